From an optimization exercise on the open Yosys and OpenROAD flow, aimed at small area, a short achievable clock period and few clock cycles per item; shortcuts taken in it are not production practice.
At most, simulation tests tie the RTL to the original design; equivalence was not proved.
The runs stand in the order in which they began. Some may have run side by side, so a run need not build on the results above it, and the first need not be the original design.
Not every run is shown, and edits may drop behaviour that the tests do not exercise.
The RTL of runs 2, 3, 8 to 10, 12 and 18 was laid out without a check of its function.

**flow/constraint.sdc**
```tcl
create_clock -name core_clock -period 22.0 [get_ports {clk}]
set_input_delay 4.4000 -clock core_clock [delete_from_list [all_inputs] [get_ports {clk}]]
set_output_delay 4.4000 -clock core_clock [all_outputs]
set_load 0.01 [all_outputs]
```
**flow/design.v**
```verilog
module vrc_dec (
    input  wire        clk,
    input  wire        rst,
    input  wire        in_valid,
    output wire        in_ready,
    input  wire [31:0] in_data,
    input  wire [15:0] in_len,
    output reg         px_valid,
    output reg  [2:0]  px_count,
    output reg  [31:0] px_data,
    output reg         done,
    output reg  [2:0]  done_cause
);
    localparam MAXPPL = 32;
    reg  [31:0] wreg;
    reg  [2:0]  wbytes;         
    reg  [16:0] bi;             
    reg  [15:0] blen;           
    reg         blk_in_done;    
    reg  [7:0]  hdr [0:15];
    reg  [7:0]  trl [0:7];
    wire [16:0] len17     = {1'b0, blen};
    wire [16:0] body_end  = len17 - 17'd8;               
    wire [16:0] word_end  = {len17[16:2] + {14'd0, |len17[1:0]}, 2'b00};
    wire        byte_here = (wbytes != 3'd0);
    wire        is_hdr    = (bi < 17'd16);
    wire        is_body   = !is_hdr && (bi < body_end);
    wire        is_trl    = !is_hdr && !is_body && (bi < len17);
    reg  [63:0] bb;
    reg  [6:0]  bcnt;
    reg  [15:0] body_loaded;    
    wire        bb_room   = (bcnt <= 7'd56);
    wire        body_take = byte_here && is_body && bb_room;
    wire        byte_go   = byte_here && (!is_body || bb_room);
    wire        last_byte = byte_go && (bi + 17'd1 == word_end);
    assign in_ready = !rst && !blk_in_done &&
                      ((wbytes == 3'd0) || ((wbytes == 3'd1) && byte_go && !last_byte));
    wire [15:0] h_sync  = {hdr[1], hdr[0]};
    wire [7:0]  h_ver   = hdr[2];
    wire [7:0]  h_cod   = hdr[3];
    wire [15:0] h_ppl   = {hdr[5], hdr[4]};
    wire [7:0]  h_lines = hdr[6];
    wire [7:0]  h_fill  = hdr[7];
    wire [1:0]  h_mode  = h_cod[1:0];
    wire [1:0]  h_pred  = h_cod[3:2];
    wire        h_roff  = h_cod[4];
    wire hdr_bad = (h_sync != 16'h5256) || (h_ver != 8'h01) || (h_cod[7:6] != 2'b00) ||
                   (hdr[13] != 8'h00) || (hdr[14] != 8'h00) || (hdr[15] != 8'h00) ||
                   (h_mode == 2'd3) ||
                   ((h_mode != 2'd0) && ((h_pred != 2'd0) || h_roff)) ||
                   ((h_mode != 2'd2) && (h_fill != 8'h00)) ||
                   (h_ppl == 16'd0) || (h_ppl > MAXPPL) ||
                   (h_lines == 8'd0) || (h_lines > 8'd64);
    wire [15:0] body_len  = blen - 16'd24;
    wire [15:0] raw_len   = h_ppl[6:0] * h_lines[6:0];
    wire body_len_bad = ((h_mode == 2'd1) && (body_len != raw_len)) ||
                        ((h_mode == 2'd2) && (body_len != 16'd0));
    localparam C_HDR  = 3'd0,    
               C_CHK  = 3'd1,    
               C_PIX  = 3'd2,    
               C_RUN  = 3'd3,    
               C_END  = 3'd4,    
               C_FAIL = 3'd5;    
    reg  [2:0]  st;
    reg  [1:0]  mode;
    reg  [1:0]  pred_sel;
    reg         runoff;
    reg  [7:0]  fillv;
    reg  [6:0]  ppl;
    reg  [6:0]  lines;
    reg  [6:0]  x;
    reg  [6:0]  y;
    reg         ends_run;
    reg  [15:0] run_left;
    reg  [7:0]  a_reg;           
    reg  [7:0]  run_val;         
    reg  [7:0]  p0_2;            
    reg  [2:0]  kr;
    reg  [2:0]  cause;
    reg  [31:0] crc;
    reg  [7:0]  buf0 [0:MAXPPL-1];
    reg  [7:0]  buf1 [0:MAXPPL-1];
    reg         cb;              
    reg  [15:0] ctxA [0:63];
    reg  [6:0]  ctxN [0:63];
    wire [6:0] xm1 = x - 7'd1;
    wire [6:0] xp1 = (x + 7'd1 < ppl) ? x + 7'd1 : ppl - 7'd1;
    wire [4:0] ix0 = x[4:0];
    wire [4:0] ixm = xm1[4:0];
    wire [4:0] ixp = xp1[4:0];
    wire [7:0] pv_x  = cb ? buf0[ix0] : buf1[ix0];
    wire [7:0] pv_xm = cb ? buf0[ixm] : buf1[ixm];
    wire [7:0] pv_xp = cb ? buf0[ixp] : buf1[ixp];
    wire [7:0] pv_0  = cb ? buf0[0]   : buf1[0];
    reg [7:0] na, nb, nc, nd;
    always @(*) begin
        if (y == 7'd0) begin
            nb = 8'd0; nc = 8'd0; nd = 8'd0;
            na = (x == 7'd0) ? 8'd0 : a_reg;
        end else begin
            nb = pv_x;
            nd = pv_xp;
            if (x == 7'd0) begin
                na = pv_0;
                nc = (y == 7'd1) ? 8'd0 : p0_2;
            end else begin
                na = a_reg;
                nc = pv_xm;
            end
        end
    end
    wire [7:0] mx = (na > nb) ? na : nb;
    wire [7:0] mn = (na > nb) ? nb : na;
    wire [8:0] sum_ab = {1'b0, na} + {1'b0, nb};
    reg  [7:0] pred;
    always @(*) begin
        case (pred_sel)
            2'd0: begin
                if (nc >= mx)      pred = mn;
                else if (nc <= mn) pred = mx;
                else               pred = na + nb - nc;
            end
            2'd1: pred = na;
            2'd2: pred = nb;
            default: pred = sum_ab[8:1];
        endcase
    end
    wire [7:0] d_db = (nd > nb) ? nd - nb : nb - nd;
    wire [7:0] d_bc = (nb > nc) ? nb - nc : nc - nb;
    wire [7:0] d_ca = (nc > na) ? nc - na : na - nc;
    wire [9:0] act  = {2'b00, d_db} + {2'b00, d_bc} + {2'b00, d_ca};
    reg  [2:0] qa;
    always @(*) begin
        if (act == 10'd0)       qa = 3'd0;
        else if (act <= 10'd2)  qa = 3'd1;
        else if (act <= 10'd6)  qa = 3'd2;
        else if (act <= 10'd14) qa = 3'd3;
        else if (act <= 10'd30) qa = 3'd4;
        else if (act <= 10'd62) qa = 3'd5;
        else if (act <= 10'd126) qa = 3'd6;
        else                    qa = 3'd7;
    end
    wire [5:0] ctx = {qa, (nd > nb), (nb > nc), (nc > na)};
    wire [15:0] cA = ctxA[ctx];
    wire [6:0]  cN = ctxN[ctx];
    reg [2:0] kk;
    integer t;
    always @(*) begin
        kk = 3'd7;
        for (t = 7; t >= 0; t = t - 1)
            if (({9'd0, cN} << t) >= cA) kk = t[2:0];
    end
    wire run_mode = !runoff && !ends_run && (na == nb) && (nb == nc) && (nc == nd);
    reg [4:0] q;                
    integer u;
    always @(*) begin
        q = 5'd24;
        for (u = 23; u >= 0; u = u - 1)
            if (!bb[63 - u]) q = u[4:0];
    end
    wire        q_esc  = (q == 5'd24);
    wire        marker = q_esc && bb[39];
    wire [63:0] bb_after = bb << (q + 5'd1);      
    wire [2:0]  kfield   = run_mode ? kr : kk;
    wire [15:0] low16    = bb_after[63:48];
    wire [15:0] lowk     = (kfield == 3'd0) ? 16'd0 : (low16 >> (5'd16 - {2'b00, kfield}));
    wire [15:0] r_len    = q_esc ? low16 : (({11'd0, q} << kr) | lowk);
    wire [15:0] m_full   = ({11'd0, q} << kk) | lowk;
    wire [7:0]  esc_pix  = low16[15:8];
    reg  [6:0]  cw_len;
    always @(*) begin
        if (mode == 2'd1)      cw_len = 7'd8;
        else if (mode == 2'd2) cw_len = 7'd0;
        else if (run_mode)     cw_len = q_esc ? 7'd41 : {2'b00, q} + 7'd1 + {4'd0, kr};
        else                   cw_len = q_esc ? 7'd33 : {2'b00, q} + 7'd1 + {4'd0, kk};
    end
    wire body_all = (body_loaded == body_len);
    wire bits_ok  = (bcnt >= 7'd41) || body_all;
    wire short_cw = (cw_len > bcnt);
    wire [7:0] e_esc   = esc_pix - pred;
    wire [7:0] m_esc   = e_esc[7] ? ~(e_esc << 1) : (e_esc << 1);   
    wire [7:0] m_use   = q_esc ? m_esc : m_full[7:0];
    wire [7:0] e_dec   = m_full[0] ? ~(m_full[7:0] >> 1) : (m_full[7:0] >> 1);
    wire [7:0] reg_pix = q_esc ? esc_pix : pred + e_dec;
    wire [16:0] run_end = {10'd0, x} + {1'b0, r_len};
    function [31:0] crc_byte;
        input [31:0] c;
        input [7:0]  d;
        integer j;
        reg [31:0] v;
        begin
            v = c ^ {24'd0, d};
            for (j = 0; j < 8; j = j + 1)
                v = v[0] ? ((v >> 1) ^ 32'hEDB88320) : (v >> 1);
            crc_byte = v;
        end
    endfunction
    reg  [17:0] bpos;                             
    wire [2:0]  pad = 3'd0 - bpos[2:0];
    wire [7:0]  pad_mask = ~(8'hFF >> pad);
    wire        pad_nz = |(bb[63:56] & pad_mask);
    wire [15:0] tr_lines = {trl[1], trl[0]};
    wire [31:0] tr_crc   = {trl[7], trl[6], trl[5], trl[4]};
    reg        emit;
    reg  [7:0] emit_pix;
    reg  [6:0] consume;
    reg        ctx_upd;
    reg        fail;
    reg  [2:0] fail_cause;
    integer i;
    always @(*) begin
        emit = 1'b0;
        emit_pix = 8'd0;
        consume = 7'd0;
        ctx_upd = 1'b0;
        fail = 1'b0;
        fail_cause = 3'd0;
        if (st == C_PIX) begin
            if (mode == 2'd2) begin
                emit = 1'b1;
                emit_pix = fillv;
            end else if (mode == 2'd1) begin
                if (bcnt >= 7'd8) begin
                    emit = 1'b1;
                    emit_pix = bb[63:56];
                    consume = 7'd8;
                end else if (body_all) begin
                    fail = 1'b1; fail_cause = 3'd2;
                end
            end else if (bits_ok) begin
                if (short_cw || marker) begin
                    fail = 1'b1; fail_cause = 3'd2;
                end else if (run_mode) begin
                    if (run_end > {10'd0, ppl}) begin
                        fail = 1'b1; fail_cause = 3'd2;
                    end else begin
                        consume = cw_len;
                    end
                end else if (!q_esc && (m_full > 16'd255)) begin
                    fail = 1'b1; fail_cause = 3'd2;
                end else begin
                    emit = 1'b1;
                    emit_pix = reg_pix;
                    consume = cw_len;
                    ctx_upd = 1'b1;
                end
            end
        end else if (st == C_RUN) begin
            emit = 1'b1;
            emit_pix = run_val;
        end
    end
    wire [6:0] x_next   = x + 7'd1;
    wire       line_end = emit && (x_next == ppl) && !(st == C_RUN && run_left != 16'd1);
    always @(posedge clk) begin
        if (rst) begin
            wbytes      <= 3'd0;
            bi          <= 17'd0;
            blk_in_done <= 1'b0;
            bcnt        <= 7'd0;
            bb          <= 64'd0;
            body_loaded <= 16'd0;
            st          <= C_HDR;
            px_valid    <= 1'b0;
            px_count    <= 3'd0;
            px_data     <= 32'd0;
            done        <= 1'b0;
            done_cause  <= 3'd0;
            cause       <= 3'd0;
            bpos        <= 18'd0;
        end else begin
            px_valid <= 1'b0;
            done     <= 1'b0;
            if (byte_go) begin
                wreg   <= wreg >> 8;
                wbytes <= wbytes - 3'd1;
                bi     <= bi + 17'd1;
                if (is_hdr) hdr[bi[3:0]] <= wreg[7:0];
                if (is_trl) trl[bi[2:0] - body_end[2:0]] <= wreg[7:0];
                if (last_byte) blk_in_done <= 1'b1;
            end
            if (in_valid && in_ready) begin
                wreg   <= in_data;
                wbytes <= 3'd4;
                if (bi == 17'd0) blen <= in_len;
            end
            begin : bitbuf
                reg [63:0] nbb;
                reg [6:0]  ncnt;
                nbb  = bb << consume;
                ncnt = bcnt - consume;
                if (st == C_FAIL) begin
                    nbb  = 64'd0;
                    ncnt = 7'd0;
                end
                if (body_take) begin
                    nbb  = nbb | ({56'd0, wreg[7:0]} << (7'd56 - ncnt));
                    ncnt = ncnt + 7'd8;
                    body_loaded <= body_loaded + 16'd1;
                end
                bb   <= nbb;
                bcnt <= ncnt;
                bpos <= bpos + {11'd0, consume};
            end
            if (emit) begin
                px_valid <= 1'b1;
                px_count <= 3'd1;
                px_data  <= {24'd0, emit_pix};
                crc      <= crc_byte(crc, emit_pix);
                if (cb) buf1[x[4:0]] <= emit_pix;
                else    buf0[x[4:0]] <= emit_pix;
                a_reg    <= emit_pix;
                x        <= x_next;
                if (st != C_RUN) ends_run <= 1'b0;
            end
            if (ctx_upd) begin
                if (cN == 7'd63) begin
                    ctxA[ctx] <= (cA + {8'd0, m_use}) >> 1;
                    ctxN[ctx] <= 7'd32;
                end else begin
                    ctxA[ctx] <= cA + {8'd0, m_use};
                    ctxN[ctx] <= cN + 7'd1;
                end
            end
            case (st)
                C_HDR: begin
                    if (!is_hdr) st <= C_CHK;
                end
                C_CHK: begin
                    mode     <= h_mode;
                    pred_sel <= h_pred;
                    runoff   <= h_roff;
                    fillv    <= h_fill;
                    ppl      <= h_ppl[6:0];
                    lines    <= h_lines[6:0];
                    x        <= 7'd0;
                    y        <= 7'd0;
                    ends_run <= 1'b0;
                    cb       <= 1'b0;
                    kr       <= 3'd3;
                    crc      <= 32'hFFFFFFFF;
                    bpos     <= 18'd0;
                    for (i = 0; i < 64; i = i + 1) begin
                        ctxA[i] <= 16'd4;
                        ctxN[i] <= 7'd1;
                    end
                    if (hdr_bad) begin
                        st <= C_FAIL; cause <= 3'd1;
                    end else if (body_len_bad) begin
                        st <= C_FAIL; cause <= 3'd2;
                    end else begin
                        st <= C_PIX;
                    end
                end
                C_PIX: begin
                    if (fail) begin
                        st <= C_FAIL; cause <= fail_cause;
                    end else if (run_mode && mode == 2'd0 && bits_ok && consume != 7'd0) begin
                        if (r_len >= ({13'd0, 3'd2} << kr))
                            kr <= (kr == 3'd7) ? 3'd7 : kr + 3'd1;
                        else if (kr != 3'd0 && r_len < (16'd1 << (kr - 3'd1)))
                            kr <= kr - 3'd1;
                        ends_run <= 1'b1;
                        if (r_len != 16'd0) begin
                            run_left <= r_len;
                            run_val  <= na;
                            st       <= C_RUN;
                        end
                    end
                end
                C_RUN: begin
                    run_left <= run_left - 16'd1;
                    if (run_left == 16'd1) st <= C_PIX;
                end
                C_END: begin
                    if (pad_nz || bcnt > {4'd0, pad}) begin
                        st <= C_FAIL; cause <= 3'd2;
                    end else if (body_all && blk_in_done) begin
                        if (trl[3] != 8'hC3 || tr_lines != {9'd0, lines} || trl[2] != 8'h00)
                            done_cause <= 3'd3;
                        else if (~crc != tr_crc)
                            done_cause <= 3'd4;
                        else
                            done_cause <= 3'd0;
                        done        <= 1'b1;
                        st          <= C_HDR;
                        bi          <= 17'd0;
                        blk_in_done <= 1'b0;
                        body_loaded <= 16'd0;
                        bcnt        <= 7'd0;
                        bb          <= 64'd0;
                    end
                end
                C_FAIL: begin
                    if (blk_in_done) begin
                        done        <= 1'b1;
                        done_cause  <= cause;
                        st          <= C_HDR;
                        bi          <= 17'd0;
                        blk_in_done <= 1'b0;
                        body_loaded <= 16'd0;
                    end
                end
                default: st <= C_HDR;
            endcase
            if (line_end && !fail) begin
                x        <= 7'd0;
                y        <= y + 7'd1;
                cb       <= ~cb;
                ends_run <= 1'b0;
                p0_2     <= pv_0;
                if (y + 7'd1 == lines) st <= C_END;
                else if (st == C_RUN) st <= C_PIX;
            end
        end
    end
endmodule
```
**flow/config.mk**
```make
export PLATFORM = sky130hd
export DESIGN_NAME = vrc_dec
export DESIGN_NICKNAME = vrc_dec
export VERILOG_FILES = /design/flow/design.v
export SDC_FILE = /design/flow/constraint.sdc
export NUM_CORES = 4
export LEC_CHECK = 0
export CAP_MARGIN = 20
export CELL_PAD_IN_SITES_DETAIL_PLACEMENT = 1
export CELL_PAD_IN_SITES_GLOBAL_PLACEMENT = 2
export CORE_MARGIN = 2
export CORE_UTILIZATION = 25
export PLACE_DENSITY = 0.45
export SLEW_MARGIN = 20
export SYNTH_MEMORY_MAX_BITS = 65536
```
**flow/run.sh**
```bash
#!/bin/bash
# synth_recipe.tcl (not shown) runs the flow's synth.tcl, then flattens the netlist and writes it again
# the make line also repeats each setting of config.mk as NAME=value (left out here)
make -C /OpenROAD-flow-scripts/flow DESIGN_CONFIG=/design/flow/config.mk WORK_HOME=/design/flow/orfs CLKGATE_MAP_FILE= SYNTH_SCRIPT=/design/flow/synth_recipe.tcl finish
```
==> flow_summary_export.csv, run 1 <==
group,metric,value,unit
yosys,synth_seq_area_share,42.7,%
status,status,"no timing/DRC/antenna violations",
drt,ant_nets,0,
finish,drive_gt1_share,18.6,%
min_path,hold_class,"reg2reg",
yosys,synth_cell_types,136,
yosys,yosys_warnings,1,
placement,dp_cells,22400,
drt,wl_met2,364000,microns
floorplan,dieArea,540000,sq um
clock_tree,clk_pin_slew,60,ps
sta,hold_viol,0,
drt,viasPerCell,5.36,
global_routing,grt_pass1_vias,129000,
finish,regArea,57100,sq um
placement,gp_congestion,0.885,
drt,drt_iter0_drc,9334,
placement,place_ws,-1030,ps
sta,worst_slew_pin_slew,1290,ps
min_path,min_from,"ctxA[19][9]",
yosys,avgSynthCellArea,8.99,sq um
floorplan,rows,268,
sta,min_period_over_period,95.4,%
yosys,synth_enable_flop_cells,829,
floorplan,pin_count,92,
clock_tree,clock_path_buffers,4,
setup_path,arrival,21860,ps
setup_path,critPathLaunchType,"flop",
clock_tree,cts_tree,"built",
sta,setup_ws,1000,ps
yosys,syn_area,134000,sq um
yosys,asyncSetResetFlopFracSynth,0,%
finish,multi_input_area,71900,sq um
global_routing,grt_max_degree,204,
sta,fmax,47.6,MHz
setup_path,crit_path_top_delay_cell,"mux4_2",
global_routing,grt_first_pass_wirelength,1050000,microns
setup_path,crit_type,"reg2reg",
setup_path,critPathMaxFanout,43,
drt,drc,0,
floorplan,start_util,25.1,%
sta,setup_viol,0,
setup_path,r2r-start,"x[0]",
placement,portBuffers,65,
drt,totalWireLength,750000,microns
sta,drv_slew,0,
global_routing,antenna_found_initial,42,
finish,final_nets,16200,
global_routing,grt_use_total,27.0,%
setup_path,crit_path_start,"x[0]",
setup_path,cp.required,22860,ps
run,max_cap_violations,0,
clock_tree,cts_buffers,328,
yosys,syn_inst,14900,
floorplan,die_w,735,microns
finish,largest_reg_flops,1024,
drt,wl_per_cell,32.6,microns
drt,wl_met3,29500,microns
sta,fin_crit,21000,ps
finish,layout.cells.non_filler,23000,
finish,fillCellCount,60500,
clock_tree,cts_root_buffer,"clkbuf_16",
placement,hpwl,532000,microns
yosys,synth-main-ff-cell,"dfxtp_1",
drt,met1Wirelength,332000,microns
global_routing,grt_overflow,0,
drt,dr.pass1.iters,5,
finish,top_register,"ctxA",
clock_tree,htreeDepth,5,
floorplan,coreArea,532000,sq um
sta,finClkSkew,83.7,ps
sta,relSlewSlack,13.2,%
clock_tree,cts_hold_buf,0,
finish,final_util,31.0,%
drt,via_count,123000,
setup_path,cpPeakStageDelay,560,ps
clock_tree,cts_sinks,2436,
setup_path,crit_path_frequent_cell,"buf_4",
setup_path,end_kind,"flop",
finish,area_growth,23.5,%
drt,top_layer,"met5",
clock_tree,clock_latency,1010,ps
finish,reg_top3,"ctxA (1024), ctxN (448)",
yosys,synth_seq_cells,2436,
floorplan,chipHeight,735,microns
-- cell usage after synthesis (235+ instances only) --
cell type / n / share of area (%)
o21ai_0: 300 / 1.1
clkbuf_1: 908 / 2.6
mux2i_1: 457 / 3.4
inv_1: 252 / 0.71
mux4_2: 361 / 6.1
ha_1: 331 / 3.1
a211oi_1: 748 / 4.2
dfxtp_1: 1607 / 24
nand3_1: 422 / 1.6
edfxtp_1: 829 / 19
nor2_1: 1480 / 4.2
a21oi_1: 1324 / 5.0
nand2_1: 2874 / 8.1
xnor2_1: 235 / 1.5
-- cell type report --
type                       instances  area share [%]
inverter                         264           0.608
sequential                      2436            34.6
antenna                            8          0.0121
clock inverter                   148            1.05
clock buffer                     440            5.57
multi-input combinational      10900            43.6
tap                             7020            5.33
timing repair buffer            1752            9.20
-- stage by stage --
| step | hold WS (ps) | TNS, ps | cell area [sq um] |
|---|---|---|---|
| 6_report | 452 | 0 | 165000 |
| 5_1_grt | 467 | -127 | 165000 |
| 4_1_cts | 453 | 0 | 164000 |
| 3_5_place_dp | 445 | -53470 | 153000 |
| 3_3_place_gp | 434 | -56320 | 153000 |
| 2_1_floorplan | 427 | 0 | 134000 |
-- layout by cell type (no fill, tap or decap), drive strengths merged, types with 142 or more instances in the layout --
cell type	instances
buf	1688
mux4	361
o21ai	316
o211ai	195
mux2i	462
ha	331
and3	142
inv	277
nor3	179
xnor2	239
clkbuf	440
nor2	1484
dfxtp	1607
nand2	2874
nand3	424
edfxtp	829
a21oi	1335
a211oi	752
-- worst paths after layout --
path | endpoint | slack (ps) | depth (start not counted)
max reg2reg | bb[37] | 1000 | 100
min reg2reg | ctxA[19][9] | 450 | 2
max | bb[37] | 1000 | 100
min | ctxA[19][9] | 450 | 2
-- cell families after synthesis --
group	share of synthesized area [%]
AND/OR/NAND/NOR	17.8
multiplexers	10.2
other	0.00281
AO/OA/AOI/OAI	18.1
adder cells (fa/ha/maj)	3.94
XOR/XNOR	2.55
flip-flops	42.7
buffers and inverters	4.68
-- what timing repair did --
action,in CTS,in global routing
endpoints found under the setup margin,85,71
resized for setup,22,74
pin swaps,2,10
setup buffers,1,5
-- per-layer routing --
layer / global-route usage, % / up-vias
li1: - / 55300
met1: 35.3 / 64200
met2: 46.8 / 2957
met3: 2.97 / 850
met4: 7.84 / 10
met5: 0 / -
-- worst max-delay path, delay by kind of cell, from the launching register on --
kind	cells	cell delay (ps)
compound gates	24	4740
xor+xnor	4	930
fa+ha+maj	10	3090
buf+inv	28	5030
flops	1	400
mux	6	2080
simple gates	28	4480
Testbench counts, summed over its fixed seeds: cycles 344,267, pixels 318,010.
Power of run 1 is not shown: the default activity estimate is doubtful for this run.
==> inputs of run 2 (changes only) <==
==> flow/design.v (replaced) <==
module vrc_dec (
    input  wire        clk,
    input  wire        rst,
    input  wire        in_valid,
    output wire        in_ready,
    input  wire [31:0] in_data,
    input  wire [15:0] in_len,
    output reg         px_valid,
    output reg  [2:0]  px_count,
    output reg  [31:0] px_data,
    output reg         done,
    output reg  [2:0]  done_cause
);
    localparam S_HDR  = 3'd0,    
               S_DEC  = 3'd1,    
               S_RUN  = 3'd2,    
               S_END  = 3'd3,    
               S_FAIL = 3'd4;    
    reg  [2:0]  st;
    reg  [2:0]  cause;
    reg  [31:0] wreg;
    reg         wfull;
    reg  [13:0] widx;           
    reg  [13:0] wcnt;           
    reg  [15:0] blen;
    reg         blk_taken;      
    wire [15:0] len_m1   = blen - 16'd1;
    wire [15:0] len_m9   = blen - 16'd9;
    wire [13:0] lastw    = len_m1[15:2];             
    wire [13:0] lastbw   = len_m9[15:2];             
    wire        hasbody  = (blen > 16'd24);
    wire [1:0]  nb_last  = len_m9[1:0];              
    wire        w_hdr    = (widx < 14'd4);
    wire        w_body   = !w_hdr && hasbody && (widx <= lastbw);
    wire        w_lastb  = w_body && (widx == lastbw);
    reg  [6:0]  avail;          
    wire        ring_free = (avail <= 7'd32);
    wire        wgo      = wfull && (!w_body || ring_free || st == S_FAIL);
    assign in_ready = !blk_taken && (!wfull || wgo);
    wire        take     = in_valid && in_ready;
    assign      clr_ctx  = wgo && (widx == 14'd0);
    reg  [1:0]  mode;
    reg  [1:0]  pred_sel;
    reg         runoff;
    reg  [7:0]  fillv;
    reg  [5:0]  ppl;            
    reg  [6:0]  lines;          
    reg         hbad;
    wire [7:0]  wb0 = wreg[7:0];
    wire [7:0]  wb1 = wreg[15:8];
    wire [7:0]  wb2 = wreg[23:16];
    wire [7:0]  wb3 = wreg[31:24];
    wire [1:0]  h0_mode  = wb3[1:0];
    wire        h0_bad   = ({wb1, wb0} != 16'h5256) || (wb2 != 8'h01) || (wb3[7:6] != 2'b00) ||
                           (h0_mode == 2'd3) ||
                           ((h0_mode != 2'd0) && ((wb3[3:2] != 2'd0) || wb3[4]));
    wire [15:0] h1_ppl   = {wb1, wb0};
    wire        h1_bad   = (h1_ppl == 16'd0) || (h1_ppl > 16'd32) ||
                           (wb2 == 8'd0) || (wb2 > 8'd64) ||
                           ((mode != 2'd2) && (wb3 != 8'h00));
    wire        h3_bad   = (wb1 != 8'h00) || (wb2 != 8'h00) || (wb3 != 8'h00);
    reg  [31:0] pcrc;
    reg         tbad;
    wire [15:0] trel = {widx, 2'b00} - blen + 16'd8;    
    reg  [31:0] slot0, slot1;
    reg         wslot;
    reg  [5:0]  ptr;
    reg         body_done;      
    wire [31:0] wstream = {wreg[7:0], wreg[15:8], wreg[23:16], wreg[31:24]};
    wire [63:0] ring    = {slot0, slot1};
    wire [127:0] ring2  = {ring, ring} << ptr;
    wire [40:0] W       = ring2[127:87];                
    reg  [4:0]  q;              
    integer u;
    always @(*) begin
        q = 5'd24;
        for (u = 23; u >= 0; u = u - 1)
            if (!W[40 - u]) q = u[4:0];
    end
    wire        q_esc   = (q == 5'd24);
    wire        marker  = q_esc && W[16];
    wire [40:0] Wq      = W << q;
    wire [6:0]  T7      = Wq[39:33];                    
    wire [7:0]  esc_pix = W[15:8];
    wire [15:0] esc_run = W[15:0];
    reg  [5:0]  x;
    reg  [6:0]  y;
    reg  [7:0]  na, nb, nc, nd;      
    reg  [7:0]  p0b;                 
    reg         ends_run;
    reg  [2:0]  kr;
    reg         resc;            
    reg  [11:0] run_left;
    reg  [31:0] crc;
    reg  [7:0]  lb [0:31];           
    wire [7:0] mx = (na > nb) ? na : nb;
    wire [7:0] mn = (na > nb) ? nb : na;
    wire [8:0] sum_ab = {1'b0, na} + {1'b0, nb};
    reg  [7:0] pred;
    always @(*) begin
        case (pred_sel)
            2'd0: begin
                if (nc >= mx)      pred = mn;
                else if (nc <= mn) pred = mx;
                else               pred = na + nb - nc;
            end
            2'd1: pred = na;
            2'd2: pred = nb;
            default: pred = sum_ab[8:1];
        endcase
    end
    wire [7:0] d_db = (nd > nb) ? nd - nb : nb - nd;
    wire [7:0] d_bc = (nb > nc) ? nb - nc : nc - nb;
    wire [7:0] d_ca = (nc > na) ? nc - na : na - nc;
    wire [9:0] act  = {2'b00, d_db} + {2'b00, d_bc} + {2'b00, d_ca};
    reg  [2:0] qa;
    always @(*) begin
        if (act == 10'd0)        qa = 3'd0;
        else if (act <= 10'd2)   qa = 3'd1;
        else if (act <= 10'd6)   qa = 3'd2;
        else if (act <= 10'd14)  qa = 3'd3;
        else if (act <= 10'd30)  qa = 3'd4;
        else if (act <= 10'd62)  qa = 3'd5;
        else if (act <= 10'd126) qa = 3'd6;
        else                     qa = 3'd7;
    end
    wire [5:0] ctx = {qa, (nd > nb), (nb > nc), (nc > na)};
    wire run_mode = !runoff && !ends_run && (na == nb) && (nb == nc) && (nc == nd);
    function [2:0] kfun;
        input [13:0] A;
        input [5:0]  N;
        integer t;
        begin
            kfun = 3'd7;
            for (t = 6; t >= 0; t = t - 1)
                if (({8'd0, N} << t) >= A) kfun = t[2:0];
        end
    endfunction
    reg         wb_v;
    wire        clr_ctx;
    reg  [5:0]  wb_ctx;
    reg  [13:0] wb_A;
    reg  [5:0]  wb_N;
    reg  [7:0]  wb_m;
    wire [13:0] wb_sum  = wb_A + {6'd0, wb_m};
    wire        wb_half = (wb_N == 6'd63);
    wire [13:0] new_A   = wb_half ? {1'b0, wb_sum[13:1]} : wb_sum;
    wire [5:0]  new_N   = wb_half ? 6'd32 : wb_N + 6'd1;
    wire [2:0]  new_k   = kfun(new_A, new_N);
    function used_ctx;
        input integer i;
        used_ctx = !((i >= 1 && i <= 7) || i == 15);
    endfunction
    wire [64*24-1:0] cflat;         
    genvar gi;
    generate
        for (gi = 0; gi < 64; gi = gi + 1) begin : ctxs
            if (used_ctx(gi)) begin : u
                reg        v;
                reg [22:0] r;
                always @(posedge clk) begin
                    if (wb_v && wb_ctx == gi)
                        r <= {new_A, new_N, new_k};
                    if (clr_ctx)
                        v <= 1'b0;
                    else if (wb_v && wb_ctx == gi)
                        v <= 1'b1;
                end
                assign cflat[gi*24 +: 24] = {v, r};
            end else begin : n
                assign cflat[gi*24 +: 24] = 24'd0;
            end
        end
    endgenerate
    wire [23:0] crd   = cflat[ctx*24 +: 24];
    wire        hit   = wb_v && (wb_ctx == ctx);
    wire        cv    = crd[23];
    wire [13:0] A_eff = hit ? new_A : (cv ? crd[22:9] : 14'd4);
    wire [5:0]  N_eff = hit ? new_N : (cv ? crd[8:3] : 6'd1);
    wire [2:0]  k_eff = hit ? new_k : (cv ? crd[2:0] : 3'd2);
    reg  [7:0] m_k   [0:7];
    reg  [7:0] pix_k [0:7];
    reg        ovf_k [0:7];
    reg  [6:0] len_k [0:7];
    reg  [7:0] e_t;
    reg  [15:0] mf;
    integer kk;
    always @(*) begin
        for (kk = 0; kk < 8; kk = kk + 1) begin
            mf = ({11'd0, q} << kk) | ({9'd0, T7} >> (7 - kk));
            m_k[kk]   = mf[7:0];
            ovf_k[kk] = (mf > 16'd255);
            e_t       = mf[0] ? ~({1'b0, mf[7:1]}) : {1'b0, mf[7:1]};
            pix_k[kk] = pred + e_t;
            len_k[kk] = {2'b00, q} + 7'd1 + kk[6:0];
        end
    end
    wire [7:0] e_esc  = esc_pix - pred;
    wire [7:0] m_esc  = e_esc[7] ? ~(e_esc << 1) : (e_esc << 1);
    wire [7:0] reg_pix = q_esc ? esc_pix : pix_k[k_eff];
    wire [7:0] reg_m   = q_esc ? m_esc : m_k[k_eff];
    wire [6:0] reg_len = q_esc ? 7'd33 : len_k[k_eff];
    wire       reg_ovf = !q_esc && ovf_k[k_eff];
    wire        resc_pre = q_esc && !resc;
    wire [15:0] r_len   = resc ? W[40:25] : (({11'd0, q} << kr) | ({9'd0, T7} >> (3'd7 - kr)));
    wire [6:0]  run_len = resc ? 7'd16 : resc_pre ? 7'd25 : {2'b00, q} + 7'd1 + {4'd0, kr};
    wire [16:0] run_end = {11'd0, x} + {1'b0, r_len};
    wire        run_bad = (run_end > {11'd0, ppl});
    wire [5:0]  ppl_x   = ppl - x;                          
    wire [2:0]  chunk4  = (ppl_x >= 6'd4) ? 3'd4 : ppl_x[2:0];
    wire [2:0]  run_s   = (r_len >= 16'd4) ? 3'd4 : r_len[2:0];
    wire [2:0]  left_s  = (run_left >= 12'd4) ? 3'd4 : run_left[2:0];
    wire [6:0]  raw_len = {1'b0, chunk4, 3'b000};
    wire is_vrc  = (mode == 2'd0);
    wire is_raw  = (mode == 2'd1);
    wire is_fill = (mode == 2'd2);
    wire in_dec  = (st == S_DEC);
    wire in_run  = (st == S_RUN);
    wire        do_run  = in_dec && is_vrc && run_mode;
    wire        do_reg  = in_dec && is_vrc && !run_mode;
    wire [6:0]  need    = is_raw ? raw_len : (run_mode ? run_len : reg_len);
    wire        enough  = (need <= avail);
    wire        starve  = !enough && body_done;             
    wire        cw_bad  = run_mode ? (resc ? run_bad : (marker || (!q_esc && run_bad))) :
                                     (marker || reg_ovf);
    wire        dec_fail = in_dec && !is_fill && (starve || (is_vrc && enough && cw_bad));
    wire        pre_ok  = do_run && resc_pre && enough && !cw_bad;
    wire        run_ok  = do_run && !resc_pre && enough && !cw_bad;
    wire        reg_ok  = do_reg && enough && !cw_bad;
    wire        raw_ok  = in_dec && is_raw && enough;
    wire        fill_ok = in_dec && is_fill;
    reg  [2:0]  s;             
    always @(*) begin
        if (in_run)                 s = left_s;
        else if (run_ok)            s = run_s;
        else if (reg_ok)            s = 3'd1;
        else if (raw_ok || fill_ok) s = chunk4;
        else                        s = 3'd0;
    end
    wire        moved    = (s != 3'd0);
    wire [5:0]  x_next   = x + {3'd0, s};
    wire        line_end = moved && (x_next == ppl);
    wire        last_line = (y + 7'd1 == {1'b0, lines});
    wire [6:0]  consume  = (run_ok || pre_ok) ? run_len : reg_ok ? reg_len : raw_ok ? raw_len : 7'd0;
    wire [5:0]  rx      = x + {3'd0, (in_run ? left_s : run_s)};    
    wire [4:0]  rc_a    = rx[4:0] - 5'd1;
    wire [4:0]  rb_a    = rx[4:0];
    wire [5:0]  rd_p    = rx + 6'd1;
    wire [5:0]  xd_p    = x + 6'd2;
    wire        rd_clip = (rd_p >= {1'b0, ppl});
    wire        xd_clip = (xd_p >= {1'b0, ppl});
    wire [7:0]  rd_c    = lb[rc_a];
    wire [7:0]  rd_b    = lb[rb_a];
    wire [7:0]  rd_d    = lb[rd_p[4:0]];
    wire [7:0]  rd_dx   = lb[xd_p[4:0]];
    wire [7:0]  wval    = do_reg ? reg_pix : na;             
    function [31:0] crc_byte;
        input [31:0] c;
        input [7:0]  dd;
        integer j;
        reg [31:0] v;
        begin
            v = c ^ {24'd0, dd};
            for (j = 0; j < 8; j = j + 1)
                v = v[0] ? ((v >> 1) ^ 32'hEDB88320) : (v >> 1);
            crc_byte = v;
        end
    endfunction
    wire [31:0] crc1 = crc_byte(crc,  px_data[7:0]);
    wire [31:0] crc2 = crc_byte(crc1, px_data[15:8]);
    wire [31:0] crc3 = crc_byte(crc2, px_data[23:16]);
    wire [31:0] crc4 = crc_byte(crc3, px_data[31:24]);
    wire [7:0]  pad_mask = ~(8'hFF >> avail[2:0]);
    wire        pad_bad  = (avail >= 7'd8) || ((W[40:33] & pad_mask) != 8'd0);
    integer i, li;
    reg [15:0] tp;
    always @(posedge clk) begin
        for (li = 0; li < 32; li = li + 1) begin
            if ((do_reg && x == li) ||
                ((run_ok || in_run) && li >= x && li < x + s))
                lb[li] <= wval;
        end
        wb_v   <= reg_ok && !rst;
        wb_ctx <= ctx;
        wb_A   <= A_eff;
        wb_N   <= N_eff;
        wb_m   <= reg_m;
        px_count <= s;
        if (is_raw)
            px_data <= {W[16:9], W[24:17], W[32:25], W[40:33]};
        else if (is_fill)
            px_data <= {4{fillv}};
        else
            px_data <= {{3{na}}, wval};
        if (px_valid) begin
            case (px_count)
                3'd1:    crc <= crc1;
                3'd2:    crc <= crc2;
                3'd3:    crc <= crc3;
                default: crc <= crc4;
            endcase
        end
        if (rst) begin
            wfull     <= 1'b0;
            wcnt      <= 14'd0;
            blk_taken <= 1'b0;
            st        <= S_HDR;
            px_valid  <= 1'b0;
            done      <= 1'b0;
            done_cause <= 3'd0;
        end else begin
            px_valid <= moved;
            done     <= 1'b0;
            if (wgo) wfull <= 1'b0;
            if (take) begin
                wreg  <= in_data;
                wfull <= 1'b1;
                widx  <= wcnt;
                wcnt  <= wcnt + 14'd1;
                if (wcnt == 14'd0) blen <= in_len;
                if (wcnt != 14'd0 && wcnt == lastw) blk_taken <= 1'b1;
            end
            if (wgo) begin
                if (widx == 14'd0) begin
                    mode     <= h0_mode;
                    pred_sel <= wb3[3:2];
                    runoff   <= wb3[4];
                    hbad     <= h0_bad;
                    ptr      <= 6'd0;
                    avail    <= 7'd0;
                    wslot    <= 1'b0;
                    body_done <= 1'b0;
                    tbad     <= 1'b0;
                end
                if (widx == 14'd1) begin
                    ppl   <= wb0[5:0];
                    lines <= wb2[6:0];
                    fillv <= wb3;
                    if (h1_bad) hbad <= 1'b1;
                end
                for (i = 0; i < 4; i = i + 1) begin
                    tp = trel + i;
                    if (!w_hdr && tp < 16'd8) begin
                        case (tp[2:0])
                            3'd0: if (wreg[8*i +: 8] != {1'b0, lines}) tbad <= 1'b1;
                            3'd1: if (wreg[8*i +: 8] != 8'h00) tbad <= 1'b1;
                            3'd2: if (wreg[8*i +: 8] != 8'h00) tbad <= 1'b1;
                            3'd3: if (wreg[8*i +: 8] != 8'hC3) tbad <= 1'b1;
                            default: pcrc[8*(tp[1:0]) +: 8] <= wreg[8*i +: 8];
                        endcase
                    end
                end
            end
            begin : ringblk
                reg [6:0] ld;
                ld = 7'd0;
                if (wgo && w_body) begin
                    if (wslot) slot1 <= wstream; else slot0 <= wstream;
                    wslot <= ~wslot;
                    ld = w_lastb ? {2'b00, nb_last, 3'b000} + 7'd8 : 7'd32;
                    if (w_lastb) body_done <= 1'b1;
                end
                if (!(wgo && widx == 14'd0)) begin
                    avail <= avail - consume + ld;
                    ptr   <= ptr + consume[5:0];
                end
            end
            if (moved) begin
                x <= line_end ? 6'd0 : x_next;
                if (run_ok || in_run) run_left <= (in_run ? run_left : r_len[11:0]) - {9'd0, s};
                if (line_end) begin
                    y        <= y + 7'd1;
                    ends_run <= 1'b0;
                    nb  <= (x == 6'd0) ? wval : lb[0];
                    na  <= (x == 6'd0) ? wval : lb[0];
                    nd  <= (ppl == 6'd1) ? ((x == 6'd0) ? wval : lb[0]) :
                           ((x <= 6'd1) ? wval : lb[1]);
                    nc  <= p0b;
                    p0b <= (x == 6'd0) ? wval : lb[0];
                end else if (y == 7'd0) begin
                    if (reg_ok) na <= reg_pix;
                end else if (reg_ok) begin
                    na <= reg_pix;
                    nc <= nb;
                    nb <= nd;
                    nd <= xd_clip ? nd : rd_dx;
                end else if (run_ok || in_run) begin
                    nc <= rd_c;
                    nb <= rd_b;
                    nd <= rd_clip ? rd_b : rd_d;
                end
            end
            if (reg_ok) ends_run <= 1'b0;
            if (pre_ok) resc <= 1'b1;
            if (run_ok || dec_fail) resc <= 1'b0;
            if (run_ok) begin
                if (r_len >= ({13'd0, 3'd2} << kr))
                    kr <= (kr == 3'd7) ? 3'd7 : kr + 3'd1;
                else if (kr != 3'd0 && r_len < (16'd1 << (kr - 3'd1)))
                    kr <= kr - 3'd1;
                if (!line_end) ends_run <= 1'b1;
            end
            case (st)
                S_HDR: begin
                    if (wgo && widx == 14'd3) begin
                        x        <= 6'd0;
                        y        <= 7'd0;
                        na       <= 8'd0;
                        nb       <= 8'd0;
                        nc       <= 8'd0;
                        nd       <= 8'd0;
                        p0b      <= 8'd0;
                        ends_run <= 1'b0;
                        resc     <= 1'b0;
                        kr       <= 3'd3;
                        crc      <= 32'hFFFFFFFF;
                        if (hbad || h3_bad) begin
                            st <= S_FAIL; cause <= 3'd1;
                        end else if (mode == 2'd2 && hasbody) begin
                            st <= S_FAIL; cause <= 3'd2;
                        end else begin
                            st <= S_DEC;
                            if (!hasbody) body_done <= 1'b1;
                        end
                    end
                end
                S_DEC: begin
                    if (dec_fail) begin
                        st <= S_FAIL; cause <= 3'd2;
                    end else if (line_end && last_line) begin
                        st <= S_END;
                    end else if (run_ok && r_len > 16'd4) begin
                        st <= S_RUN;
                    end
                end
                S_RUN: begin
                    if (line_end && last_line) st <= S_END;
                    else if (run_left <= 12'd4) st <= S_DEC;
                end
                S_END: begin
                    if (pad_bad) begin
                        st <= S_FAIL; cause <= 3'd2;
                    end else if (body_done && blk_taken && !wfull && !px_valid) begin
                        done <= 1'b1;
                        if (tbad)              done_cause <= 3'd3;
                        else if (~crc != pcrc) done_cause <= 3'd4;
                        else                   done_cause <= 3'd0;
                        st        <= S_HDR;
                        wcnt      <= 14'd0;
                        blk_taken <= 1'b0;
                    end
                end
                default: begin    
                    if (blk_taken && !wfull) begin
                        done       <= 1'b1;
                        done_cause <= cause;
                        st         <= S_HDR;
                        wcnt       <= 14'd0;
                        blk_taken  <= 1'b0;
                    end
                end
            endcase
        end
    end
endmodule
==> run 2 against run 1 <==
Compared with the run above: still clean on timing, DRC and antenna; synthesized cell count is 27% lower; maximum frequency is 3.3% higher; design area is 20% lower; first-iteration DRC count is 0.80% higher; via count is 22% lower; register-to-register slack better by 660 ps; worst setup slack better by 660 ps; sequential share of layout area is 9.5 points higher; count of clock-buffer cells in the layout is 114 lower; wire length is 18% lower; highest routed layer unchanged.
==> flow_summary_export.csv, run 2 <==
group,metric,value,unit
sta,finClkSkew,63.1,ps
drt,drc,0,
clock_tree,cts_hold_buf,0,
yosys,yosys_warnings,6,
floorplan,coreArea,449000,sq um
yosys,synth_common_cells,"1842 x nand2_1, 1817 x edfxtp_1, 789 x nand3_1",
drt,viasPerCell,5.58,
setup_path,crit_path_frequent_cell,"inv_1",
finish,top_register,"ctxs.u.r",
yosys,syn_area,113000,sq um
yosys,synth_cell_types,121,
clock_tree,ctsResizeCount,0,
floorplan,dieArea,456000,sq um
floorplan,chipHeight,676,microns
sta,fmax,49.2,MHz
setup_path,cp.buffers_inverters,11,
drt,ant_nets,0,
clock_tree,cts_setup_buffers,0,
yosys,synth_seq_cells,1999,
floorplan,rows,246,
drt,totalWireLength,618000,microns
drt,dr.pass1.iters,9,
global_routing,grt_pass1_vias,96200,
sta,hold_viol,0,
setup_path,cp.required,22530,ps
yosys,synth_area_leaders,"edfxtp_1 48%, nand2_1 6.1%, ha_1 3.6%",
global_routing,grt_first_pass_wirelength,844000,microns
yosys,avgSynthCellArea,10.4,sq um
finish,largest_reg_flops,1288,
floorplan,start_util,25.1,%
drt,via_count,95800,
yosys,asyncSetResetFlopFracSynth,0,%
setup_path,end_kind,"flop",
sta,fin_crit,20330,ps
placement,gp_congestion,0.955,
yosys,synth-main-ff-cell,"edfxtp_1",
global_routing,antenna_found_initial,59,
finish,reg_top3,"ctxs.u.r (1288), lb (256), ctxs.u.v (56)",
finish,mostFrequentLayoutCell,"nand2_1",
clock_tree,clock_path_buffers,4,
finish,fillCellCount,49600,
floorplan,die_w,676,microns
clock_tree,htreeDepth,5,
global_routing,grt_overflow,0,
drt,wl_per_cell,36.0,microns
drt,drt_iter0_drc,9409,
sta,worst_slew_pin_slew,1240,ps
finish,final_nets,11400,
yosys,yosysTopAreaCellShare,48.4,%
yosys,synth_seq_area_share,51.6,%
yosys,syn_inst,10800,
sta,setup_viol,0,
setup_path,crit_type,"reg2reg",
yosys,synth_enable_flop_cells,1817,
sta,setup_tns,0,ps
sta,min_period_over_period,92.4,%
setup_path,crit_path_top_delay_cell,"a31o_4",
clock_tree,cts_tree,"built",
finish,layout_common_cells,"1841 x nand2_1, 1817 x edfxtp_1, 788 x nand3_1",
yosys,synth_most_common_cell,"nand2_1",
min_path,hold_class,"reg2reg",
status,status,"no timing/DRC/antenna violations",
finish,drive_gt1_share,11.9,%
setup_path,crit_path_start,"nb[0]",
run,max_cap_violations,0,
placement,hpwl,435000,microns
clock_tree,cts_buffers,264,
sta,drv_slew,0,
global_routing,grt_use_total,26.3,%
clock_tree,clk_pin_slew,60,ps
setup_path,critPathMaxFanout,63,
placement,portBuffers,91,
setup_path,critPathLaunchType,"flop",
yosys,yosysTopAreaCell,"edfxtp_1",
finish,area_growth,17.1,%
floorplan,pin_count,92,
global_routing,grt_max_degree,133,
clock_tree,cts_sinks,1999,
clock_tree,cts_root_buffer,"clkbuf_16",
sta,grt_setup_unrepaired,"false",
setup_path,crit_family,"compound AO/OA/AOI/OAI gates",
setup_path,arrival,20860,ps
min_path,min_from,"ctxs[42].u.v",
setup_path,cpPeakStageDelay,720,ps
sta,relSlewSlack,17.2,%
setup_path,r2r-start,"nb[0]",
clock_tree,clock_latency,920,ps
-- run 2: cell type report --
type	instances	area (sq um)	share of cell area [%]
sequential	1999	58200	44.1
multi-input combinational	7864	52000	39.4
tap	5952	7450	5.64
clock buffer	326	6950	5.27
timing repair buffer	562	4780	3.62
clock inverter	140	1450	1.09
inverter	285	1100	0.834
antenna	24	60.1	0.0455
-- run 2: metal layers --
layer  global-route usage (%)  up-vias  routed length, microns
met3                     3.94      856                   34300
li1                         -    41200                       -
met4                     7.99       10                   20800
met1                     36.4    50500                  280000
met2                     42.3     3236                  283000
met5                        0        -                     107
-- run 2: worst paths after layout --
| check | endpoint | slack, ps | depth (start not counted) |
|---|---|---|---|
| max | lb[25][7] | 1670 | 65 |
| min | ctxs[42].u.v | 470 | 2 |
| max reg2reg | lb[25][7] | 1670 | 65 |
| min reg2reg | ctxs[42].u.v | 470 | 2 |
-- run 2: logic make-up (layout without fill, tap and decap cells) --
kind of cell | count (synthesis) | in the layout | synth area share (%)
compound gates | 2414 | 2414 | 15.3
xor+xnor | 572 | 572 | 4.50
fa+ha+maj | 360 | 360 | 4.25
buf+inv | 948 | 1313 | 3.39
flops | 1999 | 1999 | 51.6
mux | 379 | 379 | 4.57
other cells | 1 | 25 | 0.00333
simple gates | 4138 | 4138 | 16.4
-- run 2: worst min-delay path, stage by stage (launching register included) --
cell,delay [ps]
dfxtp_1,320
nor2_1,50
nor2_1,70
-- run 2: through the flow --
step / hold WS, ps / utilization [%] / setup WS (ps) / std cells / area (sq um)
after floorplan: 406 / - / 5930 / 10800 / 113000
after global placement: 449 / 27.4 / 1600 / 16600 / 123000
after detailed placement: 458 / 27.5 / 1270 / 16700 / 123000
after CTS: 472 / 29.4 / 1230 / 17100 / 132000
after global routing: 489 / 29.4 / 230 / 17100 / 132000
final: 470 / 29.4 / 1670 / 17200 / 132000
Power of run 2 is not shown: the default activity estimate is doubtful for this run.
==> inputs of run 3 (changes only) <==
==> flow/design.v (replaced) <==
module vrc_dec (
    input  wire        clk,
    input  wire        rst,
    input  wire        in_valid,
    output wire        in_ready,
    input  wire [31:0] in_data,
    input  wire [15:0] in_len,
    output reg         px_valid,
    output reg  [2:0]  px_count,
    output reg  [31:0] px_data,
    output reg         done,
    output reg  [2:0]  done_cause
);
    localparam S_HDR  = 3'd0,    
               S_DEC  = 3'd1,    
               S_RUN  = 3'd2,    
               S_END  = 3'd3,    
               S_FAIL = 3'd4;    
    reg  [2:0]  st;
    reg  [2:0]  cause;
    reg  [31:0] wreg;
    reg         wfull;
    reg  [13:0] wcnt;           
    reg  [15:0] blen;
    reg         blk_taken;      
    reg  [1:0]  w_hi;           
    reg         w_hdr, w_body, w_lastb;
    reg  [4:0]  w_trel;         
    reg         w_trl;
    wire [15:0] len_m1   = blen - 16'd1;
    wire [15:0] len_m9   = blen - 16'd9;
    wire [13:0] lastw    = len_m1[15:2];             
    wire [13:0] lastbw   = len_m9[15:2];             
    wire        hasbody  = (blen > 16'd24);
    wire [1:0]  nb_last  = len_m9[1:0];              
    wire [15:0] trel_in  = {wcnt, 2'b00} - blen + 16'd8;
    reg  [6:0]  avail;          
    wire        ring_free = !avail[6] && !(avail[5] && (avail[4:0] != 5'd0));
    wire        wgo      = wfull && (!w_body || ring_free || st == S_FAIL);
    assign in_ready = !blk_taken && (!wfull || wgo);
    wire        take     = in_valid && in_ready;
    wire        clr_ctx  = wgo && w_hdr && (w_hi == 2'd0);
    reg  [1:0]  mode;
    reg  [1:0]  pred_sel;
    reg         runoff;
    reg  [7:0]  fillv;
    reg  [5:0]  ppl;            
    reg  [6:0]  lines;          
    reg         hbad;
    wire [7:0]  wb0 = wreg[7:0];
    wire [7:0]  wb1 = wreg[15:8];
    wire [7:0]  wb2 = wreg[23:16];
    wire [7:0]  wb3 = wreg[31:24];
    wire [1:0]  h0_mode  = wb3[1:0];
    wire        h0_bad   = ({wb1, wb0} != 16'h5256) || (wb2 != 8'h01) || (wb3[7:6] != 2'b00) ||
                           (h0_mode == 2'd3) ||
                           ((h0_mode != 2'd0) && ((wb3[3:2] != 2'd0) || wb3[4]));
    wire [15:0] h1_ppl   = {wb1, wb0};
    wire        h1_bad   = (h1_ppl == 16'd0) || (h1_ppl > 16'd32) ||
                           (wb2 == 8'd0) || (wb2 > 8'd64) ||
                           ((mode != 2'd2) && (wb3 != 8'h00));
    wire        h3_bad   = (wb1 != 8'h00) || (wb2 != 8'h00) || (wb3 != 8'h00);
    reg  [31:0] pcrc;
    reg         tbad;
    reg  [31:0] slot0, slot1;
    reg         wslot;
    reg  [5:0]  ptr;
    reg         body_done;      
    wire [31:0] wstream = {wreg[7:0], wreg[15:8], wreg[23:16], wreg[31:24]};
    reg  [40:0] W;              
    reg  [4:0]  q;              
    integer u;
    always @(*) begin
        q = 5'd24;
        for (u = 23; u >= 0; u = u - 1)
            if (!W[40 - u]) q = u[4:0];
    end
    wire        q_esc   = (q == 5'd24);
    wire        marker  = q_esc && W[16];
    wire [40:0] Wq      = W << q;
    wire [6:0]  T7      = Wq[39:33];                    
    wire [7:0]  esc_pix = W[15:8];
    reg  [5:0]  x;
    reg  [6:0]  y;
    reg  [7:0]  na, nb, nc, nd;      
    reg  [7:0]  p0b;                 
    reg         ends_run;
    reg  [2:0]  kr;
    reg         resc;                
    reg         retry;               
    reg  [2:0]  k_hold;
    reg  [5:0]  run_left;
    reg  [31:0] crc;
    reg  [7:0]  lb [0:31];           
    wire        first_line = (y == 7'd0);
    wire [5:0]  ppl_x      = ppl - x;                   
    wire        x_last     = (ppl_x == 6'd1);
    wire [7:0] mx = (na > nb) ? na : nb;
    wire [7:0] mn = (na > nb) ? nb : na;
    wire [8:0] sum_ab = {1'b0, na} + {1'b0, nb};
    reg  [7:0] pred;
    always @(*) begin
        case (pred_sel)
            2'd0: begin
                if (nc >= mx)      pred = mn;
                else if (nc <= mn) pred = mx;
                else               pred = na + nb - nc;
            end
            2'd1: pred = na;
            2'd2: pred = nb;
            default: pred = sum_ab[8:1];
        endcase
    end
    wire [8:0] s_db = {1'b0, nd} - {1'b0, nb};
    wire [8:0] t_db = {1'b0, nb} - {1'b0, nd};
    wire [8:0] s_bc = {1'b0, nb} - {1'b0, nc};
    wire [8:0] t_bc = {1'b0, nc} - {1'b0, nb};
    wire [8:0] s_ca = {1'b0, nc} - {1'b0, na};
    wire [8:0] t_ca = {1'b0, na} - {1'b0, nc};
    wire [7:0] d_db = s_db[8] ? t_db[7:0] : s_db[7:0];
    wire [7:0] d_bc = s_bc[8] ? t_bc[7:0] : s_bc[7:0];
    wire [7:0] d_ca = s_ca[8] ? t_ca[7:0] : s_ca[7:0];
    wire       g_db = t_db[8];
    wire       g_bc = t_bc[8];
    wire       g_ca = t_ca[8];
    wire [9:0] s1p1 = {2'b00, d_db} + {2'b00, d_bc} + 10'd1;
    wire [9:0] act1 = s1p1 + {2'b00, d_ca};
    reg  [2:0] qa;
    always @(*) begin
        if (act1[9:7] != 3'd0) qa = 3'd7;
        else if (act1[6])      qa = 3'd6;
        else if (act1[5])      qa = 3'd5;
        else if (act1[4])      qa = 3'd4;
        else if (act1[3])      qa = 3'd3;
        else if (act1[2])      qa = 3'd2;
        else if (act1[1])      qa = 3'd1;
        else                   qa = 3'd0;
    end
    wire [5:0] ctx = {qa, g_db, g_bc, g_ca};
    wire run_mode = !runoff && !ends_run && (na == nb) && (nb == nc) && (nc == nd);
    function [2:0] kfun;
        input [13:0] A;
        input [5:0]  N;
        integer t;
        begin
            kfun = 3'd7;
            for (t = 6; t >= 0; t = t - 1)
                if (({8'd0, N} << t) >= A) kfun = t[2:0];
        end
    endfunction
    reg         wb_v;
    reg  [5:0]  wb_ctx;
    reg  [7:0]  wb_m;
    wire [13:0] wb_A;                
    wire [5:0]  wb_N;
    wire [13:0] wb_sum  = wb_A + {6'd0, wb_m};
    wire        wb_half = (wb_N == 6'd63);
    wire [13:0] new_A   = wb_half ? {1'b0, wb_sum[13:1]} : wb_sum;
    wire [5:0]  new_N   = wb_half ? 6'd32 : wb_N + 6'd1;
    wire [2:0]  new_k   = wb_half ? kfun({1'b0, wb_sum[13:1]}, 6'd32) : kfun(wb_sum, wb_N + 6'd1);
    function used_ctx;
        input integer i;
        used_ctx = !((i >= 1 && i <= 7) || i == 15);
    endfunction
    wire [64*4-1:0]  kflat;          
    wire [64*20-1:0] aflat;          
    genvar gi;
    generate
        for (gi = 0; gi < 64; gi = gi + 1) begin : ctxs
            if (used_ctx(gi)) begin : u
                reg        v;
                reg [2:0]  k;
                reg [19:0] an;
                always @(posedge clk) begin
                    if (wb_v && wb_ctx == gi) begin
                        an <= {new_A, new_N};
                        k  <= new_k;
                    end
                    if (clr_ctx)
                        v <= 1'b0;
                    else if (wb_v && wb_ctx == gi)
                        v <= 1'b1;
                end
                assign kflat[gi*4 +: 4]   = {v, k};
                assign aflat[gi*20 +: 20] = v ? an : {14'd4, 6'd1};
            end else begin : n
                assign kflat[gi*4 +: 4]   = 4'd0;
                assign aflat[gi*20 +: 20] = 20'd0;
            end
        end
    endgenerate
    function [19:0] anent;
        input integer i;
        begin
            if (i >= 1 && i <= 7)  anent = aflat[0 +: 20];
            else if (i == 15)      anent = aflat[14*20 +: 20];
            else                   anent = aflat[i*20 +: 20];
        end
    endfunction
    wire [19:0] anm0_0 = wb_ctx[2] ? anent(4) : anent(0);
    wire [19:0] anm0_1 = wb_ctx[2] ? anent(5) : anent(1);
    wire [19:0] anm0_2 = wb_ctx[2] ? anent(6) : anent(2);
    wire [19:0] anm0_3 = wb_ctx[2] ? anent(7) : anent(3);
    wire [19:0] anm0_8 = wb_ctx[2] ? anent(12) : anent(8);
    wire [19:0] anm0_9 = wb_ctx[2] ? anent(13) : anent(9);
    wire [19:0] anm0_10 = wb_ctx[2] ? anent(14) : anent(10);
    wire [19:0] anm0_11 = wb_ctx[2] ? anent(15) : anent(11);
    wire [19:0] anm0_16 = wb_ctx[2] ? anent(20) : anent(16);
    wire [19:0] anm0_17 = wb_ctx[2] ? anent(21) : anent(17);
    wire [19:0] anm0_18 = wb_ctx[2] ? anent(22) : anent(18);
    wire [19:0] anm0_19 = wb_ctx[2] ? anent(23) : anent(19);
    wire [19:0] anm0_24 = wb_ctx[2] ? anent(28) : anent(24);
    wire [19:0] anm0_25 = wb_ctx[2] ? anent(29) : anent(25);
    wire [19:0] anm0_26 = wb_ctx[2] ? anent(30) : anent(26);
    wire [19:0] anm0_27 = wb_ctx[2] ? anent(31) : anent(27);
    wire [19:0] anm0_32 = wb_ctx[2] ? anent(36) : anent(32);
    wire [19:0] anm0_33 = wb_ctx[2] ? anent(37) : anent(33);
    wire [19:0] anm0_34 = wb_ctx[2] ? anent(38) : anent(34);
    wire [19:0] anm0_35 = wb_ctx[2] ? anent(39) : anent(35);
    wire [19:0] anm0_40 = wb_ctx[2] ? anent(44) : anent(40);
    wire [19:0] anm0_41 = wb_ctx[2] ? anent(45) : anent(41);
    wire [19:0] anm0_42 = wb_ctx[2] ? anent(46) : anent(42);
    wire [19:0] anm0_43 = wb_ctx[2] ? anent(47) : anent(43);
    wire [19:0] anm0_48 = wb_ctx[2] ? anent(52) : anent(48);
    wire [19:0] anm0_49 = wb_ctx[2] ? anent(53) : anent(49);
    wire [19:0] anm0_50 = wb_ctx[2] ? anent(54) : anent(50);
    wire [19:0] anm0_51 = wb_ctx[2] ? anent(55) : anent(51);
    wire [19:0] anm0_56 = wb_ctx[2] ? anent(60) : anent(56);
    wire [19:0] anm0_57 = wb_ctx[2] ? anent(61) : anent(57);
    wire [19:0] anm0_58 = wb_ctx[2] ? anent(62) : anent(58);
    wire [19:0] anm0_59 = wb_ctx[2] ? anent(63) : anent(59);
    wire [19:0] anm1_0 = wb_ctx[1] ? anm0_2 : anm0_0;
    wire [19:0] anm1_1 = wb_ctx[1] ? anm0_3 : anm0_1;
    wire [19:0] anm1_8 = wb_ctx[1] ? anm0_10 : anm0_8;
    wire [19:0] anm1_9 = wb_ctx[1] ? anm0_11 : anm0_9;
    wire [19:0] anm1_16 = wb_ctx[1] ? anm0_18 : anm0_16;
    wire [19:0] anm1_17 = wb_ctx[1] ? anm0_19 : anm0_17;
    wire [19:0] anm1_24 = wb_ctx[1] ? anm0_26 : anm0_24;
    wire [19:0] anm1_25 = wb_ctx[1] ? anm0_27 : anm0_25;
    wire [19:0] anm1_32 = wb_ctx[1] ? anm0_34 : anm0_32;
    wire [19:0] anm1_33 = wb_ctx[1] ? anm0_35 : anm0_33;
    wire [19:0] anm1_40 = wb_ctx[1] ? anm0_42 : anm0_40;
    wire [19:0] anm1_41 = wb_ctx[1] ? anm0_43 : anm0_41;
    wire [19:0] anm1_48 = wb_ctx[1] ? anm0_50 : anm0_48;
    wire [19:0] anm1_49 = wb_ctx[1] ? anm0_51 : anm0_49;
    wire [19:0] anm1_56 = wb_ctx[1] ? anm0_58 : anm0_56;
    wire [19:0] anm1_57 = wb_ctx[1] ? anm0_59 : anm0_57;
    wire [19:0] anm2_0 = wb_ctx[0] ? anm1_1 : anm1_0;
    wire [19:0] anm2_8 = wb_ctx[0] ? anm1_9 : anm1_8;
    wire [19:0] anm2_16 = wb_ctx[0] ? anm1_17 : anm1_16;
    wire [19:0] anm2_24 = wb_ctx[0] ? anm1_25 : anm1_24;
    wire [19:0] anm2_32 = wb_ctx[0] ? anm1_33 : anm1_32;
    wire [19:0] anm2_40 = wb_ctx[0] ? anm1_41 : anm1_40;
    wire [19:0] anm2_48 = wb_ctx[0] ? anm1_49 : anm1_48;
    wire [19:0] anm2_56 = wb_ctx[0] ? anm1_57 : anm1_56;
    wire [19:0] anm3_0 = wb_ctx[3] ? anm2_8 : anm2_0;
    wire [19:0] anm3_16 = wb_ctx[3] ? anm2_24 : anm2_16;
    wire [19:0] anm3_32 = wb_ctx[3] ? anm2_40 : anm2_32;
    wire [19:0] anm3_48 = wb_ctx[3] ? anm2_56 : anm2_48;
    wire [19:0] anm4_0 = wb_ctx[4] ? anm3_16 : anm3_0;
    wire [19:0] anm4_32 = wb_ctx[4] ? anm3_48 : anm3_32;
    wire [19:0] anm5_0 = wb_ctx[5] ? anm4_32 : anm4_0;
    wire [19:0] an_rd = anm5_0;
    function [3:0] ent;
        input integer i;
        begin
            if (i >= 1 && i <= 7)  ent = kflat[0 +: 4];
            else if (i == 15)      ent = kflat[14*4 +: 4];
            else                   ent = kflat[i*4 +: 4];
        end
    endfunction
    wire [3:0] km0_0 = ctx[2] ? ent(4) : ent(0);
    wire [3:0] km0_1 = ctx[2] ? ent(5) : ent(1);
    wire [3:0] km0_2 = ctx[2] ? ent(6) : ent(2);
    wire [3:0] km0_3 = ctx[2] ? ent(7) : ent(3);
    wire [3:0] km0_8 = ctx[2] ? ent(12) : ent(8);
    wire [3:0] km0_9 = ctx[2] ? ent(13) : ent(9);
    wire [3:0] km0_10 = ctx[2] ? ent(14) : ent(10);
    wire [3:0] km0_11 = ctx[2] ? ent(15) : ent(11);
    wire [3:0] km0_16 = ctx[2] ? ent(20) : ent(16);
    wire [3:0] km0_17 = ctx[2] ? ent(21) : ent(17);
    wire [3:0] km0_18 = ctx[2] ? ent(22) : ent(18);
    wire [3:0] km0_19 = ctx[2] ? ent(23) : ent(19);
    wire [3:0] km0_24 = ctx[2] ? ent(28) : ent(24);
    wire [3:0] km0_25 = ctx[2] ? ent(29) : ent(25);
    wire [3:0] km0_26 = ctx[2] ? ent(30) : ent(26);
    wire [3:0] km0_27 = ctx[2] ? ent(31) : ent(27);
    wire [3:0] km0_32 = ctx[2] ? ent(36) : ent(32);
    wire [3:0] km0_33 = ctx[2] ? ent(37) : ent(33);
    wire [3:0] km0_34 = ctx[2] ? ent(38) : ent(34);
    wire [3:0] km0_35 = ctx[2] ? ent(39) : ent(35);
    wire [3:0] km0_40 = ctx[2] ? ent(44) : ent(40);
    wire [3:0] km0_41 = ctx[2] ? ent(45) : ent(41);
    wire [3:0] km0_42 = ctx[2] ? ent(46) : ent(42);
    wire [3:0] km0_43 = ctx[2] ? ent(47) : ent(43);
    wire [3:0] km0_48 = ctx[2] ? ent(52) : ent(48);
    wire [3:0] km0_49 = ctx[2] ? ent(53) : ent(49);
    wire [3:0] km0_50 = ctx[2] ? ent(54) : ent(50);
    wire [3:0] km0_51 = ctx[2] ? ent(55) : ent(51);
    wire [3:0] km0_56 = ctx[2] ? ent(60) : ent(56);
    wire [3:0] km0_57 = ctx[2] ? ent(61) : ent(57);
    wire [3:0] km0_58 = ctx[2] ? ent(62) : ent(58);
    wire [3:0] km0_59 = ctx[2] ? ent(63) : ent(59);
    wire [3:0] km1_0 = ctx[1] ? km0_2 : km0_0;
    wire [3:0] km1_1 = ctx[1] ? km0_3 : km0_1;
    wire [3:0] km1_8 = ctx[1] ? km0_10 : km0_8;
    wire [3:0] km1_9 = ctx[1] ? km0_11 : km0_9;
    wire [3:0] km1_16 = ctx[1] ? km0_18 : km0_16;
    wire [3:0] km1_17 = ctx[1] ? km0_19 : km0_17;
    wire [3:0] km1_24 = ctx[1] ? km0_26 : km0_24;
    wire [3:0] km1_25 = ctx[1] ? km0_27 : km0_25;
    wire [3:0] km1_32 = ctx[1] ? km0_34 : km0_32;
    wire [3:0] km1_33 = ctx[1] ? km0_35 : km0_33;
    wire [3:0] km1_40 = ctx[1] ? km0_42 : km0_40;
    wire [3:0] km1_41 = ctx[1] ? km0_43 : km0_41;
    wire [3:0] km1_48 = ctx[1] ? km0_50 : km0_48;
    wire [3:0] km1_49 = ctx[1] ? km0_51 : km0_49;
    wire [3:0] km1_56 = ctx[1] ? km0_58 : km0_56;
    wire [3:0] km1_57 = ctx[1] ? km0_59 : km0_57;
    wire [3:0] km2_0 = ctx[0] ? km1_1 : km1_0;
    wire [3:0] km2_8 = ctx[0] ? km1_9 : km1_8;
    wire [3:0] km2_16 = ctx[0] ? km1_17 : km1_16;
    wire [3:0] km2_24 = ctx[0] ? km1_25 : km1_24;
    wire [3:0] km2_32 = ctx[0] ? km1_33 : km1_32;
    wire [3:0] km2_40 = ctx[0] ? km1_41 : km1_40;
    wire [3:0] km2_48 = ctx[0] ? km1_49 : km1_48;
    wire [3:0] km2_56 = ctx[0] ? km1_57 : km1_56;
    wire [3:0] km3_0 = ctx[3] ? km2_8 : km2_0;
    wire [3:0] km3_16 = ctx[3] ? km2_24 : km2_16;
    wire [3:0] km3_32 = ctx[3] ? km2_40 : km2_32;
    wire [3:0] km3_48 = ctx[3] ? km2_56 : km2_48;
    wire [3:0] km4_0 = ctx[4] ? km3_16 : km3_0;
    wire [3:0] km4_32 = ctx[4] ? km3_48 : km3_32;
    wire [3:0] km5_0 = ctx[5] ? km4_32 : km4_0;
    wire [3:0] crd = km5_0;
    wire        hit   = wb_v && (wb_ctx == ctx);
    wire [2:0]  k_eff = hit ? new_k : (crd[3] ? crd[2:0] : 3'd2);
    assign wb_A = an_rd[19:6];
    assign wb_N = an_rd[5:0];
    reg  [7:0] m_k   [0:7];
    reg  [7:0] pix_k [0:7];
    reg        ovf_k [0:7];
    reg        fit_k [0:7];
    reg  [7:0] e_t;
    reg  [15:0] mf;
    integer kk;
    always @(*) begin
        for (kk = 0; kk < 8; kk = kk + 1) begin
            mf = ({11'd0, q} << kk) | ({9'd0, T7} >> (7 - kk));
            m_k[kk]   = mf[7:0];
            ovf_k[kk] = (mf > 16'd255);
            e_t       = mf[0] ? ~({1'b0, mf[7:1]}) : {1'b0, mf[7:1]};
            pix_k[kk] = pred + e_t;
            fit_k[kk] = ({2'b00, q} + 7'd1 + kk[6:0]) <= avail;
        end
    end
    wire [7:0] e_esc  = esc_pix - pred;
    wire [7:0] m_esc  = e_esc[7] ? ~(e_esc << 1) : (e_esc << 1);
    wire [7:0] koh = 8'd1 << k_eff;
    reg  [7:0] pix_sel, m_sel;
    integer si;
    always @(*) begin
        pix_sel = 8'd0;
        m_sel   = 8'd0;
        for (si = 0; si < 8; si = si + 1) begin
            pix_sel = pix_sel | (pix_k[si] & {8{koh[si]}});
            m_sel   = m_sel   | (m_k[si]   & {8{koh[si]}});
        end
    end
    wire [7:0] reg_pix = q_esc ? esc_pix : pix_sel;
    wire [7:0] reg_m   = q_esc ? m_esc : m_sel;
    wire [6:0] reg_len = q_esc ? 7'd33 : {2'b00, q} + 7'd1 + {4'd0, k_eff};
    wire       reg_ovf = !q_esc && ovf_k[k_eff];
    wire        resc_pre = q_esc && !resc;
    wire [15:0] r_len   = resc ? W[40:25] : (({11'd0, q} << kr) | ({9'd0, T7} >> (3'd7 - kr)));
    wire [6:0]  run_len = resc ? 7'd16 : resc_pre ? 7'd25 : {2'b00, q} + 7'd1 + {4'd0, kr};
    wire        run_bad = (r_len > {10'd0, ppl_x});
    wire [2:0]  run_s   = (r_len >= 16'd4) ? 3'd4 : r_len[2:0];
    wire [2:0]  chunk4  = (ppl_x >= 6'd4) ? 3'd4 : ppl_x[2:0];
    wire [2:0]  left_s  = (run_left >= 6'd4) ? 3'd4 : run_left[2:0];
    wire [6:0]  raw_len = {1'b0, chunk4, 3'b000};
    wire is_vrc  = (mode == 2'd0);
    wire is_raw  = (mode == 2'd1);
    wire is_fill = (mode == 2'd2);
    wire in_dec  = (st == S_DEC);
    wire in_run  = (st == S_RUN);
    wire        do_run  = in_dec && is_vrc && run_mode;
    wire        do_reg  = in_dec && is_vrc && !run_mode;
    wire        esc_fit  = (avail >= 7'd33);
    wire        fast_fit = q_esc ? esc_fit : ({2'b00, q} + 7'd8 <= avail);
    wire        slow_fit = q_esc ? esc_fit : fit_k[k_hold];
    wire        reg_fit  = retry ? slow_fit : fast_fit;
    wire        reg_mv   = do_reg && reg_fit && !marker;
    wire        reg_fail = do_reg && ((marker && esc_fit) || (reg_fit && reg_ovf) ||
                                      (retry && !slow_fit && body_done));
    wire        run_fit  = (run_len <= avail);
    wire        pre_ok   = do_run && resc_pre && run_fit && !marker;
    wire        run_ok   = do_run && !resc_pre && run_fit && !run_bad;
    wire        run_fail = do_run && (run_fit ? (resc_pre ? marker : run_bad) : body_done);
    wire        raw_fit  = (raw_len <= avail);
    wire        raw_ok   = in_dec && is_raw && raw_fit;
    wire        raw_fail = in_dec && is_raw && !raw_fit && body_done;
    wire        fill_ok  = in_dec && is_fill;
    wire        dec_fail = reg_fail || run_fail || raw_fail;
    wire        le_run  = (r_len == {10'd0, ppl_x}) && (r_len <= 16'd4);
    wire        le_left = (run_left <= 6'd4) && (run_left == ppl_x);
    wire        le_blk  = (ppl_x <= 6'd4);
    wire        run_mv  = (run_ok && run_s != 3'd0) || in_run;
    wire [2:0]  rs      = in_run ? left_s : run_s;       
    wire        blk_mv  = raw_ok || fill_ok;
    reg  [2:0]  s;             
    always @(*) begin
        if (run_mv)       s = rs;
        else if (blk_mv)  s = chunk4;
        else              s = {2'b00, reg_mv};
    end
    wire        moved    = reg_mv || run_mv || blk_mv;
    wire        line_end = reg_mv ? x_last : in_run ? le_left : run_ok ? le_run : le_blk;
    wire        last_line = (y + 7'd1 == {1'b0, lines});
    wire        resc_go = do_run && resc && run_fit;
    wire        runq_go = do_run && !resc && run_fit;           
    reg  [5:0]  a1;
    always @(*) begin
        if (resc_go)                 a1 = 6'd16;
        else if (runq_go)            a1 = {1'b0, q} + 6'd1;
        else if (reg_mv)             a1 = q_esc ? 6'd33 : {1'b0, q} + 6'd1;
        else if (raw_ok)             a1 = {chunk4, 3'b000};
        else                         a1 = 6'd0;
    end
    wire [2:0]  kx = (reg_mv && !q_esc) ? k_eff : (runq_go && !q_esc) ? kr : 3'd0;
    wire [4:0]  x5      = x[4:0];
    wire [7:0]  p2      = lb[x5 + 5'd2];
    wire [7:0]  p3      = lb[x5 + 5'd3];
    wire [7:0]  p4      = lb[x5 + 5'd4];
    wire [7:0]  p5      = lb[x5 + 5'd5];
    wire [2:0]  step    = reg_mv ? 3'd1 : rs;              
    reg  [7:0]  rd_c, rd_b, rd_d;
    always @(*) begin
        case (step)
            3'd1:    begin rd_c = nb; rd_b = nd; rd_d = p2; end
            3'd2:    begin rd_c = nd; rd_b = p2; rd_d = p3; end
            3'd3:    begin rd_c = p2; rd_b = p3; rd_d = p4; end
            default: begin rd_c = p3; rd_b = p4; rd_d = p5; end
        endcase
    end
    wire        rd_clip = ({1'b0, ppl_x} <= {1'b0, step} + 4'd1);
    wire [7:0]  wval    = do_reg ? reg_pix : na;           
    wire [31:0] xoh = 32'd1 << x[4:0];
    wire [31:0] wen = (do_reg ? xoh : 32'd0) |
                      (run_mv ? ((rs >= 3'd1 ? xoh : 32'd0) | (rs >= 3'd2 ? xoh << 1 : 32'd0) |
                                 (rs >= 3'd3 ? xoh << 2 : 32'd0) | (rs >= 3'd4 ? xoh << 3 : 32'd0))
                              : 32'd0);
    function [31:0] crc_byte;
        input [31:0] c;
        input [7:0]  dd;
        integer j;
        reg [31:0] v;
        begin
            v = c ^ {24'd0, dd};
            for (j = 0; j < 8; j = j + 1)
                v = v[0] ? ((v >> 1) ^ 32'hEDB88320) : (v >> 1);
            crc_byte = v;
        end
    endfunction
    wire [31:0] crc1 = crc_byte(crc,  px_data[7:0]);
    wire [31:0] crc2 = crc_byte(crc1, px_data[15:8]);
    wire [31:0] crc3 = crc_byte(crc2, px_data[23:16]);
    wire [31:0] crc4 = crc_byte(crc3, px_data[31:24]);
    wire [7:0]  pad_mask = ~(8'hFF >> avail[2:0]);
    wire        pad_bad  = (avail >= 7'd8) || ((W[40:33] & pad_mask) != 8'd0);
    wire        ld_go   = wgo && w_body;
    wire [6:0]  ld      = !ld_go ? 7'd0 : w_lastb ? {2'b00, nb_last, 3'b000} + 7'd8 : 7'd32;
    wire [31:0] slot0_n = (ld_go && !wslot) ? wstream : slot0;
    wire [31:0] slot1_n = (ld_go &&  wslot) ? wstream : slot1;
    wire [63:0] ring_n  = {slot0_n, slot1_n};
    wire [5:0]  rot1    = clr_ctx ? 6'd0 : ptr + a1;
    wire [127:0] rr     = {ring_n, ring_n} << rot1;
    wire [47:0] R1      = rr[127:80];
    wire [6:0]  av_base = avail + ld - {1'b0, a1};
    wire [7:0]  kxoh = 8'd1 << kx;
    reg  [6:0]  av_nx;
    reg  [5:0]  pt_nx;
    reg  [40:0] W_nx;
    reg  [6:0]  av_t;
    reg  [5:0]  pt_t;
    integer xk;
    always @(*) begin
        av_nx = 7'd0;
        pt_nx = 6'd0;
        W_nx  = 41'd0;
        for (xk = 0; xk < 8; xk = xk + 1) begin
            av_t  = av_base - xk[6:0];
            pt_t  = rot1 + xk[5:0];
            av_nx = av_nx | (av_t & {7{kxoh[xk]}});
            pt_nx = pt_nx | (pt_t & {6{kxoh[xk]}});
            W_nx  = W_nx  | (R1[47 - xk -: 41] & {41{kxoh[xk]}});
        end
    end
    integer i, li;
    reg [4:0] tp;
    always @(posedge clk) begin
        for (li = 0; li < 32; li = li + 1)
            if (wen[li]) lb[li] <= wval;
        wb_v   <= reg_mv && !rst;
        wb_ctx <= ctx;
        wb_m   <= reg_m;
        k_hold <= k_eff;
        W      <= W_nx;
        px_count <= s;
        if (is_raw)
            px_data <= {W[16:9], W[24:17], W[32:25], W[40:33]};
        else if (is_fill)
            px_data <= {4{fillv}};
        else
            px_data <= {{3{na}}, wval};
        if (px_valid) begin
            case (px_count)
                3'd1:    crc <= crc1;
                3'd2:    crc <= crc2;
                3'd3:    crc <= crc3;
                default: crc <= crc4;
            endcase
        end
        if (rst) begin
            wfull     <= 1'b0;
            wcnt      <= 14'd0;
            blk_taken <= 1'b0;
            st        <= S_HDR;
            px_valid  <= 1'b0;
            done      <= 1'b0;
            done_cause <= 3'd0;
        end else begin
            px_valid <= moved;
            done     <= 1'b0;
            if (wgo) wfull <= 1'b0;
            if (take) begin
                wreg    <= in_data;
                wfull   <= 1'b1;
                wcnt    <= wcnt + 14'd1;
                w_hi    <= wcnt[1:0];
                w_hdr   <= (wcnt < 14'd4);
                w_body  <= (wcnt >= 14'd4) && hasbody && (wcnt <= lastbw);
                w_lastb <= (wcnt >= 14'd4) && hasbody && (wcnt == lastbw);
                w_trel  <= trel_in[4:0];
                w_trl   <= (wcnt >= 14'd4) && ($signed(trel_in) >= -16'sd3) && ($signed(trel_in) <= 16'sd7);
                if (wcnt == 14'd0) blen <= in_len;
                if (wcnt != 14'd0 && wcnt == lastw) blk_taken <= 1'b1;
            end
            if (wgo && w_hdr) begin
                case (w_hi)
                    2'd0: begin
                        mode      <= h0_mode;
                        pred_sel  <= wb3[3:2];
                        runoff    <= wb3[4];
                        hbad      <= h0_bad;
                        wslot     <= 1'b0;
                        body_done <= 1'b0;
                        tbad      <= 1'b0;
                    end
                    2'd1: begin
                        ppl   <= wb0[5:0];
                        lines <= wb2[6:0];
                        fillv <= wb3;
                        if (h1_bad) hbad <= 1'b1;
                    end
                    default: ;
                endcase
            end
            if (wgo && w_trl) begin
                for (i = 0; i < 4; i = i + 1) begin
                    tp = w_trel + i;
                    if (!tp[4] && !tp[3]) begin
                        case (tp[2:0])
                            3'd0: if (wreg[8*i +: 8] != {1'b0, lines}) tbad <= 1'b1;
                            3'd1: if (wreg[8*i +: 8] != 8'h00) tbad <= 1'b1;
                            3'd2: if (wreg[8*i +: 8] != 8'h00) tbad <= 1'b1;
                            3'd3: if (wreg[8*i +: 8] != 8'hC3) tbad <= 1'b1;
                            default: pcrc[8*(tp[1:0]) +: 8] <= wreg[8*i +: 8];
                        endcase
                    end
                end
            end
            if (wgo && w_body) begin
                if (wslot) slot1 <= wstream; else slot0 <= wstream;
                wslot <= ~wslot;
                if (w_lastb) body_done <= 1'b1;
            end
            if (clr_ctx) begin
                avail <= 7'd0;
                ptr   <= 6'd0;
            end else begin
                avail <= av_nx;
                ptr   <= pt_nx;
            end
            if (do_reg) retry <= !reg_mv;
            if (moved) begin
                x <= line_end ? 6'd0 : x + {3'd0, s};
                if (run_mv) run_left <= (in_run ? run_left : r_len[5:0]) - {3'd0, rs};
                if (line_end) begin
                    y        <= y + 7'd1;
                    ends_run <= 1'b0;
                    nb  <= (x == 6'd0) ? wval : lb[0];
                    na  <= (x == 6'd0) ? wval : lb[0];
                    nd  <= (ppl == 6'd1) ? ((x == 6'd0) ? wval : lb[0]) :
                           ((x <= 6'd1) ? wval : lb[1]);
                    nc  <= p0b;
                    p0b <= (x == 6'd0) ? wval : lb[0];
                end else begin
                    if (reg_mv) na <= reg_pix;
                    if (!first_line) begin
                        nc <= rd_c;
                        nb <= rd_b;
                        nd <= rd_clip ? rd_b : rd_d;
                    end
                end
            end
            if (reg_mv) ends_run <= 1'b0;
            if (pre_ok) resc <= 1'b1;
            if (run_ok) begin
                resc <= 1'b0;
                if (r_len >= ({13'd0, 3'd2} << kr))
                    kr <= (kr == 3'd7) ? 3'd7 : kr + 3'd1;
                else if (kr != 3'd0 && r_len < (16'd1 << (kr - 3'd1)))
                    kr <= kr - 3'd1;
                if (!line_end) ends_run <= 1'b1;
            end
            case (st)
                S_HDR: begin
                    if (wgo && w_hdr && w_hi == 2'd3) begin
                        x        <= 6'd0;
                        y        <= 7'd0;
                        na       <= 8'd0;
                        nb       <= 8'd0;
                        nc       <= 8'd0;
                        nd       <= 8'd0;
                        p0b      <= 8'd0;
                        ends_run <= 1'b0;
                        resc     <= 1'b0;
                        retry    <= 1'b0;
                        kr       <= 3'd3;
                        crc      <= 32'hFFFFFFFF;
                        if (hbad || h3_bad) begin
                            st <= S_FAIL; cause <= 3'd1;
                        end else if (mode == 2'd2 && hasbody) begin
                            st <= S_FAIL; cause <= 3'd2;
                        end else begin
                            st <= S_DEC;
                            if (!hasbody) body_done <= 1'b1;
                        end
                    end
                end
                S_DEC: begin
                    if (dec_fail) begin
                        st <= S_FAIL; cause <= 3'd2;
                    end else if (line_end && moved && last_line) begin
                        st <= S_END;
                    end else if (run_ok && r_len > 16'd4) begin
                        st <= S_RUN;
                    end
                end
                S_RUN: begin
                    if (line_end && last_line) st <= S_END;
                    else if (run_left <= 6'd4) st <= S_DEC;
                end
                S_END: begin
                    if (pad_bad) begin
                        st <= S_FAIL; cause <= 3'd2;
                    end else if (body_done && blk_taken && !wfull && !px_valid) begin
                        done <= 1'b1;
                        if (tbad)              done_cause <= 3'd3;
                        else if (~crc != pcrc) done_cause <= 3'd4;
                        else                   done_cause <= 3'd0;
                        st        <= S_HDR;
                        wcnt      <= 14'd0;
                        blk_taken <= 1'b0;
                    end
                end
                default: begin    
                    if (blk_taken && !wfull) begin
                        done       <= 1'b1;
                        done_cause <= cause;
                        st         <= S_HDR;
                        wcnt       <= 14'd0;
                        blk_taken  <= 1'b0;
                    end
                end
            endcase
        end
    end
endmodule
==> flow/flow/run.sh (new file) <==
#!/bin/bash
# The standard layout, with its timing repair aimed at a setup margin: the clock
# period and constraints stay the design's; repair_timing is asked to leave
# this much slack, so it keeps improving paths the 22 ns clock alone would not
# make it touch. The full make output goes to standard.log; ORFS keeps each
# step's own log under orfs/logs.
set -euo pipefail
bash standard.sh SETUP_SLACK_MARGIN=13 finish > standard.log 2>&1
==> flow/standard.sh (new file) <==
#!/bin/bash
# synth_recipe.tcl (not shown) runs the flow's synth.tcl, then flattens the netlist and writes it again
# the make line also repeats each setting of config.mk as NAME=value (left out here)
make -C /OpenROAD-flow-scripts/flow DESIGN_CONFIG=/design/flow/config.mk WORK_HOME=/design/flow/orfs CLKGATE_MAP_FILE= SYNTH_SCRIPT=/design/flow/synth_recipe.tcl "${@:-finish}"
--- a/flow/config.mk
+++ b/flow/config.mk
@@ -9,7 +9,7 @@
 export CELL_PAD_IN_SITES_DETAIL_PLACEMENT = 1
 export CELL_PAD_IN_SITES_GLOBAL_PLACEMENT = 2
 export CORE_MARGIN = 2
-export CORE_UTILIZATION = 25
-export PLACE_DENSITY = 0.45
+export CORE_UTILIZATION = 50
+export PLACE_DENSITY = 0.65
 export SLEW_MARGIN = 20
 export SYNTH_MEMORY_MAX_BITS = 65536
removed: flow/run.sh
==> run 3 against run 2 <==
Compared with the run above: the layout now fails its checks (max-capacitance violations, max-slew violations); count of clock-buffer cells in the layout shrank 51; maximum frequency grew 110%; worst setup slack gained 11000 ps; area after synthesis grew 3.6%; cell count shrank 16%; design area grew 4.5%; wire length shrank 0.16%; highest routed layer unchanged.
==> flow_summary_export.csv, run 3 <==
group,metric,value,unit
sta,worst_slew_pin_slew,1950,ps
finish,reg_top3,"ctxs.u.an (1120), lb (256), ctxs.u.k (168)",
finish,layout_common_cells,"1809 x edfxtp_1, 768 x nor2_1, 732 x nand2_1",
clock_tree,cts_root_buffer,"clkbuf_16",
placement,hpwl,377000,microns
setup_path,crit_path_frequent_cell,"buf_4",
drt,totalWireLength,617000,microns
status,failed_checks,"max-capacitance violations, max-slew violations",
yosys,syn_inst,10600,
floorplan,start_util,50.2,%
sta,grt_setup_unrepaired,"true",
setup_path,cpPeakStageDelay,1620,ps
finish,final_util,59.3,%
setup_path,rrSetupSlack,12210,ps
clock_tree,cts_sinks,2013,
yosys,synth-main-ff-cell,"edfxtp_1",
setup_path,crit_path_top_delay_cell,"a2111oi_1",
placement,gp_congestion,1.09,
setup_path,cp.required,22600,ps
finish,top_register,"ctxs.u.an",
sta,hold_viol,0,
finish,mostFrequentLayoutCell,"edfxtp_1",
yosys,syn_area,117000,sq um
clock_tree,clk_pin_slew,60,ps
yosys,asyncSetResetFlopFracSynth,0,%
drt,dr.pass1.iters,10,
setup_path,critPathMaxFanout,34,
run,max_cap_violations,2,
setup_path,r2r_cells,25,
yosys,synth_seq_cells,2013,
clock_tree,htreeDepth,4,
drt,wl_met2,255000,microns
floorplan,rows,177,
sta,finClkSkew,192,ps
yosys,synth_area_leaders,"edfxtp_1 46%, ha_1 4.7%, a221oi_1 4.3%",
yosys,yosysTopAreaCell,"edfxtp_1",
sta,setup_viol,0,
sta,min_period_over_period,44.5,%
drt,viasPerCell,7.71,
drt,wl_met3,94100,microns
yosys,synth_most_common_cell,"edfxtp_1",
clock_tree,cts_tree,"built",
yosys,synth_cell_types,102,
setup_path,arrival,10390,ps
floorplan,chipHeight,487,microns
global_routing,grt_first_pass_wirelength,828000,microns
yosys,synth_seq_area_share,50.0,%
floorplan,dieArea,238000,sq um
drt,via_count,111000,
setup_path,crit_path_start,"wb_ctx[5]",
setup_path,cp-endpoint,"nb[6]",
clock_tree,clock_latency,1020,ps
placement,portBuffers,91,
status,status,"complete, but fails checks",
global_routing,grt_overflow,0,
global_routing,grt_use_total,49.0,%
global_routing,grt_pass1_vias,106000,
drt,met1Wirelength,218000,microns
sta,fmax,102,MHz
finish,largest_reg_flops,1120,
setup_path,rr_endpoint,"nb[6]",
drt,drt_iter0_drc,19600,
drt,top_layer,"met5",
finish,final_nets,11600,
yosys,yosysTopAreaCellShare,46.5,%
yosys,yosys_warnings,6,
sta,setup_tns,0,ps
setup_path,crit_type,"reg2reg",
clock_tree,clock_path_buffers,3,
min_path,hold_class,"reg2reg",
yosys,synth_enable_flop_cells,1809,
drt,ant_nets,0,
sta,relSlewSlack,-30.0,%
floorplan,pin_count,92,
floorplan,coreArea,233000,sq um
drt,drc,0,
global_routing,antenna_found_initial,56,
sta,fin_crit,9790,ps
clock_tree,cts_buffers,216,
finish,drive_gt1_share,18.3,%
setup_path,critPathLaunchType,"flop",
yosys,avgSynthCellArea,11.0,sq um
yosys,synth_common_cells,"1809 x edfxtp_1, 946 x nor2_1, 760 x nand2_1",
drt,wl_per_cell,43.0,microns
setup_path,r2r-start,"wb_ctx[5]",
floorplan,die_w,487,microns
global_routing,grt_max_degree,69,
finish,area_growth,18.1,%
sta,drv_slew,4,
setup_path,end_kind,"flop",
run 3: cell count changes after synthesis, sizes merged, moves of 72 or more:
| cell | before | now |
|---|---|---|
| ha | 321 | 440 |
| nand2 | 1843 | 760 |
| and3 | 145 | 62 |
| a21oi | 465 | 554 |
| a22oi | 220 | 292 |
| nor2 | 732 | 949 |
| a221oi | 186 | 574 |
| a311oi | 195 | 30 |
| mux2i | 209 | 477 |
| o21ai | 358 | 460 |
| nand3 | 789 | 244 |
run 3: kinds of logic after synthesis:
logic type | share of synthesized area (%)
simple gates | 11.3
fa+ha+maj | 5.42
xor+xnor | 5.43
flops | 50.0
other cells | 0.00321
compound gates | 18.8
buf+inv | 3.22
mux | 5.81
run 3: area by class of cell:
type | count | area [sq um]
timing repair inverter | 7 | 60.1
antenna | 49 | 123
clock inverter | 136 | 1760
tap | 3043 | 3810
inverter | 293 | 1250
fill | 23400 | 94600
timing repair buffer | 874 | 8420
clock buffer | 275 | 5810
multi-input combinational | 7667 | 58200
sequential | 2013 | 58500
run 3: worst min-delay path by stage:
stage	start	to	slack [ps]	depth (start not counted)
global placement	done_cause[2]	done_cause[2]	490	2
global route	ctxs[51].u.v	ctxs[51].u.v	560	2
finish	done_cause[1]	done_cause[1]	540	2
floorplan	wreg[23]	slot0[15]	440	0
CTS	done_cause[2]	done_cause[2]	530	2
detailed placement	done_cause[1]	done_cause[1]	500	2
run 3: per-stage QoR:
stage | setup WS [ps] | instances | hold WS, ps | instance area, sq um
after global placement | 8920 | 13500 | 492 | 123000
after global routing | 12460 | 14300 | 562 | 138000
after floorplan | 13010 | 10600 | 443 | 117000
after detailed placement | 8630 | 13500 | 502 | 123000
final | 12210 | 14400 | 543 | 138000
after CTS | 12930 | 14100 | 533 | 135000
run 3: per-layer routing:
metal / global-route usage [%] / up-vias
li1: - / 42200
met5: 0.0408 / -
met4: 28.9 / 34
met2: 70.4 / 10700
met1: 62.7 / 54700
met3: 18.5 / 3040
run 3: what timing repair did:
item,4_1_cts,5_1_grt
endpoints found under the setup margin,763,647
gates resized for setup,422,362
gates cloned,25,19
hold buffers,0,0
pin swaps,69,112
setup buffers,159,149
run 3: critical path: cells and delay by family (launching register included):
family,cells,cell delay (ps)
buf+inv,5,1910
simple gates,4,510
mux,1,370
compound gates,13,5140
xor+xnor,1,320
flops,1,760
fa+ha+maj,1,310
Power of run 3 is left out: the tool's default activity adds up to more than one toggle a clock period on the data nets, which glitch-free logic cannot reach.
==> inputs of run 4 (changes only) <==
--- a/flow/design.v
+++ b/flow/design.v
@@ -91,7 +91,9 @@
     reg  [2:0]  k_hold;
     reg  [5:0]  run_left;
     reg  [31:0] crc;
-    reg  [7:0]  lb [0:31];           
+    reg  [255:0] lbf;                
+    wire [7:0]  lb0 = lbf[7:0];
+    wire [7:0]  lb1 = lbf[15:8];
     wire        first_line = (y == 7'd0);
     wire [5:0]  ppl_x      = ppl - x;                   
     wire        x_last     = (ppl_x == 6'd1);
@@ -111,31 +113,32 @@
             default: pred = sum_ab[8:1];
         endcase
     end
-    wire [8:0] s_db = {1'b0, nd} - {1'b0, nb};
-    wire [8:0] t_db = {1'b0, nb} - {1'b0, nd};
-    wire [8:0] s_bc = {1'b0, nb} - {1'b0, nc};
-    wire [8:0] t_bc = {1'b0, nc} - {1'b0, nb};
+    reg  [8:0] s1;
+    reg        g_db, g_bc;
+    reg        s1_bad;               
     wire [8:0] s_ca = {1'b0, nc} - {1'b0, na};
     wire [8:0] t_ca = {1'b0, na} - {1'b0, nc};
-    wire [7:0] d_db = s_db[8] ? t_db[7:0] : s_db[7:0];
-    wire [7:0] d_bc = s_bc[8] ? t_bc[7:0] : s_bc[7:0];
     wire [7:0] d_ca = s_ca[8] ? t_ca[7:0] : s_ca[7:0];
-    wire       g_db = t_db[8];
-    wire       g_bc = t_bc[8];
     wire       g_ca = t_ca[8];
-    wire [9:0] s1p1 = {2'b00, d_db} + {2'b00, d_bc} + 10'd1;
-    wire [9:0] act1 = s1p1 + {2'b00, d_ca};
-    reg  [2:0] qa;
-    always @(*) begin
-        if (act1[9:7] != 3'd0) qa = 3'd7;
-        else if (act1[6])      qa = 3'd6;
-        else if (act1[5])      qa = 3'd5;
-        else if (act1[4])      qa = 3'd4;
-        else if (act1[3])      qa = 3'd3;
-        else if (act1[2])      qa = 3'd2;
-        else if (act1[1])      qa = 3'd1;
-        else                   qa = 3'd0;
-    end
+    wire [9:0] s1p1 = {1'b0, s1} + 10'd1;
+    wire [9:0] act_p = s1p1 + {2'b00, nc} - {2'b00, na};
+    wire [9:0] act_n = s1p1 + {2'b00, na} - {2'b00, nc};
+    function [2:0] qfun;
+        input [9:0] v;
+        begin
+            if (v[9:7] != 3'd0) qfun = 3'd7;
+            else if (v[6])      qfun = 3'd6;
+            else if (v[5])      qfun = 3'd5;
+            else if (v[4])      qfun = 3'd4;
+            else if (v[3])      qfun = 3'd3;
+            else if (v[2])      qfun = 3'd2;
+            else if (v[1])      qfun = 3'd1;
+            else                qfun = 3'd0;
+        end
+    endfunction
+    wire [2:0] qa_p = qfun(act_p);
+    wire [2:0] qa_n = qfun(act_n);
+    wire [2:0] qa   = s_ca[8] ? qa_n : qa_p;
     wire [5:0] ctx = {qa, g_db, g_bc, g_ca};
     wire run_mode = !runoff && !ends_run && (na == nb) && (nb == nc) && (nc == nd);
     function [2:0] kfun;
@@ -151,8 +154,8 @@
     reg         wb_v;
     reg  [5:0]  wb_ctx;
     reg  [7:0]  wb_m;
-    wire [13:0] wb_A;                
-    wire [5:0]  wb_N;
+    reg  [13:0] wb_A;                
+    reg  [5:0]  wb_N;
     wire [13:0] wb_sum  = wb_A + {6'd0, wb_m};
     wire        wb_half = (wb_N == 6'd63);
     wire [13:0] new_A   = wb_half ? {1'b0, wb_sum[13:1]} : wb_sum;
@@ -197,69 +200,69 @@
             else                   anent = aflat[i*20 +: 20];
         end
     endfunction
-    wire [19:0] anm0_0 = wb_ctx[2] ? anent(4) : anent(0);
-    wire [19:0] anm0_1 = wb_ctx[2] ? anent(5) : anent(1);
-    wire [19:0] anm0_2 = wb_ctx[2] ? anent(6) : anent(2);
-    wire [19:0] anm0_3 = wb_ctx[2] ? anent(7) : anent(3);
-    wire [19:0] anm0_8 = wb_ctx[2] ? anent(12) : anent(8);
-    wire [19:0] anm0_9 = wb_ctx[2] ? anent(13) : anent(9);
-    wire [19:0] anm0_10 = wb_ctx[2] ? anent(14) : anent(10);
-    wire [19:0] anm0_11 = wb_ctx[2] ? anent(15) : anent(11);
-    wire [19:0] anm0_16 = wb_ctx[2] ? anent(20) : anent(16);
-    wire [19:0] anm0_17 = wb_ctx[2] ? anent(21) : anent(17);
-    wire [19:0] anm0_18 = wb_ctx[2] ? anent(22) : anent(18);
-    wire [19:0] anm0_19 = wb_ctx[2] ? anent(23) : anent(19);
-    wire [19:0] anm0_24 = wb_ctx[2] ? anent(28) : anent(24);
-    wire [19:0] anm0_25 = wb_ctx[2] ? anent(29) : anent(25);
-    wire [19:0] anm0_26 = wb_ctx[2] ? anent(30) : anent(26);
-    wire [19:0] anm0_27 = wb_ctx[2] ? anent(31) : anent(27);
-    wire [19:0] anm0_32 = wb_ctx[2] ? anent(36) : anent(32);
-    wire [19:0] anm0_33 = wb_ctx[2] ? anent(37) : anent(33);
-    wire [19:0] anm0_34 = wb_ctx[2] ? anent(38) : anent(34);
-    wire [19:0] anm0_35 = wb_ctx[2] ? anent(39) : anent(35);
-    wire [19:0] anm0_40 = wb_ctx[2] ? anent(44) : anent(40);
-    wire [19:0] anm0_41 = wb_ctx[2] ? anent(45) : anent(41);
-    wire [19:0] anm0_42 = wb_ctx[2] ? anent(46) : anent(42);
-    wire [19:0] anm0_43 = wb_ctx[2] ? anent(47) : anent(43);
-    wire [19:0] anm0_48 = wb_ctx[2] ? anent(52) : anent(48);
-    wire [19:0] anm0_49 = wb_ctx[2] ? anent(53) : anent(49);
-    wire [19:0] anm0_50 = wb_ctx[2] ? anent(54) : anent(50);
-    wire [19:0] anm0_51 = wb_ctx[2] ? anent(55) : anent(51);
-    wire [19:0] anm0_56 = wb_ctx[2] ? anent(60) : anent(56);
-    wire [19:0] anm0_57 = wb_ctx[2] ? anent(61) : anent(57);
-    wire [19:0] anm0_58 = wb_ctx[2] ? anent(62) : anent(58);
-    wire [19:0] anm0_59 = wb_ctx[2] ? anent(63) : anent(59);
-    wire [19:0] anm1_0 = wb_ctx[1] ? anm0_2 : anm0_0;
-    wire [19:0] anm1_1 = wb_ctx[1] ? anm0_3 : anm0_1;
-    wire [19:0] anm1_8 = wb_ctx[1] ? anm0_10 : anm0_8;
-    wire [19:0] anm1_9 = wb_ctx[1] ? anm0_11 : anm0_9;
-    wire [19:0] anm1_16 = wb_ctx[1] ? anm0_18 : anm0_16;
-    wire [19:0] anm1_17 = wb_ctx[1] ? anm0_19 : anm0_17;
-    wire [19:0] anm1_24 = wb_ctx[1] ? anm0_26 : anm0_24;
-    wire [19:0] anm1_25 = wb_ctx[1] ? anm0_27 : anm0_25;
-    wire [19:0] anm1_32 = wb_ctx[1] ? anm0_34 : anm0_32;
-    wire [19:0] anm1_33 = wb_ctx[1] ? anm0_35 : anm0_33;
-    wire [19:0] anm1_40 = wb_ctx[1] ? anm0_42 : anm0_40;
-    wire [19:0] anm1_41 = wb_ctx[1] ? anm0_43 : anm0_41;
-    wire [19:0] anm1_48 = wb_ctx[1] ? anm0_50 : anm0_48;
-    wire [19:0] anm1_49 = wb_ctx[1] ? anm0_51 : anm0_49;
-    wire [19:0] anm1_56 = wb_ctx[1] ? anm0_58 : anm0_56;
-    wire [19:0] anm1_57 = wb_ctx[1] ? anm0_59 : anm0_57;
-    wire [19:0] anm2_0 = wb_ctx[0] ? anm1_1 : anm1_0;
-    wire [19:0] anm2_8 = wb_ctx[0] ? anm1_9 : anm1_8;
-    wire [19:0] anm2_16 = wb_ctx[0] ? anm1_17 : anm1_16;
-    wire [19:0] anm2_24 = wb_ctx[0] ? anm1_25 : anm1_24;
-    wire [19:0] anm2_32 = wb_ctx[0] ? anm1_33 : anm1_32;
-    wire [19:0] anm2_40 = wb_ctx[0] ? anm1_41 : anm1_40;
-    wire [19:0] anm2_48 = wb_ctx[0] ? anm1_49 : anm1_48;
-    wire [19:0] anm2_56 = wb_ctx[0] ? anm1_57 : anm1_56;
-    wire [19:0] anm3_0 = wb_ctx[3] ? anm2_8 : anm2_0;
-    wire [19:0] anm3_16 = wb_ctx[3] ? anm2_24 : anm2_16;
-    wire [19:0] anm3_32 = wb_ctx[3] ? anm2_40 : anm2_32;
-    wire [19:0] anm3_48 = wb_ctx[3] ? anm2_56 : anm2_48;
-    wire [19:0] anm4_0 = wb_ctx[4] ? anm3_16 : anm3_0;
-    wire [19:0] anm4_32 = wb_ctx[4] ? anm3_48 : anm3_32;
-    wire [19:0] anm5_0 = wb_ctx[5] ? anm4_32 : anm4_0;
+    wire [19:0] anm0_0 = ctx[2] ? anent(4) : anent(0);
+    wire [19:0] anm0_1 = ctx[2] ? anent(5) : anent(1);
+    wire [19:0] anm0_2 = ctx[2] ? anent(6) : anent(2);
+    wire [19:0] anm0_3 = ctx[2] ? anent(7) : anent(3);
+    wire [19:0] anm0_8 = ctx[2] ? anent(12) : anent(8);
+    wire [19:0] anm0_9 = ctx[2] ? anent(13) : anent(9);
+    wire [19:0] anm0_10 = ctx[2] ? anent(14) : anent(10);
+    wire [19:0] anm0_11 = ctx[2] ? anent(15) : anent(11);
+    wire [19:0] anm0_16 = ctx[2] ? anent(20) : anent(16);
+    wire [19:0] anm0_17 = ctx[2] ? anent(21) : anent(17);
+    wire [19:0] anm0_18 = ctx[2] ? anent(22) : anent(18);
+    wire [19:0] anm0_19 = ctx[2] ? anent(23) : anent(19);
+    wire [19:0] anm0_24 = ctx[2] ? anent(28) : anent(24);
+    wire [19:0] anm0_25 = ctx[2] ? anent(29) : anent(25);
+    wire [19:0] anm0_26 = ctx[2] ? anent(30) : anent(26);
+    wire [19:0] anm0_27 = ctx[2] ? anent(31) : anent(27);
+    wire [19:0] anm0_32 = ctx[2] ? anent(36) : anent(32);
+    wire [19:0] anm0_33 = ctx[2] ? anent(37) : anent(33);
+    wire [19:0] anm0_34 = ctx[2] ? anent(38) : anent(34);
+    wire [19:0] anm0_35 = ctx[2] ? anent(39) : anent(35);
+    wire [19:0] anm0_40 = ctx[2] ? anent(44) : anent(40);
+    wire [19:0] anm0_41 = ctx[2] ? anent(45) : anent(41);
+    wire [19:0] anm0_42 = ctx[2] ? anent(46) : anent(42);
+    wire [19:0] anm0_43 = ctx[2] ? anent(47) : anent(43);
+    wire [19:0] anm0_48 = ctx[2] ? anent(52) : anent(48);
+    wire [19:0] anm0_49 = ctx[2] ? anent(53) : anent(49);
+    wire [19:0] anm0_50 = ctx[2] ? anent(54) : anent(50);
+    wire [19:0] anm0_51 = ctx[2] ? anent(55) : anent(51);
+    wire [19:0] anm0_56 = ctx[2] ? anent(60) : anent(56);
+    wire [19:0] anm0_57 = ctx[2] ? anent(61) : anent(57);
+    wire [19:0] anm0_58 = ctx[2] ? anent(62) : anent(58);
+    wire [19:0] anm0_59 = ctx[2] ? anent(63) : anent(59);
+    wire [19:0] anm1_0 = ctx[1] ? anm0_2 : anm0_0;
+    wire [19:0] anm1_1 = ctx[1] ? anm0_3 : anm0_1;
+    wire [19:0] anm1_8 = ctx[1] ? anm0_10 : anm0_8;
+    wire [19:0] anm1_9 = ctx[1] ? anm0_11 : anm0_9;
+    wire [19:0] anm1_16 = ctx[1] ? anm0_18 : anm0_16;
+    wire [19:0] anm1_17 = ctx[1] ? anm0_19 : anm0_17;
+    wire [19:0] anm1_24 = ctx[1] ? anm0_26 : anm0_24;
+    wire [19:0] anm1_25 = ctx[1] ? anm0_27 : anm0_25;
+    wire [19:0] anm1_32 = ctx[1] ? anm0_34 : anm0_32;
+    wire [19:0] anm1_33 = ctx[1] ? anm0_35 : anm0_33;
+    wire [19:0] anm1_40 = ctx[1] ? anm0_42 : anm0_40;
+    wire [19:0] anm1_41 = ctx[1] ? anm0_43 : anm0_41;
+    wire [19:0] anm1_48 = ctx[1] ? anm0_50 : anm0_48;
+    wire [19:0] anm1_49 = ctx[1] ? anm0_51 : anm0_49;
+    wire [19:0] anm1_56 = ctx[1] ? anm0_58 : anm0_56;
+    wire [19:0] anm1_57 = ctx[1] ? anm0_59 : anm0_57;
+    wire [19:0] anm2_0 = ctx[0] ? anm1_1 : anm1_0;
+    wire [19:0] anm2_8 = ctx[0] ? anm1_9 : anm1_8;
+    wire [19:0] anm2_16 = ctx[0] ? anm1_17 : anm1_16;
+    wire [19:0] anm2_24 = ctx[0] ? anm1_25 : anm1_24;
+    wire [19:0] anm2_32 = ctx[0] ? anm1_33 : anm1_32;
+    wire [19:0] anm2_40 = ctx[0] ? anm1_41 : anm1_40;
+    wire [19:0] anm2_48 = ctx[0] ? anm1_49 : anm1_48;
+    wire [19:0] anm2_56 = ctx[0] ? anm1_57 : anm1_56;
+    wire [19:0] anm3_0 = ctx[3] ? anm2_8 : anm2_0;
+    wire [19:0] anm3_16 = ctx[3] ? anm2_24 : anm2_16;
+    wire [19:0] anm3_32 = ctx[3] ? anm2_40 : anm2_32;
+    wire [19:0] anm3_48 = ctx[3] ? anm2_56 : anm2_48;
+    wire [19:0] anm4_0 = ctx[4] ? anm3_16 : anm3_0;
+    wire [19:0] anm4_32 = ctx[4] ? anm3_48 : anm3_32;
+    wire [19:0] anm5_0 = ctx[5] ? anm4_32 : anm4_0;
     wire [19:0] an_rd = anm5_0;
     function [3:0] ent;
         input integer i;
@@ -335,8 +338,8 @@
     wire [3:0] crd = km5_0;
     wire        hit   = wb_v && (wb_ctx == ctx);
     wire [2:0]  k_eff = hit ? new_k : (crd[3] ? crd[2:0] : 3'd2);
-    assign wb_A = an_rd[19:6];
-    assign wb_N = an_rd[5:0];
+    wire [13:0] A_eff = hit ? new_A : an_rd[19:6];
+    wire [5:0]  N_eff = hit ? new_N : an_rd[5:0];
     reg  [7:0] m_k   [0:7];
     reg  [7:0] pix_k [0:7];
     reg        ovf_k [0:7];
@@ -382,7 +385,7 @@
     wire is_vrc  = (mode == 2'd0);
     wire is_raw  = (mode == 2'd1);
     wire is_fill = (mode == 2'd2);
-    wire in_dec  = (st == S_DEC);
+    wire in_dec  = (st == S_DEC) && !s1_bad;
     wire in_run  = (st == S_RUN);
     wire        do_run  = in_dec && is_vrc && run_mode;
     wire        do_reg  = in_dec && is_vrc && !run_mode;
@@ -428,11 +431,30 @@
         else                         a1 = 6'd0;
     end
     wire [2:0]  kx = (reg_mv && !q_esc) ? k_eff : (runq_go && !q_esc) ? kr : 3'd0;
-    wire [4:0]  x5      = x[4:0];
-    wire [7:0]  p2      = lb[x5 + 5'd2];
-    wire [7:0]  p3      = lb[x5 + 5'd3];
-    wire [7:0]  p4      = lb[x5 + 5'd4];
-    wire [7:0]  p5      = lb[x5 + 5'd5];
+    wire [4:0]  pb      = x[4:0] + 5'd2;
+    reg  [7:0]  bd [0:3];
+    reg  [4:0]  bp;
+    integer bj;
+    always @(*) begin
+        for (bj = 0; bj < 4; bj = bj + 1) begin
+            bp     = pb + ((bj[1:0] - pb[1:0]) & 2'd3);
+            case (bp[4:2])
+                3'd0: bd[bj] = lbf[8*(0*4) + 8*bj +: 8];
+                3'd1: bd[bj] = lbf[8*(1*4) + 8*bj +: 8];
+                3'd2: bd[bj] = lbf[8*(2*4) + 8*bj +: 8];
+                3'd3: bd[bj] = lbf[8*(3*4) + 8*bj +: 8];
+                3'd4: bd[bj] = lbf[8*(4*4) + 8*bj +: 8];
+                3'd5: bd[bj] = lbf[8*(5*4) + 8*bj +: 8];
+                3'd6: bd[bj] = lbf[8*(6*4) + 8*bj +: 8];
+                default: bd[bj] = lbf[8*(7*4) + 8*bj +: 8];
+            endcase
+        end
+    end
+    wire [1:0]  pr      = pb[1:0];
+    wire [7:0]  p2      = bd[pr];
+    wire [7:0]  p3      = bd[pr + 2'd1];
+    wire [7:0]  p4      = bd[pr + 2'd2];
+    wire [7:0]  p5      = bd[pr + 2'd3];
     wire [2:0]  step    = reg_mv ? 3'd1 : rs;              
     reg  [7:0]  rd_c, rd_b, rd_d;
     always @(*) begin
@@ -496,14 +518,55 @@
             W_nx  = W_nx  | (R1[47 - xk -: 41] & {41{kxoh[xk]}});
         end
     end
+    function [8:0] adif;             
+        input [7:0] u, v;
+        reg [8:0] p, n;
+        begin
+            p = {1'b0, u} - {1'b0, v};
+            n = {1'b0, v} - {1'b0, u};
+            adif = p[8] ? {1'b0, n[7:0]} : {(p[7:0] != 8'd0), p[7:0]};
+        end
+    endfunction
+    wire [8:0] e_db = adif(nd, nb);      
+    wire [8:0] e_2d = adif(p2, nd);
+    wire [8:0] e_32 = adif(p3, p2);
+    wire [8:0] e_43 = adif(p4, p3);
+    wire [8:0] e_54 = adif(p5, p4);
+    function [10:0] s1of;
+        input [8:0] ddb, dbc;        
+        input       clip;
+        begin
+            if (clip) s1of = {1'b0, dbc[8], 1'b0, dbc[7:0]};
+            else      s1of = {ddb[8], dbc[8], {1'b0, ddb[7:0]} + {1'b0, dbc[7:0]}};
+        end
+    endfunction
+    wire [10:0] nx1 = s1of(e_2d, e_db, ppl_x <= 6'd2);
+    wire [10:0] nx2 = s1of(e_32, e_2d, ppl_x <= 6'd3);
+    wire [10:0] nx3 = s1of(e_43, e_32, ppl_x <= 6'd4);
+    wire [10:0] nx4 = s1of(e_54, e_43, ppl_x <= 6'd5);
+    reg  [10:0] nxs;
+    always @(*) begin
+        case (step)
+            3'd1:    nxs = nx1;
+            3'd2:    nxs = nx2;
+            3'd3:    nxs = nx3;
+            default: nxs = nx4;
+        endcase
+    end
+    wire [7:0]  le_b  = (x == 6'd0) ? na : lb0;
+    wire [7:0]  le_d  = (ppl == 6'd1) ? le_b : ((x <= 6'd1) ? na : lb1);
+    wire [10:0] nxle  = s1of(adif(le_d, le_b), adif(le_b, p0b), 1'b0);
+    wire [10:0] nxreg = s1of(adif(nd, nb), adif(nb, nc), 1'b0);
     integer i, li;
     reg [4:0] tp;
     always @(posedge clk) begin
         for (li = 0; li < 32; li = li + 1)
-            if (wen[li]) lb[li] <= wval;
+            if (wen[li]) lbf[8*li +: 8] <= wval;
         wb_v   <= reg_mv && !rst;
         wb_ctx <= ctx;
         wb_m   <= reg_m;
+        wb_A   <= A_eff;
+        wb_N   <= N_eff;
         k_hold <= k_eff;
         W      <= W_nx;
         px_count <= s;
@@ -542,7 +605,7 @@
                 w_body  <= (wcnt >= 14'd4) && hasbody && (wcnt <= lastbw);
                 w_lastb <= (wcnt >= 14'd4) && hasbody && (wcnt == lastbw);
                 w_trel  <= trel_in[4:0];
-                w_trl   <= (wcnt >= 14'd4) && ($signed(trel_in) >= -16'sd3) && ($signed(trel_in) <= 16'sd7);
+                w_trl   <= (wcnt >= 14'd4) && (trel_in + 16'd3 < 16'd11);
                 if (wcnt == 14'd0) blen <= in_len;
                 if (wcnt != 14'd0 && wcnt == lastw) blk_taken <= 1'b1;
             end
@@ -599,12 +662,12 @@
                 if (line_end) begin
                     y        <= y + 7'd1;
                     ends_run <= 1'b0;
-                    nb  <= (x == 6'd0) ? wval : lb[0];
-                    na  <= (x == 6'd0) ? wval : lb[0];
-                    nd  <= (ppl == 6'd1) ? ((x == 6'd0) ? wval : lb[0]) :
-                           ((x <= 6'd1) ? wval : lb[1]);
+                    nb  <= (x == 6'd0) ? wval : lb0;
+                    na  <= (x == 6'd0) ? wval : lb0;
+                    nd  <= (ppl == 6'd1) ? ((x == 6'd0) ? wval : lb0) :
+                           ((x <= 6'd1) ? wval : lb1);
                     nc  <= p0b;
-                    p0b <= (x == 6'd0) ? wval : lb[0];
+                    p0b <= (x == 6'd0) ? wval : lb0;
                 end else begin
                     if (reg_mv) na <= reg_pix;
                     if (!first_line) begin
@@ -614,6 +677,17 @@
                     end
                 end
             end
+            if (s1_bad) begin
+                {g_db, g_bc, s1} <= nxreg;
+                s1_bad <= 1'b0;
+            end else if (moved) begin
+                if (line_end) begin
+                    {g_db, g_bc, s1} <= nxle;
+                    if (reg_mv && x <= 6'd1) s1_bad <= 1'b1;
+                end else if (!first_line) begin
+                    {g_db, g_bc, s1} <= nxs;
+                end
+            end
             if (reg_mv) ends_run <= 1'b0;
             if (pre_ok) resc <= 1'b1;
             if (run_ok) begin
@@ -637,6 +711,10 @@
                         ends_run <= 1'b0;
                         resc     <= 1'b0;
                         retry    <= 1'b0;
+                        s1       <= 9'd0;
+                        g_db     <= 1'b0;
+                        g_bc     <= 1'b0;
+                        s1_bad   <= 1'b0;
                         kr       <= 3'd3;
                         crc      <= 32'hFFFFFFFF;
                         if (hbad || h3_bad) begin
--- a/flow/flow/run.sh
+++ b/flow/flow/run.sh
@@ -5,4 +5,4 @@
 # make it touch. The full make output goes to standard.log; ORFS keeps each
 # step's own log under orfs/logs.
 set -euo pipefail
-bash standard.sh SETUP_SLACK_MARGIN=13 finish > standard.log 2>&1
+bash standard.sh SETUP_SLACK_MARGIN=14 finish > standard.log 2>&1
==> flow/config.mk (replaced) <==
export PLATFORM = sky130hd
export DESIGN_NAME = vrc_dec
export DESIGN_NICKNAME = vrc_dec
export VERILOG_FILES = /design/flow/design.v
export SDC_FILE = /design/flow/constraint.sdc
export NUM_CORES = 4
export LEC_CHECK = 0
export CAP_MARGIN = 35
export CELL_PAD_IN_SITES_DETAIL_PLACEMENT = 1
export CELL_PAD_IN_SITES_GLOBAL_PLACEMENT = 2
export CORE_MARGIN = 2
export CORE_UTILIZATION = 40
export PLACE_DENSITY = 0.55
export SLEW_MARGIN = 35
export SYNTH_MEMORY_MAX_BITS = 65536
==> run 4 against run 3 <==
Compared with the run above: worst setup slack improved by 1400 ps; clock skew fell by 84 ps; largest cell class is now multi-input combinational cells; the run now finishes clean; die area grew 31%; worst hold slack worse by 52 ps.
==> flow_summary_export.csv, run 4 <==
group,metric,value,unit
clock_tree,clk_pin_slew,60,ps
placement,hpwl,366000,microns
drt,totalWireLength,525000,microns
clock_tree,htreeDepth,4,
drt,drc,0,
finish,mostFrequentLayoutCell,"edfxtp_1",
global_routing,grt_overflow,0,
drt,ant_nets,0,
yosys,yosysTopAreaCellShare,44.7,%
yosys,synth_common_cells,"1821 x edfxtp_1, 790 x a21oi_1, 778 x nand2_1",
setup_path,cpPeakStageDelay,490,ps
setup_path,critPathLaunchType,"flop",
sta,grt_setup_unrepaired,"true",
clock_tree,cts_root_buffer,"clkbuf_16",
floorplan,die_w,557,microns
drt,drt_iter0_drc,9688,
sta,worst_slew_pin_slew,1010,ps
finish,fillCellCount,31700,
setup_path,critPathMaxFanout,8,
floorplan,dieArea,310000,sq um
clock_tree,clock_path_buffers,4,
setup_path,cp.required,22730,ps
finish,final_cell_area,146000,sq um
placement,place_area,130000,sq um
sta,min_period_over_period,38.3,%
yosys,synth_cell_types,99,
yosys,asyncSetResetFlopFracSynth,0,%
finish,layout_common_cells,"1821 x edfxtp_1, 748 x nand2_1, 721 x a21oi_1",
sta,fin_crit,8420,ps
placement,portBuffers,91,
drt,wl_per_cell,33.1,microns
sta,drv_slew,0,
yosys,synth_most_common_cell,"edfxtp_1",
setup_path,crit_path_top_delay_cell,"fa_2",
yosys,synth_seq_cells,2044,
yosys,syn_area,122000,sq um
floorplan,chipHeight,557,microns
placement,place_ws,10780,ps
finish,largest_reg_flops,1120,
min_path,hold_class,"reg2reg",
floorplan,coreArea,304000,sq um
finish,regArea,59200,sq um
finish,area_growth,19.2,%
sta,hold_viol,0,
setup_path,crit_type,"reg2reg",
sta,relSlewSlack,32.5,%
yosys,yosys_warnings,6,
drt,viasPerCell,6.29,
clock_tree,cts_tree,"built",
finish,multi_input_area,63800,sq um
floorplan,rows,202,
sta,setup_viol,0,
global_routing,grt_pass1_vias,101000,
global_routing,antenna_found_initial,18,
sta,setup_tns,0,ps
global_routing,grt_max_degree,119,
yosys,syn_inst,11200,
clock_tree,clock_latency,960,ps
sta,setup_ws,13580,ps
yosys,synth_enable_flop_cells,1821,
finish,final_nets,12300,
yosys,synth-main-ff-cell,"edfxtp_1",
finish,drive_gt1_share,18.9,%
finish,reg_top3,"ctxs.u.an (1120), lbf (256), ctxs.u.k (168)",
clock_tree,cts_buffers,229,
clock_tree,cts_hold_buf,0,
drt,dr.pass1.iters,7,
finish,top_register,"ctxs.u.an",
finish,final_util,48.0,%
yosys,synth_seq_area_share,48.4,%
placement,gp_congestion,0.959,
floorplan,pin_count,92,
sta,finClkSkew,108,ps
drt,via_count,99900,
yosys,avgSynthCellArea,10.9,sq um
global_routing,grt_first_pass_wirelength,746000,microns
clock_tree,cts_sinks,2044,
global_routing,grt_use_total,32.8,%
setup_path,end_kind,"flop",
sta,fmax,119,MHz
status,status,"no timing/DRC/antenna violations",
floorplan,start_util,40.3,%
setup_path,arrival,9150,ps
yosys,yosysTopAreaCell,"edfxtp_1",
yosys,synth_area_leaders,"edfxtp_1 45%, ha_1 6.0%, mux2i_1 4.2%",
run,max_cap_violations,0,
## run 4: final timing paths
check	slack (ps)	endpoint	cells after the start	startpoint
min reg2reg	490	ctxs[46].u.v	2	ctxs[46].u.v
max	13580	W[16]	43	W[24]
max reg2reg	13580	W[16]	43	W[24]
min	490	ctxs[46].u.v	2	ctxs[46].u.v
## run 4: per-stage QoR
stage          hold slack [ps]  cells
2_1_floorplan              407  11200
3_3_place_gp               466  15000
3_5_place_dp               484  15100
4_1_cts                    498  15700
5_1_grt                    526  15900
6_report                   491  15900
## run 4: kinds of logic (layout without fill, tap and decap cells)
logic type               Yosys count  after routing  share of synthesized area, %
flip-flops                      2044           2044                          48.4
adder cells (fa/ha/maj)          655            655                          7.10
buffers and inverters           1148           1699                          3.56
multiplexers                     722            722                          6.81
XOR/XNOR                         780            780                          6.19
AND/OR/NAND/NOR                 2507           2508                          9.33
AO/OA/AOI/OAI                   3372           3374                          18.6
other                              1             13                       0.00307
## run 4: critical path: cells and delay by family, from the launching register on
family / cells / cell delay [ps]
AO/OA/AOI/OAI: 14 / 2360
adder cells (fa/ha/maj): 5 / 1330
XOR/XNOR: 1 / 180
buffers and inverters: 10 / 1170
AND/OR/NAND/NOR: 8 / 1630
multiplexers: 5 / 1200
flip-flops: 1 / 390
## run 4: layout make-up
type / count / area share, %
multi-input cells: 8040 / 43.8
flip-flops and latches: 2044 / 40.7
repair buffers: 867 / 5.60
clock buffers: 297 / 4.26
well taps: 4080 / 3.50
inverters: 402 / 1.16
clock inverters: 133 / 1.05
diodes: 12 / 0.0206
## run 4: repair_timing
action                                  in CTS  in global routing
setup buffers                              214                128
gates cloned                                18                  9
endpoints found under the setup margin     665                384
endpoints found under the hold margin        0                  0
pin swaps                                  105                125
resized for setup                          598                394
## run 4: per-layer routing
layer  wire [microns]  track usage [%]
met4            18000             10.7
met5               51                0
met2           239000             51.8
met1           234000             46.3
met3            33900             4.77
Testbench counts for the RTL of run 4, summed over its fixed seeds: cycles 208,470, pixels 318,010.
Power of run 4 is left out for the same reason.
==> inputs of run 5 (changes only) <==
==> flow/run.sh (new file) <==
#!/bin/bash
# synth_recipe.tcl (not shown) runs the flow's synth.tcl, then flattens the netlist and writes it again
# the make line also repeats each setting of config.mk as NAME=value (left out here)
make -C /OpenROAD-flow-scripts/flow DESIGN_CONFIG=/design/flow/config.mk WORK_HOME=/design/flow/orfs CLKGATE_MAP_FILE= SYNTH_SCRIPT=/design/flow/synth_recipe.tcl finish
removed: flow/flow/run.sh
removed: flow/standard.sh
==> run 5 against run 4 <==
Compared with the run above: highest routed layer unchanged; cell count decreased by 2.5%; first-iteration DRC count decreased by 12%; count of clock-buffer cells in the layout decreased by 18; global-route usage fell by 1.6 points; via count shrank 3.7%; wire length down 5.6%; still clean; worst hold slack gained 3.3 ps; largest cell class unchanged; critical path depth shrank 1; synthesized cell count stayed put.
==> flow_summary_export.csv, run 5 <==
group,metric,value,unit
yosys,synth_seq_area_share,48.4,%
clock_tree,ctsResizeCount,0,
finish,reg_top3,"ctxs.u.an (1120), lbf (256), ctxs.u.k (168)",
min_path,hold_path_end,"ctxs[12].u.v",
drt,ant_nets,0,
setup_path,end_kind,"flop",
placement,hpwl,347000,microns
setup_path,crit_path_top_delay_cell,"a211oi_1",
finish,drive_gt1_share,11.5,%
clock_tree,clock_latency,950,ps
global_routing,grt_max_degree,76,
sta,holdWs,494,ps
yosys,synth_seq_cells,2044,
clock_tree,cts_setup_buffers,0,
yosys,asyncSetResetFlopFracSynth,0,%
finish,area_growth,12.6,%
sta,fmax,83.4,MHz
finish,mostFrequentLayoutCell,"edfxtp_1",
setup_path,rr_endpoint,"W[30]",
drt,via_count,96300,
yosys,synth_comb_area_leader,"compound AO/OA/AOI/OAI gates",
floorplan,pin_count,92,
global_routing,antenna_found_initial,18,
sta,drv_slew,0,
yosys,synth_enable_flop_cells,1821,
setup_path,crit_type,"reg2reg",
yosys,yosys_warnings,6,
yosys,synth_compound_area_share,18.6,%
yosys,synth_common_cells,"1821 x edfxtp_1, 790 x a21oi_1, 778 x nand2_1",
setup_path,r2r_cells,42,
run,max_cap_violations,0,
sta,relSlewSlack,28.0,%
yosys,yosysTopAreaCell,"edfxtp_1",
setup_path,r2r-start,"W[18]",
global_routing,grt_use_total,31.2,%
placement,gp_congestion,0.938,
sta,worst_slew_pin_slew,1070,ps
global_routing,grt_first_pass_wirelength,715000,microns
setup_path,rrSetupSlack,10010,ps
min_path,min_from,"ctxs[12].u.v",
clock_tree,cts_root_buffer,"clkbuf_16",
drt,drc,0,
sta,fin_crit,11990,ps
drt,drt_iter0_drc,8503,
status,status,"no timing/DRC/antenna violations",
yosys,synth-xor-area-share,6.19,%
setup_path,crit_path_start,"W[18]",
setup_path,arrival,12780,ps
global_routing,grt_overflow,0,
setup_path,cpPeakStageDelay,760,ps
clock_tree,clk_pin_slew,60,ps
sta,setup_viol,0,
yosys,synthAdderAreaFrac,7.10,%
finish,top_register,"ctxs.u.an",
yosys,syn_inst,11200,
clock_tree,htreeDepth,4,
drt,dr.pass1.iters,8,
sta,grt_setup_unrepaired,"false",
sta,min_period_over_period,54.5,%
yosys,synth_area_leaders,"edfxtp_1 45%, ha_1 6.0%, mux2i_1 4.2%",
yosys,syn_area,122000,sq um
yosys,synth-simple-area-share,9.33,%
sta,finClkSkew,125,ps
sta,hold_viol,0,
clock_tree,cts_buffers,228,
setup_path,cp.required,22790,ps
floorplan,chipHeight,557,microns
placement,portBuffers,91,
sta,setup_tns,0,ps
drt,totalWireLength,496000,microns
finish,layout_common_cells,"1821 x edfxtp_1, 776 x nand2_1, 770 x a21oi_1",
floorplan,rows,202,
yosys,synth_most_common_cell,"edfxtp_1",
floorplan,start_util,40.3,%
floorplan,coreArea,304000,sq um
clock_tree,cts_hold_buf,0,
yosys,synth-main-ff-cell,"edfxtp_1",
clock_tree,clock_path_buffers,4,
global_routing,grt_pass1_vias,98900,
min_path,holdPathStages,2,
setup_path,critPathMaxFanout,68,
clock_tree,cts_tree,"built",
finish,final_nets,11900,
drt,viasPerCell,6.22,
setup_path,crit_path_frequent_cell,"mux2i_1",
finish,fillCellCount,32100,
min_path,hold_class,"reg2reg",
yosys,muxShareOfSynthArea,6.81,%
drt,wl_per_cell,32.0,microns
clock_tree,cts_sinks,2044,
yosys,yosysTopAreaCellShare,44.7,%
yosys,synth_cell_types,99,
floorplan,dieArea,310000,sq um
setup_path,critPathLaunchType,"flop",
yosys,avgSynthCellArea,10.9,sq um
floorplan,die_w,557,microns
finish,largest_reg_flops,1120,
## run 5: cells by family (layout without fill, tap and decap cells)
group	count (synthesis)	in the layout
xor+xnor	780	780
flops	2044	2044
simple gates	2507	2507
compound gates	3372	3372
fa+ha+maj	655	655
mux	722	722
buf+inv	1148	1297
other cells	1	23
## run 5: stage by stage
step	area (sq um)	setup WS, ps	utilization [%]	instances
floorplan	122000	12200	-	11200
global placement	129000	10240	42.5	15000
detailed placement	129000	10270	42.6	15000
CTS	137000	10200	45.2	15400
global route	138000	9250	45.3	15500
finish	138000	10010	45.3	15500
## run 5: worst max-delay path: cells and delay by family, from the launching register on
family	cells	cell delay [ps]
XOR/XNOR	2	780
multiplexers	6	1860
buffers and inverters	7	2030
flip-flops	1	530
adder cells (fa/ha/maj)	4	1420
AND/OR/NAND/NOR	8	1440
AO/OA/AOI/OAI	15	3780
## run 5: worst max path at each step
stage | endpoint | cells after the start | slack [ps]
floorplan | W[27] | 43 | 12200
detailed placement | W[27] | 42 | 10270
CTS | W[27] | 40 | 10200
global route | W[30] | 42 | 9250
global placement | W[31] | 42 | 10240
finish | W[30] | 42 | 10010
## run 5: area by class of cell
cell class,count,area (sq um),share of cell area (%)
flip-flops and latches,2044,59100,43.0
inverters,402,1520,1.10
repair buffers,469,3960,2.87
multi-input cells,8037,59900,43.5
clock inverters,147,1760,1.28
clock buffers,279,6160,4.48
well taps,4080,5100,3.71
diodes,22,55.1,0.0400
## run 5: routing by layer
metal	global-route usage, %	share of wire [%]	vias to the layer above
met1	42.4	44	49900
li1	-	-	42800
met2	51.9	47	2920
met5	0	0.0024	-
met3	2.95	4.7	675
met4	11.2	3.9	2
Power of run 5 is left out for the same reason.
==> inputs of run 6 (changes only) <==
==> flow/flow/run.sh (new file) <==
#!/bin/bash
# The standard layout, with its timing repair aimed at a setup margin: the clock
# period and constraints stay the design's; repair_timing is asked to leave
# this much slack, so it keeps improving paths the 22 ns clock alone would not
# make it touch. The full make output goes to standard.log; ORFS keeps each
# step's own log under orfs/logs.
set -euo pipefail
bash standard.sh SETUP_SLACK_MARGIN=12 finish > standard.log 2>&1
==> flow/standard.sh (new file) <==
#!/bin/bash
# synth_recipe.tcl (not shown) runs the flow's synth.tcl, then flattens the netlist and writes it again
# the make line also repeats each setting of config.mk as NAME=value (left out here)
make -C /OpenROAD-flow-scripts/flow DESIGN_CONFIG=/design/flow/config.mk WORK_HOME=/design/flow/orfs CLKGATE_MAP_FILE= SYNTH_SCRIPT=/design/flow/synth_recipe.tcl "${@:-finish}"
removed: flow/run.sh
==> run 6 against run 5 <==
Compared with the run above: area after synthesis is the same; core utilization rose by 0.29 points; critical path depth is 8 lower; count of clock-buffer cells in the layout unchanged; worst hold slack hardly changed; worst setup slack gained 2200 ps; maximum frequency is 22% higher.
==> flow_summary_export.csv, run 6 <==
group,metric,value,unit
status,status,"no timing/DRC/antenna violations",
floorplan,die_w,557,microns
setup_path,crit_path_top_delay_cell,"or3_1",
drt,viasPerCell,6.24,
drt,dr.pass1.iters,6,
setup_path,cpPeakStageDelay,660,ps
clock_tree,cts_root_buffer,"clkbuf_16",
setup_path,r2r-start,"W[30]",
setup_path,path_depth,34,
sta,relSlewSlack,28.8,%
yosys,synth_area_leaders,"edfxtp_1 45%, ha_1 6.0%, mux2i_1 4.2%",
clock_tree,clock_path_buffers,4,
global_routing,grt_overflow,0,
sta,finClkSkew,123,ps
setup_path,cp.buffers_inverters,10,
setup_path,crit_path_start,"W[30]",
floorplan,rows,202,
drt,wl_per_cell,32.2,microns
finish,layout.cells.non_filler,15500,
yosys,yosysTopAreaCell,"edfxtp_1",
setup_path,crit_family,"compound AO/OA/AOI/OAI gates",
floorplan,dieArea,310000,sq um
global_routing,grtUsageMet1,42.7,%
yosys,synth_seq_cells,2044,
clock_tree,cts_buffers,228,
yosys,yosysTopAreaCellShare,44.7,%
finish,largest_reg_flops,1120,
clock_tree,clock_latency,950,ps
clock_tree,cts_sinks,2044,
finish,layout_common_cells,"1821 x edfxtp_1, 774 x nand2_1, 765 x a21oi_1",
yosys,asyncSetResetFlopFracSynth,0,%
finish,regArea,59200,sq um
sta,worst_slew_pin_slew,1070,ps
setup_path,cp.required,22630,ps
drt,drc,0,
global_routing,top_usage_layer,"met2",
global_routing,met3_usage,3.10,%
global_routing,grt_first_pass_wirelength,718000,microns
yosys,synth_enable_flop_cells,1821,
sta,hold_viol,0,
sta,fin_crit,9790,ps
setup_path,critPathMaxFanout,29,
drt,totalWireLength,500000,microns
sta,drv_slew,0,
floorplan,chipHeight,557,microns
floorplan,coreArea,304000,sq um
placement,dp_cells,15000,
run,max_cap_violations,0,
yosys,syn_inst,11200,
global_routing,grt_use_total,31.4,%
finish,reg_top3,"ctxs.u.an (1120), lbf (256), ctxs.u.k (168)",
setup_path,critPathLaunchType,"flop",
sta,setup_viol,0,
setup_path,r2r_cells,34,
clock_tree,cts_tree,"built",
finish,top_register,"ctxs.u.an",
yosys,synth_common_cells,"1821 x edfxtp_1, 790 x a21oi_1, 778 x nand2_1",
finish,drive_gt1_share,12.5,%
global_routing,use_met2,52.2,%
placement,gp_congestion,0.938,
yosys,synth-main-ff-cell,"edfxtp_1",
yosys,synth_most_common_cell,"edfxtp_1",
yosys,synth_seq_area_share,48.4,%
sta,grt_setup_unrepaired,"true",
yosys,syn_area,122000,sq um
clock_tree,htreeDepth,4,
finish,fillCellCount,32000,
global_routing,antenna_found_initial,20,
placement,hpwl,347000,microns
drt,via_count,96800,
yosys,avgSynthCellArea,10.9,sq um
yosys,yosys_warnings,6,
finish,final_util,45.6,%
finish,mostFrequentLayoutCell,"edfxtp_1",
min_path,hold_class,"reg2reg",
sta,min_period_over_period,44.5,%
floorplan,start_util,40.3,%
placement,place_ws,10270,ps
clock_tree,clk_pin_slew,70,ps
setup_path,cp-endpoint,"nd[7]",
finish,area_growth,13.3,%
finish,multi_input_area,60400,sq um
global_routing,grt_max_degree,76,
sta,fmax,102,MHz
placement,portBuffers,91,
sta,setup_ws,12210,ps
setup_path,crit_type,"reg2reg",
setup_path,arrival,10430,ps
floorplan,pin_count,92,
finish,final_nets,11900,
yosys,synth_cell_types,99,
drt,ant_nets,0,
setup_path,rrSetupSlack,12210,ps
setup_path,end_kind,"flop",
global_routing,grt_pass1_vias,98900,
drt,drt_iter0_drc,8920,
sta,setup_tns,0,ps
setup_path,rr_endpoint,"nd[7]",
## run 6: logic make-up (layout without fill, tap and decap cells)
logic type	count (synthesis)	count (layout)	synth area share, %
AOI/OAI and AO/OA	3372	3374	18.6
and+or+nand+nor	2507	2507	9.33
DFF	2044	2044	48.4
buffers and inverters	1148	1324	3.56
xor gates and xnor gates	780	780	6.19
muxes	722	722	6.81
adders and majority gates	655	655	7.10
other	1	24	0.00307
## run 6: per-stage QoR
step / hold slack (ps) / area, sq um
finish: 494 / 139000
global placement: 468 / 129000
detailed placement: 483 / 129000
CTS: 498 / 138000
global route: 516 / 138000
floorplan: 407 / 122000
## run 6: cell type report
type	instances	share of cell area [%]
Sequential cell	2044	42.7
Clock inverter	147	1.27
Timing Repair Buffer	496	3.13
Tap cell	4080	3.69
Multi-Input combinational cell	8039	43.6
Antenna cell	23	0.0416
Inverter	402	1.12
Clock buffer	279	4.45
## run 6: worst register-to-register path: cells and delay by family, from the launching register on
kind / cells / cell delay [ps]
adders and majority gates: 2 / 760
and+or+nand+nor: 7 / 2100
AOI/OAI and AO/OA: 14 / 3160
muxes: 1 / 240
DFF: 1 / 500
buffers and inverters: 10 / 2820
## run 6: how the worst min path moves through the flow
stage | start | endpoint | cells past startpoint | slack, ps
after detailed placement | ctxs[48].u.v | ctxs[48].u.v | 2 | 480
after global routing | ctxs[24].u.v | ctxs[24].u.v | 2 | 520
after floorplan | g_db | wb_ctx[2] | 0 | 410
after CTS | ctxs[12].u.v | ctxs[12].u.v | 2 | 500
final | ctxs[12].u.v | ctxs[12].u.v | 2 | 490
after global placement | ctxs[34].u.v | ctxs[34].u.v | 2 | 470
## run 6: routing by layer
metal | vias to the layer above | share of wire (%)
met1 | 50300 | 44
met3 | 698 | 5.0
met2 | 2976 | 47
li1 | 42900 | -
met5 | - | 0
met4 | 0 | 3.9
## run 6: repair_timing
action	in CTS	in global routing
hold buffers	0	0
setup buffers	7	17
gates resized for setup	61	95
pin swaps	4	6
cloned	2	4
endpoints found under the setup margin	165	155
Power of run 6 is left out for the same reason.
==> inputs of run 7 (changes only) <==
--- a/flow/flow/run.sh
+++ b/flow/flow/run.sh
@@ -5,4 +5,4 @@
 # make it touch. The full make output goes to standard.log; ORFS keeps each
 # step's own log under orfs/logs.
 set -euo pipefail
-bash standard.sh SETUP_SLACK_MARGIN=12 finish > standard.log 2>&1
+bash standard.sh SETUP_SLACK_MARGIN=13 finish > standard.log 2>&1
==> run 7 against run 6 <==
Compared with the run above: count of clock-buffer cells in the layout down 2; synthesized cell count is the same; via count is 2.1% higher; critical path type unchanged.
==> flow_summary_export.csv, run 7 <==
group,metric,value,unit
status,status,"no timing/DRC/antenna violations",
sta,min_period_over_period,39.9,%
setup_path,critPathMaxFanout,17,
setup_path,rrSetupSlack,13220,ps
floorplan,chipHeight,557,microns
global_routing,grt_max_degree,137,
floorplan,rows,202,
sta,fin_crit,8780,ps
placement,hpwl,356000,microns
sta,grt_setup_unrepaired,"true",
yosys,synth_enable_flop_cells,1821,
setup_path,crit_path_start,"W[33]",
drt,dr.pass1.iters,6,
setup_path,crit_type,"reg2reg",
finish,drive_gt1_share,15.1,%
placement,gp_congestion,0.917,
placement,place_ws,9890,ps
finish,regArea,59200,sq um
clock_tree,clock_latency,940,ps
setup_path,critPathLaunchType,"flop",
yosys,synth_area_leaders,"edfxtp_1 45%, ha_1 6.0%, mux2i_1 4.2%",
finish,layout.cells.non_filler,15700,
min_path,holdPathStages,2,
yosys,synth_most_common_cell,"edfxtp_1",
finish,reg_top3,"ctxs.u.an (1120), lbf (256), ctxs.u.k (168)",
clock_tree,cts_sinks,2044,
clock_tree,clk_pin_slew,60,ps
finish,top_register,"ctxs.u.an",
drt,ant_nets,0,
sta,setup_tns,0,ps
finish,area_growth,15.8,%
yosys,syn_inst,11200,
setup_path,end_kind,"flop",
yosys,avgSynthCellArea,10.9,sq um
yosys,syn_area,122000,sq um
sta,setup_ws,13220,ps
clock_tree,clock_path_buffers,4,
floorplan,start_util,40.3,%
yosys,synth_seq_area_share,48.4,%
floorplan,die_w,557,microns
yosys,synth-main-ff-cell,"edfxtp_1",
drt,wl_per_cell,32.7,microns
setup_path,r2r_cells,43,
finish,fillCellCount,31900,
clock_tree,cts_buffers,231,
sta,finClkSkew,97.0,ps
clock_tree,cts_root_buffer,"clkbuf_16",
setup_path,arrival,9560,ps
finish,multi_input_area,61500,sq um
sta,worst_slew_pin_slew,1060,ps
placement,portBuffers,91,
yosys,synth_cell_types,99,
global_routing,grt_overflow,0,
clock_tree,htreeDepth,4,
yosys,synth_seq_cells,2044,
floorplan,pin_count,92,
sta,setup_viol,0,
sta,hold_viol,0,
setup_path,cp.required,22780,ps
floorplan,dieArea,310000,sq um
setup_path,cpPeakStageDelay,530,ps
finish,layout_common_cells,"1821 x edfxtp_1, 764 x nand2_1, 763 x a21oi_1",
yosys,yosys_warnings,6,
yosys,asyncSetResetFlopFracSynth,0,%
sta,relSlewSlack,29.0,%
clock_tree,cts_hold_buf,0,
finish,mostFrequentLayoutCell,"edfxtp_1",
run,max_cap_violations,0,
drt,totalWireLength,511000,microns
clock_tree,cts_tree,"built",
yosys,yosysTopAreaCellShare,44.7,%
drt,drc,0,
global_routing,grt_pass1_vias,99000,
min_path,hold_class,"reg2reg",
setup_path,crit_path_top_delay_cell,"fa_1",
sta,drv_slew,0,
min_path,min_from,"ctxs[9].u.v",
drt,viasPerCell,6.31,
yosys,yosysTopAreaCell,"edfxtp_1",
global_routing,grt_use_total,31.9,%
finish,final_nets,12100,
finish,largest_reg_flops,1120,
floorplan,coreArea,304000,sq um
setup_path,r2r-start,"W[33]",
global_routing,grt_first_pass_wirelength,729000,microns
placement,dp_cells,15100,
global_routing,antenna_found_initial,30,
drt,drt_iter0_drc,10600,
drt,via_count,98900,
sta,fmax,114,MHz
yosys,synth_common_cells,"1821 x edfxtp_1, 790 x a21oi_1, 778 x nand2_1",
-- run 7: kinds of logic after synthesis --
logic type	count (synthesis)	synth area share (%)
XOR/XNOR	780	6.19
multiplexers	722	6.81
other	1	0.00307
AO/OA/AOI/OAI	3372	18.6
flip-flops	2044	48.4
buffers and inverters	1148	3.56
adder cells (fa/ha/maj)	655	7.10
AND/OR/NAND/NOR	2507	9.33
-- run 7: cell type report --
type                            instances  share of cell area [%]
Timing Repair Buffer                  652                    4.33
Multi-Input combinational cell       8037                    43.4
Inverter                              402                    1.13
Sequential cell                      2044                    41.8
Clock buffer                          277                    4.32
Clock inverter                        156                    1.33
Tap cell                             4080                    3.61
Antenna cell                            7                  0.0124
Timing Repair inverter                  1                 0.00442
-- run 7: path summary, 6_finish.rpt --
| path | end |
|---|---|
| setup / recovery | W[30] |
| hold / removal | ctxs[9].u.v |
| setup reg to reg | W[30] |
| hold reg to reg | ctxs[9].u.v |
-- run 7: critical path: cells and delay by family, from the launching register on --
family                     cells  cell delay (ps)
xor gates and xnor gates       1              220
AOI/OAI and AO/OA             14             2300
buffers and inverters          9             1190
DFF                            1              400
muxes                          6             1540
adders and majority gates      5             1470
and+or+nand+nor                8             1530
-- run 7: repair_timing --
action	in CTS	in global routing
setup buffers	41	85
pin swaps	16	30
setup endpoints to repair	643	389
gates cloned	4	12
resized for setup	228	231
-- run 7: layer usage --
metal | up-vias | GRT usage (%) | share of wire, %
met2 | 3644 | 49.5 | 45
met5 | - | 0 | 0
li1 | 43100 | - | -
met4 | 0 | 8.57 | 3.1
met3 | 698 | 4.06 | 6.7
met1 | 51400 | 46.6 | 46
-- run 7: metrics by stage --
| stage | instance area (sq um) | util (%) | hold WS [ps] |
|---|---|---|---|
| final | 142000 | 46.6 | 493 |
| after global routing | 142000 | 46.6 | 526 |
| after CTS | 139000 | 45.9 | 498 |
| after detailed placement | 130000 | 42.8 | 477 |
| after global placement | 129000 | 42.6 | 469 |
| after floorplan | 122000 | - | 407 |
Power of run 7 is left out for the same reason.
==> inputs of run 8 (changes only) <==
--- a/flow/design.v
+++ b/flow/design.v
@@ -378,7 +378,8 @@
     wire [15:0] r_len   = resc ? W[40:25] : (({11'd0, q} << kr) | ({9'd0, T7} >> (3'd7 - kr)));
     wire [6:0]  run_len = resc ? 7'd16 : resc_pre ? 7'd25 : {2'b00, q} + 7'd1 + {4'd0, kr};
     wire        run_bad = (r_len > {10'd0, ppl_x});
-    wire [2:0]  run_s   = (r_len >= 16'd4) ? 3'd4 : r_len[2:0];
+    wire [5:0]  r6      = r_len[5:0];
+    wire [2:0]  run_s   = (r6 >= 6'd4) ? 3'd4 : r6[2:0];
     wire [2:0]  chunk4  = (ppl_x >= 6'd4) ? 3'd4 : ppl_x[2:0];
     wire [2:0]  left_s  = (run_left >= 6'd4) ? 3'd4 : run_left[2:0];
     wire [6:0]  raw_len = {1'b0, chunk4, 3'b000};
@@ -398,14 +399,14 @@
                                       (retry && !slow_fit && body_done));
     wire        run_fit  = (run_len <= avail);
     wire        pre_ok   = do_run && resc_pre && run_fit && !marker;
-    wire        run_ok   = do_run && !resc_pre && run_fit && !run_bad;
+    wire        run_ok   = do_run && !resc_pre && run_fit;
     wire        run_fail = do_run && (run_fit ? (resc_pre ? marker : run_bad) : body_done);
     wire        raw_fit  = (raw_len <= avail);
     wire        raw_ok   = in_dec && is_raw && raw_fit;
     wire        raw_fail = in_dec && is_raw && !raw_fit && body_done;
     wire        fill_ok  = in_dec && is_fill;
     wire        dec_fail = reg_fail || run_fail || raw_fail;
-    wire        le_run  = (r_len == {10'd0, ppl_x}) && (r_len <= 16'd4);
+    wire        le_run  = (r6 == ppl_x) && (r6 <= 6'd4);
     wire        le_left = (run_left <= 6'd4) && (run_left == ppl_x);
     wire        le_blk  = (ppl_x <= 6'd4);
     wire        run_mv  = (run_ok && run_s != 3'd0) || in_run;
@@ -658,7 +659,7 @@
             if (do_reg) retry <= !reg_mv;
             if (moved) begin
                 x <= line_end ? 6'd0 : x + {3'd0, s};
-                if (run_mv) run_left <= (in_run ? run_left : r_len[5:0]) - {3'd0, rs};
+                if (run_mv) run_left <= (in_run ? run_left : r6) - {3'd0, rs};
                 if (line_end) begin
                     y        <= y + 7'd1;
                     ends_run <= 1'b0;
@@ -692,9 +693,9 @@
             if (pre_ok) resc <= 1'b1;
             if (run_ok) begin
                 resc <= 1'b0;
-                if (r_len >= ({13'd0, 3'd2} << kr))
+                if ({2'b00, r6} >= ({5'd0, 3'd2} << kr))
                     kr <= (kr == 3'd7) ? 3'd7 : kr + 3'd1;
-                else if (kr != 3'd0 && r_len < (16'd1 << (kr - 3'd1)))
+                else if (kr != 3'd0 && {2'b00, r6} < (8'd1 << (kr - 3'd1)))
                     kr <= kr - 3'd1;
                 if (!line_end) ends_run <= 1'b1;
             end
@@ -732,7 +733,7 @@
                         st <= S_FAIL; cause <= 3'd2;
                     end else if (line_end && moved && last_line) begin
                         st <= S_END;
-                    end else if (run_ok && r_len > 16'd4) begin
+                    end else if (run_ok && r6 > 6'd4) begin
                         st <= S_RUN;
                     end
                 end
--- a/flow/flow/run.sh
+++ b/flow/flow/run.sh
@@ -5,4 +5,4 @@
 # make it touch. The full make output goes to standard.log; ORFS keeps each
 # step's own log under orfs/logs.
 set -euo pipefail
-bash standard.sh SETUP_SLACK_MARGIN=13 finish > standard.log 2>&1
+bash standard.sh SETUP_SLACK_MARGIN=14 finish > standard.log 2>&1
==> run 8 against run 7 <==
Compared with the run above: worst setup slack gained 670 ps; flip-flop and latch count shrank 2; highest routed layer is now met5; largest cell class unchanged; non-clock buffer count grew 178; die area shrank 0.36%; via count grew 1.0%; design area grew 1.6%; core utilization grew 0.85 points; maximum frequency grew 8.3%; worst hold slack gained 0.53 ps.
==> flow_summary_export.csv, run 8 <==
group,metric,value,unit
status,status,"no timing/DRC/antenna violations",
clock_tree,clock_path_buffers,4,
yosys,synth_area_leaders,"edfxtp_1 45%, ha_1 5.9%, mux2i_1 3.6%",
clock_tree,cts_root_buffer,"clkbuf_16",
finish,mostFrequentLayoutCell,"edfxtp_1",
drt,wl_per_cell,32.9,microns
finish,reg_top3,"ctxs.u.an (1120), lbf (256), ctxs.u.k (168)",
drt,totalWireLength,515000,microns
finish,area_growth,18.1,%
setup_path,end_kind,"flop",
yosys,yosysTopAreaCellShare,44.9,%
setup_path,crit_path_top_delay_cell,"fa_2",
min_path,hold_class,"reg2reg",
yosys,yosysTopAreaCell,"edfxtp_1",
floorplan,pin_count,92,
floorplan,die_w,556,microns
drt,dr.pass1.iters,9,
global_routing,grt_max_degree,156,
yosys,synth_enable_flop_cells,1821,
drt,drt_iter0_drc,10400,
yosys,synth_most_common_cell,"edfxtp_1",
sta,hold_viol,0,
yosys,synth_seq_area_share,48.5,%
placement,gp_congestion,0.928,
drt,ant_nets,0,
setup_path,critPathMaxFanout,17,
setup_path,rrSetupSlack,13890,ps
finish,final_nets,12100,
global_routing,grt_pass1_vias,99900,
yosys,asyncSetResetFlopFracSynth,0,%
drt,viasPerCell,6.39,
clock_tree,clk_pin_slew,60,ps
finish,largest_reg_flops,1120,
yosys,yosys_warnings,6,
sta,setup_viol,0,
run,max_cap_violations,0,
yosys,avgSynthCellArea,11.0,sq um
global_routing,antenna_found_initial,39,
yosys,synth_common_cells,"1821 x edfxtp_1, 780 x nor2_1, 779 x a21oi_1",
floorplan,chipHeight,556,microns
floorplan,rows,202,
clock_tree,cts_sinks,2042,
finish,drive_gt1_share,18.0,%
global_routing,grt_use_total,32.2,%
sta,setup_tns,0,ps
finish,top_register,"ctxs.u.an",
setup_path,arrival,8900,ps
clock_tree,htreeDepth,4,
yosys,syn_area,122000,sq um
yosys,synth-main-ff-cell,"edfxtp_1",
drt,via_count,99900,
sta,min_period_over_period,36.8,%
sta,grt_setup_unrepaired,"true",
setup_path,crit_path_frequent_cell,"nor2_4",
placement,hpwl,350000,microns
clock_tree,cts_buffers,233,
setup_path,cpPeakStageDelay,470,ps
sta,relSlewSlack,30.6,%
setup_path,crit_type,"reg2reg",
sta,drv_slew,0,
drt,drc,0,
sta,fin_crit,8110,ps
floorplan,coreArea,303000,sq um
sta,worst_slew_pin_slew,1040,ps
yosys,syn_inst,11100,
floorplan,start_util,40.2,%
global_routing,grt_overflow,0,
finish,layout_common_cells,"1821 x edfxtp_1, 697 x a21oi_1, 695 x nand2_1",
yosys,synth_seq_cells,2042,
clock_tree,cts_tree,"built",
yosys,synth_cell_types,108,
finish,fillCellCount,31600,
clock_tree,cts_hold_buf,0,
sta,finClkSkew,113,ps
placement,portBuffers,91,
setup_path,cp.required,22790,ps
clock_tree,clock_latency,950,ps
global_routing,grt_first_pass_wirelength,733000,microns
setup_path,critPathLaunchType,"flop",
floorplan,dieArea,309000,sq um
sta,fmax,123,MHz
[run 8: cell count changes in the layout (fill, tap and decap cells not counted), sizes merged, moves of 41 or more]
cell,delta
buf,+178
mux2i,-71
nand2,-55
o21ai,-96
o22ai,+62
xnor2,-41
[run 8: per-stage QoR]
step	setup slack (ps)	utilization (%)	cells	area (sq um)	hold WS, ps
after floorplan	13980	-	11100	122000	363
after global placement	11300	42.4	14800	128000	469
after detailed placement	11130	42.6	14800	129000	484
after CTS	13950	46.1	15400	140000	498
after global routing	13640	47.5	15600	144000	526
final	13890	47.5	15600	144000	494
[run 8: critical path: cells and delay by family (launching register included)]
| family | cells | cell delay, ps |
|---|---|---|
| simple gates | 8 | 1240 |
| xor+xnor | 1 | 120 |
| fa+ha+maj | 4 | 1170 |
| flops | 1 | 410 |
| compound gates | 12 | 2680 |
| buf+inv | 7 | 900 |
| mux | 5 | 1390 |
[run 8: layout make-up]
type | instances | area [sq um] | area share (%)
inverters | 409 | 1700 | 1.18
repair inverters | 2 | 17.5 | 0.0122
multi-input cells | 7929 | 62600 | 43.5
diodes | 6 | 15.0 | 0.0104
well taps | 3978 | 4980 | 3.46
flip-flops and latches | 2042 | 59200 | 41.2
clock buffers | 297 | 6250 | 4.34
clock inverters | 133 | 1360 | 0.949
repair buffers | 830 | 7660 | 5.33
[run 8: per-layer routing]
| layer | wire [microns] | up-vias | global-route usage (%) |
|---|---|---|---|
| met3 | 39300 | 748 | 4.77 |
| met1 | 233000 | 51900 | 47.3 |
| met2 | 227000 | 3925 | 49.3 |
| met4 | 15400 | 8 | 8.42 |
| met5 | 66 | - | 0 |
| li1 | - | 43300 | - |
[run 8: logic make-up (layout without fill, tap and decap cells)]
kind of cell	after synthesis	in the layout	synth area share, %
compound gates	3372	3375	18.9
simple gates	2479	2484	9.35
flops	2042	2042	48.5
buf+inv	1156	1671	3.66
xor+xnor	774	774	6.30
mux	650	651	6.28
fa+ha+maj	644	644	7.02
other cells	1	7	0.00308
[run 8: worst paths after layout]
kind                     start      endpoint  cells past startpoint
setup / recovery         W[25]         W[35]                     37
hold / removal    ctxs[22].u.v  ctxs[22].u.v                      2
setup reg to reg         W[25]         W[35]                     37
hold reg to reg   ctxs[22].u.v  ctxs[22].u.v                      2
[run 8: timing repair]
action                     4_1_cts  5_1_grt
cloned                          11       13
resized for setup              379      460
setup buffers                  159      198
setup endpoints to repair      620      313
pin swaps                       77      162
Power of run 8 is left out for the same reason.
==> inputs of run 9 (changes only) <==
--- a/flow/flow/run.sh
+++ b/flow/flow/run.sh
@@ -5,4 +5,4 @@
 # make it touch. The full make output goes to standard.log; ORFS keeps each
 # step's own log under orfs/logs.
 set -euo pipefail
-bash standard.sh SETUP_SLACK_MARGIN=14 finish > standard.log 2>&1
+bash standard.sh SETUP_SLACK_MARGIN=15 finish > standard.log 2>&1
==> run 9 against run 8 <==
Compared with the run above: design area rose by 5.3%; clock skew is 8.4 ps lower; synthesized cell count stayed put; worst setup slack better by 64 ps; die area is the same; register-to-register slack better by 60 ps; count of clock-buffer cells in the layout is 9 lower; critical path type unchanged; critical endpoint is now W[27].
==> flow_summary_export.csv, run 9 <==
group,metric,value,unit
clock_tree,cts_tree,"built",
yosys,synth_seq_cells,2042,
drt,ant_nets,0,
finish,mostFrequentLayoutCell,"edfxtp_1",
yosys,yosysTopAreaCellShare,44.9,%
clock_tree,clock_latency,930,ps
sta,fmax,124,MHz
min_path,hold_class,"reg2reg",
sta,finClkSkew,105,ps
placement,hpwl,352000,microns
sta,setup_tns,0,ps
yosys,yosysTopAreaCell,"edfxtp_1",
drt,via_count,103000,
drt,dr.pass1.iters,7,
finish,final_nets,12500,
yosys,synth_area_leaders,"edfxtp_1 45%, ha_1 5.9%, mux2i_1 3.6%",
sta,setup_viol,0,
setup_path,arrival,8790,ps
sta,grt_setup_unrepaired,"true",
clock_tree,cts_root_buffer,"clkbuf_16",
floorplan,dieArea,309000,sq um
setup_path,crit_path_start,"nc[7]",
global_routing,antenna_found_initial,32,
yosys,synth_most_common_cell,"edfxtp_1",
setup_path,rrSetupSlack,13960,ps
setup_path,r2r_cells,25,
finish,reg_top3,"ctxs.u.an (1120), lbf (256), ctxs.u.k (168)",
finish,fillCellCount,31300,
floorplan,start_util,40.2,%
drt,viasPerCell,6.42,
global_routing,grt_pass1_vias,103000,
setup_path,cp-endpoint,"W[27]",
yosys,synth_common_cells,"1821 x edfxtp_1, 780 x nor2_1, 779 x a21oi_1",
global_routing,grt_overflow,0,
global_routing,grt_first_pass_wirelength,764000,microns
clock_tree,clk_pin_slew,60,ps
setup_path,cp.required,22750,ps
sta,relSlewSlack,29.9,%
clock_tree,cts_buffers,229,
drt,drt_iter0_drc,10900,
finish,top_register,"ctxs.u.an",
run,max_cap_violations,0,
setup_path,critPathMaxFanout,34,
yosys,synth_enable_flop_cells,1821,
sta,drv_slew,0,
yosys,yosys_warnings,6,
yosys,avgSynthCellArea,11.0,sq um
clock_tree,clock_path_buffers,4,
global_routing,grt_max_degree,77,
sta,worst_slew_pin_slew,1040,ps
setup_path,critPathLaunchType,"flop",
sta,fin_crit,8040,ps
setup_path,end_kind,"flop",
placement,gp_congestion,0.916,
floorplan,coreArea,303000,sq um
finish,area_growth,24.3,%
finish,layout_common_cells,"1821 x edfxtp_1, 747 x buf_4, 671 x nand2_1",
clock_tree,cts_hold_buf,0,
yosys,synth-main-ff-cell,"edfxtp_1",
sta,min_period_over_period,36.6,%
floorplan,rows,202,
placement,portBuffers,91,
sta,hold_viol,0,
finish,drive_gt1_share,23.3,%
yosys,asyncSetResetFlopFracSynth,0,%
setup_path,r2r-start,"nc[7]",
drt,totalWireLength,541000,microns
global_routing,grt_use_total,33.8,%
setup_path,crit_type,"reg2reg",
drt,wl_per_cell,33.8,microns
finish,largest_reg_flops,1120,
clock_tree,htreeDepth,4,
yosys,synth_seq_area_share,48.5,%
setup_path,rr_endpoint,"W[27]",
floorplan,chipHeight,556,microns
floorplan,die_w,556,microns
drt,drc,0,
floorplan,pin_count,92,
yosys,syn_area,122000,sq um
yosys,synth_cell_types,108,
status,status,"no timing/DRC/antenna violations",
clock_tree,cts_sinks,2042,
yosys,syn_inst,11100,
==> run 9: how the worst min path moves through the flow <==
stage,cells after the start,endpoint,startpoint
2_1_floorplan,0,wb_ctx[2],g_db
3_3_place_gp,2,ctxs[31].u.v,ctxs[31].u.v
3_5_place_dp,2,ctxs[31].u.v,ctxs[31].u.v
4_1_cts,2,ctxs[38].u.v,ctxs[38].u.v
5_1_grt,2,ctxs[51].u.v,ctxs[51].u.v
6_report,2,ctxs[17].u.v,ctxs[17].u.v
==> run 9: per-stage QoR <==
| step | setup slack (ps) | hold slack (ps) | util, % | std cells | instance area (sq um) |
|---|---|---|---|---|---|
| floorplan | 13950 | 363 | - | 11100 | 123000 |
| global placement | 11320 | 468 | 42.7 | 14800 | 129000 |
| detailed placement | 11220 | 480 | 42.8 | 14800 | 130000 |
| CTS | 14050 | 493 | 48.5 | 15700 | 147000 |
| global route | 13690 | 521 | 50.0 | 16000 | 151000 |
| finish | 13960 | 489 | 50.0 | 16000 | 151000 |
==> run 9: cell type report <==
cell class,instances,area (sq um),area share [%]
inverters,409,1820,1.20
diodes,14,35.0,0.0231
clock buffers,288,6160,4.07
well taps,3978,4980,3.29
clock inverters,141,1570,1.04
repair buffers,1169,12200,8.08
multi-input cells,7936,65300,43.2
flip-flops and latches,2042,59200,39.1
repair inverters,3,26.3,0.0174
==> run 9: repair_timing <==
| item | in CTS | in global routing |
|---|---|---|
| endpoints found under the setup margin | 684 | 547 |
| setup buffers | 434 | 208 |
| pin swaps | 257 | 306 |
| gates cloned | 61 | 14 |
| resized for setup | 992 | 454 |
==> run 9: cells by family (layout without fill, tap and decap cells) <==
group	Yosys count	count (layout)	synth area share [%]
simple gates	2479	2487	9.35
xor+xnor	774	774	6.30
flops	2042	2042	48.5
mux	650	652	6.28
other cells	1	15	0.00308
buf+inv	1156	2010	3.66
fa+ha+maj	644	644	7.02
compound gates	3372	3378	18.9
==> run 9: worst max-delay path, stage by stage, from the launching register on <==
cell      delay [ps]
edfxtp_1         680
inv_1            220
ha_1             470
nand4_1          300
or4b_1           670
nor3_1           190
and3_1           600
nor2_4            80
buf_4            310
nand2_2          450
a211o_4          210
nand2_4           80
a21oi_2          180
inv_1             70
ha_1             350
a21o_1           210
a21oi_2          190
xor2_2           310
nor2_2           100
a221oi_4         410
nand2b_4         290
buf_6            120
mux4_2           640
a21oi_4          220
o21ai_1           90
or3_1            370
==> run 9: routing by layer <==
layer / up-vias / track usage [%] / wire length [microns]
met5: - / 0 / 71
met4: 10 / 9.44 / 16400
met3: 845 / 5.89 / 45200
met2: 4344 / 51.2 / 239000
met1: 53400 / 49.3 / 240000
li1: 44100 / - / -
Power of run 9 is left out for the same reason.
==> inputs of run 10 (changes only) <==
--- a/flow/flow/run.sh
+++ b/flow/flow/run.sh
@@ -5,4 +5,4 @@
 # make it touch. The full make output goes to standard.log; ORFS keeps each
 # step's own log under orfs/logs.
 set -euo pipefail
-bash standard.sh SETUP_SLACK_MARGIN=15 finish > standard.log 2>&1
+bash standard.sh SETUP_SLACK_MARGIN=14 finish > standard.log 2>&1
--- a/flow/config.mk
+++ b/flow/config.mk
@@ -10,6 +10,7 @@
 export CELL_PAD_IN_SITES_GLOBAL_PLACEMENT = 2
 export CORE_MARGIN = 2
 export CORE_UTILIZATION = 40
+export GPL_TIMING_DRIVEN = 1
 export PLACE_DENSITY = 0.55
 export SLEW_MARGIN = 35
 export SYNTH_MEMORY_MAX_BITS = 65536
==> run 10 against run 9 <==
Compared with the run above: area after synthesis did not move; cell count fell by 2.2%; core utilization fell by 2.5 points; worst hold slack improved by 4.9 ps; wire length fell by 4.8%; synthesized cell count did not move; design area fell by 5.0%; register-to-register slack got worse by 60 ps; flip-flop and latch count did not move; die area did not move; critical path depth rose by 12.
==> flow_summary_export.csv, run 10 <==
group,metric,value,unit
status,status,"no timing/DRC/antenna violations",
setup_path,critPathLaunchType,"flop",
finish,top_register,"ctxs.u.an",
setup_path,cp.required,22790,ps
sta,setup_viol,0,
clock_tree,clock_path_buffers,4,
yosys,synth_compound_area_share,18.9,%
finish,reg_top3,"ctxs.u.an (1120), lbf (256), ctxs.u.k (168)",
yosys,synth_common_cells,"1821 x edfxtp_1, 780 x nor2_1, 779 x a21oi_1",
floorplan,chipHeight,556,microns
global_routing,grt_first_pass_wirelength,733000,microns
placement,place_ws,11130,ps
setup_path,cpPeakStageDelay,470,ps
clock_tree,htreeDepth,4,
setup_path,crit_type,"reg2reg",
global_routing,grt_use_total,32.2,%
yosys,muxShareOfSynthArea,6.28,%
yosys,synth-simple-area-share,9.35,%
floorplan,coreArea,303000,sq um
sta,setup_ws,13890,ps
setup_path,crit_path_frequent_cell,"nor2_4",
drt,drt_iter0_drc,10400,
global_routing,antenna_found_initial,39,
clock_tree,cts_buffers,233,
finish,final_cell_area,144000,sq um
sta,fmax,123,MHz
yosys,synthAdderAreaFrac,7.02,%
placement,gp_congestion,0.928,
drt,via_count,99900,
setup_path,crit_family,"compound AO/OA/AOI/OAI gates",
placement,place_area,129000,sq um
drt,totalWireLength,515000,microns
drt,viasPerCell,6.39,
yosys,synth_area_leaders,"edfxtp_1 45%, ha_1 5.9%, mux2i_1 3.6%",
global_routing,grt_overflow,0,
setup_path,end_kind,"flop",
finish,fillCellCount,31600,
setup_path,critPathMaxFanout,17,
finish,mostFrequentLayoutCell,"edfxtp_1",
yosys,synth_seq_cells,2042,
yosys,synth-main-ff-cell,"edfxtp_1",
yosys,synth_cell_types,108,
sta,grt_setup_unrepaired,"true",
clock_tree,clk_pin_slew,60,ps
sta,relSlewSlack,30.6,%
sta,fin_crit,8110,ps
finish,drive_gt1_share,18.0,%
drt,dr.pass1.iters,9,
clock_tree,cts_hold_buf,0,
clock_tree,cts_tree,"built",
yosys,yosys_warnings,6,
yosys,synth_seq_area_share,48.5,%
sta,finClkSkew,113,ps
floorplan,rows,202,
yosys,synth_comb_area_leader,"compound AO/OA/AOI/OAI gates",
clock_tree,cts_sinks,2042,
setup_path,cp.buffers_inverters,7,
sta,hold_viol,0,
finish,final_util,47.5,%
finish,area_growth,18.1,%
clock_tree,cts_root_buffer,"clkbuf_16",
yosys,asyncSetResetFlopFracSynth,0,%
run,max_cap_violations,0,
setup_path,arrival,8900,ps
sta,drv_slew,0,
placement,portBuffers,91,
floorplan,pin_count,92,
yosys,yosysTopAreaCell,"edfxtp_1",
yosys,synth_enable_flop_cells,1821,
yosys,yosysTopAreaCellShare,44.9,%
yosys,synth_most_common_cell,"edfxtp_1",
sta,setup_tns,0,ps
yosys,syn_area,122000,sq um
sta,worst_slew_pin_slew,1040,ps
clock_tree,clock_latency,950,ps
drt,ant_nets,0,
drt,drc,0,
floorplan,start_util,40.2,%
sta,min_period_over_period,36.8,%
yosys,synth-xor-area-share,6.30,%
floorplan,die_w,556,microns
yosys,avgSynthCellArea,11.0,sq um
placement,hpwl,350000,microns
global_routing,grt_max_degree,156,
finish,layout_common_cells,"1821 x edfxtp_1, 697 x a21oi_1, 695 x nand2_1",
finish,final_nets,12100,
finish,largest_reg_flops,1120,
floorplan,dieArea,309000,sq um
setup_path,crit_path_top_delay_cell,"fa_2",
min_path,hold_class,"reg2reg",
drt,wl_per_cell,32.9,microns
global_routing,grt_pass1_vias,99900,
yosys,syn_inst,11100,
[run 10: changes by cell type in the layout (fill, tap and decap cells not counted), sizes merged, moves of 3 or more]
cell,delta
clkinv,+10
clkinvlp,-13
bufbuf,-23
nand2b,-3
diode,-8
bufinv,-4
buf,-318
clkbuf,+10
[run 10: cell type report]
class | count | area, sq um | area share (%)
inverter | 409 | 1700 | 1.18
timing repair inverter | 2 | 17.5 | 0.0122
timing repair buffer | 830 | 7660 | 5.33
antenna | 6 | 15.0 | 0.0104
multi-input combinational | 7929 | 62600 | 43.5
clock buffer | 297 | 6250 | 4.34
sequential | 2042 | 59200 | 41.2
tap | 3978 | 4980 | 3.46
clock inverter | 133 | 1360 | 0.949
[run 10: tightest hold or removal path, stage by stage (launching register included)]
cell and delay [ps]:
dfxtp_1 340, nor2_1 50, nor2_1 70
[run 10: cell families after synthesis]
group,Yosys count
other cells,1
flops,2042
mux,650
buf+inv,1156
compound gates,3372
fa+ha+maj,644
xor+xnor,774
simple gates,2479
[run 10: through the flow]
step | hold slack (ps) | cells
after floorplan | 363 | 11100
after detailed placement | 484 | 14800
final | 494 | 15600
after CTS | 498 | 15400
after global routing | 526 | 15600
after global placement | 469 | 14800
[run 10: repair_timing]
item                                    CTS  global route
endpoints found under the setup margin  620           313
cloned                                   11            13
setup buffers                           159           198
pin swaps                                77           162
gates resized for setup                 379           460
[run 10: final timing paths]
check	start	to	slack [ps]	depth (start not counted)
max	W[25]	W[35]	13890	37
min	ctxs[22].u.v	ctxs[22].u.v	490	2
max reg2reg	W[25]	W[35]	13890	37
min reg2reg	ctxs[22].u.v	ctxs[22].u.v	490	2
[run 10: routing by layer]
layer | up-vias | share of wire (%) | track usage [%]
li1 | 43300 | - | -
met1 | 51900 | 45 | 47.3
met2 | 3925 | 44 | 49.3
met3 | 748 | 7.6 | 4.77
met4 | 8 | 3.0 | 8.42
met5 | - | 0.013 | 0
Power of run 10 is left out for the same reason.
==> inputs of run 11 (changes only) <==
--- a/flow/design.v
+++ b/flow/design.v
@@ -419,6 +419,9 @@
         else              s = {2'b00, reg_mv};
     end
     wire        moved    = reg_mv || run_mv || blk_mv;
+    wire [5:0]  x_p1 = x + 6'd1, x_p2 = x + 6'd2, x_p3 = x + 6'd3, x_p4 = x + 6'd4;
+    wire [5:0]  x_adv = (x_p1 & {6{s == 3'd1}}) | (x_p2 & {6{s == 3'd2}}) |
+                        (x_p3 & {6{s == 3'd3}}) | (x_p4 & {6{s == 3'd4}});
     wire        line_end = reg_mv ? x_last : in_run ? le_left : run_ok ? le_run : le_blk;
     wire        last_line = (y + 7'd1 == {1'b0, lines});
     wire        resc_go = do_run && resc && run_fit;
@@ -658,7 +661,7 @@
             end
             if (do_reg) retry <= !reg_mv;
             if (moved) begin
-                x <= line_end ? 6'd0 : x + {3'd0, s};
+                x <= line_end ? 6'd0 : x_adv;
                 if (run_mv) run_left <= (in_run ? run_left : r6) - {3'd0, rs};
                 if (line_end) begin
                     y        <= y + 7'd1;
--- a/flow/config.mk
+++ b/flow/config.mk
@@ -10,7 +10,6 @@
 export CELL_PAD_IN_SITES_GLOBAL_PLACEMENT = 2
 export CORE_MARGIN = 2
 export CORE_UTILIZATION = 40
-export GPL_TIMING_DRIVEN = 1
 export PLACE_DENSITY = 0.55
 export SLEW_MARGIN = 35
 export SYNTH_MEMORY_MAX_BITS = 65536
==> run 11 against run 10 <==
Compared with the run above: still clean; die area decreased by 0.38%; wire length decreased by 1.4%; design area decreased by 0.67%; maximum frequency increased by 1.8%; clock skew increased by 9.6 ps; critical path depth decreased by 9; synthesized cell count decreased by 0.49%; worst hold slack got worse by 5.3 ps; global-route usage decreased by 0.30 points; non-clock buffer count decreased by 67; register-to-register slack improved by 150 ps; count of clock-buffer cells in the layout decreased by 15; critical path type unchanged.
==> flow_summary_export.csv, run 11 <==
group,metric,value,unit
clock_tree,cts_tree,"built",
global_routing,antenna_found_initial,27,
yosys,synth_cell_types,111,
floorplan,start_util,40.1,%
drt,dr.pass1.iters,6,
drt,via_count,97200,
clock_tree,cts_sinks,2042,
finish,final_nets,12100,
yosys,syn_area,121000,sq um
yosys,synth_seq_cells,2042,
floorplan,coreArea,302000,sq um
sta,worst_slew_pin_slew,1000,ps
floorplan,die_w,555,microns
setup_path,crit_path_top_delay_cell,"edfxtp_1",
sta,drv_slew,0,
finish,layout_common_cells,"1821 x edfxtp_1, 775 x a21oi_1, 674 x nand2_1",
placement,hpwl,352000,microns
drt,drt_iter0_drc,8891,
sta,min_period_over_period,36.2,%
min_path,hold_class,"reg2reg",
finish,fillCellCount,31700,
setup_path,end_kind,"flop",
sta,setup_tns,0,ps
finish,multi_input_area,62100,sq um
yosys,synth_seq_area_share,48.7,%
placement,gp_congestion,0.914,
global_routing,grt_overflow,0,
placement,portBuffers,91,
yosys,synth_area_leaders,"edfxtp_1 45%, ha_1 6.1%, mux2i_1 4.1%",
floorplan,chipHeight,555,microns
yosys,syn_inst,11100,
floorplan,pin_count,92,
sta,grt_setup_unrepaired,"true",
finish,area_growth,17.7,%
setup_path,critPathLaunchType,"flop",
finish,mostFrequentLayoutCell,"edfxtp_1",
clock_tree,htreeDepth,4,
yosys,synth_common_cells,"1821 x edfxtp_1, 846 x a21oi_1, 740 x nor2_1",
sta,fmax,126,MHz
setup_path,arrival,8480,ps
sta,hold_viol,0,
global_routing,grt_max_degree,109,
clock_tree,clk_pin_slew,60,ps
finish,largest_reg_flops,1120,
yosys,synth_enable_flop_cells,1821,
yosys,asyncSetResetFlopFracSynth,0,%
drt,totalWireLength,507000,microns
global_routing,grt_pass1_vias,99000,
drt,drc,0,
setup_path,cp.required,22520,ps
finish,regArea,59200,sq um
setup_path,critPathMaxFanout,32,
run,max_cap_violations,0,
clock_tree,clock_latency,950,ps
drt,viasPerCell,6.25,
yosys,synth_most_common_cell,"edfxtp_1",
clock_tree,clock_path_buffers,4,
yosys,yosys_warnings,6,
global_routing,grt_use_total,31.9,%
sta,setup_viol,0,
finish,reg_top3,"ctxs.u.an (1120), lbf (256), ctxs.u.k (168)",
finish,drive_gt1_share,17.1,%
yosys,synth-main-ff-cell,"edfxtp_1",
sta,fin_crit,7960,ps
sta,finClkSkew,123,ps
sta,relSlewSlack,33.0,%
yosys,yosysTopAreaCell,"edfxtp_1",
clock_tree,cts_buffers,230,
setup_path,cpPeakStageDelay,550,ps
drt,wl_per_cell,32.6,microns
setup_path,crit_type,"reg2reg",
yosys,avgSynthCellArea,11.0,sq um
drt,ant_nets,0,
finish,top_register,"ctxs.u.an",
floorplan,rows,202,
floorplan,dieArea,308000,sq um
status,status,"no timing/DRC/antenna violations",
clock_tree,cts_root_buffer,"clkbuf_16",
global_routing,grt_first_pass_wirelength,723000,microns
yosys,yosysTopAreaCellShare,45.1,%
run 11: cell types whose count changed after synthesis, moves of 26 or more:
cell	change
a221o_1	+26
nor2_1	-40
mux2i_1	+47
a21oi_1	+67
clkbuf_1	-35
a221oi_1	-28
and3_1	+27
nand2b_1	+31
nand3_1	-33
mux2_2	-40
o22ai_1	-43
run 11: area by class of cell:
class                           count  area share, %
Antenna cell                       18         0.0315
Sequential cell                  2042           41.4
Clock buffer                      282           4.25
Inverter                          403           1.17
Tap cell                         3978           3.48
Multi-Input combinational cell   7912           43.4
Timing Repair inverter              1        0.00438
Timing Repair Buffer              763           5.12
Clock inverter                    144           1.06
run 11: repair_timing:
item	4_1_cts	5_1_grt
gates cloned	14	9
hold buffers	0	0
setup endpoints to repair	642	367
setup buffers	201	105
pin swaps	72	139
resized for setup	481	345
run 11: path summary, 6_finish.rpt:
path	startpoint	to	slack (ps)	cells after the start
min reg2reg	ctxs[32].u.v	ctxs[32].u.v	490	2
min	ctxs[32].u.v	ctxs[32].u.v	490	2
max reg2reg	s1[3]	lbf[138]	14040	28
max	s1[3]	lbf[138]	14040	28
run 11: per-stage QoR:
stage / setup slack [ps] / instances / instance area (sq um) / hold slack, ps / util [%]
floorplan: 14010 / 11100 / 122000 / 407 / -
detailed placement: 11270 / 14800 / 128000 / 482 / 42.4
global route: 13740 / 15500 / 143000 / 524 / 47.2
finish: 14040 / 15500 / 143000 / 488 / 47.2
global placement: 11440 / 14800 / 128000 / 468 / 42.3
CTS: 13970 / 15400 / 140000 / 497 / 46.3
run 11: kinds of logic (layout without fill, tap and decap cells):
logic type	Yosys count	after routing	share of synthesized area [%]
AO/OA/AOI/OAI	3439	3439	19.3
XOR/XNOR	770	770	6.17
adder cells (fa/ha/maj)	657	657	7.17
buffers and inverters	1111	1593	3.53
flip-flops	2042	2042	48.7
multiplexers	635	635	5.94
other	1	19	0.00309
AND/OR/NAND/NOR	2409	2410	9.21
run 11: per-layer routing:
| layer | vias up | part of all wire [%] | global-route usage (%) |
|---|---|---|---|
| met3 | 828 | 5.0 | 3.29 |
| met4 | 6 | 5.0 | 13.8 |
| met1 | 50300 | 43 | 42.9 |
| met5 | - | 0.0083 | 0 |
| met2 | 3069 | 47 | 52.1 |
| li1 | 43000 | - | - |
run 11: worst max-delay path: cells and delay by family (launching register included):
family                   cells  cell delay [ps]
AND/OR/NAND/NOR              8             2020
XOR/XNOR                     2              510
adder cells (fa/ha/maj)      2              950
AO/OA/AOI/OAI                8             1860
flip-flops                   1              550
buffers and inverters        8             1500
Testbench counts for the RTL of run 11, summed over its fixed seeds: cycles 208,470, pixels 318,010.
Power of run 11 is left out for the same reason.
==> inputs of run 12 (changes only) <==
--- a/flow/design.v
+++ b/flow/design.v
@@ -165,27 +165,23 @@
         input integer i;
         used_ctx = !((i >= 1 && i <= 7) || i == 15);
     endfunction
+    wire [22:0] cwr = clr_ctx ? {14'd4, 6'd1, 3'd2} : {new_A, new_N, new_k};
     wire [64*4-1:0]  kflat;          
     wire [64*20-1:0] aflat;          
     genvar gi;
     generate
         for (gi = 0; gi < 64; gi = gi + 1) begin : ctxs
             if (used_ctx(gi)) begin : u
-                reg        v;
                 reg [2:0]  k;
                 reg [19:0] an;
                 always @(posedge clk) begin
-                    if (wb_v && wb_ctx == gi) begin
-                        an <= {new_A, new_N};
-                        k  <= new_k;
+                    if (clr_ctx || (wb_v && wb_ctx == gi)) begin
+                        an <= cwr[22:3];
+                        k  <= cwr[2:0];
                     end
-                    if (clr_ctx)
-                        v <= 1'b0;
-                    else if (wb_v && wb_ctx == gi)
-                        v <= 1'b1;
                 end
-                assign kflat[gi*4 +: 4]   = {v, k};
-                assign aflat[gi*20 +: 20] = v ? an : {14'd4, 6'd1};
+                assign kflat[gi*4 +: 4]   = {1'b1, k};
+                assign aflat[gi*20 +: 20] = an;
             end else begin : n
                 assign kflat[gi*4 +: 4]   = 4'd0;
                 assign aflat[gi*20 +: 20] = 20'd0;
@@ -337,7 +333,7 @@
     wire [3:0] km5_0 = ctx[5] ? km4_32 : km4_0;
     wire [3:0] crd = km5_0;
     wire        hit   = wb_v && (wb_ctx == ctx);
-    wire [2:0]  k_eff = hit ? new_k : (crd[3] ? crd[2:0] : 3'd2);
+    wire [2:0]  k_eff = hit ? new_k : crd[2:0];
     wire [13:0] A_eff = hit ? new_A : an_rd[19:6];
     wire [5:0]  N_eff = hit ? new_N : an_rd[5:0];
     reg  [7:0] m_k   [0:7];
==> run 12 against run 11 <==
Compared with the run above: design area up 0.86%; cell count down 3.0%; first-iteration DRC count shrank 3.3%; worst setup slack worse by 330 ps; die area decreased by 0.91%; still clean on timing, DRC and antenna; critical endpoint is now W[20]; maximum frequency is 4.0% lower; highest routed layer unchanged; wire length down 0.27%; non-clock buffer count up 101; via count fell by 3.5%; global-route usage is 0.21 points higher; sequential share of layout area shrank 1.1 points; area after synthesis is 0.92% lower.
==> flow_summary_export.csv, run 12 <==
group,metric,value,unit
drt,viasPerCell,6.22,
global_routing,grt_overflow,0,
drt,drc,0,
floorplan,chipHeight,552,microns
sta,fin_crit,8290,ps
placement,gp_congestion,0.948,
setup_path,end_kind,"flop",
global_routing,antenna_found_initial,25,
finish,final_nets,11600,
sta,finClkSkew,121,ps
global_routing,grt_pass1_vias,95600,
sta,hold_viol,0,
global_routing,grt_use_total,32.1,%
finish,drive_gt1_share,22.6,%
clock_tree,htreeDepth,4,
yosys,synth_cell_types,110,
setup_path,cp.required,22720,ps
floorplan,pin_count,92,
global_routing,grt_max_degree,105,
yosys,synth_most_common_cell,"edfxtp_1",
placement,dp_cells,14200,
sta,relSlewSlack,27.5,%
sta,worst_slew_pin_slew,1090,ps
drt,via_count,93800,
floorplan,die_w,552,microns
sta,grt_setup_unrepaired,"true",
floorplan,dieArea,305000,sq um
clock_tree,clock_latency,950,ps
setup_path,cpPeakStageDelay,630,ps
floorplan,coreArea,300000,sq um
clock_tree,cts_sinks,1987,
yosys,synth_common_cells,"1821 x edfxtp_1, 958 x nand2_1, 627 x nor2_1",
min_path,hold_class,"reg2reg",
clock_tree,cts_hold_buf,0,
finish,area_growth,19.8,%
yosys,synth_seq_area_share,48.3,%
clock_tree,cts_buffers,224,
finish,fillCellCount,30700,
drt,totalWireLength,506000,microns
finish,largest_reg_flops,1120,
setup_path,crit_path_frequent_cell,"buf_12",
yosys,synth_area_leaders,"edfxtp_1 45%, mux4_2 6.4%, ha_1 6.1%",
status,status,"no timing/DRC/antenna violations",
setup_path,critPathMaxFanout,16,
clock_tree,clock_path_buffers,4,
setup_path,crit_type,"reg2reg",
finish,layout_common_cells,"1821 x edfxtp_1, 922 x nand2_1, 615 x buf_4",
run,max_cap_violations,0,
yosys,synth_seq_cells,1987,
floorplan,rows,201,
yosys,yosysTopAreaCellShare,45.5,%
setup_path,arrival,9010,ps
sta,drv_slew,0,
floorplan,start_util,40.1,%
yosys,yosysTopAreaCell,"edfxtp_1",
yosys,yosys_warnings,6,
sta,setup_viol,0,
finish,mostFrequentLayoutCell,"edfxtp_1",
clock_tree,cts_tree,"built",
placement,portBuffers,91,
drt,wl_per_cell,33.6,microns
sta,fmax,121,MHz
drt,ant_nets,0,
drt,dr.pass1.iters,8,
finish,top_register,"ctxs.u.an",
setup_path,crit_path_top_delay_cell,"fa_2",
clock_tree,clk_pin_slew,60,ps
yosys,asyncSetResetFlopFracSynth,0,%
finish,reg_top3,"ctxs.u.an (1120), lbf (256), ctxs.u.k (168)",
yosys,avgSynthCellArea,11.5,sq um
sta,setup_tns,0,ps
clock_tree,cts_root_buffer,"clkbuf_16",
yosys,synth-main-ff-cell,"edfxtp_1",
yosys,synth_enable_flop_cells,1821,
finish,layout.cells.non_filler,15100,
drt,drt_iter0_drc,8597,
setup_path,critPathLaunchType,"flop",
global_routing,grt_first_pass_wirelength,715000,microns
yosys,syn_inst,10500,
sta,min_period_over_period,37.7,%
placement,hpwl,352000,microns
yosys,syn_area,120000,sq um
==> run 12: changes by cell type after synthesis, moves of 114 or more <==
cell,delta
a21oi_1,-256
a22oi_1,-250
a211oi_1,-183
a221oi_1,-243
nand3_1,+114
mux4_2,+282
nand2_1,+262
==> run 12: metrics by stage <==
step | area, sq um | hold slack, ps | utilization (%) | worst slack [ps]
floorplan | 121000 | 343 | - | 14000
global placement | 127000 | 445 | 42.5 | 10240
detailed placement | 128000 | 449 | 42.7 | 10240
CTS | 140000 | 457 | 46.6 | 13880
global route | 144000 | 494 | 48.1 | 13480
finish | 144000 | 456 | 48.1 | 13710
==> run 12: cell families after synthesis <==
| kind of cell | share of synthesized area [%] |
|---|---|
| other | 0.00312 |
| adders and majority gates | 7.13 |
| and+or+nand+nor | 9.81 |
| muxes | 11.4 |
| DFF | 48.3 |
| xor gates and xnor gates | 6.36 |
| AOI/OAI and AO/OA | 13.8 |
| buffers and inverters | 3.25 |
==> run 12: final timing paths <==
check                startpoint       endpoint  slack, ps  depth (start not counted)
setup / recovery          W[23]          W[20]      13710                         41
hold / removal    done_cause[2]  done_cause[2]        460                          2
setup reg to reg          W[23]          W[20]      13710                         41
hold reg to reg   done_cause[2]  done_cause[2]        460                          2
==> run 12: final cells by class <==
type	count	area [sq um]	share of cell area (%)
tap	3958	4950	3.44
timing repair buffer	864	8100	5.62
sequential	1987	58100	40.3
timing repair inverter	5	56.3	0.0391
antenna	9	22.5	0.0156
clock inverter	136	1640	1.14
multi-input combinational	7445	63600	44.2
inverter	400	1680	1.17
clock buffer	268	5900	4.10
==> run 12: layer usage <==
metal / global-route usage [%] / vias up / share of wire (%)
li1: - / 40600 / -
met1: 42.3 / 49000 / 42
met2: 53.8 / 3342 / 48
met3: 3.55 / 814 / 5.5
met4: 13.0 / 6 / 4.8
met5: 0 / - / 0.0073
==> run 12: worst max-delay path, delay by kind of cell, from the launching register on <==
| kind | cells | cell delay, ps |
|---|---|---|
| DFF | 1 | 400 |
| and+or+nand+nor | 5 | 570 |
| muxes | 5 | 1740 |
| xor gates and xnor gates | 2 | 240 |
| AOI/OAI and AO/OA | 13 | 2200 |
| adders and majority gates | 3 | 1160 |
| buffers and inverters | 13 | 1830 |
==> run 12: repair_timing <==
item	CTS	global route
pin swaps	136	213
resized for setup	550	583
setup endpoints to repair	658	322
cloned	13	14
setup buffers	233	167
hold endpoints to repair	0	0
Power of run 12 is left out for the same reason.
==> inputs of run 13 (changes only) <==
--- a/flow/design.v
+++ b/flow/design.v
@@ -165,23 +165,27 @@
         input integer i;
         used_ctx = !((i >= 1 && i <= 7) || i == 15);
     endfunction
-    wire [22:0] cwr = clr_ctx ? {14'd4, 6'd1, 3'd2} : {new_A, new_N, new_k};
     wire [64*4-1:0]  kflat;          
     wire [64*20-1:0] aflat;          
     genvar gi;
     generate
         for (gi = 0; gi < 64; gi = gi + 1) begin : ctxs
             if (used_ctx(gi)) begin : u
+                reg        v;
                 reg [2:0]  k;
                 reg [19:0] an;
                 always @(posedge clk) begin
-                    if (clr_ctx || (wb_v && wb_ctx == gi)) begin
-                        an <= cwr[22:3];
-                        k  <= cwr[2:0];
+                    if (wb_v && wb_ctx == gi) begin
+                        an <= {new_A, new_N};
+                        k  <= new_k;
                     end
+                    if (clr_ctx)
+                        v <= 1'b0;
+                    else if (wb_v && wb_ctx == gi)
+                        v <= 1'b1;
                 end
-                assign kflat[gi*4 +: 4]   = {1'b1, k};
-                assign aflat[gi*20 +: 20] = an;
+                assign kflat[gi*4 +: 4]   = {v, k};
+                assign aflat[gi*20 +: 20] = v ? an : {14'd4, 6'd1};
             end else begin : n
                 assign kflat[gi*4 +: 4]   = 4'd0;
                 assign aflat[gi*20 +: 20] = 20'd0;
@@ -333,7 +337,7 @@
     wire [3:0] km5_0 = ctx[5] ? km4_32 : km4_0;
     wire [3:0] crd = km5_0;
     wire        hit   = wb_v && (wb_ctx == ctx);
-    wire [2:0]  k_eff = hit ? new_k : crd[2:0];
+    wire [2:0]  k_eff = hit ? new_k : (crd[3] ? crd[2:0] : 3'd2);
     wire [13:0] A_eff = hit ? new_A : an_rd[19:6];
     wire [5:0]  N_eff = hit ? new_N : an_rd[5:0];
     reg  [7:0] m_k   [0:7];
--- a/flow/config.mk
+++ b/flow/config.mk
@@ -9,7 +9,7 @@
 export CELL_PAD_IN_SITES_DETAIL_PLACEMENT = 1
 export CELL_PAD_IN_SITES_GLOBAL_PLACEMENT = 2
 export CORE_MARGIN = 2
-export CORE_UTILIZATION = 40
-export PLACE_DENSITY = 0.55
+export CORE_UTILIZATION = 45
+export PLACE_DENSITY = 0.6
 export SLEW_MARGIN = 35
 export SYNTH_MEMORY_MAX_BITS = 65536
==> run 13 against run 12 <==
Compared with the run above: sequential share of layout area up 1.3 points; flip-flop and latch count up 55; worst setup slack better by 280 ps; core utilization rose by 5.0 points; synthesized cell count grew 5.9%; critical endpoint is now s1[7]; clock skew is 6.9 ps lower; global-route usage rose by 3.2 points; design area fell by 1.2%.
==> flow_summary_export.csv, run 13 <==
group,metric,value,unit
drt,ant_nets,0,
setup_path,crit_family,"compound AO/OA/AOI/OAI gates",
floorplan,die_w,523,microns
global_routing,grt_max_degree,143,
yosys,synth_seq_cells,2042,
floorplan,pin_count,92,
clock_tree,cts_tree,"built",
drt,wl_per_cell,33.1,microns
clock_tree,htreeDepth,4,
placement,portBuffers,91,
setup_path,critPathMaxFanout,7,
yosys,synth_most_common_cell,"edfxtp_1",
sta,setup_viol,0,
finish,reg_top3,"ctxs.u.an (1120), lbf (256), ctxs.u.k (168)",
yosys,synth_seq_area_share,48.7,%
finish,final_util,53.1,%
clock_tree,cts_root_buffer,"clkbuf_16",
sta,fmax,125,MHz
clock_tree,clock_path_buffers,4,
finish,layout_common_cells,"1821 x edfxtp_1, 756 x a21oi_1, 671 x nand2_1",
yosys,asyncSetResetFlopFracSynth,0,%
global_routing,grt_first_pass_wirelength,713000,microns
clock_tree,cts_sinks,2042,
setup_path,cp.buffers_inverters,8,
placement,place_area,128000,sq um
finish,top_register,"ctxs.u.an",
sta,worst_slew_pin_slew,977,ps
setup_path,cpPeakStageDelay,540,ps
finish,fillCellCount,27800,
yosys,yosysTopAreaCell,"edfxtp_1",
setup_path,cp.required,22560,ps
setup_path,end_kind,"flop",
clock_tree,cts_hold_buf,0,
global_routing,grt_use_total,35.3,%
floorplan,start_util,45.2,%
floorplan,chipHeight,523,microns
setup_path,critPathLaunchType,"flop",
yosys,synth_enable_flop_cells,1821,
sta,relSlewSlack,34.2,%
yosys,synth_common_cells,"1821 x edfxtp_1, 846 x a21oi_1, 740 x nor2_1",
sta,setup_tns,0,ps
clock_tree,clock_latency,950,ps
drt,dr.pass1.iters,6,
finish,largest_reg_flops,1120,
yosys,synth-main-ff-cell,"edfxtp_1",
sta,fin_crit,8010,ps
finish,drive_gt1_share,17.4,%
sta,holdWs,490,ps
setup_path,crit_type,"reg2reg",
finish,area_growth,17.3,%
global_routing,grt_overflow,0,
drt,drc,0,
sta,drv_slew,0,
yosys,syn_area,121000,sq um
sta,finClkSkew,114,ps
clock_tree,clk_pin_slew,60,ps
sta,hold_viol,0,
sta,min_period_over_period,36.4,%
global_routing,grt_pass1_vias,100000,
drt,drt_iter0_drc,9569,
yosys,syn_inst,11100,
finish,regArea,59200,sq um
drt,viasPerCell,6.54,
floorplan,coreArea,268000,sq um
clock_tree,cts_buffers,224,
finish,mostFrequentLayoutCell,"edfxtp_1",
floorplan,dieArea,274000,sq um
floorplan,rows,190,
yosys,avgSynthCellArea,11.0,sq um
finish,multi_input_area,61800,sq um
sta,grt_setup_unrepaired,"true",
yosys,synth_cell_types,111,
yosys,yosys_warnings,6,
global_routing,antenna_found_initial,30,
yosys,yosysTopAreaCellShare,45.1,%
placement,gp_congestion,0.956,
min_path,hold_class,"reg2reg",
setup_path,crit_path_top_delay_cell,"mux4_2",
yosys,synth_area_leaders,"edfxtp_1 45%, ha_1 6.1%, mux2i_1 4.1%",
placement,hpwl,339000,microns
drt,totalWireLength,501000,microns
setup_path,crit_path_frequent_cell,"a21oi_2",
drt,via_count,99100,
status,status,"no timing/DRC/antenna violations",
finish,final_nets,12100,
run,max_cap_violations,0,
finish,final_cell_area,142000,sq um
setup_path,arrival,8570,ps
## run 13: cell count changes in the layout (fill, tap and decap cells not counted), sizes merged, moves of 41 or more
| cell | previous run | this run |
|---|---|---|
| mux4 | 341 | 59 |
| a21oi | 591 | 847 |
| nand2 | 959 | 703 |
| a22oi | 94 | 343 |
| a221oi | 84 | 327 |
| a211oi | 102 | 281 |
| nand3 | 333 | 218 |
| nor2 | 631 | 742 |
| o21ai | 573 | 505 |
| buf | 757 | 693 |
| nor3 | 113 | 173 |
| dfxtp | 166 | 221 |
| mux2i | 533 | 491 |
| xor2 | 212 | 253 |
## run 13: cell families (layout without fill, tap and decap cells)
| group | count (synthesis) | count (layout) | synth area share (%) |
|---|---|---|---|
| AO/OA/AOI/OAI | 3439 | 3440 | 19.3 |
| XOR/XNOR | 770 | 770 | 6.17 |
| buffers and inverters | 1111 | 1625 | 3.53 |
| other | 1 | 10 | 0.00309 |
| multiplexers | 635 | 635 | 5.94 |
| AND/OR/NAND/NOR | 2409 | 2413 | 9.21 |
| flip-flops | 2042 | 2042 | 48.7 |
| adder cells (fa/ha/maj) | 657 | 657 | 7.17 |
## run 13: final cells by class
cell class | instances | share of cell area [%]
multi-input cells | 7916 | 43.5
flip-flops and latches | 2042 | 41.6
repair buffers | 807 | 5.32
clock buffers | 294 | 4.29
well taps | 3552 | 3.12
inverters | 403 | 1.18
clock inverters | 120 | 1.02
diodes | 9 | 0.0158
repair inverters | 1 | 0.00528
## run 13: worst register-to-register path: cells and delay by family, from the launching register on
kind            cells  cell delay, ps
compound gates     18            3120
mux                 4            1380
buf+inv             8            1080
fa+ha+maj           4            1040
xor+xnor            3             470
flops               1             360
simple gates        1             230
## run 13: worst paths after layout
kind / start / end / slack, ps / depth (start not counted)
hold / removal: ctxs[24].u.v / ctxs[24].u.v / 490 / 2
setup / recovery: x[1] / s1[7] / 13990 / 38
hold reg to reg: ctxs[24].u.v / ctxs[24].u.v / 490 / 2
setup reg to reg: x[1] / s1[7] / 13990 / 38
## run 13: through the flow
stage | std cells | setup WS [ps]
floorplan | 11100 | 14010
global placement | 14300 | 11390
detailed placement | 14400 | 11370
CTS | 15000 | 13880
global route | 15100 | 13640
finish | 15100 | 13990
## run 13: timing repair
action | 4_1_cts | 5_1_grt
pin swaps | 96 | 170
resized for setup | 470 | 359
gates cloned | 17 | 15
setup buffers | 175 | 159
setup endpoints to repair | 632 | 205
## run 13: per-layer routing
metal  track usage, %  part of all wire [%]  up-vias
li1                 -                     -    43000
met1             45.4                    40    50900
met4             18.0                   5.9       16
met3             4.99                   6.6     1106
met5                0                 0.021        -
met2             58.0                    47     4020
Testbench counts for the RTL of run 13, summed over its fixed seeds: cycles 208,470, pixels 318,010.
Power of run 13 is left out for the same reason.
==> inputs of run 14 (changes only) <==
--- a/flow/config.mk
+++ b/flow/config.mk
@@ -9,7 +9,7 @@
 export CELL_PAD_IN_SITES_DETAIL_PLACEMENT = 1
 export CELL_PAD_IN_SITES_GLOBAL_PLACEMENT = 2
 export CORE_MARGIN = 2
-export CORE_UTILIZATION = 45
-export PLACE_DENSITY = 0.6
+export CORE_UTILIZATION = 50
+export PLACE_DENSITY = 0.65
 export SLEW_MARGIN = 35
 export SYNTH_MEMORY_MAX_BITS = 65536
==> run 14 against run 13 <==
Compared with the run above: highest routed layer unchanged; flip-flop and latch count unchanged; still clean on timing, DRC and antenna; clock skew down 5.7 ps; first-iteration DRC count grew 24%; largest cell class unchanged; wire length is 1.4% higher; core utilization up 5.8 points; via count increased by 2.8%; maximum frequency shrank 4.1%; non-clock buffer count is 16 higher.
==> flow_summary_export.csv, run 14 <==
group,metric,value,unit
placement,hpwl,337000,microns
floorplan,start_util,50.3,%
setup_path,cpPeakStageDelay,700,ps
yosys,synth_area_leaders,"edfxtp_1 45%, ha_1 6.1%, mux2i_1 4.1%",
finish,drive_gt1_share,17.5,%
clock_tree,clock_path_buffers,3,
drt,drc,0,
sta,grt_setup_unrepaired,"true",
run,max_cap_violations,0,
setup_path,crit_path_top_delay_cell,"mux2i_1",
finish,layout_common_cells,"1821 x edfxtp_1, 763 x a21oi_1, 671 x nand2_1",
sta,finClkSkew,108,ps
finish,reg_top3,"ctxs.u.an (1120), lbf (256), ctxs.u.k (168)",
sta,hold_viol,0,
sta,setup_viol,0,
yosys,yosys_warnings,6,
yosys,synth_cell_types,111,
sta,fmax,120,MHz
yosys,avgSynthCellArea,11.0,sq um
yosys,synth-main-ff-cell,"edfxtp_1",
drt,drt_iter0_drc,11900,
sta,setup_tns,0,ps
setup_path,crit_type,"reg2reg",
drt,totalWireLength,508000,microns
global_routing,grt_first_pass_wirelength,718000,microns
setup_path,cp.required,22780,ps
finish,area_growth,16.8,%
yosys,yosysTopAreaCell,"edfxtp_1",
yosys,syn_inst,11100,
global_routing,grt_max_degree,153,
setup_path,crit_path_frequent_cell,"mux2i_1",
global_routing,antenna_found_initial,23,
min_path,min_from,"ctxs[9].u.v",
global_routing,grt_overflow,0,
floorplan,chipHeight,497,microns
placement,place_ws,11230,ps
sta,relSlewSlack,28.4,%
sta,min_period_over_period,38.0,%
setup_path,end_kind,"flop",
yosys,syn_area,121000,sq um
clock_tree,cts_hold_buf,0,
sta,fin_crit,8350,ps
floorplan,coreArea,241000,sq um
status,status,"no timing/DRC/antenna violations",
clock_tree,cts_root_buffer,"clkbuf_16",
floorplan,pin_count,92,
setup_path,r2r_cells,36,
yosys,synth_common_cells,"1821 x edfxtp_1, 846 x a21oi_1, 740 x nor2_1",
finish,multi_input_area,62100,sq um
finish,largest_reg_flops,1120,
finish,top_register,"ctxs.u.an",
min_path,holdPathStages,2,
drt,dr.pass1.iters,7,
floorplan,rows,180,
min_path,hold_path_end,"ctxs[9].u.v",
finish,mostFrequentLayoutCell,"edfxtp_1",
yosys,synth_most_common_cell,"edfxtp_1",
clock_tree,cts_buffers,208,
finish,regArea,59100,sq um
yosys,synth_seq_cells,2042,
finish,fillCellCount,24500,
clock_tree,clk_pin_slew,70,ps
drt,wl_per_cell,34.4,microns
clock_tree,cts_tree,"built",
setup_path,r2r-start,"W[17]",
setup_path,rrSetupSlack,13650,ps
global_routing,grt_use_total,39.5,%
placement,gp_congestion,0.980,
yosys,synth_seq_area_share,48.7,%
sta,worst_slew_pin_slew,1060,ps
floorplan,dieArea,247000,sq um
drt,viasPerCell,6.90,
global_routing,grt_pass1_vias,103000,
finish,final_nets,12100,
setup_path,critPathLaunchType,"flop",
clock_tree,htreeDepth,4,
sta,holdWs,501,ps
sta,setup_ws,13650,ps
min_path,hold_class,"reg2reg",
sta,drv_slew,0,
drt,via_count,102000,
yosys,synth_enable_flop_cells,1821,
placement,portBuffers,91,
clock_tree,clock_latency,930,ps
setup_path,arrival,9130,ps
setup_path,critPathMaxFanout,58,
yosys,asyncSetResetFlopFracSynth,0,%
setup_path,rr_endpoint,"W[8]",
finish,final_util,58.8,%
clock_tree,cts_sinks,2042,
yosys,yosysTopAreaCellShare,45.1,%
floorplan,die_w,497,microns
drt,ant_nets,0,
==> run 14: per-layer routing <==
metal  part of all wire [%]  track usage [%]
met5                  0.017                0
met4                    7.3             23.8
met3                    8.2             6.27
met2                     46             63.5
met1                     38             50.4
==> run 14: layout make-up <==
class                   count  share of cell area, %
diodes                      2                0.00353
clock buffers             279                   3.97
clock inverters           113                   1.01
inverters                 403                   1.17
multi-input cells        7916                   43.8
flip-flops and latches   2042                   41.7
well taps                3185                   2.81
repair buffers            823                   5.46
repair inverters            3                 0.0159
==> run 14: critical path: cells and delay by family, from the launching register on <==
family | cells | cell delay (ps)
adder cells (fa/ha/maj) | 3 | 720
XOR/XNOR | 2 | 410
AND/OR/NAND/NOR | 8 | 950
AO/OA/AOI/OAI | 12 | 2550
flip-flops | 1 | 400
multiplexers | 5 | 1890
buffers and inverters | 6 | 1210
==> run 14: cell families (layout without fill, tap and decap cells) <==
kind of cell / after synthesis / after routing / synth area share, %
other: 1 / 3 / 0.00309
DFF: 2042 / 2042 / 48.7
adders and majority gates: 657 / 657 / 7.17
muxes: 635 / 635 / 5.94
and+or+nand+nor: 2409 / 2413 / 9.21
buffers and inverters: 1111 / 1621 / 3.53
xor gates and xnor gates: 770 / 770 / 6.17
AOI/OAI and AO/OA: 3439 / 3440 / 19.3
==> run 14: how the worst max path moves through the flow <==
stage | start | end | slack, ps | cells after the start
6_report | W[17] | W[8] | 13650 | 36
5_1_grt | x[1] | s1[7] | 13410 | 41
4_1_cts | x[1] | s1[7] | 13820 | 41
3_5_place_dp | s1[0] | lbf[223] | 11230 | 27
3_3_place_gp | nb[1] | lbf[223] | 10720 | 39
2_1_floorplan | W[18] | W[19] | 14010 | 43
==> run 14: stage by stage <==
stage | instance area (sq um) | instances
6_report | 142000 | 14800
5_1_grt | 142000 | 14800
4_1_cts | 139000 | 14600
3_5_place_dp | 127000 | 14000
3_3_place_gp | 127000 | 14000
2_1_floorplan | 122000 | 11100
==> run 14: repair_timing <==
item,4_1_cts,5_1_grt
resized for setup,470,410
setup buffers,244,123
pin swaps,98,177
gates cloned,17,14
setup endpoints to repair,620,323
Power of run 14 is left out for the same reason.
==> inputs of run 15 (changes only) <==
--- a/flow/config.mk
+++ b/flow/config.mk
@@ -9,7 +9,8 @@
 export CELL_PAD_IN_SITES_DETAIL_PLACEMENT = 1
 export CELL_PAD_IN_SITES_GLOBAL_PLACEMENT = 2
 export CORE_MARGIN = 2
-export CORE_UTILIZATION = 50
-export PLACE_DENSITY = 0.65
+export CORE_UTILIZATION = 40
+export CTS_BUF_LIST = sky130_fd_sc_hd__clkbuf_2 sky130_fd_sc_hd__clkbuf_4 sky130_fd_sc_hd__clkbuf_8
+export PLACE_DENSITY = 0.55
 export SLEW_MARGIN = 35
 export SYNTH_MEMORY_MAX_BITS = 65536
==> run 15 against run 14 <==
Compared with the run above: flip-flop and latch count did not move; worst setup slack improved by 400 ps; cell count up 6.7%; critical endpoint is now lbf[91]; maximum frequency rose by 5.0%; synthesized cell count did not move.
==> flow_summary_export.csv, run 15 <==
group,metric,value,unit
yosys,synth_cell_types,111,
drt,drc,0,
sta,grt_setup_unrepaired,"true",
setup_path,crit_type,"reg2reg",
sta,fin_crit,7960,ps
clock_tree,cts_sinks,2042,
clock_tree,cts_tree,"built",
setup_path,end_kind,"flop",
floorplan,dieArea,308000,sq um
min_path,hold_path_end,"ctxs[29].u.v",
run,max_cap_violations,0,
min_path,hold_class,"reg2reg",
yosys,synth_seq_cells,2042,
yosys,yosys_warnings,6,
finish,top_register,"ctxs.u.an",
yosys,syn_area,121000,sq um
clock_tree,cts_root_buffer,"clkbuf_8",
setup_path,r2r-start,"s1[1]",
global_routing,grt_first_pass_wirelength,727000,microns
yosys,syn_inst,11100,
yosys,yosysTopAreaCell,"edfxtp_1",
finish,fillCellCount,31900,
min_path,min_from,"ctxs[29].u.v",
yosys,synth_seq_area_share,48.7,%
clock_tree,clk_pin_slew,60,ps
yosys,synth-main-ff-cell,"edfxtp_1",
floorplan,pin_count,92,
yosys,synth_enable_flop_cells,1821,
yosys,synth_most_common_cell,"edfxtp_1",
status,status,"no timing/DRC/antenna violations",
floorplan,rows,202,
finish,drive_gt1_share,19.0,%
finish,layout_common_cells,"1821 x edfxtp_1, 774 x a21oi_1, 673 x nand2_1",
global_routing,antenna_found_initial,24,
setup_path,critPathMaxFanout,55,
setup_path,crit_path_start,"s1[1]",
drt,wl_per_cell,32.3,microns
sta,holdWs,493,ps
sta,hold_viol,0,
sta,setup_viol,0,
setup_path,crit_path_frequent_cell,"buf_6",
sta,drv_slew,0,
clock_tree,clock_path_buffers,4,
setup_path,r2r_cells,27,
placement,gp_congestion,0.914,
finish,final_nets,12200,
floorplan,start_util,40.1,%
floorplan,die_w,555,microns
finish,largest_reg_flops,1120,
setup_path,rr_endpoint,"lbf[91]",
global_routing,grt_pass1_vias,100000,
drt,ant_nets,0,
placement,hpwl,352000,microns
setup_path,crit_path_top_delay_cell,"fa_1",
finish,mostFrequentLayoutCell,"edfxtp_1",
sta,worst_slew_pin_slew,1090,ps
setup_path,rrSetupSlack,14040,ps
floorplan,coreArea,302000,sq um
setup_path,critPathLaunchType,"flop",
yosys,synth_common_cells,"1821 x edfxtp_1, 846 x a21oi_1, 740 x nor2_1",
yosys,avgSynthCellArea,11.0,sq um
finish,reg_top3,"ctxs.u.an (1120), lbf (256), ctxs.u.k (168)",
clock_tree,cts_buffers,363,
finish,final_util,47.2,%
yosys,yosysTopAreaCellShare,45.1,%
global_routing,grt_max_degree,109,
drt,via_count,97700,
setup_path,cpPeakStageDelay,520,ps
finish,area_growth,17.7,%
drt,dr.pass1.iters,7,
drt,viasPerCell,6.20,
sta,setup_tns,0,ps
yosys,synth_area_leaders,"edfxtp_1 45%, ha_1 6.1%, mux2i_1 4.1%",
placement,portBuffers,91,
min_path,holdPathStages,2,
sta,min_period_over_period,36.2,%
sta,finClkSkew,158,ps
setup_path,cp.required,22810,ps
yosys,asyncSetResetFlopFracSynth,0,%
setup_path,arrival,8770,ps
clock_tree,clock_latency,1130,ps
floorplan,chipHeight,555,microns
drt,totalWireLength,510000,microns
drt,drt_iter0_drc,8527,
global_routing,grt_overflow,0,
global_routing,grt_use_total,32.0,%
clock_tree,htreeDepth,5,
sta,fmax,126,MHz
sta,relSlewSlack,26.7,%
## run 15: logic make-up after synthesis
group | after synthesis | share of synthesized area, %
AO/OA/AOI/OAI | 3439 | 19.3
AND/OR/NAND/NOR | 2409 | 9.21
flip-flops | 2042 | 48.7
buffers and inverters | 1111 | 3.53
XOR/XNOR | 770 | 6.17
adder cells (fa/ha/maj) | 657 | 7.17
multiplexers | 635 | 5.94
other | 1 | 0.00309
## run 15: repair_timing
| action | in CTS | in global routing |
|---|---|---|
| endpoints found under the setup margin | 636 | 365 |
| pin swaps | 81 | 117 |
| hold buffers | 0 | 0 |
| cloned | 15 | 10 |
| gates resized for setup | 493 | 363 |
| setup buffers | 201 | 96 |
| endpoints found under the hold margin | 0 | 0 |
## run 15: worst max-delay path by stage
stage	cells past startpoint	slack, ps	end
2_1_floorplan	43	14010	W[19]
5_1_grt	43	13730	s1[7]
4_1_cts	39	13990	W[27]
3_5_place_dp	38	11270	W[33]
6_report	27	14040	lbf[91]
3_3_place_gp	39	11440	W[33]
## run 15: final cells by class
cell class	instances	area, sq um	share of cell area (%)
well taps	3978	4980	3.49
clock inverters	133	1230	0.861
diodes	13	32.5	0.0228
repair buffers	754	7230	5.06
inverters	403	1670	1.17
clock buffers	518	6320	4.43
repair inverters	1	8.76	0.00613
multi-input cells	7914	62100	43.5
flip-flops and latches	2042	59200	41.4
## run 15: critical path: cells and delay by family (launching register included)
family          cells  cell delay [ps]
xor+xnor            1              210
simple gates        5             1210
fa+ha+maj           3             1140
compound gates     10             2860
flops               1              510
buf+inv             8             1620
## run 15: stage by stage
stage	cell area, sq um	instances	setup WS, ps
floorplan	122000	11100	14010
global placement	128000	14800	11440
detailed placement	128000	14800	11270
CTS	140000	15600	13990
global route	143000	15800	13730
finish	143000	15800	14040
## run 15: layer usage
metal  wire length, microns  vias up  global-route usage [%]
met5                     28        -                       0
met4                  25700        4                    14.3
li1                       -    43300                       -
met1                 218000    50300                    42.9
met3                  27000      878                    3.72
met2                 239000     3195                    52.2
Power of run 15 is left out for the same reason.
==> inputs of run 16 (changes only) <==
--- a/flow/config.mk
+++ b/flow/config.mk
@@ -10,7 +10,7 @@
 export CELL_PAD_IN_SITES_GLOBAL_PLACEMENT = 2
 export CORE_MARGIN = 2
 export CORE_UTILIZATION = 40
-export CTS_BUF_LIST = sky130_fd_sc_hd__clkbuf_2 sky130_fd_sc_hd__clkbuf_4 sky130_fd_sc_hd__clkbuf_8
+export CTS_BUF_LIST = sky130_fd_sc_hd__clkbuf_4
 export PLACE_DENSITY = 0.55
 export SLEW_MARGIN = 35
 export SYNTH_MEMORY_MAX_BITS = 65536
==> run 16 against run 15 <==
Compared with the run above: design area about the same; clock skew grew 36 ps; worst hold slack got worse by 8.8 ps; critical endpoint is now na[2]; cell count increased by 2.3%; still clean; worst setup slack gained 19 ps; sequential share of layout area barely moved; die area unchanged; register-to-register slack better by 20 ps.
==> flow_summary_export.csv, run 16 <==
group,metric,value,unit
status,status,"no timing/DRC/antenna violations",
yosys,synth_seq_area_share,48.7,%
placement,portBuffers,91,
sta,fin_crit,7940,ps
setup_path,crit_family,"simple AND/OR/NAND/NOR gates",
global_routing,grt_max_degree,109,
clock_tree,cts_sinks,2042,
floorplan,pin_count,92,
setup_path,cpPeakStageDelay,550,ps
setup_path,arrival,9090,ps
yosys,syn_inst,11100,
drt,via_count,99100,
drt,totalWireLength,512000,microns
yosys,asyncSetResetFlopFracSynth,0,%
finish,regArea,59200,sq um
floorplan,die_w,555,microns
yosys,yosys_warnings,6,
yosys,synth-main-ff-cell,"edfxtp_1",
finish,drive_gt1_share,21.0,%
drt,drc,0,
yosys,synth_seq_cells,2042,
drt,drt_iter0_drc,8526,
setup_path,critPathMaxFanout,25,
setup_path,crit_path_top_delay_cell,"edfxtp_1",
setup_path,cp.required,23150,ps
sta,min_period_over_period,36.1,%
sta,drv_slew,0,
finish,mostFrequentLayoutCell,"edfxtp_1",
sta,setup_viol,0,
clock_tree,clock_path_buffers,4,
finish,reg_top3,"ctxs.u.an (1120), lbf (256), ctxs.u.k (168)",
finish,top_register,"ctxs.u.an",
global_routing,grt_pass1_vias,102000,
run,max_cap_violations,0,
floorplan,dieArea,308000,sq um
finish,layout_common_cells,"1821 x edfxtp_1, 828 x clkbuf_4, 771 x a21oi_1",
clock_tree,clock_latency,1520,ps
finish,largest_reg_flops,1120,
sta,worst_slew_pin_slew,1090,ps
yosys,yosysTopAreaCellShare,45.1,%
clock_tree,cts_root_buffer,"clkbuf_4",
drt,viasPerCell,6.15,
yosys,synth_cell_types,111,
global_routing,grt_first_pass_wirelength,731000,microns
floorplan,rows,202,
clock_tree,cts_tree,"built",
yosys,synth_enable_flop_cells,1821,
setup_path,crit_type,"reg2reg",
floorplan,start_util,40.1,%
yosys,yosysTopAreaCell,"edfxtp_1",
finish,multi_input_area,62000,sq um
min_path,hold_class,"reg2reg",
sta,setup_tns,0,ps
setup_path,critPathLaunchType,"flop",
sta,hold_viol,0,
yosys,synth_area_leaders,"edfxtp_1 45%, ha_1 6.1%, mux2i_1 4.1%",
floorplan,coreArea,302000,sq um
finish,fillCellCount,32300,
setup_path,end_kind,"flop",
clock_tree,clk_pin_slew,60,ps
drt,ant_nets,0,
global_routing,antenna_found_initial,26,
sta,finClkSkew,194,ps
yosys,synth_common_cells,"1821 x edfxtp_1, 846 x a21oi_1, 740 x nor2_1",
yosys,synth_most_common_cell,"edfxtp_1",
clock_tree,cts_hold_buf,0,
global_routing,grt_overflow,0,
placement,gp_congestion,0.914,
sta,grt_setup_unrepaired,"true",
placement,hpwl,352000,microns
finish,area_growth,17.6,%
floorplan,chipHeight,555,microns
sta,relSlewSlack,26.1,%
finish,final_nets,12400,
yosys,avgSynthCellArea,11.0,sq um
sta,fmax,126,MHz
yosys,syn_area,121000,sq um
global_routing,grt_use_total,32.2,%
drt,dr.pass1.iters,9,
clock_tree,htreeDepth,6,
setup_path,cp.buffers_inverters,6,
clock_tree,cts_buffers,574,
drt,wl_per_cell,31.7,microns
-- run 16: cell type report --
class                           count  area share [%]
Multi-Input combinational cell   7915            43.4
Sequential cell                  2042            41.5
Timing Repair Buffer              767            5.17
Clock buffer                      828            4.36
Tap cell                         3978            3.49
Inverter                          403            1.17
Clock inverter                    170           0.867
Antenna cell                       19          0.0333
Timing Repair inverter              1         0.00439
-- run 16: stage by stage --
stage | hold WS [ps] | setup slack [ps] | area, sq um | std cells | utilization (%)
after global placement | 468 | 11440 | 128000 | 14800 | 42.3
after floorplan | 407 | 14010 | 122000 | 11100 | -
after detailed placement | 482 | 11270 | 128000 | 14800 | 42.4
final | 484 | 14060 | 143000 | 16100 | 47.2
after CTS | 466 | 13980 | 140000 | 16000 | 46.3
after global routing | 497 | 13740 | 143000 | 16100 | 47.2
-- run 16: worst paths after layout --
kind | startpoint | endpoint | depth (start not counted) | slack [ps]
min reg2reg | W[25] | px_data[8] | 1 | 480
min | W[25] | px_data[8] | 1 | 480
max reg2reg | s1[3] | na[2] | 29 | 14060
max | s1[3] | na[2] | 29 | 14060
-- run 16: worst reg2reg max path: cells and delay by family (launching register included) --
kind            cells  cell delay [ps]
buf+inv             6             1270
fa+ha+maj           2              950
simple gates       10             2340
flops               1              550
compound gates      9             1950
xor+xnor            2              530
-- run 16: repair_timing --
action,in CTS,in global routing
resized for setup,500,328
pin swaps,79,134
gates cloned,20,7
endpoints found under the hold margin,0,0
setup buffers,214,97
endpoints found under the setup margin,633,349
-- run 16: cells by family after synthesis --
group / Yosys count / synth area share (%)
buf+inv: 1111 / 3.53
fa+ha+maj: 657 / 7.17
mux: 635 / 5.94
other cells: 1 / 0.00309
flops: 2042 / 48.7
simple gates: 2409 / 9.21
compound gates: 3439 / 19.3
xor+xnor: 770 / 6.17
-- run 16: per-layer routing --
layer / part of all wire, % / global-route usage, % / vias up
li1: - / - / 44100
met1: 43 / 42.5 / 50700
met2: 47 / 52.4 / 3385
met3: 5.4 / 4.27 / 922
met4: 5.1 / 15.2 / 8
met5: 0.011 / 0 / -
Power of run 16 is left out for the same reason.
==> inputs of run 17 (changes only) <==
--- a/flow/design.v
+++ b/flow/design.v
@@ -165,27 +165,23 @@
         input integer i;
         used_ctx = !((i >= 1 && i <= 7) || i == 15);
     endfunction
+    wire [22:0] cwr = clr_ctx ? {14'd4, 6'd1, 3'd2} : {new_A, new_N, new_k};
     wire [64*4-1:0]  kflat;          
     wire [64*20-1:0] aflat;          
     genvar gi;
     generate
         for (gi = 0; gi < 64; gi = gi + 1) begin : ctxs
             if (used_ctx(gi)) begin : u
-                reg        v;
                 reg [2:0]  k;
                 reg [19:0] an;
                 always @(posedge clk) begin
-                    if (wb_v && wb_ctx == gi) begin
-                        an <= {new_A, new_N};
-                        k  <= new_k;
+                    if (clr_ctx || (wb_v && wb_ctx == gi)) begin
+                        an <= cwr[22:3];
+                        k  <= cwr[2:0];
                     end
-                    if (clr_ctx)
-                        v <= 1'b0;
-                    else if (wb_v && wb_ctx == gi)
-                        v <= 1'b1;
                 end
-                assign kflat[gi*4 +: 4]   = {v, k};
-                assign aflat[gi*20 +: 20] = v ? an : {14'd4, 6'd1};
+                assign kflat[gi*4 +: 4]   = {1'b1, k};
+                assign aflat[gi*20 +: 20] = an;
             end else begin : n
                 assign kflat[gi*4 +: 4]   = 4'd0;
                 assign aflat[gi*20 +: 20] = 20'd0;
@@ -337,13 +333,12 @@
     wire [3:0] km5_0 = ctx[5] ? km4_32 : km4_0;
     wire [3:0] crd = km5_0;
     wire        hit   = wb_v && (wb_ctx == ctx);
-    wire [2:0]  k_eff = hit ? new_k : (crd[3] ? crd[2:0] : 3'd2);
+    wire [2:0]  k_eff = hit ? new_k : crd[2:0];
     wire [13:0] A_eff = hit ? new_A : an_rd[19:6];
     wire [5:0]  N_eff = hit ? new_N : an_rd[5:0];
     reg  [7:0] m_k   [0:7];
     reg  [7:0] pix_k [0:7];
     reg        ovf_k [0:7];
-    reg        fit_k [0:7];
     reg  [7:0] e_t;
     reg  [15:0] mf;
     integer kk;
@@ -354,7 +349,6 @@
             ovf_k[kk] = (mf > 16'd255);
             e_t       = mf[0] ? ~({1'b0, mf[7:1]}) : {1'b0, mf[7:1]};
             pix_k[kk] = pred + e_t;
-            fit_k[kk] = ({2'b00, q} + 7'd1 + kk[6:0]) <= avail;
         end
     end
     wire [7:0] e_esc  = esc_pix - pred;
@@ -392,7 +386,7 @@
     wire        do_reg  = in_dec && is_vrc && !run_mode;
     wire        esc_fit  = (avail >= 7'd33);
     wire        fast_fit = q_esc ? esc_fit : ({2'b00, q} + 7'd8 <= avail);
-    wire        slow_fit = q_esc ? esc_fit : fit_k[k_hold];
+    wire        slow_fit = q_esc ? esc_fit : ({2'b00, q} + 7'd1 + {4'd0, k_hold} <= avail);
     wire        reg_fit  = retry ? slow_fit : fast_fit;
     wire        reg_mv   = do_reg && reg_fit && !marker;
     wire        reg_fail = do_reg && ((marker && esc_fit) || (reg_fit && reg_ovf) ||
--- a/flow/config.mk
+++ b/flow/config.mk
@@ -10,7 +10,6 @@
 export CELL_PAD_IN_SITES_GLOBAL_PLACEMENT = 2
 export CORE_MARGIN = 2
 export CORE_UTILIZATION = 40
-export CTS_BUF_LIST = sky130_fd_sc_hd__clkbuf_4
 export PLACE_DENSITY = 0.55
 export SLEW_MARGIN = 35
 export SYNTH_MEMORY_MAX_BITS = 65536
==> run 17 against run 16 <==
Compared with the run above: via count is 12% lower; wire length is 9.0% lower; worst setup slack gained 110 ps; maximum frequency rose by 1.4%; global-route usage down 2.1 points; worst hold slack gained 46 ps.
==> flow_summary_export.csv, run 17 <==
group,metric,value,unit
finish,mostFrequentLayoutCell,"edfxtp_1",
clock_tree,cts_hold_buf,0,
finish,final_util,47.0,%
run,max_cap_violations,0,
floorplan,pin_count,92,
sta,setup_viol,0,
floorplan,coreArea,294000,sq um
drt,top_layer,"met5",
setup_path,crit_type,"reg2reg",
min_path,hold_class,"reg2reg",
sta,fmax,128,MHz
finish,layout_common_cells,"1821 x edfxtp_1, 856 x nand2_1, 520 x nor2_1",
sta,hold_viol,0,
global_routing,grt_pass1_vias,89400,
setup_path,cpPeakStageDelay,590,ps
yosys,synth_seq_area_share,49.2,%
yosys,synth_most_common_cell,"edfxtp_1",
floorplan,dieArea,299000,sq um
drt,ant_nets,0,
yosys,avgSynthCellArea,11.8,sq um
yosys,yosysTopAreaCellShare,46.3,%
setup_path,arrival,8540,ps
drt,wl_per_cell,32.3,microns
yosys,syn_area,118000,sq um
drt,wl_met3,28400,microns
setup_path,critPathMaxFanout,6,
placement,hpwl,319000,microns
setup_path,crit_family,"compound AO/OA/AOI/OAI gates",
finish,reg_top3,"ctxs.u.an (1120), lbf (256), ctxs.u.k (168)",
yosys,synth-main-ff-cell,"edfxtp_1",
yosys,synth_common_cells,"1821 x edfxtp_1, 876 x nand2_1, 579 x mux2i_1",
yosys,yosysTopAreaCell,"edfxtp_1",
clock_tree,clk_pin_slew,60,ps
yosys,yosys_warnings,5,
drt,via_count,87700,
global_routing,grt_first_pass_wirelength,661000,microns
drt,met1Wirelength,207000,microns
finish,drive_gt1_share,19.8,%
setup_path,critPathLaunchType,"flop",
clock_tree,cts_tree,"built",
yosys,synth_cell_types,109,
global_routing,antenna_found_initial,25,
clock_tree,cts_buffers,224,
yosys,synth_seq_cells,1988,
global_routing,grt_use_total,30.1,%
finish,area_growth,17.0,%
sta,relSlewSlack,34.9,%
setup_path,end_kind,"flop",
placement,dp_cells,13700,
clock_tree,cts_sinks,1988,
sta,grt_setup_unrepaired,"true",
status,status,"no timing/DRC/antenna violations",
drt,totalWireLength,465000,microns
yosys,asyncSetResetFlopFracSynth,0,%
floorplan,rows,199,
sta,finClkSkew,100,ps
finish,final_nets,11000,
placement,gp_congestion,0.928,
finish,top_register,"ctxs.u.an",
clock_tree,clock_path_buffers,4,
finish,layout.cells.non_filler,14400,
placement,portBuffers,91,
drt,drc,0,
yosys,synth_area_leaders,"edfxtp_1 46%, mux4_2 6.1%, ha_1 5.8%",
sta,fin_crit,7830,ps
sta,setup_tns,0,ps
floorplan,die_w,547,microns
drt,viasPerCell,6.09,
clock_tree,htreeDepth,4,
floorplan,chipHeight,547,microns
setup_path,cp.required,22720,ps
sta,drv_slew,0,
setup_path,cp.buffers_inverters,8,
drt,drt_iter0_drc,7726,
drt,wl_met2,215000,microns
floorplan,start_util,40.2,%
sta,min_period_over_period,35.6,%
yosys,synth_enable_flop_cells,1821,
clock_tree,clock_latency,950,ps
global_routing,grt_overflow,0,
finish,largest_reg_flops,1120,
finish,fillCellCount,30200,
setup_path,crit_path_top_delay_cell,"mux4_2",
drt,dr.pass1.iters,17,
yosys,syn_inst,9962,
clock_tree,cts_root_buffer,"clkbuf_16",
sta,worst_slew_pin_slew,976,ps
global_routing,grt_max_degree,83,
-- run 17: cell types whose count changed in the layout (fill, tap and decap cells not counted), sizes merged, moves of 88 or more --
| cell | previous run | this run |
|---|---|---|
| mux4 | 60 | 322 |
| a211oi | 281 | 126 |
| a22oi | 343 | 96 |
| a21oi | 847 | 527 |
| mux2i | 491 | 579 |
| clkbuf | 833 | 287 |
| a221oi | 327 | 79 |
| nand2 | 701 | 878 |
| nor2 | 742 | 570 |
-- run 17: logic make-up after synthesis --
family                     after synthesis  share of synthesized area [%]
and+or+nand+nor                       2245                           8.71
adders and majority gates              614                           6.92
other                                    1                        0.00318
muxes                                  999                           12.0
buffers and inverters                  969                           3.16
AOI/OAI and AO/OA                     2375                           13.5
DFF                                   1988                           49.2
xor gates and xnor gates               771                           6.55
-- run 17: per-layer routing --
layer / vias to the layer above / GRT usage (%)
met4: 8 / 8.53
met2: 2684 / 48.4
li1: 38500 / -
met5: - / 0
met1: 45800 / 42.2
met3: 649 / 4.70
-- run 17: final cells by class --
| class | instances | area, sq um | share of cell area (%) |
|---|---|---|---|
| clock buffers | 274 | 5860 | 4.24 |
| well taps | 3919 | 4900 | 3.55 |
| diodes | 4 | 10.0 | 0.00725 |
| clock inverters | 136 | 1360 | 0.985 |
| repair buffers | 687 | 6590 | 4.77 |
| flip-flops and latches | 1988 | 58100 | 42.1 |
| multi-input cells | 7010 | 59800 | 43.3 |
| inverters | 376 | 1500 | 1.09 |
| repair inverters | 2 | 17.5 | 0.0127 |
-- run 17: final timing paths --
kind              cells after the start       endpoint     startpoint  slack (ps)
hold reg to reg                       2  done_cause[1]  done_cause[1]         530
setup reg to reg                     33          s1[4]           x[2]       14170
setup / recovery                     33          s1[4]           x[2]       14170
hold / removal                        2  done_cause[1]  done_cause[1]         530
-- run 17: repair_timing --
item	4_1_cts	5_1_grt
cloned	13	14
setup buffers	75	156
hold endpoints to repair	0	0
endpoints found under the setup margin	642	308
pin swaps	36	138
gates resized for setup	350	368
-- run 17: worst register-to-register path, delay by kind of cell, from the launching register on --
kind	cells	cell delay, ps
adder cells (fa/ha/maj)	4	1270
multiplexers	4	1420
flip-flops	1	410
AND/OR/NAND/NOR	2	290
buffers and inverters	8	1210
XOR/XNOR	2	450
AO/OA/AOI/OAI	13	2660
-- run 17: stage by stage --
| step | hold WS (ps) | setup slack (ps) | area (sq um) |
|---|---|---|---|
| final | 530 | 14170 | 138000 |
| after global routing | 563 | 13850 | 138000 |
| after CTS | 524 | 14000 | 135000 |
| after detailed placement | 515 | 11370 | 125000 |
| after global placement | 498 | 10800 | 125000 |
| after floorplan | 346 | 14000 | 118000 |
Testbench counts for the RTL of run 17, summed over its fixed seeds: cycles 208,470, pixels 318,010.
Power of run 17 is left out for the same reason.
==> inputs of run 18 (changes only) <==
--- a/flow/design.v
+++ b/flow/design.v
@@ -160,7 +160,7 @@
     wire        wb_half = (wb_N == 6'd63);
     wire [13:0] new_A   = wb_half ? {1'b0, wb_sum[13:1]} : wb_sum;
     wire [5:0]  new_N   = wb_half ? 6'd32 : wb_N + 6'd1;
-    wire [2:0]  new_k   = wb_half ? kfun({1'b0, wb_sum[13:1]}, 6'd32) : kfun(wb_sum, wb_N + 6'd1);
+    wire [2:0]  new_k   = kfun(new_A, new_N);
     function used_ctx;
         input integer i;
         used_ctx = !((i >= 1 && i <= 7) || i == 15);
==> run 18 against run 17 <==
Compared with the run above: register-to-register slack worse by 130 ps; synthesized cell count grew 2.7%; core utilization grew 0.33 points; critical endpoint is now s1[6]; highest routed layer is now met4; count of clock-buffer cells in the layout rose by 7; die area grew 0.18%; largest cell class unchanged.
==> flow_summary_export.csv, run 18 <==
group,metric,value,unit
status,status,"no timing/DRC/antenna violations",
drt,viasPerCell,6.20,
floorplan,die_w,548,microns
clock_tree,clock_path_buffers,4,
sta,relSlewSlack,29.0,%
yosys,syn_inst,10200,
finish,multi_input_area,60300,sq um
clock_tree,cts_tree,"built",
drt,drc,0,
run,max_cap_violations,0,
sta,hold_viol,0,
finish,fillCellCount,30400,
placement,hpwl,331000,microns
yosys,syn_area,118000,sq um
placement,portBuffers,91,
global_routing,grt_use_total,31.2,%
setup_path,arrival,8500,ps
drt,dr.pass1.iters,6,
finish,layout_common_cells,"1821 x edfxtp_1, 892 x nand2_1, 538 x a21oi_1",
clock_tree,cts_sinks,1985,
yosys,synth_enable_flop_cells,1821,
floorplan,dieArea,300000,sq um
yosys,synth_most_common_cell,"edfxtp_1",
sta,fin_crit,7950,ps
min_path,hold_class,"reg2reg",
setup_path,crit_path_top_delay_cell,"edfxtp_1",
finish,regArea,58000,sq um
sta,worst_slew_pin_slew,1050,ps
sta,setup_viol,0,
sta,drv_slew,0,
floorplan,coreArea,294000,sq um
sta,finClkSkew,136,ps
yosys,yosys_warnings,5,
global_routing,grt_overflow,0,
finish,largest_reg_flops,1120,
drt,ant_nets,0,
setup_path,end_kind,"flop",
finish,final_nets,11300,
sta,min_period_over_period,36.2,%
finish,area_growth,17.8,%
sta,grt_setup_unrepaired,"true",
sta,setup_tns,0,ps
placement,gp_congestion,0.931,
clock_tree,htreeDepth,4,
yosys,yosysTopAreaCellShare,46.3,%
yosys,synth_seq_area_share,49.0,%
yosys,avgSynthCellArea,11.6,sq um
drt,drt_iter0_drc,8981,
clock_tree,clk_pin_slew,60,ps
global_routing,grt_pass1_vias,91900,
setup_path,critPathLaunchType,"flop",
clock_tree,cts_buffers,224,
floorplan,rows,199,
floorplan,chipHeight,548,microns
yosys,synth-main-ff-cell,"edfxtp_1",
setup_path,crit_type,"reg2reg",
yosys,synth_area_leaders,"edfxtp_1 46%, mux4_2 6.2%, ha_1 5.8%",
global_routing,grt_first_pass_wirelength,684000,microns
global_routing,antenna_found_initial,28,
floorplan,start_util,40.2,%
drt,via_count,91100,
setup_path,cp.required,22550,ps
drt,wl_per_cell,32.9,microns
setup_path,critPathMaxFanout,8,
yosys,yosysTopAreaCell,"edfxtp_1",
finish,mostFrequentLayoutCell,"edfxtp_1",
clock_tree,cts_root_buffer,"clkbuf_16",
setup_path,cpPeakStageDelay,450,ps
clock_tree,clock_latency,960,ps
yosys,synth_seq_cells,1985,
global_routing,grt_max_degree,124,
yosys,synth_common_cells,"1821 x edfxtp_1, 922 x nand2_1, 628 x a21oi_1",
sta,fmax,126,MHz
floorplan,pin_count,92,
finish,reg_top3,"ctxs.u.an (1120), lbf (256), ctxs.u.k (168)",
clock_tree,cts_hold_buf,0,
yosys,synth_cell_types,99,
finish,top_register,"ctxs.u.an",
finish,drive_gt1_share,19.4,%
setup_path,rrSetupSlack,14050,ps
drt,totalWireLength,483000,microns
yosys,asyncSetResetFlopFracSynth,0,%
[run 18: cell count changes in the layout (fill, tap and decap cells not counted), sizes merged, moves of 32 or more]
cell | previous run | this run
xor2 | 255 | 189
o21ai | 467 | 507
buf | 577 | 636
nor2 | 570 | 602
a211oi | 126 | 72
nand3 | 145 | 273
mux2 | 99 | 51
xnor2 | 508 | 547
a21oi | 527 | 629
nand2 | 878 | 925
[run 18: final cells by class]
cell class                      count  area share (%)
Timing Repair Buffer              741            5.07
Sequential cell                  1985            41.7
Clock inverter                    134           0.962
Inverter                          398            1.14
Tap cell                         3919            3.52
Multi-Input combinational cell   7240            43.3
Clock buffer                      281            4.30
Antenna cell                       11          0.0198
[run 18: worst max-delay path: cells and delay by family, from the launching register on]
kind,cells,cell delay (ps)
flip-flops,1,450
XOR/XNOR,3,460
buffers and inverters,7,1290
AO/OA/AOI/OAI,22,3530
multiplexers,3,800
adder cells (fa/ha/maj),3,1120
[run 18: cell families after synthesis]
group | count (synthesis) | share of synthesized area [%]
other | 1 | 0.00317
muxes | 965 | 11.6
xor gates and xnor gates | 751 | 6.07
DFF | 1985 | 49.0
and+or+nand+nor | 2448 | 9.43
adders and majority gates | 610 | 6.87
buffers and inverters | 1019 | 3.29
AOI/OAI and AO/OA | 2454 | 13.7
[run 18: worst paths after layout]
check                     start       endpoint  depth (start not counted)
setup / recovery           x[1]          s1[6]                         38
hold reg to reg   done_cause[2]  done_cause[2]                          2
hold / removal    done_cause[2]  done_cause[2]                          2
setup reg to reg           x[1]          s1[6]                         38
[run 18: repair_timing]
| action | in CTS | in global routing |
|---|---|---|
| setup buffers | 145 | 130 |
| setup endpoints to repair | 646 | 378 |
| pin swaps | 63 | 173 |
| gates cloned | 16 | 19 |
| resized for setup | 464 | 334 |
[run 18: layer usage]
| layer | vias to the layer above | global-route usage, % | share of wire (%) |
|---|---|---|---|
| met5 | - | 0 | 0 |
| met4 | 0 | 9.77 | 3.5 |
| met3 | 654 | 4.41 | 6.6 |
| met2 | 3225 | 49.1 | 46 |
| met1 | 47700 | 44.5 | 44 |
| li1 | 39600 | - | - |
[run 18: through the flow]
stage / util, % / hold slack, ps / instance area [sq um] / setup slack [ps] / instances
finish: 47.3 / 472 / 139000 / 14050 / 14700
global route: 47.3 / 490 / 139000 / 13590 / 14700
CTS: 46.3 / 475 / 136000 / 13960 / 14500
detailed placement: 42.6 / 467 / 125000 / 10910 / 14000
global placement: 42.5 / 449 / 125000 / 10790 / 14000
floorplan: - / 346 / 118000 / 14010 / 10200
Power of run 18 is left out for the same reason.
==> inputs of run 19 (changes only) <==
--- a/flow/design.v
+++ b/flow/design.v
@@ -160,7 +160,7 @@
     wire        wb_half = (wb_N == 6'd63);
     wire [13:0] new_A   = wb_half ? {1'b0, wb_sum[13:1]} : wb_sum;
     wire [5:0]  new_N   = wb_half ? 6'd32 : wb_N + 6'd1;
-    wire [2:0]  new_k   = kfun(new_A, new_N);
+    wire [2:0]  new_k   = wb_half ? kfun({1'b0, wb_sum[13:1]}, 6'd32) : kfun(wb_sum, wb_N + 6'd1);
     function used_ctx;
         input integer i;
         used_ctx = !((i >= 1 && i <= 7) || i == 15);
--- a/flow/config.mk
+++ b/flow/config.mk
@@ -5,11 +5,11 @@
 export SDC_FILE = /design/flow/constraint.sdc
 export NUM_CORES = 4
 export LEC_CHECK = 0
-export CAP_MARGIN = 35
+export CAP_MARGIN = 27
 export CELL_PAD_IN_SITES_DETAIL_PLACEMENT = 1
 export CELL_PAD_IN_SITES_GLOBAL_PLACEMENT = 2
 export CORE_MARGIN = 2
 export CORE_UTILIZATION = 40
 export PLACE_DENSITY = 0.55
-export SLEW_MARGIN = 35
+export SLEW_MARGIN = 27
 export SYNTH_MEMORY_MAX_BITS = 65536
==> run 19 against run 18 <==
Compared with the run above: critical path depth fell by 12; non-clock buffer count decreased by 73; flip-flop and latch count increased by 3; cell count is 2.2% lower; worst setup slack better by 130 ps; critical path type unchanged.
==> flow_summary_export.csv, run 19 <==
group,metric,value,unit
status,status,"no timing/DRC/antenna violations",
drt,via_count,87600,
placement,hpwl,318000,microns
clock_tree,clock_path_buffers,4,
drt,totalWireLength,465000,microns
yosys,yosys_warnings,5,
yosys,synth_cell_types,109,
min_path,hold_class,"reg2reg",
yosys,synth_common_cells,"1821 x edfxtp_1, 876 x nand2_1, 579 x mux2i_1",
sta,holdWs,509,ps
global_routing,grt_pass1_vias,89500,
finish,final_cell_area,138000,sq um
setup_path,crit_path_frequent_cell,"buf_16",
sta,hold_viol,0,
yosys,synth_comb_area_leader,"compound AO/OA/AOI/OAI gates",
global_routing,met3_usage,4.54,%
sta,drv_slew,0,
floorplan,dieArea,299000,sq um
setup_path,r2r-start,"s1[0]",
clock_tree,cts_buffers,224,
sta,setup_viol,0,
yosys,yosysTopAreaCell,"edfxtp_1",
drt,viasPerCell,6.09,
sta,fin_crit,7820,ps
min_path,hold_path_end,"done_cause[1]",
global_routing,use_met2,48.5,%
global_routing,grt_overflow,0,
yosys,muxShareOfSynthArea,12.0,%
finish,regArea,58100,sq um
floorplan,coreArea,294000,sq um
yosys,synth_most_common_cell,"edfxtp_1",
yosys,synthAdderAreaFrac,6.92,%
yosys,yosysTopAreaCellShare,46.3,%
global_routing,grt_use_total,30.2,%
floorplan,chipHeight,547,microns
yosys,syn_inst,9962,
clock_tree,clock_latency,950,ps
global_routing,top_usage_layer,"met2",
global_routing,grt_max_degree,83,
setup_path,cp.required,22750,ps
sta,fmax,128,MHz
min_path,holdPathStages,2,
yosys,syn_area,118000,sq um
min_path,min_from,"done_cause[1]",
clock_tree,cts_tree,"built",
floorplan,rows,199,
finish,final_util,47.0,%
clock_tree,clk_pin_slew,60,ps
drt,dr.pass1.iters,17,
drt,drt_iter0_drc,7841,
drt,ant_nets,0,
yosys,synth-simple-area-share,8.71,%
yosys,synth_seq_area_share,49.2,%
yosys,asyncSetResetFlopFracSynth,0,%
setup_path,rrSetupSlack,14180,ps
finish,top_register,"ctxs.u.an",
placement,gp_congestion,0.928,
finish,area_growth,17.1,%
yosys,synth_seq_cells,1988,
setup_path,cpPeakStageDelay,620,ps
placement,portBuffers,91,
yosys,synth-xor-area-share,6.55,%
yosys,synth_area_leaders,"edfxtp_1 46%, mux4_2 6.1%, ha_1 5.8%",
finish,mostFrequentLayoutCell,"edfxtp_1",
global_routing,antenna_found_initial,20,
drt,wl_per_cell,32.4,microns
placement,place_area,125000,sq um
finish,layout_common_cells,"1821 x edfxtp_1, 856 x nand2_1, 522 x nor2_1",
finish,final_nets,10900,
sta,setup_tns,0,ps
clock_tree,cts_sinks,1988,
floorplan,die_w,547,microns
sta,relSlewSlack,23.4,%
clock_tree,cts_root_buffer,"clkbuf_16",
run,max_cap_violations,0,
setup_path,critPathLaunchType,"flop",
finish,fillCellCount,30200,
sta,min_period_over_period,35.5,%
setup_path,crit_type,"reg2reg",
yosys,synth-main-ff-cell,"edfxtp_1",
finish,reg_top3,"ctxs.u.an (1120), lbf (256), ctxs.u.k (168)",
clock_tree,htreeDepth,4,
setup_path,end_kind,"flop",
setup_path,arrival,8570,ps
floorplan,start_util,40.2,%
finish,largest_reg_flops,1120,
yosys,avgSynthCellArea,11.8,sq um
sta,finClkSkew,116,ps
sta,worst_slew_pin_slew,1150,ps
finish,drive_gt1_share,19.7,%
drt,drc,0,
global_routing,grt_first_pass_wirelength,662000,microns
sta,grt_setup_unrepaired,"true",
setup_path,critPathMaxFanout,27,
setup_path,rr_endpoint,"st[0]",
setup_path,r2r_cells,26,
yosys,synth_compound_area_share,13.5,%
finish,multi_input_area,59800,sq um
yosys,synth_enable_flop_cells,1821,
setup_path,crit_path_top_delay_cell,"o311ai_4",
floorplan,pin_count,92,
global_routing,grtUsageMet1,42.4,%
run 19: cell types whose count changed after synthesis, sizes merged, moves of 32 or more:
| cell | delta |
|---|---|
| nand2 | -45 |
| xor2 | +66 |
| o21ai | -40 |
| nand3 | -128 |
| xnor2 | -39 |
| a21oi | -102 |
| nor2 | -32 |
| a211oi | +54 |
| mux2 | +49 |
run 19: worst max-delay path by stage:
stage,endpoint,startpoint,depth (start not counted)
after CTS,px_data[7],nb[1],42
after global placement,W[31],W[25],31
final,st[0],s1[0],26
after global routing,s1[6],x[2],36
after detailed placement,W[31],W[25],30
after floorplan,s1[6],x[1],37
run 19: area by class of cell:
type                    count  area share (%)
multi-input cells        7010            43.3
well taps                3919            3.55
clock buffers             287            4.38
repair buffers            668            4.67
repair inverters            1         0.00634
flip-flops and latches   1988            42.0
inverters                 376            1.09
diodes                      6          0.0109
clock inverters           128           0.988
run 19: per-stage QoR:
stage	setup WS (ps)	std cells
after detailed placement	10760	13700
after global placement	10800	13700
after global routing	13910	14400
after CTS	13990	14200
after floorplan	14000	9962
final	14180	14400
run 19: kinds of logic after synthesis:
group           count (synthesis)
other cells                     1
xor+xnor                      771
compound gates               2375
fa+ha+maj                     614
flops                        1988
mux                           999
buf+inv                       969
simple gates                 2245
run 19: layer usage:
layer / part of all wire [%] / up-vias
met2: 46 / 2759
met1: 44 / 45700
met5: 0.0056 / -
met4: 3.4 / 6
li1: - / 38500
met3: 6.4 / 676
run 19: what timing repair did:
item                                    4_1_cts  5_1_grt
endpoints found under the hold margin         0        0
endpoints found under the setup margin      642      297
pin swaps                                    39      138
setup buffers                                85      132
hold buffers                                  0        0
cloned                                       13       15
resized for setup                           366      377
run 19: critical path: cells and delay by family (launching register included):
family / cells / cell delay [ps]
flops: 1 / 540
buf+inv: 4 / 930
xor+xnor: 2 / 550
simple gates: 7 / 1700
fa+ha+maj: 3 / 1070
mux: 1 / 470
compound gates: 9 / 2310
Testbench counts for the RTL of run 19, summed over its fixed seeds: cycles 208,470, pixels 318,010.
Power of run 19 is left out for the same reason.

afterwards: timing with drivers on the ports:
In the flow no input, the clock included, has a driving cell. The finished layouts below were timed again as built, in two steps. Step 1 (the two cells are an assumption about what drives the block):
set clk [get_ports {clk}]
set_driving_cell -lib_cell sky130_fd_sc_hd__clkbuf_16 $clk
set_driving_cell -lib_cell sky130_fd_sc_hd__buf_2 [delete_from_list [all_inputs] $clk]
Step 2, shift: input delay + t, output delay - t, t = (earliest + latest rising clock arrival at the registers) / 2. This alone moves slack from input paths to output paths. a / b / c = no drivers / after step 1 / after step 2; a / b = the first two.
run	t, ns	setup slack, ns	worst hold slack (ns)	latest minus earliest clock arrival (ns)
run 1	1.095	1.003 / 1.003 / 1.003	0.452 / 0.452 / 0.452	0.083 / 0.083
run 2	1.006	1.666 / 1.666 / 1.666	0.470 / 0.470 / 0.470	0.063 / 0.063
run 3	1.037	12.208 / 12.208 / 12.208	0.543 / 0.543 / 0.543	0.192 / 0.192
run 4	1.016	13.579 / 13.579 / 13.579	0.491 / 0.491 / 0.491	0.120 / 0.120
run 5	1.000	10.006 / 10.006 / 10.006	0.494 / 0.494 / 0.494	0.126 / 0.126
run 6	0.991	12.207 / 12.207 / 12.207	0.494 / 0.494 / 0.494	0.125 / 0.126
run 7	0.995	13.224 / 13.224 / 13.224	0.493 / 0.493 / 0.493	0.103 / 0.103
run 8	0.993	13.894 / 13.894 / 13.894	0.494 / 0.494 / 0.494	0.114 / 0.114
run 9	0.981	13.957 / 13.957 / 13.957	0.489 / 0.489 / 0.489	0.106 / 0.106
run 10	0.993	13.894 / 13.894 / 13.894	0.494 / 0.494 / 0.494	0.114 / 0.114
run 11	0.992	14.040 / 14.035 / 14.040	0.488 / 0.488 / 0.488	0.126 / 0.127
run 12	1.002	13.709 / 13.709 / 13.709	0.456 / 0.456 / 0.456	0.124 / 0.125
run 13	0.988	13.989 / 13.989 / 13.989	0.490 / 0.490 / 0.490	0.115 / 0.115
run 14	0.982	13.648 / 13.648 / 13.648	0.501 / 0.501 / 0.501	0.110 / 0.110
run 15	1.143	14.043 / 14.032 / 14.043	0.493 / 0.493 / 0.493	0.159 / 0.159
run 16	1.524	14.062 / 14.062 / 14.062	0.484 / 0.484 / 0.484	0.201 / 0.200
run 17	1.004	14.174 / 14.174 / 14.174	0.530 / 0.530 / 0.530	0.103 / 0.103
run 18	0.993	14.046 / 14.019 / 14.046	0.472 / 0.472 / 0.472	0.142 / 0.143
run 19	1.001	14.181 / 14.125 / 14.181	0.509 / 0.509 / 0.509	0.121 / 0.120
